This design comes from an exercise in tuning for small area, a short achievable clock period and few clock cycles on the open sky130 flow, not from production work. At most, simulation tests tie the RTL to the original design; equivalence was not proved. Order is by start time. A run may have started before the one above it ended, and the first run may already hold edits. Some runs may be left out. An edit can pass the tests and still lose a function that they never use. Function not checked in runs 1, 6 and 7: the RTL went through the layout flow alone.

File: flow/config.mk
export PLATFORM = sky130hd
export DESIGN_NAME = lve_modarith
export DESIGN_NICKNAME = lve_modarith
export VERILOG_FILES = /design/flow/design.v
export SDC_FILE = /design/flow/constraint.sdc
export NUM_CORES = 4
export LEC_CHECK = 0
export CAP_MARGIN = 20
export CORE_MARGIN = 2
export CORE_UTILIZATION = 40
export SLEW_MARGIN = 20
File: flow/constraint.sdc
create_clock -name core_clock -period 30.0 [get_ports {clk}]
set_input_delay 6.0000 -clock core_clock [delete_from_list [all_inputs] [get_ports {clk}]]
set_output_delay 6.0000 -clock core_clock [all_outputs]
set_load 0.01 [all_outputs]
File: flow/design.v
module lve_mod_lane #(
    parameter integer N    = 16,
    parameter integer QW   = 12,           
    parameter integer Q    = 3329,
    parameter integer MU   = 19,           
    parameter integer QINV = 32'h0cff,     
    parameter integer R2   = 1353          
) (
    input  wire          clk,
    input  wire [3:0]    op,
    input  wire [3:0]    imm,
    input  wire [31:0]   a,
    input  wire [31:0]   b,
    input  wire [31:0]   w,
    output reg  [QW-1:0] r0,
    output reg  [QW-1:0] r1
);
    localparam [3:0] OP_MADD = 4'd0, OP_MSUB = 4'd1, OP_MNEG = 4'd2, OP_MRED = 4'd3,
                     OP_MMONT = 4'd4, OP_MBAR = 4'd5, OP_TOMONT = 4'd6,
                     OP_CMPR = 4'd7, OP_DCMPR = 4'd8, OP_P2R = 4'd9, OP_DECOMP = 4'd10,
                     OP_CT = 4'd11, OP_GS = 4'd12, OP_BMUL = 4'd13;
    localparam integer MUW = N - QW + 1;                     
    localparam integer PW  = 2 * QW + 1;                     
    localparam integer SW  = ((PW > N + QW) ? PW : N + QW) + 1;
    localparam [QW-1:0]  QV    = Q;
    localparam [QW-1:0]  R2V   = R2;
    localparam [MUW-1:0] MUV   = MU;
    localparam [N-1:0]   QINVV = QINV;
    function [QW-1:0] red;
        input [N-1:0] x;
        reg   [N+MUW-1:0] prod;
        reg   [MUW-1:0]   qe;
        reg   [QW:0]      r, d;
        begin
            prod = x * MUV;
            qe   = prod[N+MUW-1:N];
            r    = x[QW:0] - qe * QV;
            d    = r - {1'b0, QV};
            red  = d[QW] ? r[QW-1:0] : d[QW-1:0];
        end
    endfunction
    function [QW-1:0] modadd;
        input [QW-1:0] x, y;    
        reg   [QW:0]   s, d;
        begin
            s      = {1'b0, x} + {1'b0, y};
            d      = s - {1'b0, QV};
            modadd = d[QW] ? s[QW-1:0] : d[QW-1:0];
        end
    endfunction
    function [QW-1:0] modsub;
        input [QW-1:0] x, y;    
        reg   [QW:0]   d;
        begin
            d      = {1'b0, x} - {1'b0, y};
            modsub = d[QW] ? d[QW-1:0] + QV : d[QW-1:0];
        end
    endfunction
    function [QW-1:0] redc;
        input [PW-1:0] p;
        reg   [N-1:0]  m;
        reg   [SW-1:0] s;
        reg   [QW:0]   t, d;
        begin
            m    = p[N-1:0] * QINVV;
            s    = p + m * QV;
            t    = s[SW-1:N];
            d    = t - {1'b0, QV};
            redc = d[QW] ? t[QW-1:0] : d[QW-1:0];
        end
    endfunction
    reg [3:0]    op2;
    reg [QW-1:0] ar2, br2, m1_2, e0_2, e1_2;
    reg [3:0]    op3;
    reg [QW-1:0] ar3, br3, m1_3, m2_3, e0_3, e1_3;
    reg  [3:0]    op1;
    reg  [QW-1:0] ar1, br1, wr1;
    always @(posedge clk) begin
        op1 <= op;
        ar1 <= red(a[N-1:0]);
        br1 <= red(b[N-1:0]);
        wr1 <= red(w[N-1:0]);
    end
    reg  [QW-1:0] x1, y1;
    wire [QW-1:0] b1r1;                       
    always @(*) begin
        case (op1)
            OP_TOMONT: begin x1 = ar1;                y1 = R2V; end
            OP_CT:     begin x1 = br1;                y1 = wr1; end
            OP_GS:     begin x1 = modsub(ar1, br1);   y1 = wr1; end
            OP_BMUL:   begin x1 = b1r1;               y1 = wr1; end
            default:   begin x1 = ar1;                y1 = br1; end
        endcase
    end
    wire [2*QW-1:0] p1 = x1 * y1;
    wire [QW-1:0]   m1 = redc({1'b0, p1});
    reg  [QW-1:0] e0, e1;
    wire [QW-1:0] bm0;                        
    generate
        if (N == 16) begin : g_kem
            reg [QW-1:0] a1r1, b1r1_q, a1r2, a1r3;
            reg [3:0]    d1;
            reg [11:0]   araw1;               
            always @(posedge clk) begin
                a1r1   <= red(a[31:16]);
                b1r1_q <= red(b[31:16]);
                d1     <= imm;
                araw1  <= a[11:0];
                a1r2   <= a1r1;
                a1r3   <= a1r2;
            end
            assign b1r1 = b1r1_q;
            reg [25:0] num;
            reg [39:0] qprod;
            reg [13:0] qe;
            reg [25:0] rem;
            reg [11:0] dmask;
            reg [23:0] dnum;
            wire [2*QW-1:0] pa = ar1 * b1r1_q;
            wire [2*QW-1:0] pb = a1r1 * br1;
            wire [QW-1:0]   bm1 = redc({1'b0, pa} + {1'b0, pb});
            wire [2*QW-1:0] pc = ar3 * br3;
            wire [2*QW-1:0] pd = a1r3 * m2_3;
            assign bm0 = redc({1'b0, pc} + {1'b0, pd});
            always @(*) begin
                dmask = ~(12'hfff << d1);
                num   = ({14'd0, ar1} << (d1 + 4'd1)) + 26'd3329;
                qprod = num * 14'd10079;
                qe    = qprod[39:26];
                rem   = num - qe * 13'd6658;
                if (rem >= 26'd6658) qe = qe + 14'd1;
                dnum  = (araw1 & dmask) * 12'd3329 + ((24'd1 << d1) >> 1);
                e0 = {QW{1'b0}};
                e1 = {QW{1'b0}};
                case (op1)
                    OP_CMPR:  e0 = qe[11:0] & dmask;
                    OP_DCMPR: e0 = dnum >> d1;
                    OP_BMUL:  e1 = bm1;
                    default:  ;
                endcase
            end
        end else begin : g_dsa
            reg        sel1;
            always @(posedge clk) sel1 <= imm[0];
            assign b1r1 = {QW{1'b0}};
            assign bm0  = {QW{1'b0}};
            reg [18:0] g2;
            reg [19:0] alpha;
            reg [6:0]  mu;
            reg [23:0] num;
            reg [30:0] qprod;
            reg [5:0]  qe;
            reg [23:0] rem;
            reg [22:0] hi, lo;
            reg        neg;
            always @(*) begin
                e0 = {QW{1'b0}};
                e1 = {QW{1'b0}};
                g2    = sel1 ? 19'd261888 : 19'd95232;
                alpha = sel1 ? 20'd523776 : 20'd190464;
                mu    = sel1 ? 7'd32 : 7'd88;
                num   = {1'b0, ar1} + {5'd0, g2} - 24'd1;
                qprod = num * mu;
                qe    = qprod[29:24];
                rem   = num - qe * alpha;
                if (rem >= {4'd0, alpha}) qe = qe + 6'd1;
                hi    = qe * alpha;                    
                lo    = modsub(ar1, hi);               
                neg   = ar1[12:0] > 13'd4096;          
                case (op1)
                    OP_P2R: begin
                        e0 = {13'd0, ar1[22:13] + {9'd0, neg}};
                        e1 = neg ? {10'd0, ar1[12:0]} + (QV - 23'd8192) : {10'd0, ar1[12:0]};
                    end
                    OP_DECOMP: begin
                        if (hi == QV - 23'd1) begin    
                            e0 = {QW{1'b0}};
                            e1 = (lo == {QW{1'b0}}) ? QV - 23'd1 : lo - 23'd1;
                        end else begin
                            e0 = {17'd0, qe};
                            e1 = lo;
                        end
                    end
                    default: ;
                endcase
            end
        end
    endgenerate
    always @(posedge clk) begin
        op2  <= op1;
        ar2  <= ar1;
        br2  <= br1;
        m1_2 <= m1;
        e0_2 <= e0;
        e1_2 <= e1;
    end
    wire [2*QW-1:0] p2 = m1_2 * R2V;
    wire [QW-1:0]   m2 = redc({1'b0, p2});
    always @(posedge clk) begin
        op3  <= op2;
        ar3  <= ar2;
        br3  <= br2;
        m1_3 <= m1_2;
        m2_3 <= m2;
        e0_3 <= e0_2;
        e1_3 <= e1_2;
    end
    always @(*) begin
        r0 = {QW{1'b0}};
        r1 = {QW{1'b0}};
        case (op3)
            OP_MADD:   r0 = modadd(ar3, br3);
            OP_MSUB:   r0 = modsub(ar3, br3);
            OP_MNEG:   r0 = modsub({QW{1'b0}}, ar3);
            OP_MRED:   r0 = ar3;
            OP_MMONT:  r0 = m1_3;
            OP_MBAR:   r0 = m2_3;
            OP_TOMONT: r0 = m1_3;
            OP_CT:     begin r0 = modadd(ar3, m1_3); r1 = modsub(ar3, m1_3); end
            OP_GS:     begin r0 = modadd(ar3, br3);  r1 = m1_3; end
            OP_BMUL:   begin r0 = bm0;               r1 = e1_3; end
            default:   begin r0 = e0_3;              r1 = e1_3; end
        endcase
    end
endmodule
module lve_modarith (
    input  wire        clk,
    input  wire        rst,         
    input  wire        in_valid,
    output wire        in_ready,
    input  wire [3:0]  in_op,
    input  wire        in_qsel,     
    input  wire [3:0]  in_imm,
    input  wire [31:0] in_a,
    input  wire [31:0] in_b,
    input  wire [31:0] in_w,
    output reg         out_valid,
    output wire [31:0] out_r0,
    output wire [31:0] out_r1
);
    assign in_ready = 1'b1;
    wire [11:0] kem_r0, kem_r1;
    wire [22:0] dsa_r0, dsa_r1;
    lve_mod_lane #(.N(16), .QW(12), .Q(3329), .MU(19), .QINV(32'h00000cff), .R2(1353)) u_kem (
        .clk(clk), .op(in_op), .imm(in_imm), .a(in_a), .b(in_b), .w(in_w),
        .r0(kem_r0), .r1(kem_r1)
    );
    lve_mod_lane #(.N(32), .QW(23), .Q(8380417), .MU(512), .QINV(32'hfc7fdfff), .R2(2365951)) u_dsa (
        .clk(clk), .op(in_op), .imm(in_imm), .a(in_a), .b(in_b), .w(in_w),
        .r0(dsa_r0), .r1(dsa_r1)
    );
    reg [2:0]  vld;
    reg [2:0]  qsel;
    reg [22:0] r0_q, r1_q;
    always @(posedge clk) begin
        if (rst) begin
            vld       <= 3'd0;
            out_valid <= 1'b0;
        end else begin
            vld       <= {vld[1:0], in_valid & in_ready};
            out_valid <= vld[2];
        end
        qsel <= {qsel[1:0], in_qsel};
        r0_q <= qsel[2] ? dsa_r0 : {11'd0, kem_r0};
        r1_q <= qsel[2] ? dsa_r1 : {11'd0, kem_r1};
    end
    assign out_r0 = {9'd0, r0_q};
    assign out_r1 = {9'd0, r1_q};
endmodule
File: flow/run.sh
#!/bin/bash
# synth_recipe.tcl (not shown) runs the flow's synth.tcl, then flattens the netlist and writes it again
# the make line also repeats each setting of config.mk as NAME=value (left out here)
make -C /OpenROAD-flow-scripts/flow DESIGN_CONFIG=/design/flow/config.mk WORK_HOME=/design/flow/orfs CLKGATE_MAP_FILE= SYNTH_SCRIPT=/design/flow/synth_recipe.tcl finish
==> impl_metrics.env, run 1 <==
export IMPL_cts_root_buffer="clkbuf_16"
export IMPL_slowest_stage="xnor2_1"
export IMPL_synth_edff_count=0
export IMPL_cts_made_buffers=73
export IMPL_rsz0062_at_grt="no"
export IMPL_path_class="reg2reg"
export IMPL_crit_family="adder cells"
export IMPL_hold_viol=0
export IMPL_syn2layout_area_growth_pct=6.766
export IMPL_syn_area_per_cell_um2=8.900
export IMPL_crit_cells=92
export IMPL_cpPeakStageDelay_ps=780
export IMPL_run_status="finished clean"
export IMPL_crit_path_start_kind="flop"
export IMPL_ys_top_cells_by_area="fa_1 (31%), ha_1 (22%), inv_1 (9.1%)"
export IMPL_cp_startpoint="u_dsa.ar1[0]"
export IMPL_finalSetupViolations=0
export IMPL_seq_area_frac_synth_pct=6.442
export IMPL_critPathArrivalTime_ps=26000
export IMPL_netlist_area_um2=184300
export IMPL_viasPerCell=5.219
export IMPL_boundaryPins=174
export IMPL_slew_violations=0
export IMPL_place_hpwl_mm=478.9
export IMPL_slew_headroom_pct=22.02
export IMPL_tightest_slew_ps=1155
export IMPL_skew_ps=85.58
export IMPL_netlist_cell_type_count=111
export IMPL_postCtsResizedCells=0
export IMPL_cap_violations=0
export IMPL_timing_final_crit_share_pct=84.38
export IMPL_endpoint="u_dsa.m1_2[14]"
export IMPL_firstDrtPassIters=8
export IMPL_synthCells=20700
export IMPL_yosys_warnings=3
export IMPL_vias=141000
export IMPL_period_needed_ps=25310
export IMPL_antenna_found_initial=62
export IMPL_cts_tree="done"
export IMPL_avgRoutedWirePerCell_um=20.45
export IMPL_clock_latency_ps=750
export IMPL_core_um2=459200
export IMPL_drc_errors=0
export IMPL_grt_ovfl_total=0
export IMPL_yosysTopAreaCellShare_pct=31.18
export IMPL_drt_iter0_drc=9152
export IMPL_ys_flop_type="dfxtp_1"
export IMPL_grt_pass1_wl_mm=856.6
export IMPL_r2r_cells=92
export IMPL_reg2reg_from="u_dsa.ar1[0]"
export IMPL_postCtsSetupBuffers=0
export IMPL_synth_area_leader_cell="fa_1"
export IMPL_hold_class="reg2reg"
export IMPL_path_max_fanout=16
export IMPL_end_kind="flop"
export IMPL_die_h_um=682.7
export IMPL_route_antenna_remaining_nets=0
export IMPL_path_common_cell="fa_1"
export IMPL_cts_sinks=593
export IMPL_finalSetupTns_ps=0
export IMPL_ff2ff_setup_slack_ps=4690
export IMPL_htreeDepth=3
export IMPL_die_w_um=682.7
export IMPL_yosys_register_bits=593
export IMPL_clk_pin_slew_ps=80
export IMPL_hold_path_depth=0
export IMPL_finalWirelength_mm=552.4
export IMPL_postCtsHoldBufs=0
export IMPL_clockBufferDepth=3
export IMPL_io_buffer_count=154
export IMPL_grt_max_degree=47
export IMPL_synth_async_reset_ratio_pct=0
export IMPL_dieArea_um2=466100
export IMPL_rows=249
export IMPL_initial_utilization_pct=40.13
export IMPL_grt_usage_pct=23.74
export IMPL_grt_pass1_vias=145300
export IMPL_timing_rr_end="u_dsa.m1_2[14]"
export IMPL_gp_congestion=0.9607
export IMPL_critPathBufInv=12
export IMPL_worstPathRequired_ps=30680
export IMPL_final_cell_mix="inv_1 (4459), ha_1 (3172), fa_1 (2870)"
export IMPL_fmax_mhz=39.50
export IMPL_final_common_cell="inv_1"
export IMPL_post_route_cells_drive_above_1_share_pct=2.922
export IMPL_nets=26900
[worst min-delay path by stage]
stage / start / end / slack [ps]
3_3_place_gp: u_kem.e1_2[3] / u_kem.e1_3[3] / 310
4_1_cts: u_dsa.e1_2[3] / u_dsa.e1_3[3] / 320
5_1_grt: u_kem.e0_2[4] / u_kem.e0_3[4] / 320
6_report: u_dsa.e1_2[3] / u_dsa.e1_3[3] / 320
2_1_floorplan: qsel[0] / qsel[1] / 310
3_5_place_dp: u_dsa.ar2[14] / u_dsa.ar3[14] / 310
[per-layer routing]
layer | part of all wire [%] | track usage [%] | up-vias
met1 | 44 | 31.64 | 69470
met4 | 4.9 | 9.827 | 18
met2 | 46 | 39.11 | 3645
met5 | 0.019 | 0 | -
li1 | - | - | 67040
met3 | 5.4 | 2.744 | 798
[logic make-up after synthesis]
logic type	count (synthesis)	synth area share, %
other cells	2	0.004076
fa+ha+maj	6049	52.76
buf+inv	4915	10.06
compound gates	3104	11.19
simple gates	4442	11.80
xor+xnor	1463	6.984
mux	136	0.7686
flops	593	6.442
[area by class of cell]
| cell class | count | area (µm²) |
|---|---|---|
| sequential | 593 | 11880 |
| antenna | 54 | 135.1 |
| clock inverter | 53 | 809.5 |
| clock buffer | 80 | 1903 |
| tap | 6149 | 7694 |
| fill | 45480 | 262500 |
| timing repair buffer | 403 | 3408 |
| multi-input combinational | 15210 | 154100 |
| inverter | 4466 | 16760 |
[through the flow]
stage	worst slack, ps	hold slack [ps]	utilization (%)	std cells	instance area [µm²]
finish	4686	321.7	42.84	27010	196700
global route	2853	320.1	42.84	27000	196700
CTS	4816	318.1	42.81	26960	196600
detailed placement	4916	312.1	42.22	26830	193900
global placement	5074	309.9	42.22	26820	193900
floorplan	7433	309.6	-	20720	184300
[cell usage after synthesis, types with 260 or more instances]
cell and count:
and2_1 555, inv_1 4459, dfxtp_1 593, a21o_1 300, nand2_1 1159, nand3_1 260
xnor2_1 1036, fa_1 2870, xor2_1 422, ha_1 3172, nor2_1 1150, a21oi_1 815
o21ai_0 547, nor3_1 304, clkbuf_1 396
[state kept, by name (all words and copies together), names as in the netlist, 23 cells and up]
signal,cells
u_dsa.m2_3,23
u_dsa.br3,23
u_dsa.m1_2,23
u_dsa.e1_3,23
u_dsa.e1_2,23
u_dsa.br1,23
u_dsa.wr1,23
u_dsa.ar2,23
u_dsa.ar3,23
u_dsa.m1_3,23
u_dsa.ar1,23
r1_q,23
u_dsa.br2,23
r0_q,23
Power of run 1 is left out: the tool's default activity adds up to more than one toggle a clock period on the data nets, which glitch-free logic cannot reach.
==> run 2, diff against run 1 <==
==> flow/design.v (replaced) <==
module lve_redd (
    input  wire [31:0] x,
    output wire [22:0] r
);
    wire [8:0]  h = x[31:23];
    wire [23:0] t = {1'b0, x[22:0]} + {2'd0, h, 13'd0} - {15'd0, h};
    wire [24:0] d = {1'b0, t} - 25'd8380417;
    assign r = d[24] ? t[22:0] : d[22:0];
endmodule
module lve_redk (
    input  wire [15:0] x,
    output wire [11:0] r
);
    reg [11:0] th;
    always @(*) begin
        case (x[15:12])
            4'd0:  th = 12'd0;
            4'd1:  th = 12'd767;
            4'd2:  th = 12'd1534;
            4'd3:  th = 12'd2301;
            4'd4:  th = 12'd3068;
            4'd5:  th = 12'd506;
            4'd6:  th = 12'd1273;
            4'd7:  th = 12'd2040;
            4'd8:  th = 12'd2807;
            4'd9:  th = 12'd245;
            4'd10: th = 12'd1012;
            4'd11: th = 12'd1779;
            4'd12: th = 12'd2546;
            4'd13: th = 12'd3313;
            4'd14: th = 12'd751;
            default: th = 12'd1518;
        endcase
    end
    wire [12:0] t  = {1'b0, x[11:0]} + {1'b0, th};
    wire [13:0] d1 = {1'b0, t} - 14'd3329;
    wire [13:0] d2 = {1'b0, t} - 14'd6658;
    assign r = !d2[13] ? d2[11:0] : !d1[13] ? d1[11:0] : t[11:0];
endmodule
module lve_montk #(parameter integer W = 27) (
    input  wire [W-1:0] x,
    output wire [12:0]  r
);
    wire [26:0] xe = x;
    wire [7:0]  m1 = -xe[7:0];
    wire [19:0] x1 = {1'b0, xe[26:8]} + {19'd0, |xe[7:0]} + {8'd0, m1, 3'd0} + {9'd0, m1, 2'd0} + {12'd0, m1};
    wire [7:0]  m2 = -x1[7:0];
    wire [13:0] x2 = {2'b0, x1[19:8]} + {13'd0, |x1[7:0]} + {3'd0, m2, 3'd0} + {4'd0, m2, 2'd0} + {6'd0, m2};
    assign r = x2[12:0];
endmodule
module lve_modarith (
    input  wire        clk,
    input  wire        rst,         
    input  wire        in_valid,
    output wire        in_ready,
    input  wire [3:0]  in_op,
    input  wire        in_qsel,     
    input  wire [3:0]  in_imm,
    input  wire [31:0] in_a,
    input  wire [31:0] in_b,
    input  wire [31:0] in_w,
    output wire        out_valid,
    output wire [31:0] out_r0,
    output wire [31:0] out_r1
);
    localparam [3:0] OP_MADD = 4'd0, OP_MSUB = 4'd1, OP_MNEG = 4'd2, OP_MRED = 4'd3,
                     OP_MMONT = 4'd4, OP_MBAR = 4'd5, OP_TOMONT = 4'd6,
                     OP_CMPR = 4'd7, OP_DCMPR = 4'd8, OP_P2R = 4'd9, OP_DECOMP = 4'd10,
                     OP_CT = 4'd11, OP_GS = 4'd12, OP_BMUL = 4'd13;
    localparam [22:0] QD = 23'd8380417;
    localparam [22:0] QK = 23'd3329;
    assign in_ready = 1'b1;
    reg [5:0] vld;
    always @(posedge clk) begin
        if (rst) vld <= 6'd0;
        else     vld <= {vld[4:0], in_valid};
    end
    assign out_valid = vld[5];
    reg [3:0]  op0;
    reg        qs0;
    reg [3:0]  imm0;
    reg [31:0] a0, b0, w0;
    always @(posedge clk) begin
        op0 <= in_op; qs0 <= in_qsel; imm0 <= in_imm;
        a0 <= in_a; b0 <= in_b; w0 <= in_w;
    end
    wire [22:0] ad, bd, wd;
    wire [11:0] ak0, ak1, bk0, bk1, wk;
    lve_redd u_ra (.x(a0), .r(ad));
    lve_redd u_rb (.x(b0), .r(bd));
    lve_redd u_rw (.x(w0), .r(wd));
    lve_redk u_ka0 (.x(a0[15:0]),  .r(ak0));
    lve_redk u_ka1 (.x(a0[31:16]), .r(ak1));
    lve_redk u_kb0 (.x(b0[15:0]),  .r(bk0));
    lve_redk u_kb1 (.x(b0[31:16]), .r(bk1));
    lve_redk u_kw  (.x(w0[15:0]),  .r(wk));
    wire [22:0] ar = qs0 ? ad : {11'd0, ak0};
    wire [22:0] br = qs0 ? bd : {11'd0, bk0};
    wire [22:0] wr = qs0 ? wd : {11'd0, wk};
    wire [22:0] q0 = qs0 ? QD : QK;
    wire [23:0] dgs = {1'b0, ar} + {1'b0, q0} - {1'b0, br};    
    wire [23:0] dec_x = {8'd0, ({1'b0, ad} + 24'd127) >> 7};   
    wire [3:0]  dsh = 4'd12 - imm0;
    wire [11:0] dcy = a0[11:0] << dsh;                         
    reg [23:0] x1, y1;
    reg [22:0] u1, v1;
    always @(*) begin
        x1 = {1'b0, ar};
        y1 = {1'b0, br};
        u1 = ar;
        v1 = br;
        case (op0)
            OP_MNEG:   begin u1 = 23'd0; v1 = ar; end
            OP_MRED:   v1 = 23'd0;
            OP_MBAR:   if (!qs0) v1 = 23'd1353;
            OP_TOMONT: y1 = qs0 ? 24'd2365951 : 24'd1353;
            OP_CMPR:   y1 = 24'd10321339;
            OP_DCMPR:  begin x1 = {12'd0, dcy}; y1 = 24'd3329; end
            OP_DECOMP: begin x1 = dec_x; y1 = imm0[0] ? 24'd1025 : 24'd11275; end
            OP_CT:     begin x1 = {1'b0, br}; y1 = {1'b0, wr}; end
            OP_GS:     begin x1 = dgs; y1 = {1'b0, wr}; end
            OP_BMUL:   begin x1 = {ak1, ak0}; y1 = {bk1, bk0}; v1 = {11'd0, wk}; end
            default:   ;
        endcase
    end
    reg [23:0] x2r, y2r;
    reg [22:0] u2r, v2r;
    reg [3:0]  op1, imm1;
    reg        qs1;
    always @(posedge clk) begin
        x2r <= x1; y2r <= y1; u2r <= u1; v2r <= v1;
        op1 <= op0; qs1 <= qs0; imm1 <= imm0;
    end
    wire [23:0] p00 = x2r[11:0] * y2r[11:0];
    wire [24:0] pc  = x2r[11:0] * y2r[23:12] + x2r[23:12] * y2r[11:0];
    wire [23:0] p11 = x2r[23:12] * y2r[23:12];
    wire [22:0] g1353 = v2r[11:0] * 11'd1353;
    wire [12:0] gm;
    lve_montk u_mg (.x({4'd0, g1353}), .r(gm));                   
    reg [23:0] p00_3, p11_3;
    reg [24:0] pc_3;
    reg [22:0] u3r, v3r;
    reg [3:0]  op2, imm2;
    reg        qs2;
    always @(posedge clk) begin
        p00_3 <= p00; pc_3 <= pc; p11_3 <= p11;
        u3r <= u2r;
        v3r <= (op1 == OP_BMUL) ? {10'd0, gm} : v2r;
        op2 <= op1; qs2 <= qs1; imm2 <= imm1;
    end
    wire [47:0] p = {24'd0, p00_3} + {11'd0, pc_3, 12'd0} + {p11_3, 24'd0};
    wire [31:0] pl = p[31:0];
    wire [31:0] md = (pl << 23) - pl - (pl << 13) - (pl << 26);
    wire [36:0] f1 = {14'd0, p[22:0]} + {p[46:23], 13'd0} - {13'd0, p[46:23]};
    wire [12:0] mk1, mk2;
    lve_montk u_mk1 (.x(op2 == OP_BMUL ? p11_3[23:0] : p[26:0]), .r(mk1));
    lve_montk u_mk2 (.x({2'd0, pc_3}), .r(mk2));
    wire [12:0] cz   = p[34:22];
    wire [3:0]  csh  = 4'd12 - imm2;
    wire [12:0] czs  = cz >> csh;
    wire [12:0] czr  = czs + 13'd1;
    wire [11:0] cmsk = ~(12'hfff << imm2);
    wire [11:0] cmpr = czr[12:1] & cmsk;
    wire [11:0] dcmpr = p[23:12] + {11'd0, p[11]};
    wire [7:0]  dq88 = p[31:24] + {7'd0, p[23]};
    wire [5:0]  dq32 = p[25:22] + {3'd0, p[21]};
    wire [5:0]  dq   = imm2[0] ? {2'd0, dq32[3:0]} : (dq88 > 8'd43 ? 6'd0 : dq88[5:0]);
    reg [48:0] dm4;      
    reg [36:0] f4;       
    reg [12:0] k4;       
    reg [22:0] u4r, v4r;
    reg [3:0]  op3, imm3;
    reg        qs3;
    always @(posedge clk) begin
        dm4 <= {p[47:32], |pl, md};
        f4  <= (op2 == OP_BMUL) ? {13'd0, p00_3} : f1;
        k4  <= mk1;
        u4r <= (op2 == OP_BMUL) ? {10'd0, mk2} : u3r;
        case (op2)
            OP_CMPR:   v4r <= {11'd0, cmpr};
            OP_DCMPR:  v4r <= {11'd0, dcmpr};
            OP_DECOMP: v4r <= {17'd0, dq};
            default:   v4r <= v3r;
        endcase
        op3 <= op2; qs3 <= qs2; imm3 <= imm2;
    end
    wire [31:0] m4 = dm4[31:0];
    wire [55:0] mq = {m4, 23'd0} - {10'd0, m4, 13'd0} + {23'd0, m4};
    wire [23:0] td = {8'd0, dm4[48:33]} + {23'd0, dm4[32]} + mq[55:32];     
    wire [24:0] tdd = {1'b0, td} - {2'd0, QD};
    wire [22:0] tdr = tdd[24] ? td[22:0] : tdd[22:0];
    wire [27:0] f2 = {5'd0, f4[22:0]} + {1'b0, f4[36:23], 13'd0} - {14'd0, f4[36:23]};
    wire [23:0] f3 = {1'b0, f2[22:0]} + {6'd0, f2[27:23], 13'd0} - {19'd0, f2[27:23]};
    wire [24:0] f3d = {1'b0, f3} - {2'd0, QD};
    wire [22:0] f3r = f3d[24] ? f3[22:0] : f3d[22:0];
    wire [13:0] kd  = {1'b0, k4} - 14'd3329;
    wire [11:0] kr  = kd[13] ? k4[11:0] : kd[11:0];
    wire [13:0] bd1 = {1'b0, u4r[12:0]} - 14'd3329;
    wire [11:0] br1 = bd1[13] ? u4r[11:0] : bd1[11:0];
    wire [25:0] sg = k4 * v4r[12:0] + ((op3 == OP_BMUL) ? {2'd0, f4[23:0]} : 26'd0);
    wire [9:0]  p2h  = ({1'b0, u4r} + 24'd4095) >> 13;
    wire [23:0] p2l  = {1'b0, u4r} - {1'b0, p2h, 13'd0};
    wire [22:0] p2r0 = p2l[23] ? p2l[22:0] + QD : p2l[22:0];
    wire [23:0] dal  = imm3[0] ? {v4r[5:0], 9'd0} * 10'd1023 : {v4r[5:0], 11'd0} * 7'd93;
    wire [23:0] del  = {1'b0, u4r} - dal;
    wire [22:0] dcr0 = del[23] ? del[22:0] + QD : del[22:0];
    reg [22:0] t5, u5r, v5r;
    reg [25:0] sg5;
    reg [3:0]  op4;
    reg        qs4;
    always @(posedge clk) begin
        u5r <= u4r;
        v5r <= v4r;
        t5  <= qs3 ? (op3 == OP_MBAR ? f3r : tdr) : {11'd0, kr};
        case (op3)
            OP_CMPR, OP_DCMPR: t5 <= v4r;
            OP_P2R:    begin t5 <= {13'd0, p2h}; v5r <= p2r0; end
            OP_DECOMP: begin t5 <= v4r;          v5r <= dcr0; end
            OP_BMUL:   v5r <= {11'd0, br1};
            default:   ;
        endcase
        sg5 <= sg;
        op4 <= op3; qs4 <= qs3;
    end
    wire [22:0] q4  = qs4 ? QD : QK;
    wire [22:0] tt  = (op4 == OP_CT) ? t5 : v5r;
    wire [23:0] sum = {1'b0, u5r} + {1'b0, tt};
    wire [24:0] sumd = {1'b0, sum} - {2'd0, q4};
    wire [22:0] radd = sumd[24] ? sum[22:0] : sumd[22:0];
    wire [23:0] dif = {1'b0, u5r} - {1'b0, tt};
    wire [22:0] rsub = dif[23] ? dif[22:0] + q4 : dif[22:0];
    wire [12:0] mk3;
    lve_montk u_mk3 (.x({1'b0, sg5}), .r(mk3));
    wire [13:0] m3d = {1'b0, mk3} - 14'd3329;
    wire [11:0] m3r = m3d[13] ? mk3[11:0] : m3d[11:0];
    reg [22:0] r0n, r1n;
    always @(*) begin
        r0n = t5;
        r1n = 23'd0;
        case (op4)
            OP_MADD, OP_MRED: r0n = radd;
            OP_MSUB, OP_MNEG: r0n = rsub;
            OP_MBAR:   if (!qs4) r0n = {11'd0, m3r};
            OP_P2R, OP_DECOMP: r1n = v5r;
            OP_CT:     begin r0n = radd; r1n = rsub; end
            OP_GS:     begin r0n = radd; r1n = t5; end
            OP_BMUL:   begin r0n = {11'd0, m3r}; r1n = v5r; end
            default:   ;
        endcase
    end
    reg [22:0] r0o, r1o;
    always @(posedge clk) begin
        r0o <= r0n;
        r1o <= r1n;
    end
    assign out_r0 = {9'd0, r0o};
    assign out_r1 = {9'd0, r1o};
endmodule
==> impl_metrics.env, run 2 <==
export IMPL_seq_area_frac_synth_pct=14.96
export IMPL_slew_violations=0
export IMPL_viasPerCell=5.490
export IMPL_ys_top_cells_by_area="fa_1 (17%), ha_1 (17%), dfxtp_1 (15%)"
export IMPL_yosys_register_bits=689
export IMPL_cts_made_buffers=87
export IMPL_postCtsResizedCells=0
export IMPL_multi_input_area_um2=71030
export IMPL_syn2layout_area_growth_pct=8.543
export IMPL_rsz0062_at_grt="no"
export IMPL_synth_area_leader_cell="fa_1"
export IMPL_period_needed_ps=9689
export IMPL_yosys_warnings=2
export IMPL_rows=176
export IMPL_grt_pass1_vias=78850
export IMPL_syn_area_per_cell_um2=8.289
export IMPL_end_kind="flop"
export IMPL_cts_root_buffer="clkbuf_16"
export IMPL_finalNonFillerCells=14250
export IMPL_antenna_found_initial=26
export IMPL_netlist_cell_type_count=105
export IMPL_drc_errors=0
export IMPL_placed_cells=14080
export IMPL_postCtsSetupBuffers=0
export IMPL_yosysMostFrequentCell="inv_1"
export IMPL_io_buffer_count=154
export IMPL_worstPathRequired_ps=30590
export IMPL_grt_ovfl_total=0
export IMPL_path_common_cell="fa_1"
export IMPL_die_w_um=484.2
export IMPL_place_hpwl_mm=254.0
export IMPL_run_status="finished clean"
export IMPL_avgRoutedWirePerCell_um=21.46
export IMPL_yosysTopAreaCellShare_pct=17.34
export IMPL_ys_flop_type="dfxtp_1"
export IMPL_grt_usage_pct=25.56
export IMPL_path_max_fanout=7
export IMPL_boundaryPins=174
export IMPL_clk_pin_slew_ps=60
export IMPL_largest_registers="dm4 x49, f4 x37"
export IMPL_path_class="reg2reg"
export IMPL_vias=78230
export IMPL_synthCells=11130
export IMPL_grt_pass1_wl_mm=464.9
export IMPL_hold_class="reg2reg"
export IMPL_gp_congestion=0.9811
export IMPL_firstDrtPassIters=10
export IMPL_cap_violations=0
export IMPL_fmax_mhz=103.2
export IMPL_largest_reg_flops=49
export IMPL_cpPeakStageDelay_ps=540
export IMPL_ff2ff_setup_slack_ps=20310
export IMPL_die_h_um=484.2
export IMPL_synth_edff_count=0
export IMPL_synth_common_cells="inv_1 (1616), ha_1 (1275), nand2_1 (1108), fa_1 (799), dfxtp_1 (689)"
export IMPL_finalWirelength_mm=305.8
export IMPL_top_register="dm4"
export IMPL_nets=13330
export IMPL_core_um2=229700
export IMPL_final_cell_mix="inv_1 (1616), ha_1 (1275), nand2_1 (1108)"
export IMPL_critPathArrivalTime_ps=10280
export IMPL_hold_viol=0
export IMPL_register_area_um2=13800
export IMPL_tightest_slew_ps=1239
export IMPL_initial_utilization_pct=40.15
export IMPL_drt_iter0_drc=4971
export IMPL_finalSetupViolations=0
export IMPL_fillCellCount=22850
export IMPL_clockBufferDepth=3
export IMPL_final_common_cell="inv_1"
export IMPL_synth_async_reset_ratio_pct=0
export IMPL_cts_tree="done"
export IMPL_slowest_stage="fa_1"
export IMPL_timing_final_crit_share_pct=32.30
export IMPL_cts_sinks=689
export IMPL_dieArea_um2=234400
export IMPL_skew_ps=64.13
export IMPL_netlist_area_um2=92220
export IMPL_slew_headroom_pct=17.32
export IMPL_clock_latency_ps=770
export IMPL_postCtsHoldBufs=0
export IMPL_finish_utilization_pct=43.58
export IMPL_crit_path_start_kind="flop"
export IMPL_htreeDepth=3
export IMPL_route_antenna_remaining_nets=0
export IMPL_post_route_cells_drive_above_1_share_pct=3.808
export IMPL_grt_max_degree=73
export IMPL_finalSetupTns_ps=0
[run 2: cell count changes in the layout (fill, tap and decap cells not counted), moves of 120 or more]
cell | previous run | this run
a21oi_1 | 807 | 618
and2_1 | 555 | 354
buf_4 | 248 | 116
fa_1 | 2870 | 799
ha_1 | 3172 | 1275
inv_1 | 4459 | 1616
nor2_1 | 1146 | 641
o21ai_0 | 538 | 413
xnor2_1 | 1034 | 613
xor2_1 | 422 | 302
[run 2: kinds of logic (layout without fill, tap and decap cells)]
kind of cell	Yosys count	after routing	synth area share (%)
xor+xnor	917	917	8.709
simple gates	3135	3135	16.37
compound gates	2219	2219	15.80
flops	689	689	14.96
buf+inv	1982	2047	8.172
fa+ha+maj	2076	2076	34.66
mux	106	106	1.317
other cells	2	35	0.008143
[run 2: path summary, 6_finish.rpt]
kind | from | endpoint | cells after the start
setup / recovery | v2r[1] | v3r[12] | 38
hold / removal | u2r[13] | u3r[13] | 0
setup reg to reg | v2r[1] | v3r[12] | 38
hold reg to reg | u2r[13] | u3r[13] | 0
[run 2: area by class of cell]
cell class              count  area share [%]
clock buffers             106           2.327
diodes                     12         0.03000
flip-flops and latches    689           13.79
inverters                1619           6.071
repair buffers            271           2.425
multi-input cells        8476           70.96
well taps                3026           3.782
clock inverters            51          0.6212
[run 2: layer usage]
metal  share of wire, %  track usage [%]  vias to the layer above
met1                 40            29.74                    37780
met2                 48            44.58                     2435
met5             0.0075                0                        -
met3                5.2            3.213                      712
li1                   -                -                    37300
met4                7.0            15.75                        4
[run 2: stage by stage]
step           hold WS [ps]  worst slack (ps)  area, µm²
3_3_place_gp          311.2             20310      97080
6_report              297.9             20310     100100
4_1_cts               306.3             20210     100000
2_1_floorplan         309.6             21130      92300
3_5_place_dp          312.1             20250      97090
5_1_grt               311.9             19530     100100
[run 2: critical path: cells and delay by family (launching register included)]
family | cells | cell delay (ps)
DFF | 1 | 490
AOI/OAI and AO/OA | 14 | 2670
adders and majority gates | 13 | 5070
and+or+nand+nor | 6 | 880
xor gates and xnor gates | 1 | 190
buffers and inverters | 4 | 280
Testbench counts for the RTL of run 2, summed over its fixed seeds: cycles 16,048.
Power of run 2 is left out for the same reason.
==> run 3, diff against run 2 <==
==> flow/design.v (replaced) <==
module lve_fold23 #(parameter integer W = 32, parameter integer OW = 24) (
    input  wire [W-1:0]  x,
    output wire [OW-1:0] r
);
    wire [W-24:0] h = x[W-1:23];
    assign r = {{(OW-23){1'b0}}, x[22:0]} + ({{OW{1'b0}}, h} << 13) - {{OW{1'b0}}, h};
endmodule
module lve_csub #(parameter integer W = 24, parameter [W-1:0] Q = 8380417) (
    input  wire [W-1:0] x,
    output wire [W-1:0] r
);
    wire [W:0] d = {1'b0, x} - {1'b0, Q};
    assign r = d[W] ? x : d[W-1:0];
endmodule
module lve_redk (
    input  wire [15:0] x,
    output wire [11:0] r
);
    reg [11:0] th;
    always @(*) begin
        case (x[15:11])
            5'd0:  th = 12'd0;    5'd1:  th = 12'd2048; 5'd2:  th = 12'd767;  5'd3:  th = 12'd2815;
            5'd4:  th = 12'd1534; 5'd5:  th = 12'd253;  5'd6:  th = 12'd2301; 5'd7:  th = 12'd1020;
            5'd8:  th = 12'd3068; 5'd9:  th = 12'd1787; 5'd10: th = 12'd506;  5'd11: th = 12'd2554;
            5'd12: th = 12'd1273; 5'd13: th = 12'd3321; 5'd14: th = 12'd2040; 5'd15: th = 12'd759;
            5'd16: th = 12'd2807; 5'd17: th = 12'd1526; 5'd18: th = 12'd245;  5'd19: th = 12'd2293;
            5'd20: th = 12'd1012; 5'd21: th = 12'd3060; 5'd22: th = 12'd1779; 5'd23: th = 12'd498;
            5'd24: th = 12'd2546; 5'd25: th = 12'd1265; 5'd26: th = 12'd3313; 5'd27: th = 12'd2032;
            5'd28: th = 12'd751;  5'd29: th = 12'd2799; 5'd30: th = 12'd1518; default: th = 12'd237;
        endcase
    end
    wire [12:0] t = {2'b0, x[10:0]} + {1'b0, th};
    wire [13:0] d = {1'b0, t} - 14'd3329;
    assign r = d[13] ? t[11:0] : d[11:0];
endmodule
module lve_montk (
    input  wire [26:0] x,
    output wire [12:0] r
);
    wire [19:0] x1 = {1'b0, x[26:8]} + 20'd3329 - {8'd0, x[7:0], 3'd0} - {10'd0, x[7:0], 2'd0} - {12'd0, x[7:0]};
    wire [13:0] x2 = {2'd0, x1[19:8]} + 14'd3329 - {3'd0, x1[7:0], 3'd0} - {4'd0, x1[7:0], 2'd0} - {6'd0, x1[7:0]};
    assign r = x2[12:0];
endmodule
module lve_modarith (
    input  wire        clk,
    input  wire        rst,         
    input  wire        in_valid,
    output wire        in_ready,
    input  wire [3:0]  in_op,
    input  wire        in_qsel,     
    input  wire [3:0]  in_imm,
    input  wire [31:0] in_a,
    input  wire [31:0] in_b,
    input  wire [31:0] in_w,
    output wire        out_valid,
    output wire [31:0] out_r0,
    output wire [31:0] out_r1
);
    localparam [3:0] OP_MADD = 4'd0, OP_MSUB = 4'd1, OP_MNEG = 4'd2, OP_MRED = 4'd3,
                     OP_MMONT = 4'd4, OP_MBAR = 4'd5, OP_TOMONT = 4'd6,
                     OP_CMPR = 4'd7, OP_DCMPR = 4'd8, OP_P2R = 4'd9, OP_DECOMP = 4'd10,
                     OP_CT = 4'd11, OP_GS = 4'd12, OP_BMUL = 4'd13;
    localparam [24:0] QD = 25'd8380417;
    localparam [24:0] QK = 25'd3329;
    assign in_ready = 1'b1;
    reg [6:0] vld;
    always @(posedge clk) begin
        if (rst) vld <= 7'd0;
        else     vld <= {vld[5:0], in_valid};
    end
    assign out_valid = vld[6];
    reg [3:0]  op0;
    reg        qs0;
    reg [3:0]  imm0;
    reg [31:0] a0, b0, w0;
    always @(posedge clk) begin
        op0 <= in_op; qs0 <= in_qsel; imm0 <= in_imm;
        a0 <= in_a; b0 <= in_b; w0 <= in_w;
    end
    wire [23:0] ap, bp, wp, ard, brd;
    lve_fold23 u_fa (.x(a0), .r(ap));
    lve_fold23 u_fb (.x(b0), .r(bp));
    lve_fold23 u_fw (.x(w0), .r(wp));
    lve_csub u_ca (.x(ap), .r(ard));
    lve_csub u_cb (.x(bp), .r(brd));
    wire        s_neg = (op0 == OP_MNEG);
    wire        s_sub = (op0 != OP_MADD);
    wire [31:0] sa = s_neg ? 32'd0 : a0;
    wire [31:0] sb = s_neg ? a0 : b0;
    wire [24:0] sbl = {2'd0, sb[22:0]} ^ {25{s_sub}};
    wire [24:0] sbh = {3'd0, sb[31:23], 13'd0} ^ {25{s_sub}};
    wire [24:0] sbm = {16'd0, sb[31:23]} ^ {25{~s_sub}};
    wire [24:0] sx = {2'd0, sa[22:0]} + {3'd0, sa[31:23], 13'd0} - {16'd0, sa[31:23]} +
                     sbl + sbh + sbm + {24'd0, s_sub} + {24'd0, s_sub} + {24'd0, ~s_sub} +
                     (s_sub ? 25'd16760834 : 25'd0);
    wire [11:0] akr, bkr, wkr, a1r, b1r;
    lve_redk u_ka0 (.x(a0[15:0]),  .r(akr));
    lve_redk u_kb0 (.x(b0[15:0]),  .r(bkr));
    lve_redk u_kw  (.x(w0[15:0]),  .r(wkr));
    lve_redk u_ka1 (.x(a0[31:16]), .r(a1r));
    lve_redk u_kb1 (.x(b0[31:16]), .r(b1r));
    wire [12:0] kad = {1'b0, akr} + {1'b0, bkr};
    wire [12:0] kas = {1'b0, akr} + {1'b0, bkr} - 13'd3329;
    wire [11:0] kadd = kas[12] ? kad[11:0] : kas[11:0];
    wire [12:0] ksd = {1'b0, akr} - {1'b0, bkr};
    wire [12:0] kss = {1'b0, akr} - {1'b0, bkr} + 13'd3329;
    wire [11:0] ksub = ksd[12] ? kss[11:0] : ksd[11:0];
    wire [11:0] kneg = 12'd3329 - akr;
    wire [3:0]  dsh  = 4'd12 - imm0;
    wire [11:0] dcy  = a0[11:0] << dsh;                        
    reg [24:0] x1;
    reg [23:0] y1;
    reg [26:0] v1;
    always @(*) begin
        v1 = qs0 ? {3'd0, brd} : {15'd0, bkr};
        if (qs0) begin
            x1 = {1'b0, ap};
            y1 = bp;
            case (op0)
                OP_MADD, OP_MSUB, OP_MNEG: begin x1 = sx; y1 = 24'd4193792; end
                OP_MRED:   y1 = 24'd4193792;                   
                OP_TOMONT: y1 = 24'd2365951;                   
                OP_DECOMP: begin x1 = {1'b0, ard}; y1 = imm0[0] ? 24'd1049601 : 24'd2886403; end
                OP_CT:     begin x1 = {1'b0, bp}; y1 = wp; end
                OP_GS:     begin x1 = sx; y1 = wp; end
                default:   ;
            endcase
        end else begin
            x1 = {13'd0, akr};
            y1 = {12'd0, bkr};
            case (op0)
                OP_MADD:   begin x1 = {13'd0, kadd}; y1 = 24'd2285; end
                OP_MSUB:   begin x1 = {13'd0, ksub}; y1 = 24'd2285; end
                OP_MNEG:   begin x1 = {13'd0, kneg}; y1 = 24'd2285; end
                OP_MRED:   y1 = 24'd2285;                      
                OP_TOMONT: y1 = 24'd1353;                      
                OP_CMPR:   y1 = 24'd10321339;
                OP_DCMPR:  begin x1 = {13'd0, dcy}; y1 = 24'd3329; end
                OP_CT:     begin x1 = {13'd0, bkr}; y1 = {12'd0, wkr}; end
                OP_GS:     begin x1 = {13'd0, ksub}; y1 = {12'd0, wkr}; end
                OP_BMUL:   begin x1 = {1'b0, a1r, akr}; y1 = {b1r, bkr}; v1 = w0[15:0] * 11'd1353; end
                default:   ;
            endcase
        end
    end
    reg [24:0] x2r;
    reg [23:0] y2r, u2r;
    reg [26:0] v2r;
    reg [3:0]  op1, imm1;
    reg        qs1;
    always @(posedge clk) begin
        x2r <= x1; y2r <= y1; v2r <= v1;
        u2r <= qs0 ? ard : {12'd0, akr};
        op1 <= op0; qs1 <= qs0; imm1 <= imm0;
    end
    wire [23:0] p00 = x2r[11:0] * y2r[11:0];
    wire [25:0] pc  = x2r[11:0] * y2r[23:12] + x2r[24:12] * y2r[11:0];
    wire [24:0] p11 = x2r[24:12] * y2r[23:12];
    wire [12:0] gm;
    lve_montk u_mg (.x(v2r), .r(gm));                          
    reg [23:0] p00_3;
    reg [25:0] pc_3;
    reg [24:0] p11_3, u3r;
    reg [3:0]  op2, imm2;
    reg        qs2;
    always @(posedge clk) begin
        p00_3 <= p00; pc_3 <= pc; p11_3 <= p11;
        case (op1)
            OP_GS:   u3r <= {1'b0, u2r} + {1'b0, v2r[23:0]};   
            OP_BMUL: u3r <= {12'd0, gm};
            default: u3r <= {1'b0, u2r};
        endcase
        op2 <= op1; qs2 <= qs1; imm2 <= imm1;
    end
    wire [12:0] pl13 = {p00_3[12] ^ pc_3[0], p00_3[11:0]};
    wire        c13  = p00_3[12] & pc_3[0];
    wire [36:0] dm1 = {26'd0, p00_3[23:13]} + {12'd0, pc_3[25:1]} + {1'b0, p11_3, 11'd0} + {36'd0, c13} +
                      {12'd0, QD} - {14'd0, pl13, 10'd0} + {24'd0, pl13};
    wire [26:0] fh  = {26'd0, p00_3[23]} + {12'd0, pc_3[25:11]} + {1'b0, p11_3, 1'b0};
    wire [39:0] df1 = {17'd0, p00_3[22:0]} + {17'd0, pc_3[10:0], 12'd0} + {fh, 13'd0} - {13'd0, fh};
    wire        bm2 = (op2 == OP_BMUL);
    wire [12:0] mk1, mk2;
    lve_montk u_mk1 (.x({3'd0, bm2 ? p11_3[23:0] : p00_3}), .r(mk1));
    lve_montk u_mk2 (.x({1'b0, pc_3}), .r(mk2));
    wire [36:0] dcc = imm2[0] ? 37'd67108736 : 37'd67108258;
    wire [36:0] pm  = {25'd0, p00_3[23:12]} + {11'd0, pc_3} + {p11_3, 12'd0} +
                      ((op2 == OP_DECOMP) ? dcc : 37'd0);
    wire [12:0] cz   = pm[22:10];
    wire [3:0]  csh  = 4'd12 - imm2;
    wire [12:0] czs  = cz >> csh;
    wire [12:0] czr  = czs + 13'd1;
    wire [11:0] cmsk = ~(12'hfff << imm2);
    wire [11:0] cmpr = czr[12:1] & cmsk;
    wire [11:0] dcmpr = pm[11:0] + {11'd0, p00_3[11]};
    wire [6:0]  dq  = pm[33:27];
    wire [5:0]  dqr = (dq == (imm2[0] ? 7'd16 : 7'd44)) ? 6'd0 : dq[5:0];
    reg [39:0] d4;
    reg [12:0] k4;
    reg [24:0] u4r;
    reg [3:0]  op3, imm3;
    reg        qs3;
    always @(posedge clk) begin
        d4 <= {3'd0, dm1};
        case (op2)
            OP_MBAR:   if (qs2) d4 <= df1;
            OP_CMPR:   d4 <= {28'd0, cmpr};
            OP_DCMPR:  d4 <= {28'd0, dcmpr};
            OP_DECOMP: d4 <= {34'd0, dqr};
            OP_BMUL:   d4 <= {3'd0, mk2, p00_3};
            default:   ;
        endcase
        k4  <= mk1;
        u4r <= u3r;
        op3 <= op2; qs3 <= qs2; imm3 <= imm2;
    end
    wire [24:0] dm2 = {1'b0, d4[36:13]} + QD - {2'd0, d4[12:0], 10'd0} + {12'd0, d4[12:0]};
    wire [30:0] df2;
    lve_fold23 #(.W(40), .OW(31)) u_f2 (.x(d4), .r(df2));
    wire        bm3 = (op3 == OP_BMUL);
    wire [25:0] sg  = k4 * (bm3 ? u4r[12:0] : 13'd1353) + (bm3 ? {2'd0, d4[23:0]} : 26'd0);
    wire [9:0]  p2h = ({1'b0, u4r[22:0]} + 24'd4095) >> 13;
    wire [23:0] dal = imm3[0] ? {d4[5:0], 9'd0} * 10'd1023 : {d4[5:0], 11'd0} * 7'd93;
    reg [38:0] e5;
    reg [24:0] u5r;
    reg [3:0]  op4;
    reg        qs4;
    always @(posedge clk) begin
        e5 <= {14'd0, dm2};
        if (!qs3) e5 <= {26'd0, k4};
        case (op3)
            OP_MBAR:   e5 <= qs3 ? {8'd0, df2} : {13'd0, sg};
            OP_CMPR, OP_DCMPR: e5 <= {27'd0, d4[11:0]};
            OP_P2R:    e5 <= {3'd0, p2h, 3'd0, p2h, 13'd0};
            OP_DECOMP: e5 <= {7'd0, d4[5:0], 2'd0, dal};
            OP_BMUL:   e5 <= {d4[36:24], sg};
            default:   ;
        endcase
        u5r <= u4r;
        op4 <= op3; qs4 <= qs3;
    end
    wire [23:0] dm3 = {5'd0, e5[24:6]} + QD[23:0] - {1'b0, e5[5:0], 17'd0} + {11'd0, e5[5:0], 7'd0};
    wire [23:0] dm3r;
    lve_csub u_c3 (.x(dm3), .r(dm3r));
    wire [23:0] df3;
    lve_fold23 #(.W(31), .OW(24)) u_f3 (.x(e5[30:0]), .r(df3));
    wire [23:0] df3r;
    lve_csub u_c4 (.x(df3), .r(df3r));
    wire [12:0] mk3;
    lve_montk u_mk3 (.x({1'b0, e5[25:0]}), .r(mk3));
    wire [12:0] k5r, b5r;
    lve_csub #(.W(13), .Q(13'd3329)) u_c5 (.x(e5[12:0]), .r(k5r));
    lve_csub #(.W(13), .Q(13'd3329)) u_c6 (.x(e5[38:26]), .r(b5r));
    reg [23:0] t6;
    reg [12:0] v6;
    reg [24:0] u6r;
    reg [3:0]  op5;
    reg        qs5;
    always @(posedge clk) begin
        t6 <= qs4 ? dm3r : {11'd0, k5r};
        v6 <= b5r;
        case (op4)
            OP_MBAR:   t6 <= qs4 ? df3r : {11'd0, mk3};
            OP_CMPR, OP_DCMPR: t6 <= {12'd0, e5[11:0]};
            OP_P2R, OP_DECOMP: begin t6 <= e5[23:0]; v6 <= {3'd0, e5[35:26]}; end
            OP_BMUL:   t6 <= {11'd0, mk3};
            default:   ;
        endcase
        u6r <= u5r;
        op5 <= op4; qs5 <= qs4;
    end
    wire [24:0] q5   = qs5 ? QD : QK;
    wire        kfin = (op5 == OP_BMUL) || (op5 == OP_MBAR && !qs5);
    wire [24:0] ua   = kfin ? 25'd0 : u6r;                     
    wire [24:0] ta   = (op5 == OP_GS) ? 25'd0 : {1'b0, t6};
    wire [25:0] sum  = {1'b0, ua} + {1'b0, ta};
    wire [25:0] sumq = {1'b0, ua} + {1'b0, ta} - {1'b0, q5};
    wire [22:0] radd = sumq[25] ? sum[22:0] : sumq[22:0];
    wire [25:0] dif  = {1'b0, u6r} - {2'd0, t6};
    wire [25:0] difq = {1'b0, u6r} - {2'd0, t6} + {1'b0, q5};
    wire [22:0] rsub = dif[25] ? difq[22:0] : dif[22:0];
    reg [22:0] r0n, r1n;
    always @(*) begin
        r0n = t6[22:0];
        r1n = 23'd0;
        case (op5)
            OP_MBAR:   if (!qs5) r0n = radd;
            OP_P2R, OP_DECOMP: begin r0n = {13'd0, v6[9:0]}; r1n = rsub; end
            OP_CT:     begin r0n = radd; r1n = rsub; end
            OP_GS:     begin r0n = radd; r1n = t6[22:0]; end
            OP_BMUL:   begin r0n = radd; r1n = {11'd0, v6[11:0]}; end
            default:   ;
        endcase
    end
    reg [22:0] r0o, r1o;
    always @(posedge clk) begin
        r0o <= r0n;
        r1o <= r1n;
    end
    assign out_r0 = {9'd0, r0o};
    assign out_r1 = {9'd0, r1o};
endmodule
==> impl_metrics.env, run 3 <==
export IMPL_run_status="finished clean"
export IMPL_skew_ps=45.66
export IMPL_firstDrtPassIters=6
export IMPL_rows=181
export IMPL_r2r_cells=35
export IMPL_tightest_slew_ps=1193
export IMPL_finalWirelength_mm=308.8
export IMPL_postCtsResizedCells=0
export IMPL_place_hpwl_mm=254.9
export IMPL_viasPerCell=5.436
export IMPL_slew_headroom_pct=19.65
export IMPL_fillCellCount=24260
export IMPL_slowest_stage="or4_1"
export IMPL_cts_tree="done"
export IMPL_cap_violations=0
export IMPL_yosysTopAreaCellShare_pct=18.91
export IMPL_finalSetupViolations=0
export IMPL_slew_violations=0
export IMPL_end_kind="flop"
export IMPL_antenna_found_initial=15
export IMPL_clock_latency_ps=760
export IMPL_initial_utilization_pct=40.18
export IMPL_die_w_um=498.0
export IMPL_yosys_warnings=2
export IMPL_grt_pass1_wl_mm=474.6
export IMPL_largest_reg_flops=40
export IMPL_ys_flop_type="dfxtp_1"
export IMPL_dieArea_um2=248000
export IMPL_ys_top_cells_by_area="fa_1 (19%), ha_1 (18%), dfxtp_1 (13%)"
export IMPL_cpPeakStageDelay_ps=530
export IMPL_postCtsHoldBufs=0
export IMPL_cts_made_buffers=80
export IMPL_final_cell_mix="inv_1 (1932), ha_1 (1424), nand2_1 (1049)"
export IMPL_hold_ws_ps=318.1
export IMPL_seq_area_frac_synth_pct=13.23
export IMPL_placed_cells=14960
export IMPL_hold_path_depth=0
export IMPL_gp_congestion=1.018
export IMPL_synth_edff_count=0
export IMPL_core_um2=243000
export IMPL_grt_max_degree=73
export IMPL_synthCells=11820
export IMPL_nets=14290
export IMPL_vias=82120
export IMPL_yosysMostFrequentCell="inv_1"
export IMPL_final_common_cell="inv_1"
export IMPL_timing_final_crit_share_pct=28.19
export IMPL_netlist_cell_type_count=117
export IMPL_grt_ovfl_total=0
export IMPL_path_class="reg2reg"
export IMPL_critPathArrivalTime_ps=9060
export IMPL_timing_final_ws_setup_ps=21540
export IMPL_die_h_um=498.0
export IMPL_boundaryPins=174
export IMPL_synth_area_leader_cell="fa_1"
export IMPL_avgRoutedWirePerCell_um=20.44
export IMPL_largest_registers="d4 x40, e5 x39"
export IMPL_rsz0062_at_grt="no"
export IMPL_finalNonFillerCells=15110
export IMPL_path_max_fanout=5
export IMPL_path_common_cell="a21oi_1"
export IMPL_io_buffer_count=154
export IMPL_cts_root_buffer="clkbuf_16"
export IMPL_netlist_area_um2=97630
export IMPL_crit_path_start_kind="flop"
export IMPL_hold_class="reg2reg"
export IMPL_dp_slack_ps=21610
export IMPL_grt_pass1_vias=79830
export IMPL_period_needed_ps=8456
export IMPL_syn_area_per_cell_um2=8.257
export IMPL_yosys_register_bits=645
export IMPL_fmax_mhz=118.3
export IMPL_finalSetupTns_ps=0
export IMPL_worstPathRequired_ps=30600
export IMPL_post_route_cells_drive_above_1_share_pct=3.672
export IMPL_drc_errors=0
export IMPL_postCtsSetupBuffers=0
export IMPL_htreeDepth=3
export IMPL_hold_viol=0
export IMPL_drt_iter0_drc=6106
export IMPL_clockBufferDepth=3
export IMPL_grt_usage_pct=24.48
export IMPL_synth_async_reset_ratio_pct=0
export IMPL_top_register="d4"
export IMPL_synth_common_cells="inv_1 (1933), ha_1 (1424), nand2_1 (1050), fa_1 (922), nor2_1 (674)"
export IMPL_clk_pin_slew_ps=70
export IMPL_route_antenna_remaining_nets=0
export IMPL_cts_sinks=645
export IMPL_syn2layout_area_growth_pct=8.196
==> run 3: cell type report <==
| cell class | instances | area, µm² | area share, % |
|---|---|---|---|
| Sequential cell | 645 | 12920 | 12.23 |
| Clock inverter | 56 | 658.1 | 0.6231 |
| Clock buffer | 91 | 2125 | 2.011 |
| Multi-Input combinational cell | 8879 | 76060 | 72.01 |
| Inverter | 1938 | 7274 | 6.887 |
| Tap cell | 3202 | 4006 | 3.793 |
| Antenna cell | 4 | 10.01 | 0.009476 |
| Timing Repair Buffer | 292 | 2577 | 2.440 |
==> run 3: final timing paths <==
path,to,slack (ps),from
max,d4[38],21540,p00_3[23]
min,u5r[23],320,u4r[23]
max reg2reg,d4[38],21540,p00_3[23]
min reg2reg,u5r[23],320,u4r[23]
==> run 3: worst max-delay path, delay by kind of cell, from the launching register on <==
kind	cells	cell delay, ps
adder cells (fa/ha/maj)	5	1860
buffers and inverters	3	240
AO/OA/AOI/OAI	20	4210
AND/OR/NAND/NOR	5	1110
flip-flops	1	430
XOR/XNOR	2	410
==> run 3: logic make-up (layout without fill, tap and decap cells) <==
group | Yosys count | count (layout) | synth area share (%)
other | 2 | 23 | 0.007692
DFF | 645 | 645 | 13.23
and+or+nand+nor | 3073 | 3073 | 14.99
adders and majority gates | 2346 | 2346 | 37.16
xor gates and xnor gates | 889 | 889 | 8.047
muxes | 141 | 141 | 1.566
AOI/OAI and AO/OA | 2411 | 2411 | 15.99
buffers and inverters | 2317 | 2377 | 9.012
==> run 3: layer usage <==
metal	vias to the layer above	GRT usage, %	share of wire, %
met1	39600	32.77	44
li1	39290	-	-
met3	647	2.967	5.9
met2	2581	39.39	45
met4	10	11.10	5.2
met5	-	0	0.021
==> run 3: metrics by stage <==
stage,cell area (µm²),util [%]
finish,105600,43.47
global route,105600,43.47
CTS,105600,43.46
detailed placement,102800,42.32
global placement,102800,42.32
floorplan,97690,-
Testbench counts for the RTL of run 3, summed over its fixed seeds: cycles 16,056.
Power of run 3 is left out for the same reason.
==> run 4, diff against run 3 <==
==> flow/design.v (replaced) <==
module lve_fold23 #(parameter integer W = 32, parameter integer OW = 24) (
    input  wire [W-1:0]  x,
    output wire [OW-1:0] r
);
    wire [W-24:0] h = x[W-1:23];
    assign r = {{(OW-23){1'b0}}, x[22:0]} + ({{OW{1'b0}}, h} << 13) - {{OW{1'b0}}, h};
endmodule
module lve_csub #(parameter integer W = 24, parameter [W-1:0] Q = 8380417) (
    input  wire [W-1:0] x,
    output wire [W-1:0] r
);
    wire [W:0] d = {1'b0, x} - {1'b0, Q};
    assign r = d[W] ? x : d[W-1:0];
endmodule
module lve_redk (
    input  wire [15:0] x,
    output wire [11:0] r
);
    reg [11:0] th;
    reg [13:0] tl;
    always @(*) begin
        case (x[15:11])
            5'd0: begin th = 12'd0; tl = 14'd13055; end
            5'd1: begin th = 12'd2048; tl = 14'd15103; end
            5'd2: begin th = 12'd767; tl = 14'd13822; end
            5'd3: begin th = 12'd2815; tl = 14'd15870; end
            5'd4: begin th = 12'd1534; tl = 14'd14589; end
            5'd5: begin th = 12'd253; tl = 14'd13308; end
            5'd6: begin th = 12'd2301; tl = 14'd15356; end
            5'd7: begin th = 12'd1020; tl = 14'd14075; end
            5'd8: begin th = 12'd3068; tl = 14'd16123; end
            5'd9: begin th = 12'd1787; tl = 14'd14842; end
            5'd10: begin th = 12'd506; tl = 14'd13561; end
            5'd11: begin th = 12'd2554; tl = 14'd15609; end
            5'd12: begin th = 12'd1273; tl = 14'd14328; end
            5'd13: begin th = 12'd3321; tl = 14'd16376; end
            5'd14: begin th = 12'd2040; tl = 14'd15095; end
            5'd15: begin th = 12'd759; tl = 14'd13814; end
            5'd16: begin th = 12'd2807; tl = 14'd15862; end
            5'd17: begin th = 12'd1526; tl = 14'd14581; end
            5'd18: begin th = 12'd245; tl = 14'd13300; end
            5'd19: begin th = 12'd2293; tl = 14'd15348; end
            5'd20: begin th = 12'd1012; tl = 14'd14067; end
            5'd21: begin th = 12'd3060; tl = 14'd16115; end
            5'd22: begin th = 12'd1779; tl = 14'd14834; end
            5'd23: begin th = 12'd498; tl = 14'd13553; end
            5'd24: begin th = 12'd2546; tl = 14'd15601; end
            5'd25: begin th = 12'd1265; tl = 14'd14320; end
            5'd26: begin th = 12'd3313; tl = 14'd16368; end
            5'd27: begin th = 12'd2032; tl = 14'd15087; end
            5'd28: begin th = 12'd751; tl = 14'd13806; end
            5'd29: begin th = 12'd2799; tl = 14'd15854; end
            5'd30: begin th = 12'd1518; tl = 14'd14573; end
            default: begin th = 12'd237; tl = 14'd13292; end
        endcase
    end
    wire [12:0] t = {2'b0, x[10:0]} + {1'b0, th};
    wire [13:0] d = {3'b0, x[10:0]} + tl;                      
    assign r = d[13] ? t[11:0] : d[11:0];
endmodule
module lve_montk (
    input  wire [26:0] x,
    output wire [12:0] r
);
    wire [19:0] x1 = {1'b0, x[26:8]} + 20'd3329 - {8'd0, x[7:0], 3'd0} - {10'd0, x[7:0], 2'd0} - {12'd0, x[7:0]};
    wire [13:0] x2 = {2'd0, x1[19:8]} + 14'd3329 - {3'd0, x1[7:0], 3'd0} - {4'd0, x1[7:0], 2'd0} - {6'd0, x1[7:0]};
    assign r = x2[12:0];
endmodule
module lve_csa3 #(parameter integer W = 37) (
    input  wire [W-1:0] x, y, z,
    output wire [W-1:0] s, c
);
    assign s = x ^ y ^ z;
    assign c = {(x[W-2:0] & y[W-2:0]) | (x[W-2:0] & z[W-2:0]) | (y[W-2:0] & z[W-2:0]), 1'b0};
endmodule
module lve_modarith (
    input  wire        clk,
    input  wire        rst,         
    input  wire        in_valid,
    output wire        in_ready,
    input  wire [3:0]  in_op,
    input  wire        in_qsel,     
    input  wire [3:0]  in_imm,
    input  wire [31:0] in_a,
    input  wire [31:0] in_b,
    input  wire [31:0] in_w,
    output wire        out_valid,
    output wire [31:0] out_r0,
    output wire [31:0] out_r1
);
    localparam [3:0] OP_MADD = 4'd0, OP_MSUB = 4'd1, OP_MNEG = 4'd2, OP_MRED = 4'd3,
                     OP_MMONT = 4'd4, OP_MBAR = 4'd5, OP_TOMONT = 4'd6,
                     OP_CMPR = 4'd7, OP_DCMPR = 4'd8, OP_P2R = 4'd9, OP_DECOMP = 4'd10,
                     OP_CT = 4'd11, OP_GS = 4'd12, OP_BMUL = 4'd13;
    localparam [24:0] QD = 25'd8380417;
    localparam [24:0] QK = 25'd3329;
    assign in_ready = 1'b1;
    reg [6:0] vld;
    always @(posedge clk) begin
        if (rst) vld <= 7'd0;
        else     vld <= {vld[5:0], in_valid};
    end
    assign out_valid = vld[6];
    reg [3:0]  op0;
    reg        qs0;
    reg [3:0]  imm0;
    reg [31:0] a0, b0, w0;
    always @(posedge clk) begin
        op0 <= in_op; qs0 <= in_qsel; imm0 <= in_imm;
        a0 <= in_a; b0 <= in_b; w0 <= in_w;
    end
    wire [23:0] ap, bp, wp, ard, brd;
    lve_fold23 u_fa (.x(a0), .r(ap));
    lve_fold23 u_fb (.x(b0), .r(bp));
    lve_fold23 u_fw (.x(w0), .r(wp));
    lve_csub u_ca (.x(ap), .r(ard));
    lve_csub u_cb (.x(bp), .r(brd));
    wire        s_neg = (op0 == OP_MNEG);
    wire        s_sub = (op0 != OP_MADD);
    wire [24:0] sa = s_neg ? 25'd0 : {1'b0, ap};
    wire [24:0] sb = ({1'b0, s_neg ? ap : bp}) ^ {25{s_sub}};
    wire [24:0] sx = sa + sb + {24'd0, s_sub} + (s_sub ? 25'd16760834 : 25'd0);
    wire [11:0] akr, bkr, wkr, a1r, b1r;
    lve_redk u_ka0 (.x(a0[15:0]),  .r(akr));
    lve_redk u_kb0 (.x(b0[15:0]),  .r(bkr));
    lve_redk u_kw  (.x(w0[15:0]),  .r(wkr));
    lve_redk u_ka1 (.x(a0[31:16]), .r(a1r));
    lve_redk u_kb1 (.x(b0[31:16]), .r(b1r));
    wire [12:0] kad = {1'b0, akr} + {1'b0, bkr};
    wire [12:0] kas = {1'b0, akr} + {1'b0, bkr} - 13'd3329;
    wire [11:0] kadd = kas[12] ? kad[11:0] : kas[11:0];
    wire [12:0] ksd = {1'b0, akr} - {1'b0, bkr};
    wire [12:0] kss = {1'b0, akr} - {1'b0, bkr} + 13'd3329;
    wire [11:0] ksub = ksd[12] ? kss[11:0] : ksd[11:0];
    wire [11:0] kneg = 12'd3329 - akr;
    wire [3:0]  dsh  = 4'd12 - imm0;
    wire [11:0] dcy  = a0[11:0] << dsh;                        
    reg [24:0] x1;
    reg [23:0] y1, u1;
    reg [26:0] v1;
    always @(*) begin
        u1 = qs0 ? ard : {12'd0, akr};
        v1 = qs0 ? {3'd0, brd} : {15'd0, bkr};
        if (qs0) begin
            x1 = {1'b0, ap};
            y1 = bp;
            case (op0)
                OP_MADD, OP_MSUB, OP_MNEG: begin x1 = sx; y1 = 24'd4193792; end
                OP_MRED:   y1 = 24'd4193792;                   
                OP_TOMONT: y1 = 24'd2365951;                   
                OP_DECOMP: begin x1 = {1'b0, ard}; y1 = imm0[0] ? 24'd1049601 : 24'd2886403; end
                OP_CT:     begin x1 = {1'b0, bp}; y1 = wp; end
                OP_GS:     begin x1 = sx; y1 = wp; end
                default:   ;
            endcase
        end else begin
            x1 = {13'd0, akr};
            y1 = {12'd0, bkr};
            case (op0)
                OP_MADD:   begin x1 = {13'd0, kadd}; y1 = 24'd2285; end
                OP_MSUB:   begin x1 = {13'd0, ksub}; y1 = 24'd2285; end
                OP_MNEG:   begin x1 = {13'd0, kneg}; y1 = 24'd2285; end
                OP_MRED:   y1 = 24'd2285;                      
                OP_MBAR:   u1 = 24'd1353;                      
                OP_TOMONT: y1 = 24'd1353;                      
                OP_CMPR:   y1 = 24'd10321339;
                OP_DCMPR:  begin x1 = {13'd0, dcy}; y1 = 24'd3329; end
                OP_CT:     begin x1 = {13'd0, bkr}; y1 = {12'd0, wkr}; end
                OP_GS:     begin x1 = {13'd0, ksub}; y1 = {12'd0, wkr}; end
                OP_BMUL:   begin x1 = {1'b0, akr, a1r}; y1 = {bkr, b1r}; v1 = w0[15:0] * 11'd1353; end
                default:   ;
            endcase
        end
    end
    reg [24:0] x2r;
    reg [23:0] y2r, u2r;
    reg [26:0] v2r;
    reg [3:0]  op1, imm1;
    reg        qs1;
    always @(posedge clk) begin
        x2r <= x1; y2r <= y1; u2r <= u1; v2r <= v1;
        op1 <= op0; qs1 <= qs0; imm1 <= imm0;
    end
    wire [23:0] p00 = x2r[11:0] * y2r[11:0];
    wire [23:0] pca = x2r[11:0] * y2r[23:12];
    wire [24:0] pcb = x2r[24:12] * y2r[11:0];
    wire [24:0] p11 = x2r[24:12] * y2r[23:12];
    wire [12:0] gm;
    lve_montk u_mg (.x(v2r), .r(gm));                          
    reg [23:0] p00_3, pca_3;
    reg [24:0] pcb_3, p11_3, u3r;
    reg [3:0]  op2, imm2;
    reg        qs2;
    always @(posedge clk) begin
        p00_3 <= p00; pca_3 <= pca; pcb_3 <= pcb; p11_3 <= p11;
        case (op1)
            OP_GS:   u3r <= {1'b0, u2r} + {1'b0, v2r[23:0]};   
            OP_BMUL: u3r <= {12'd0, gm};
            default: u3r <= {1'b0, u2r};
        endcase
        op2 <= op1; qs2 <= qs1; imm2 <= imm1;
    end
    wire [12:0] pl13 = {p00_3[12] ^ pca_3[0] ^ pcb_3[0], p00_3[11:0]};
    wire [1:0]  c13  = {1'b0, p00_3[12]} + {1'b0, pca_3[0]} + {1'b0, pcb_3[0]};
    wire [36:0] o1 = {26'd0, p00_3[23:13]};
    wire [36:0] o2 = {14'd0, pca_3[23:1]};
    wire [36:0] o3 = {13'd0, pcb_3[24:1]};
    wire [36:0] o4 = {1'b0, p11_3, 11'd0};
    wire [36:0] o5 = {24'd0, pl13};
    wire [36:0] o6 = {14'd0, ~pl13, 10'd0};                    
    wire [36:0] o7 = 37'd8373250 + {36'd0, c13[1]};            
    wire [36:0] s1a, c1a, s1b, c1b, s2a, c2a, s2b, c2b, ds, dc;
    lve_csa3 u_d1 (.x(o1), .y(o2), .z(o3), .s(s1a), .c(c1a));
    lve_csa3 u_d2 (.x(o4), .y(o5), .z(o6), .s(s1b), .c(c1b));
    lve_csa3 u_d3 (.x(s1a), .y(c1a), .z(s1b), .s(s2a), .c(c2a));
    lve_csa3 u_d4 (.x(c1b), .y(o7), .z(s2a), .s(s2b), .c(c2b));
    lve_csa3 u_d5 (.x(s2b), .y(c2b), .z(c2a), .s(ds), .c(dc));
    wire [13:0] dlo = {1'b0, ds[12:0]} + {1'b0, dc[12:0]};
    wire [12:0] mk1;
    lve_montk u_mk1 (.x({3'd0, p00_3}), .r(mk1));
    wire [8:0]  cl8 = {1'b0, pca_3[7:0]} + {1'b0, pcb_3[7:0]};
    wire [19:0] cx1 = {4'd0, pca_3[23:8]} + {3'd0, pcb_3[24:8]} + {19'd0, cl8[8]} +
                      20'd3329 - {9'd0, cl8[7:0], 3'd0} - {10'd0, cl8[7:0], 2'd0} - {12'd0, cl8[7:0]};
    wire [36:0] dcc = imm2[0] ? 37'd67108736 : 37'd67108258;
    wire [36:0] pm  = {25'd0, p00_3[23:12]} + {13'd0, pca_3} + {12'd0, pcb_3} + {p11_3, 12'd0} +
                      ((op2 == OP_DECOMP) ? dcc : 37'd0);
    wire [6:0]  dq  = pm[33:27];
    wire [5:0]  dqr = (dq == (imm2[0] ? 7'd16 : 7'd44)) ? 6'd0 : dq[5:0];
    wire [12:0] cz   = pm[22:10];
    wire [3:0]  csh  = 4'd12 - imm2;
    wire [12:0] czs  = cz >> csh;
    wire [12:0] czr  = czs + 13'd1;
    wire [11:0] cmsk = ~(12'hfff << imm2);
    wire [11:0] cmpr = czr[12:1] & cmsk;
    wire [11:0] dcmpr = pm[11:0] + {11'd0, p00_3[11]};
    reg [47:0] d4;
    reg [13:0] dlo4;
    reg [12:0] k4;
    reg [24:0] u4r;
    reg [3:0]  op3, imm3;
    reg        qs3;
    always @(posedge clk) begin
        d4 <= {ds[36:13], dc[36:13]};
        dlo4 <= dlo;
        case (op2)
            OP_MBAR:   d4 <= qs2 ? {pm[35:0], p00_3[11:0]} : 48'd0;
            OP_DECOMP: d4 <= {42'd0, dqr};
            OP_CMPR:   d4 <= {36'd0, cmpr};
            OP_DCMPR:  d4 <= {36'd0, dcmpr};
            OP_BMUL:   d4 <= {3'd0, cx1, p11_3};               
            default:   ;
        endcase
        k4  <= mk1;
        u4r <= u3r;
        op3 <= op2; qs3 <= qs2; imm3 <= imm2;
    end
    wire [24:0] dm2 = {1'b0, d4[47:24]} + {1'b0, d4[23:0]} + {24'd0, dlo4[13]} +
                      QD - {2'd0, dlo4[12:0], 10'd0} + {12'd0, dlo4[12:0]};
    wire [38:0] df1;
    lve_fold23 #(.W(48), .OW(39)) u_f1 (.x(d4), .r(df1));
    wire [30:0] df2;
    lve_fold23 #(.W(39), .OW(31)) u_f2 (.x(df1), .r(df2));
    wire [25:0] sg  = k4 * u4r[12:0] + {2'd0, d4[23:0]};
    wire [19:0] cx1r = d4[44:25];
    wire [13:0] cx2 = {2'd0, cx1r[19:8]} + 14'd3329 - {3'd0, cx1r[7:0], 3'd0} - {4'd0, cx1r[7:0], 2'd0} - {6'd0, cx1r[7:0]};
    wire [9:0]  p2h = ({1'b0, u4r[22:0]} + 24'd4095) >> 13;
    wire [23:0] dal = imm3[0] ? {d4[5:0], 9'd0} * 10'd1023 : {d4[5:0], 11'd0} * 7'd93;
    reg [38:0] e5;
    reg [24:0] u5r;
    reg [3:0]  op4;
    reg        qs4, kf4, gs4, ks4;
    always @(posedge clk) begin
        e5 <= {14'd0, dm2};
        if (!qs3) e5 <= {26'd0, k4};
        case (op3)
            OP_MBAR:   e5 <= qs3 ? {8'd0, df2} : {13'd0, sg};
            OP_CMPR, OP_DCMPR: e5 <= {27'd0, d4[11:0]};
            OP_P2R:    e5 <= {3'd0, p2h, 3'd0, p2h, 13'd0};
            OP_DECOMP: e5 <= {7'd0, d4[5:0], 2'd0, dal};
            OP_BMUL:   e5 <= {cx2[12:0], sg};
            default:   ;
        endcase
        u5r <= u4r;
        op4 <= op3; qs4 <= qs3;
        kf4 <= (op3 == OP_BMUL) || (op3 == OP_MBAR && !qs3);   
        gs4 <= (op3 == OP_GS);
        ks4 <= (op3 == OP_CT) || (op3 == OP_GS) || (op3 == OP_P2R) || (op3 == OP_DECOMP);
    end
    wire [23:0] dm3 = {5'd0, e5[24:6]} + QD[23:0] - {1'b0, e5[5:0], 17'd0} + {11'd0, e5[5:0], 7'd0};
    wire [23:0] dm3r;
    lve_csub u_c3 (.x(dm3), .r(dm3r));
    wire [23:0] df3;
    lve_fold23 #(.W(31), .OW(24)) u_f3 (.x(e5[30:0]), .r(df3));
    wire [23:0] df3r;
    lve_csub u_c4 (.x(df3), .r(df3r));
    wire [12:0] mk3;
    lve_montk u_mk3 (.x({1'b0, e5[25:0]}), .r(mk3));
    wire [12:0] k5r, b5r;
    lve_csub #(.W(13), .Q(13'd3329)) u_c5 (.x(e5[12:0]), .r(k5r));
    lve_csub #(.W(13), .Q(13'd3329)) u_c6 (.x(e5[38:26]), .r(b5r));
    wire [23:0] t5 = qs4 ? dm3r : {11'd0, k5r};                
    reg [23:0] t6, u6r, v6;
    reg        qs6, r0a6, r1s6, r1v6;
    always @(posedge clk) begin
        u6r <= kf4 ? 25'd0 : u5r;
        t6  <= gs4 ? 24'd0 : kf4 ? {11'd0, mk3} : (op4 == OP_P2R || op4 == OP_DECOMP) ? e5[23:0] : t5;
        v6  <= (op4 == OP_MBAR && qs4) ? df3r : t5;
        case (op4)
            OP_CMPR, OP_DCMPR: v6 <= {12'd0, e5[11:0]};
            OP_P2R, OP_DECOMP: v6 <= {14'd0, e5[35:26]};
            OP_BMUL:   v6 <= {11'd0, b5r};
            default:   ;
        endcase
        qs6  <= qs4;
        r0a6 <= kf4 || (op4 == OP_CT) || gs4;
        r1s6 <= (op4 == OP_CT) || (op4 == OP_P2R) || (op4 == OP_DECOMP);
        r1v6 <= gs4 || (op4 == OP_BMUL);
    end
    wire [24:0] q6   = qs6 ? QD : QK;
    wire [25:0] sum  = {2'b0, u6r} + {2'b0, t6};
    wire [25:0] sumq = {2'b0, u6r} + {2'b0, t6} - {1'b0, q6};
    wire [22:0] radd = sumq[25] ? sum[22:0] : sumq[22:0];
    wire [25:0] dif  = {2'b0, u6r} - {2'd0, t6};
    wire [25:0] difq = {2'b0, u6r} - {2'd0, t6} + {1'b0, q6};
    wire [22:0] rsub = dif[25] ? difq[22:0] : dif[22:0];
    wire [22:0] r0n  = r0a6 ? radd : v6[22:0];
    wire [22:0] r1n  = r1s6 ? rsub : r1v6 ? v6[22:0] : 23'd0;
    reg [22:0] r0o, r1o;
    always @(posedge clk) begin
        r0o <= r0n;
        r1o <= r1n;
    end
    assign out_r0 = {9'd0, r0o};
    assign out_r1 = {9'd0, r1o};
endmodule
==> impl_metrics.env, run 4 <==
export IMPL_yosysTopAreaCellShare_pct=17.95
export IMPL_viasPerCell=5.463
export IMPL_firstDrtPassIters=10
export IMPL_skew_ps=52.74
export IMPL_netlist_cell_type_count=110
export IMPL_grt_pass1_vias=81590
export IMPL_slew_violations=0
export IMPL_place_hpwl_mm=262.2
export IMPL_syn_area_per_cell_um2=8.266
export IMPL_grt_pass1_wl_mm=494.2
export IMPL_timing_final_crit_share_pct=26.98
export IMPL_hp_start="u3r[10]"
export IMPL_finalSetupViolations=0
export IMPL_clk_pin_slew_ps=60
export IMPL_synth_async_reset_ratio_pct=0
export IMPL_path_common_cell="a21oi_1"
export IMPL_finalSetupTns_ps=0
export IMPL_fmax_mhz=123.6
export IMPL_hold_class="reg2reg"
export IMPL_register_area_um2=14780
export IMPL_synth_compound_area_share_pct=16.96
export IMPL_die_h_um=503.7
export IMPL_synthAdderAreaFrac_pct=35.53
export IMPL_gp_congestion=0.9882
export IMPL_yosysMostFrequentCell="inv_1"
export IMPL_run_status="finished clean"
export IMPL_cts_tree="done"
export IMPL_avgRoutedWirePerCell_um=20.83
export IMPL_grt_ovfl_total=0
export IMPL_finalNonFillerCells=15480
export IMPL_boundaryPins=174
export IMPL_initial_utilization_pct=40.21
export IMPL_multi_input_area_um2=76590
export IMPL_nets=14480
export IMPL_worstPathRequired_ps=30610
export IMPL_synth_edff_count=0
export IMPL_synth_mux_area_fraction_pct=1.704
export IMPL_synth_common_cells="inv_1 (1844), ha_1 (1433), nand2_1 (1085), fa_1 (877), nor2_1 (740)"
export IMPL_path_max_fanout=7
export IMPL_yosys_warnings=2
export IMPL_period_needed_ps=8094
export IMPL_netlist_area_um2=99890
export IMPL_reg2reg_from="d4[1]"
export IMPL_io_buffer_count=154
export IMPL_cpPeakStageDelay_ps=570
export IMPL_largest_reg_flops=48
export IMPL_path_class="reg2reg"
export IMPL_clock_latency_ps=760
export IMPL_postCtsSetupBuffers=0
export IMPL_antenna_found_initial=13
export IMPL_synth_area_leader_cell="ha_1"
export IMPL_dieArea_um2=253700
export IMPL_htreeDepth=3
export IMPL_grt_usage_pct=24.87
export IMPL_slowest_stage="dfxtp_1"
export IMPL_largest_registers="d4 x48, e5 x39"
export IMPL_crit_path_start_kind="flop"
export IMPL_cp_startpoint="d4[1]"
export IMPL_critPathArrivalTime_ps=8700
export IMPL_yosys_area_share_simple_pct=15.24
export IMPL_route_antenna_remaining_nets=0
export IMPL_ys_flop_type="dfxtp_1"
export IMPL_cap_violations=0
export IMPL_cts_sinks=738
export IMPL_synthXorXnorAreaFrac_pct=7.119
export IMPL_ys_top_cells_by_area="ha_1 (18%), fa_1 (18%), dfxtp_1 (15%)"
export IMPL_clockBufferDepth=3
export IMPL_drc_errors=0
export IMPL_end_kind="flop"
export IMPL_cts_root_buffer="clkbuf_16"
export IMPL_placed_cells=15300
export IMPL_cts_made_buffers=94
export IMPL_yosys_register_bits=738
export IMPL_tightest_slew_ps=1225
export IMPL_final_cell_mix="inv_1 (1844), ha_1 (1433), nand2_1 (1085)"
export IMPL_core_um2=248400
export IMPL_grt_max_degree=52
export IMPL_fillCellCount=24990
export IMPL_crit_family="compound AO/OA/AOI/OAI gates"
export IMPL_drt_iter0_drc=7065
export IMPL_final_common_cell="inv_1"
export IMPL_rsz0062_at_grt="no"
export IMPL_seq_area_frac_synth_pct=14.79
export IMPL_hold_viol=0
export IMPL_synth_comb_area_leader="adder cells"
export IMPL_die_w_um=503.7
export IMPL_syn2layout_area_growth_pct=8.566
export IMPL_post_route_cells_drive_above_1_share_pct=3.870
export IMPL_postCtsHoldBufs=0
export IMPL_synthCells=12080
export IMPL_top_register="d4"
export IMPL_slew_headroom_pct=17.47
export IMPL_rows=183
export IMPL_critPathBufInv=1
export IMPL_postCtsResizedCells=0
export IMPL_finalWirelength_mm=322.4
export IMPL_vias=84560
[run 4: cell count changes after synthesis, sizes merged, moves of 29 or more]
cell / before / now
dfxtp: 645 / 738
inv: 1936 / 1845
xnor2: 652 / 561
a21oi: 669 / 734
nor2: 679 / 740
clkbuf: 323 / 371
fa: 922 / 877
nand2: 1051 / 1085
a21o: 165 / 194
[run 4: path summary, 6_finish.rpt]
| path | end | slack [ps] | cells past startpoint |
|---|---|---|---|
| setup / recovery | e5[28] | 21910 | 29 |
| hold / removal | u4r[10] | 330 | 0 |
| setup reg to reg | e5[28] | 21910 | 29 |
| hold reg to reg | u4r[10] | 330 | 0 |
[run 4: per-stage QoR]
step	utilization [%]	instance area [µm²]	hold slack [ps]	setup WS (ps)
CTS	43.65	108400	325.1	22030
detailed placement	42.30	105100	312.1	21490
floorplan	-	99950	309.6	22520
global placement	42.30	105100	309.9	21520
global route	43.65	108400	329.3	21360
finish	43.65	108400	325.7	21910
[run 4: routing by layer]
metal,share of wire [%],vias to the layer above,global-route usage (%)
li1,-,40530,-
met1,45,40590,34.39
met2,44,2860,39.59
met3,6.3,575,2.868
met4,4.4,6,9.572
met5,0.010,-,0
[run 4: area by class of cell]
cell class              instances  share of cell area [%]
multi-input cells            9086                   70.63
diodes                          4                0.009230
inverters                    1847                   6.393
well taps                    3330                   3.842
flip-flops and latches        738                   13.63
repair buffers                299                   2.425
clock inverters                64                  0.7534
clock buffers                 111                   2.320
[run 4: logic make-up after synthesis]
| logic type | Yosys count |
|---|---|
| and+or+nand+nor | 3187 |
| AOI/OAI and AO/OA | 2609 |
| adders and majority gates | 2310 |
| buffers and inverters | 2277 |
| xor gates and xnor gates | 811 |
| DFF | 738 |
| muxes | 150 |
| other | 2 |
Testbench counts for the RTL of run 4, summed over its fixed seeds: cycles 16,056.
Power of run 4 is left out for the same reason.
==> run 5, diff against run 4 <==
==> flow/config.mk (replaced) <==
export PLATFORM = sky130hd
export DESIGN_NAME = lve_modarith
export DESIGN_NICKNAME = lve_modarith
export VERILOG_FILES = /design/flow/design.v
export SDC_FILE = /design/flow/constraint.sdc
export NUM_CORES = 4
export LEC_CHECK = 0
export CAP_MARGIN = 0
export CORE_MARGIN = 2
export CORE_UTILIZATION = 65
export SLEW_MARGIN = 0
==> impl_metrics.env, run 5 <==
export IMPL_run_status="finished clean"
export IMPL_boundaryPins=174
export IMPL_top_register="d4"
export IMPL_grt_ovfl_total=0
export IMPL_finalWirelength_mm=326.8
export IMPL_seq_area_frac_synth_pct=14.79
export IMPL_netlist_area_um2=99890
export IMPL_fillCellCount=12080
export IMPL_crit_path_start_kind="flop"
export IMPL_netlist_cell_type_count=110
export IMPL_clock_latency_ps=740
export IMPL_synth_async_reset_ratio_pct=0
export IMPL_cts_sinks=738
export IMPL_grt_max_degree=57
export IMPL_slew_violations=0
export IMPL_initial_utilization_pct=65.60
export IMPL_path_common_cell="a21oi_1"
export IMPL_synth_compound_area_share_pct=16.96
export IMPL_hold_class="reg2reg"
export IMPL_die_h_um=396.0
export IMPL_hold_ws_ps=324.2
export IMPL_finalSetupViolations=0
export IMPL_end_kind="flop"
export IMPL_yosysMostFrequentCell="inv_1"
export IMPL_viasPerCell=6.267
export IMPL_path_class="reg2reg"
export IMPL_clk_pin_slew_ps=60
export IMPL_drt_iter0_drc=8876
export IMPL_synthCells=12080
export IMPL_slowest_stage="dfxtp_1"
export IMPL_synth_comb_area_leader="adder cells"
export IMPL_final_common_cell="inv_1"
export IMPL_fmax_mhz=120.5
export IMPL_critPathArrivalTime_ps=8910
export IMPL_rows=143
export IMPL_syn2layout_area_growth_pct=6.727
export IMPL_timing_final_crit_share_pct=27.66
export IMPL_synthAdderAreaFrac_pct=35.53
export IMPL_io_buffer_count=154
export IMPL_die_w_um=396.0
export IMPL_yosys_area_share_simple_pct=15.24
export IMPL_gp_congestion=1.078
export IMPL_synth_edff_count=0
export IMPL_yosysTopAreaCellShare_pct=17.95
export IMPL_synth_mux_area_fraction_pct=1.704
export IMPL_syn_area_per_cell_um2=8.266
export IMPL_largest_reg_flops=48
export IMPL_largest_registers="d4 x48, e5 x39"
export IMPL_grt_pass1_vias=88390
export IMPL_register_area_um2=14780
export IMPL_dieArea_um2=156800
export IMPL_postCtsSetupBuffers=0
export IMPL_yosys_register_bits=738
export IMPL_place_hpwl_mm=262.7
export IMPL_hold_viol=0
export IMPL_slew_headroom_pct=9.633
export IMPL_ys_flop_type="dfxtp_1"
export IMPL_avgRoutedWirePerCell_um=23.06
export IMPL_post_route_cells_drive_above_1_share_pct=3.717
export IMPL_path_max_fanout=7
export IMPL_nets=14480
export IMPL_synth_common_cells="inv_1 (1844), ha_1 (1433), nand2_1 (1085), fa_1 (877), nor2_1 (740)"
export IMPL_route_antenna_remaining_nets=0
export IMPL_cts_made_buffers=88
export IMPL_drc_errors=0
export IMPL_yosys_warnings=2
export IMPL_skew_ps=53.47
export IMPL_period_needed_ps=8297
export IMPL_synth_area_leader_cell="ha_1"
export IMPL_worstPathRequired_ps=30610
export IMPL_cap_violations=0
export IMPL_postCtsResizedCells=0
export IMPL_finalSetupTns_ps=0
export IMPL_rsz0062_at_grt="no"
export IMPL_final_cell_mix="inv_1 (1844), ha_1 (1433), nand2_1 (1085)"
export IMPL_firstDrtPassIters=10
export IMPL_clockBufferDepth=3
export IMPL_grt_pass1_wl_mm=501.3
export IMPL_grt_usage_pct=40.95
export IMPL_tightest_slew_ps=1344
export IMPL_synthXorXnorAreaFrac_pct=7.119
export IMPL_multi_input_area_um2=76590
export IMPL_postCtsHoldBufs=0
export IMPL_cts_root_buffer="clkbuf_16"
export IMPL_core_um2=152300
export IMPL_cpPeakStageDelay_ps=580
export IMPL_vias=88840
export IMPL_ys_top_cells_by_area="ha_1 (18%), fa_1 (18%), dfxtp_1 (15%)"
export IMPL_antenna_found_initial=19
export IMPL_cts_tree="done"
export IMPL_htreeDepth=3
-- run 5: cell counts after synthesis --
Identical to the previous run, type by type.
-- run 5: worst paths after layout --
path,start,endpoint,slack (ps),cells after the start
worst max register to register,d4[1],e5[28],21700,29
worst min-delay path,u3r[6],u4r[6],320,0
worst max-delay path,d4[1],e5[28],21700,29
worst min register to register,u3r[6],u4r[6],320,0
-- run 5: cell type report --
cell class | count | share of cell area [%]
timing repair buffer | 300 | 2.474
sequential | 738 | 13.86
tap | 2030 | 2.383
clock inverter | 48 | 0.5810
clock buffer | 115 | 2.324
multi-input combinational | 9086 | 71.85
antenna | 11 | 0.02582
inverter | 1847 | 6.503
-- run 5: routing by layer --
metal  GRT usage, %  vias to the layer above  part of all wire, %
li1               -                    40450                    -
met1          49.04                    42570                   37
met2          65.35                     4534                   45
met3          10.41                     1269                   10
met4          26.55                       18                  7.8
met5              0                        -                0.043
-- run 5: kinds of logic (layout without fill, tap and decap cells) --
family          count (synthesis)  in the layout
simple gates                 3187           3187
compound gates               2609           2609
fa+ha+maj                    2310           2310
buf+inv                      2277           2310
xor+xnor                      811            811
flops                         738            738
mux                           150            150
other cells                     2             30
-- run 5: worst max-delay path: cells and delay by family (launching register included) --
family,cells,cell delay [ps]
buffers and inverters,1,40
XOR/XNOR,1,140
AO/OA/AOI/OAI,18,4910
multiplexers,1,220
flip-flops,1,580
adder cells (fa/ha/maj),5,1710
AND/OR/NAND/NOR,3,560
-- run 5: through the flow --
stage | setup WS [ps] | std cells | util [%] | instance area [µm²]
floorplan | 22520 | 12100 | - | 99950
global placement | 21290 | 14000 | 67.96 | 103500
detailed placement | 21310 | 14000 | 67.96 | 103500
CTS | 21890 | 14160 | 70.00 | 106600
global route | 21220 | 14170 | 70.00 | 106600
finish | 21700 | 14180 | 70.01 | 106600
Power of run 5 is left out for the same reason.
==> run 6, diff against run 5 <==
--- a/flow/design.v
+++ b/flow/design.v
@@ -16,44 +16,10 @@
     input  wire [15:0] x,
     output wire [11:0] r
 );
-    reg [11:0] th;
-    reg [13:0] tl;
-    always @(*) begin
-        case (x[15:11])
-            5'd0: begin th = 12'd0; tl = 14'd13055; end
-            5'd1: begin th = 12'd2048; tl = 14'd15103; end
-            5'd2: begin th = 12'd767; tl = 14'd13822; end
-            5'd3: begin th = 12'd2815; tl = 14'd15870; end
-            5'd4: begin th = 12'd1534; tl = 14'd14589; end
-            5'd5: begin th = 12'd253; tl = 14'd13308; end
-            5'd6: begin th = 12'd2301; tl = 14'd15356; end
-            5'd7: begin th = 12'd1020; tl = 14'd14075; end
-            5'd8: begin th = 12'd3068; tl = 14'd16123; end
-            5'd9: begin th = 12'd1787; tl = 14'd14842; end
-            5'd10: begin th = 12'd506; tl = 14'd13561; end
-            5'd11: begin th = 12'd2554; tl = 14'd15609; end
-            5'd12: begin th = 12'd1273; tl = 14'd14328; end
-            5'd13: begin th = 12'd3321; tl = 14'd16376; end
-            5'd14: begin th = 12'd2040; tl = 14'd15095; end
-            5'd15: begin th = 12'd759; tl = 14'd13814; end
-            5'd16: begin th = 12'd2807; tl = 14'd15862; end
-            5'd17: begin th = 12'd1526; tl = 14'd14581; end
-            5'd18: begin th = 12'd245; tl = 14'd13300; end
-            5'd19: begin th = 12'd2293; tl = 14'd15348; end
-            5'd20: begin th = 12'd1012; tl = 14'd14067; end
-            5'd21: begin th = 12'd3060; tl = 14'd16115; end
-            5'd22: begin th = 12'd1779; tl = 14'd14834; end
-            5'd23: begin th = 12'd498; tl = 14'd13553; end
-            5'd24: begin th = 12'd2546; tl = 14'd15601; end
-            5'd25: begin th = 12'd1265; tl = 14'd14320; end
-            5'd26: begin th = 12'd3313; tl = 14'd16368; end
-            5'd27: begin th = 12'd2032; tl = 14'd15087; end
-            5'd28: begin th = 12'd751; tl = 14'd13806; end
-            5'd29: begin th = 12'd2799; tl = 14'd15854; end
-            5'd30: begin th = 12'd1518; tl = 14'd14573; end
-            default: begin th = 12'd237; tl = 14'd13292; end
-        endcase
-    end
+    localparam [383:0] TH = {12'd237, 12'd1518, 12'd2799, 12'd751, 12'd2032, 12'd3313, 12'd1265, 12'd2546, 12'd498, 12'd1779, 12'd3060, 12'd1012, 12'd2293, 12'd245, 12'd1526, 12'd2807, 12'd759, 12'd2040, 12'd3321, 12'd1273, 12'd2554, 12'd506, 12'd1787, 12'd3068, 12'd1020, 12'd2301, 12'd253, 12'd1534, 12'd2815, 12'd767, 12'd2048, 12'd0};
+    localparam [447:0] TL = {14'd13292, 14'd14573, 14'd15854, 14'd13806, 14'd15087, 14'd16368, 14'd14320, 14'd15601, 14'd13553, 14'd14834, 14'd16115, 14'd14067, 14'd15348, 14'd13300, 14'd14581, 14'd15862, 14'd13814, 14'd15095, 14'd16376, 14'd14328, 14'd15609, 14'd13561, 14'd14842, 14'd16123, 14'd14075, 14'd15356, 14'd13308, 14'd14589, 14'd15870, 14'd13822, 14'd15103, 14'd13055};
+    wire [11:0] th = TH[x[15:11] * 12 +: 12];
+    wire [13:0] tl = TL[x[15:11] * 14 +: 14];
     wire [12:0] t = {2'b0, x[10:0]} + {1'b0, th};
     wire [13:0] d = {3'b0, x[10:0]} + tl;                      
     assign r = d[13] ? t[11:0] : d[11:0];
@@ -182,29 +148,30 @@
         op1 <= op0; qs1 <= qs0; imm1 <= imm0;
     end
     wire [23:0] p00 = x2r[11:0] * y2r[11:0];
-    wire [23:0] pca = x2r[11:0] * y2r[23:12];
-    wire [24:0] pcb = x2r[24:12] * y2r[11:0];
+    wire [25:0] pc  = x2r[11:0] * y2r[23:12] + x2r[24:12] * y2r[11:0];
     wire [24:0] p11 = x2r[24:12] * y2r[23:12];
     wire [12:0] gm;
     lve_montk u_mg (.x(v2r), .r(gm));                          
-    reg [23:0] p00_3, pca_3;
-    reg [24:0] pcb_3, p11_3, u3r;
+    reg [23:0] p00_3;
+    reg [25:0] pc_3;
+    reg [24:0] p11_3, u3r;
     reg [3:0]  op2, imm2;
-    reg        qs2;
+    reg        qs2, dec2;
     always @(posedge clk) begin
-        p00_3 <= p00; pca_3 <= pca; pcb_3 <= pcb; p11_3 <= p11;
+        p00_3 <= p00; pc_3 <= pc; p11_3 <= p11;
         case (op1)
             OP_GS:   u3r <= {1'b0, u2r} + {1'b0, v2r[23:0]};   
             OP_BMUL: u3r <= {12'd0, gm};
             default: u3r <= {1'b0, u2r};
         endcase
         op2 <= op1; qs2 <= qs1; imm2 <= imm1;
+        dec2 <= (op1 == OP_DECOMP);
     end
-    wire [12:0] pl13 = {p00_3[12] ^ pca_3[0] ^ pcb_3[0], p00_3[11:0]};
-    wire [1:0]  c13  = {1'b0, p00_3[12]} + {1'b0, pca_3[0]} + {1'b0, pcb_3[0]};
+    wire [12:0] pl13 = {p00_3[12] ^ pc_3[0], p00_3[11:0]};
+    wire [1:0]  c13  = {1'b0, p00_3[12]} + {1'b0, pc_3[0]};
     wire [36:0] o1 = {26'd0, p00_3[23:13]};
-    wire [36:0] o2 = {14'd0, pca_3[23:1]};
-    wire [36:0] o3 = {13'd0, pcb_3[24:1]};
+    wire [36:0] o2 = {12'd0, pc_3[25:1]};
+    wire [36:0] o3 = 37'd0;
     wire [36:0] o4 = {1'b0, p11_3, 11'd0};
     wire [36:0] o5 = {24'd0, pl13};
     wire [36:0] o6 = {14'd0, ~pl13, 10'd0};                    
@@ -218,12 +185,12 @@
     wire [13:0] dlo = {1'b0, ds[12:0]} + {1'b0, dc[12:0]};
     wire [12:0] mk1;
     lve_montk u_mk1 (.x({3'd0, p00_3}), .r(mk1));
-    wire [8:0]  cl8 = {1'b0, pca_3[7:0]} + {1'b0, pcb_3[7:0]};
-    wire [19:0] cx1 = {4'd0, pca_3[23:8]} + {3'd0, pcb_3[24:8]} + {19'd0, cl8[8]} +
+    wire [8:0]  cl8 = {1'b0, pc_3[7:0]};
+    wire [19:0] cx1 = {2'd0, pc_3[25:8]} +
                       20'd3329 - {9'd0, cl8[7:0], 3'd0} - {10'd0, cl8[7:0], 2'd0} - {12'd0, cl8[7:0]};
     wire [36:0] dcc = imm2[0] ? 37'd67108736 : 37'd67108258;
-    wire [36:0] pm  = {25'd0, p00_3[23:12]} + {13'd0, pca_3} + {12'd0, pcb_3} + {p11_3, 12'd0} +
-                      ((op2 == OP_DECOMP) ? dcc : 37'd0);
+    wire [36:0] pm  = {25'd0, p00_3[23:12]} + {11'd0, pc_3} + {p11_3, 12'd0} +
+                      (dec2 ? dcc : 37'd0);
     wire [6:0]  dq  = pm[33:27];
     wire [5:0]  dqr = (dq == (imm2[0] ? 7'd16 : 7'd44)) ? 6'd0 : dq[5:0];
     wire [12:0] cz   = pm[22:10];
@@ -256,10 +223,8 @@
     end
     wire [24:0] dm2 = {1'b0, d4[47:24]} + {1'b0, d4[23:0]} + {24'd0, dlo4[13]} +
                       QD - {2'd0, dlo4[12:0], 10'd0} + {12'd0, dlo4[12:0]};
-    wire [38:0] df1;
-    lve_fold23 #(.W(48), .OW(39)) u_f1 (.x(d4), .r(df1));
-    wire [30:0] df2;
-    lve_fold23 #(.W(39), .OW(31)) u_f2 (.x(df1), .r(df2));
+    wire [26:0] df2 = {4'd0, d4[22:0]} + {4'd0, d4[32:23], 13'd0} + {1'b0, d4[45:33], 13'd0} -
+                      {14'd0, d4[45:33]} - {4'd0, d4[45:23]} + d4[47:46] * 16'd49145 + 27'd16760834;
     wire [25:0] sg  = k4 * u4r[12:0] + {2'd0, d4[23:0]};
     wire [19:0] cx1r = d4[44:25];
     wire [13:0] cx2 = {2'd0, cx1r[19:8]} + 14'd3329 - {3'd0, cx1r[7:0], 3'd0} - {4'd0, cx1r[7:0], 2'd0} - {6'd0, cx1r[7:0]};
@@ -273,7 +238,7 @@
         e5 <= {14'd0, dm2};
         if (!qs3) e5 <= {26'd0, k4};
         case (op3)
-            OP_MBAR:   e5 <= qs3 ? {8'd0, df2} : {13'd0, sg};
+            OP_MBAR:   e5 <= qs3 ? {12'd0, df2} : {13'd0, sg};
             OP_CMPR, OP_DCMPR: e5 <= {27'd0, d4[11:0]};
             OP_P2R:    e5 <= {3'd0, p2h, 3'd0, p2h, 13'd0};
             OP_DECOMP: e5 <= {7'd0, d4[5:0], 2'd0, dal};
@@ -290,7 +255,7 @@
     wire [23:0] dm3r;
     lve_csub u_c3 (.x(dm3), .r(dm3r));
     wire [23:0] df3;
-    lve_fold23 #(.W(31), .OW(24)) u_f3 (.x(e5[30:0]), .r(df3));
+    lve_fold23 #(.W(27), .OW(24)) u_f3 (.x(e5[26:0]), .r(df3));
     wire [23:0] df3r;
     lve_csub u_c4 (.x(df3), .r(df3r));
     wire [12:0] mk3;
==> flow/flow/run.sh (new file) <==
#!/bin/bash
set -euo pipefail
bash standard.sh \
  BUFFER_PORTS_ARGS="-buffer_cell sky130_fd_sc_hd__buf_4" \
  SETUP_SLACK_MARGIN=23 \
  finish > flow_layout.log 2>&1
==> flow/standard.sh (new file) <==
#!/bin/bash
# synth_recipe.tcl (not shown) runs the flow's synth.tcl, then flattens the netlist and writes it again
# the make line also repeats each setting of config.mk as NAME=value (left out here)
make -C /OpenROAD-flow-scripts/flow DESIGN_CONFIG=/design/flow/config.mk WORK_HOME=/design/flow/orfs CLKGATE_MAP_FILE= SYNTH_SCRIPT=/design/flow/synth_recipe.tcl "${@:-finish}"
==> flow/config.mk (replaced) <==
export PLATFORM = sky130hd
export DESIGN_NAME = lve_modarith
export DESIGN_NICKNAME = lve_modarith
export VERILOG_FILES = /design/flow/design.v
export SDC_FILE = /design/flow/constraint.sdc
export NUM_CORES = 4
export LEC_CHECK = 0
export CAP_MARGIN = 20
export CORE_MARGIN = 2
export CORE_UTILIZATION = 40
export CTS_BUF_LIST = sky130_fd_sc_hd__clkbuf_8
export CTS_CLUSTER_SIZE = 24
export SLEW_MARGIN = 20
removed: flow/run.sh
==> impl_metrics.env, run 6 <==
export IMPL_run_status="finished clean"
export IMPL_nets=13940
export IMPL_critPathArrivalTime_ps=1420
export IMPL_yosysMostFrequentCell="inv_1"
export IMPL_timing_rr_end="x2r[4]"
export IMPL_path_class="reg2out"
export IMPL_cpPeakStageDelay_ps=360
export IMPL_critPathBufInv=1
export IMPL_seq_area_frac_synth_pct=13.23
export IMPL_viasPerCell=5.524
export IMPL_end_kind="output port"
export IMPL_hp_start="u3r[4]"
export IMPL_synthCells=11490
export IMPL_final_cell_mix="inv_1 (1913), ha_1 (1352), nand2_1 (1015)"
export IMPL_cap_violations=0
export IMPL_slew_violations=0
export IMPL_period_needed_ps=7421
export IMPL_ys_top_cells_by_area="fa_1 (20%), ha_1 (18%), dfxtp_1 (13%)"
export IMPL_grt_pass1_vias=81850
export IMPL_hold_viol=0
export IMPL_crit_path_start_kind="flop"
export IMPL_endpoint="out_r0[3]"
export IMPL_drt_iter0_drc=6515
export IMPL_hold_ws_ps=275.3
export IMPL_io_buffer_count=154
export IMPL_rsz0062_at_grt="yes"
export IMPL_grt_usage_pct=26.76
export IMPL_cp_startpoint="r0o[3]"
export IMPL_avgRoutedWirePerCell_um=22.21
export IMPL_yosys_warnings=1
export IMPL_yosys_register_bits=626
export IMPL_die_w_um=490.6
export IMPL_netlist_area_um2=94690
export IMPL_hold_class="reg2reg"
export IMPL_die_h_um=490.6
export IMPL_synth_common_cells="inv_1 (1900), ha_1 (1365), nand2_1 (1015), fa_1 (926), a21oi_1 (665)"
export IMPL_ff2ff_setup_slack_ps=23190
export IMPL_syn2layout_area_growth_pct=9.448
export IMPL_slowest_stage="dfxtp_2"
export IMPL_worstPathRequired_ps=24000
export IMPL_ys_flop_type="dfxtp_1"
export IMPL_tightest_slew_ps=1155
export IMPL_htreeDepth=3
export IMPL_finalSetupTns_ps=0
export IMPL_antenna_found_initial=9
export IMPL_route_antenna_remaining_nets=0
export IMPL_yosysTopAreaCellShare_pct=19.58
export IMPL_netlist_cell_type_count=101
export IMPL_cts_made_buffers=118
export IMPL_finalWirelength_mm=328.7
export IMPL_dieArea_um2=240600
export IMPL_synth_area_leader_cell="fa_1"
export IMPL_largest_reg_flops=48
export IMPL_grt_max_degree=74
export IMPL_firstDrtPassIters=7
export IMPL_syn_area_per_cell_um2=8.241
export IMPL_boundaryPins=174
export IMPL_finalSetupViolations=0
export IMPL_synth_async_reset_ratio_pct=0
export IMPL_top_register="d4"
export IMPL_synth_edff_count=0
export IMPL_clk_pin_slew_ps=70
export IMPL_timing_final_crit_share_pct=24.74
export IMPL_grt_pass1_wl_mm=497.0
export IMPL_skew_ps=119.9
export IMPL_grt_ovfl_total=0
export IMPL_largest_registers="d4 x48, e5 x39"
export IMPL_crit_chain="buf_6"
export IMPL_finish_utilization_pct=44.03
export IMPL_r2r_cells=26
export IMPL_cts_tree="done"
export IMPL_fmax_mhz=134.8
export IMPL_path_max_fanout=1
export IMPL_slew_headroom_pct=23.03
export IMPL_post_route_cells_drive_above_1_share_pct=7.420
export IMPL_crit_family="flip-flops"
export IMPL_clockBufferDepth=3
export IMPL_place_hpwl_mm=268.7
export IMPL_cts_sinks=626
export IMPL_final_common_cell="inv_1"
export IMPL_reg2reg_from="a0[12]"
export IMPL_drc_errors=0
export IMPL_cts_root_buffer="clkbuf_8"
export IMPL_vias=81750
export IMPL_initial_utilization_pct=40.23
export IMPL_core_um2=235400
export IMPL_gp_congestion=0.9989
export IMPL_rows=178
export IMPL_postCtsHoldBufs=0
export IMPL_crit_cells=1
export IMPL_clock_latency_ps=1010
## run 6: cell count changes in the layout (fill, tap and decap cells not counted), sizes merged, moves of 49 or more
cell / delta
and2: +57
clkdlybuf4s50: -154
nand2: -69
fa: +49
buf: +186
nor2: -126
ha: -68
a21oi: -69
dfxtp: -112
inv: +68
## run 6: how the worst min path moves through the flow
stage	slack, ps	cells past startpoint	end
floorplan	310	0	imm2[0]
global placement	310	0	u4r[9]
detailed placement	310	0	imm2[1]
CTS	270	0	u4r[4]
global route	270	0	u4r[4]
finish	280	0	u4r[4]
## run 6: metrics by stage
step	cells	setup WS (ps)	cell area, µm²
global placement	14540	21810	99370
floorplan	11510	23170	94760
detailed placement	14540	21640	99370
finish	14800	22580	103600
CTS	14770	22500	102900
global route	14800	22510	103600
## run 6: logic make-up (layout without fill, tap and decap cells)
group | Yosys count | count (layout) | share of synthesized area, %
compound gates | 2416 | 2417 | 16.57
xor+xnor | 752 | 752 | 6.963
fa+ha+maj | 2292 | 2292 | 37.62
buf+inv | 2327 | 2462 | 9.302
flops | 626 | 626 | 13.23
mux | 109 | 109 | 1.230
other cells | 2 | 25 | 0.007931
simple gates | 2967 | 2967 | 15.07
## run 6: layer usage
metal	wire (µm)	track usage, %	vias to the layer above
met4	18020	12.78	4
met3	22400	4.607	671
met2	150900	44.09	2935
met1	137300	33.88	39820
met5	20	0	-
li1	-	-	38320
## run 6: final cells by class
class	count	area (µm²)
antenna	6	15.01
clock buffer	141	1941
clock inverter	78	1011
fill	23450	131800
inverter	1911	7212
multi-input combinational	8556	74070
sequential	626	12730
tap	3150	3941
timing repair buffer	332	2726
## run 6: what timing repair did
item	4_1_cts	5_1_grt
gates cloned	0	1
resized for setup	170	148
pin swaps	3	18
setup buffers	8	28
setup endpoints to repair	73	96
hold endpoints to repair	0	0
Power of run 6 is left out for the same reason.
==> run 7, diff against run 6 <==
--- a/flow/config.mk
+++ b/flow/config.mk
@@ -8,6 +8,4 @@
 export CAP_MARGIN = 20
 export CORE_MARGIN = 2
 export CORE_UTILIZATION = 40
-export CTS_BUF_LIST = sky130_fd_sc_hd__clkbuf_8
-export CTS_CLUSTER_SIZE = 24
 export SLEW_MARGIN = 20
==> impl_metrics.env, run 7 <==
export IMPL_tightest_slew_ps=1189
export IMPL_largest_reg_flops=48
export IMPL_critPathBufInv=1
export IMPL_slowest_stage="dfxtp_2"
export IMPL_netlist_cell_type_count=101
export IMPL_finalSetupTns_ps=0
export IMPL_register_area_um2=12730
export IMPL_grt_ovfl_total=0
export IMPL_finalNonFillerCells=14730
export IMPL_period_needed_ps=7228
export IMPL_htreeDepth=3
export IMPL_end_kind="output port"
export IMPL_crit_path_start_kind="flop"
export IMPL_syn2layout_area_growth_pct=9.240
export IMPL_ys_top_cells_by_area="fa_1 (20%), ha_1 (18%), dfxtp_1 (13%)"
export IMPL_nets=13910
export IMPL_yosys_warnings=1
export IMPL_drc_errors=0
export IMPL_place_hpwl_mm=268.7
export IMPL_cts_made_buffers=82
export IMPL_post_route_cells_drive_above_1_share_pct=6.909
export IMPL_initial_utilization_pct=40.23
export IMPL_skew_ps=63.30
export IMPL_crit_chain="buf_6"
export IMPL_gp_congestion=0.9989
export IMPL_path_max_fanout=1
export IMPL_cpPeakStageDelay_ps=360
export IMPL_yosysMostFrequentCell="inv_1"
export IMPL_clk_pin_slew_ps=60
export IMPL_vias=81650
export IMPL_timing_final_crit_share_pct=24.09
export IMPL_finalSetupViolations=0
export IMPL_cts_sinks=626
export IMPL_final_cell_mix="inv_1 (1890), ha_1 (1353), nand2_1 (1015)"
export IMPL_placed_cells=14540
export IMPL_grt_max_degree=74
export IMPL_seq_area_frac_synth_pct=13.23
export IMPL_rsz0062_at_grt="yes"
export IMPL_fmax_mhz=138.4
export IMPL_ys_flop_type="dfxtp_1"
export IMPL_top_register="d4"
export IMPL_clock_latency_ps=780
export IMPL_firstDrtPassIters=7
export IMPL_cap_violations=0
export IMPL_fillCellCount=23420
export IMPL_antenna_found_initial=6
export IMPL_grt_pass1_vias=81480
export IMPL_route_antenna_remaining_nets=0
export IMPL_slew_violations=0
export IMPL_netlist_area_um2=94690
export IMPL_critPathArrivalTime_ps=1230
export IMPL_grt_pass1_wl_mm=496.3
export IMPL_run_status="finished clean"
export IMPL_grt_usage_pct=26.73
export IMPL_hold_ws_ps=322.2
export IMPL_final_common_cell="inv_1"
export IMPL_hold_viol=0
export IMPL_core_um2=235400
export IMPL_dieArea_um2=240600
export IMPL_boundaryPins=174
export IMPL_drt_iter0_drc=6701
export IMPL_hold_class="reg2reg"
export IMPL_clockBufferDepth=3
export IMPL_io_buffer_count=154
export IMPL_synth_common_cells="inv_1 (1900), ha_1 (1365), nand2_1 (1015), fa_1 (926), a21oi_1 (665)"
export IMPL_multi_input_area_um2=73940
export IMPL_syn_area_per_cell_um2=8.241
export IMPL_die_h_um=490.6
export IMPL_synth_async_reset_ratio_pct=0
export IMPL_yosys_register_bits=626
export IMPL_avgRoutedWirePerCell_um=22.27
export IMPL_synth_edff_count=0
export IMPL_largest_registers="d4 x48, e5 x39"
export IMPL_synth_area_leader_cell="fa_1"
export IMPL_yosysTopAreaCellShare_pct=19.58
export IMPL_cts_tree="done"
export IMPL_cts_root_buffer="clkbuf_16"
export IMPL_slew_headroom_pct=20.76
export IMPL_die_w_um=490.6
export IMPL_crit_family="flip-flops"
export IMPL_viasPerCell=5.543
export IMPL_synthCells=11490
export IMPL_path_class="reg2out"
export IMPL_finalWirelength_mm=328.1
export IMPL_worstPathRequired_ps=24000
export IMPL_rows=178
==> run 7: final cells by class <==
| class | instances | share of cell area, % |
|---|---|---|
| Multi-Input combinational cell | 8556 | 71.48 |
| Sequential cell | 626 | 12.31 |
| Inverter | 1911 | 6.973 |
| Tap cell | 3150 | 3.810 |
| Timing Repair Buffer | 335 | 2.639 |
| Clock buffer | 97 | 2.135 |
| Clock inverter | 54 | 0.6519 |
| Antenna cell | 1 | 0.002419 |
==> run 7: path summary, 6_finish.rpt <==
kind	start	to	slack, ps	cells past startpoint
max	r0o[3]	out_r0[3]	22770	1
min	imm1[3]	imm2[3]	320	0
max reg2reg	b0[12]	x2r[4]	23170	25
min reg2reg	imm1[3]	imm2[3]	320	0
==> run 7: repair_timing <==
action                                  in CTS  in global routing
hold buffers                                 0                  0
cloned                                       0                  1
gates resized for setup                    173                123
endpoints found under the setup margin      73                 97
setup buffers                                5                 34
pin swaps                                    0                 12
==> run 7: cells by family after synthesis <==
kind of cell    after synthesis  synth area share [%]
fa+ha+maj                  2292                 37.62
compound gates             2416                 16.57
simple gates               2967                 15.07
other cells                   2              0.007931
mux                         109                 1.230
buf+inv                    2327                 9.302
flops                       626                 13.23
xor+xnor                    752                 6.963
==> run 7: through the flow <==
| step | cell area [µm²] | setup WS, ps | utilization, % |
|---|---|---|---|
| final | 103400 | 22770 | 43.94 |
| after global routing | 103400 | 22730 | 43.94 |
| after CTS | 102700 | 22730 | 43.64 |
| after detailed placement | 99370 | 21640 | 42.21 |
| after global placement | 99370 | 21810 | 42.21 |
| after floorplan | 94760 | 23170 | - |
==> run 7: routing by layer <==
metal  wire length [µm]  share of wire, %  global-route usage (%)
met3              21270               6.5                   4.413
met4              18050               5.5                   12.53
met1             137600                42                   33.93
met5                 33             0.010                       0
met2             151200                46                   44.18
Power of run 7 is left out for the same reason.
==> run 8, diff against run 7 <==
--- a/flow/design.v
+++ b/flow/design.v
@@ -12,16 +12,14 @@
     wire [W:0] d = {1'b0, x} - {1'b0, Q};
     assign r = d[W] ? x : d[W-1:0];
 endmodule
-module lve_redk (
+module lve_redks (
     input  wire [15:0] x,
     output wire [11:0] r
 );
     localparam [383:0] TH = {12'd237, 12'd1518, 12'd2799, 12'd751, 12'd2032, 12'd3313, 12'd1265, 12'd2546, 12'd498, 12'd1779, 12'd3060, 12'd1012, 12'd2293, 12'd245, 12'd1526, 12'd2807, 12'd759, 12'd2040, 12'd3321, 12'd1273, 12'd2554, 12'd506, 12'd1787, 12'd3068, 12'd1020, 12'd2301, 12'd253, 12'd1534, 12'd2815, 12'd767, 12'd2048, 12'd0};
-    localparam [447:0] TL = {14'd13292, 14'd14573, 14'd15854, 14'd13806, 14'd15087, 14'd16368, 14'd14320, 14'd15601, 14'd13553, 14'd14834, 14'd16115, 14'd14067, 14'd15348, 14'd13300, 14'd14581, 14'd15862, 14'd13814, 14'd15095, 14'd16376, 14'd14328, 14'd15609, 14'd13561, 14'd14842, 14'd16123, 14'd14075, 14'd15356, 14'd13308, 14'd14589, 14'd15870, 14'd13822, 14'd15103, 14'd13055};
     wire [11:0] th = TH[x[15:11] * 12 +: 12];
-    wire [13:0] tl = TL[x[15:11] * 14 +: 14];
     wire [12:0] t = {2'b0, x[10:0]} + {1'b0, th};
-    wire [13:0] d = {3'b0, x[10:0]} + tl;                      
+    wire [13:0] d = {1'b0, t} - 14'd3329;
     assign r = d[13] ? t[11:0] : d[11:0];
 endmodule
 module lve_montk (
@@ -87,11 +85,11 @@
     wire [24:0] sb = ({1'b0, s_neg ? ap : bp}) ^ {25{s_sub}};
     wire [24:0] sx = sa + sb + {24'd0, s_sub} + (s_sub ? 25'd16760834 : 25'd0);
     wire [11:0] akr, bkr, wkr, a1r, b1r;
-    lve_redk u_ka0 (.x(a0[15:0]),  .r(akr));
-    lve_redk u_kb0 (.x(b0[15:0]),  .r(bkr));
-    lve_redk u_kw  (.x(w0[15:0]),  .r(wkr));
-    lve_redk u_ka1 (.x(a0[31:16]), .r(a1r));
-    lve_redk u_kb1 (.x(b0[31:16]), .r(b1r));
+    lve_redks u_ka0 (.x(a0[15:0]),  .r(akr));
+    lve_redks u_kb0 (.x(b0[15:0]),  .r(bkr));
+    lve_redks u_kw  (.x(w0[15:0]),  .r(wkr));
+    lve_redks u_ka1 (.x(a0[31:16]), .r(a1r));
+    lve_redks u_kb1 (.x(b0[31:16]), .r(b1r));
     wire [12:0] kad = {1'b0, akr} + {1'b0, bkr};
     wire [12:0] kas = {1'b0, akr} + {1'b0, bkr} - 13'd3329;
     wire [11:0] kadd = kas[12] ? kad[11:0] : kas[11:0];
==> impl_metrics.env, run 8 <==
export IMPL_synth_common_cells="inv_1 (1859), ha_1 (1333), nand2_1 (1045), fa_1 (921), a21oi_1 (634)"
export IMPL_endpoint="out_r1[20]"
export IMPL_yosys_warnings=1
export IMPL_boundaryPins=174
export IMPL_reg2reg_from="a0[12]"
export IMPL_fmax_mhz=137.6
export IMPL_critPathBufInv=1
export IMPL_htreeDepth=3
export IMPL_netlist_area_um2=92610
export IMPL_run_status="finished clean"
export IMPL_critPathArrivalTime_ps=1270
export IMPL_worstPathRequired_ps=24000
export IMPL_cts_made_buffers=81
export IMPL_fillCellCount=22560
export IMPL_clockBufferDepth=3
export IMPL_cpPeakStageDelay_ps=360
export IMPL_top_register="d4"
export IMPL_finalSetupTns_ps=0
export IMPL_cts_sinks=626
export IMPL_path_max_fanout=1
export IMPL_grt_ovfl_total=0
export IMPL_die_w_um=485.2
export IMPL_hold_class="reg2reg"
export IMPL_final_common_cell="inv_1"
export IMPL_synth_async_reset_ratio_pct=0
export IMPL_hold_viol=0
export IMPL_cts_tree="done"
export IMPL_ys_top_cells_by_area="fa_1 (20%), ha_1 (18%), dfxtp_1 (14%)"
export IMPL_avgRoutedWirePerCell_um=23.05
export IMPL_drt_iter0_drc=6604
export IMPL_yosysMostFrequentCell="inv_1"
export IMPL_grt_max_degree=55
export IMPL_hold_path_depth=0
export IMPL_io_buffer_count=154
export IMPL_rsz0062_at_grt="yes"
export IMPL_rows=176
export IMPL_timing_rr_end="x2r[4]"
export IMPL_gp_congestion=0.9963
export IMPL_vias=79820
export IMPL_largest_reg_flops=48
export IMPL_dieArea_um2=235400
export IMPL_drc_errors=0
export IMPL_nets=13620
export IMPL_slew_violations=0
export IMPL_seq_area_frac_synth_pct=13.53
export IMPL_finalSetupViolations=0
export IMPL_yosysTopAreaCellShare_pct=19.91
export IMPL_timing_final_crit_share_pct=24.22
export IMPL_cp_startpoint="r1o[20]"
export IMPL_tightest_slew_ps=1252
export IMPL_grt_usage_pct=27.16
export IMPL_r2r_cells=32
export IMPL_synth_edff_count=0
export IMPL_crit_family="flip-flops"
export IMPL_die_h_um=485.2
export IMPL_initial_utilization_pct=40.24
export IMPL_syn_area_per_cell_um2=8.350
export IMPL_clock_latency_ps=770
export IMPL_finalWirelength_mm=330.9
export IMPL_period_needed_ps=7266
export IMPL_viasPerCell=5.561
export IMPL_netlist_cell_type_count=124
export IMPL_post_route_cells_drive_above_1_share_pct=9.545
export IMPL_route_antenna_remaining_nets=0
export IMPL_synthCells=11090
export IMPL_core_um2=230100
export IMPL_synth_area_leader_cell="fa_1"
export IMPL_syn2layout_area_growth_pct=11.89
export IMPL_clk_pin_slew_ps=60
export IMPL_crit_path_start_kind="flop"
export IMPL_crit_cells=1
export IMPL_crit_chain="buf_6"
export IMPL_final_cell_mix="inv_1 (1840), ha_1 (1309), nand2_1 (1037)"
export IMPL_grt_pass1_wl_mm=488.9
export IMPL_yosys_register_bits=626
export IMPL_cap_violations=0
export IMPL_antenna_found_initial=16
export IMPL_slowest_stage="dfxtp_4"
export IMPL_path_class="reg2out"
export IMPL_largest_registers="d4 x48, e5 x39"
export IMPL_end_kind="output port"
export IMPL_skew_ps=93.60
export IMPL_cts_root_buffer="clkbuf_16"
export IMPL_place_hpwl_mm=265.7
export IMPL_ys_flop_type="dfxtp_1"
export IMPL_slew_headroom_pct=16.51
export IMPL_firstDrtPassIters=14
export IMPL_grt_pass1_vias=79830
export IMPL_ff2ff_setup_slack_ps=23010
[run 8: area by class of cell]
type | instances | area, µm² | area share [%]
tap | 3026 | 3786 | 3.654
antenna | 12 | 30.03 | 0.02898
timing repair buffer | 450 | 4135 | 3.991
clock buffer | 93 | 2132 | 2.058
multi-input combinational | 8222 | 72900 | 70.35
clock inverter | 52 | 757.0 | 0.7305
sequential | 626 | 12810 | 12.36
inverter | 1872 | 7069 | 6.822
[run 8: worst min-delay path by stage]
stage	end	slack, ps	from
2_1_floorplan	imm2[0]	310	imm1[0]
3_3_place_gp	u4r[2]	310	u3r[2]
3_5_place_dp	imm2[2]	310	imm1[2]
4_1_cts	op2[3]	320	op1[3]
5_1_grt	op2[3]	330	op1[3]
6_report	op2[3]	320	op1[3]
[run 8: layer usage]
layer  share of wire [%]  track usage (%)  wire length (µm)
met4                 5.9            14.32             19600
met2                  47            45.59            154800
met3                 6.4            3.724             21340
met1                  41            33.79            135100
met5               0.015                0                50
[run 8: logic make-up after synthesis]
kind of cell	synth area share, %
AO/OA/AOI/OAI	16.03
XOR/XNOR	7.389
adder cells (fa/ha/maj)	37.94
buffers and inverters	9.260
flip-flops	13.53
multiplexers	1.405
other	0.008109
AND/OR/NAND/NOR	14.43
[run 8: per-stage QoR]
step                instances  util [%]  hold slack, ps  cell area [µm²]  worst slack (ps)
global route            14350     45.02           325.8           103600             22700
finish                  14350     45.03           322.2           103600             22730
floorplan               11110         -           309.6            92690             23020
detailed placement      14040     42.24           312.1            97190             21540
CTS                     14210     43.97           316.4           101200             22670
global placement        14040     42.23           309.7            97190             21610
[run 8: timing repair]
item,4_1_cts,5_1_grt
setup buffers,28,110
endpoints found under the setup margin,86,115
gates resized for setup,257,296
cloned,1,17
hold buffers,0,0
pin swaps,22,93
Testbench counts for the RTL of run 8, summed over its fixed seeds: cycles 16,056.
Power of run 8 is left out for the same reason.
==> run 9, diff against run 8 <==
==> flow/flow/run.sh (replaced) <==
#!/bin/bash
set -euo pipefail
bash standard.sh \
  BUFFER_PORTS_ARGS="-buffer_cell sky130_fd_sc_hd__buf_2" \
  SETUP_SLACK_MARGIN=23 \
  finish > flow_layout.log 2>&1
--- a/flow/config.mk
+++ b/flow/config.mk
@@ -8,4 +8,6 @@
 export CAP_MARGIN = 20
 export CORE_MARGIN = 2
 export CORE_UTILIZATION = 40
+export CTS_CLUSTER_DIAMETER = 100
+export CTS_CLUSTER_SIZE = 24
 export SLEW_MARGIN = 20
==> impl_metrics.env, run 9 <==
export IMPL_tightest_slew_ps=1149
export IMPL_final_common_cell="inv_1"
export IMPL_finalSetupViolations=0
export IMPL_ys_flop_type="dfxtp_1"
export IMPL_viasPerCell=5.556
export IMPL_highest_layer="met5"
export IMPL_worstPathRequired_ps=24000
export IMPL_drt_iter0_drc=7027
export IMPL_cp_startpoint="r1o[18]"
export IMPL_clockBufferDepth=3
export IMPL_netlist_cell_type_count=124
export IMPL_top_register="d4"
export IMPL_final_cell_mix="inv_1 (1831), ha_1 (1301), nand2_1 (1033)"
export IMPL_cap_violations=0
export IMPL_cts_sinks=626
export IMPL_end_kind="output port"
export IMPL_reg2reg_from="a0[12]"
export IMPL_cts_made_buffers=48
export IMPL_endpoint="out_r1[18]"
export IMPL_yosys_warnings=1
export IMPL_grt_pass1_wl_mm=476.0
export IMPL_cpPeakStageDelay_ps=360
export IMPL_period_needed_ps=7210
export IMPL_yosysTopAreaCellShare_pct=19.91
export IMPL_register_area_um2=12790
export IMPL_met1_length_mm=129.0
export IMPL_crit_family="flip-flops"
export IMPL_avgRoutedWirePerCell_um=22.23
export IMPL_drc_errors=0
export IMPL_clock_latency_ps=760
export IMPL_seq_area_frac_synth_pct=13.53
export IMPL_dieArea_um2=235400
export IMPL_largest_reg_flops=48
export IMPL_ys_top_cells_by_area="fa_1 (20%), ha_1 (18%), dfxtp_1 (14%)"
export IMPL_syn2layout_area_growth_pct=11.20
export IMPL_synth_async_reset_ratio_pct=0
export IMPL_die_w_um=485.2
export IMPL_finalWirelength_mm=319.2
export IMPL_grt_pass1_vias=79230
export IMPL_crit_path_start_kind="flop"
export IMPL_cts_root_buffer="clkbuf_16"
export IMPL_core_um2=230100
export IMPL_met3WireLength_mm=21.77
export IMPL_die_h_um=485.2
export IMPL_wl_met2_mm=147.6
export IMPL_htreeDepth=2
export IMPL_post_route_cells_drive_above_1_share_pct=9.877
export IMPL_slowest_stage="dfxtp_2"
export IMPL_gp_congestion=1.057
export IMPL_largest_registers="d4 x48, e5 x39"
export IMPL_clk_pin_slew_ps=90
export IMPL_crit_cells=1
export IMPL_syn_area_per_cell_um2=8.350
export IMPL_grt_usage_pct=26.13
export IMPL_critPathBufInv=1
export IMPL_boundaryPins=174
export IMPL_cts_tree="done"
export IMPL_yosysMostFrequentCell="inv_1"
export IMPL_slew_violations=0
export IMPL_synth_edff_count=0
export IMPL_synth_area_leader_cell="fa_1"
export IMPL_r2r_cells=29
export IMPL_crit_chain="buf_6"
export IMPL_yosys_register_bits=626
export IMPL_antenna_found_initial=23
export IMPL_nets=13650
export IMPL_synth_common_cells="inv_1 (1859), ha_1 (1333), nand2_1 (1045), fa_1 (921), a21oi_1 (634)"
export IMPL_run_status="finished clean"
export IMPL_ff2ff_setup_slack_ps=23120
export IMPL_grt_ovfl_total=0
export IMPL_timing_final_crit_share_pct=24.03
export IMPL_hold_class="reg2reg"
export IMPL_multi_input_area_um2=73160
export IMPL_path_max_fanout=1
export IMPL_rsz0062_at_grt="yes"
export IMPL_slew_headroom_pct=22.46
export IMPL_initial_utilization_pct=40.24
export IMPL_route_antenna_remaining_nets=0
export IMPL_firstDrtPassIters=8
export IMPL_timing_rr_end="x2r[5]"
export IMPL_hold_viol=0
export IMPL_grt_max_degree=78
export IMPL_skew_ps=51.58
export IMPL_netlist_area_um2=92610
export IMPL_finalSetupTns_ps=0
export IMPL_path_class="reg2out"
export IMPL_rows=176
export IMPL_fmax_mhz=138.7
export IMPL_vias=79790
export IMPL_io_buffer_count=154
export IMPL_fillCellCount=22360
export IMPL_critPathArrivalTime_ps=1210
export IMPL_postCtsHoldBufs=0
export IMPL_synthCells=11090
export IMPL_place_hpwl_mm=255.9
[run 9: worst min path at each step]
stage | from | endpoint | slack [ps] | cells past startpoint
after global routing | u3r[21] | u4r[21] | 330 | 0
after global placement | u3r[4] | u4r[4] | 310 | 0
final | u3r[2] | u4r[2] | 320 | 0
after CTS | u3r[2] | u4r[2] | 330 | 0
after floorplan | imm1[0] | imm2[0] | 310 | 0
after detailed placement | u3r[10] | u4r[10] | 310 | 0
[run 9: final cells by class]
class	instances	area share [%]
tap	3026	3.676
clock buffer	52	1.191
antenna	15	0.03645
timing repair buffer	515	4.169
inverter	1872	6.891
sequential	626	12.42
clock inverter	32	0.5710
timing repair inverter	1	0.004860
multi-input combinational	8221	71.04
[run 9: cell families after synthesis]
group | Yosys count | share of synthesized area [%]
AO/OA/AOI/OAI | 2254 | 16.03
XOR/XNOR | 777 | 7.389
adder cells (fa/ha/maj) | 2256 | 37.94
buffers and inverters | 2261 | 9.260
flip-flops | 626 | 13.53
multiplexers | 112 | 1.405
other | 2 | 0.008109
AND/OR/NAND/NOR | 2803 | 14.43
[run 9: through the flow]
step / area, µm² / instances / hold slack, ps / setup slack [ps] / utilization (%)
2_1_floorplan: 92690 / 11110 / 309.6 / 23020 / -
3_3_place_gp: 96710 / 14030 / 310.1 / 21670 / 42.03
3_5_place_dp: 96710 / 14030 / 312.1 / 21560 / 42.03
4_1_cts: 99610 / 14150 / 326.0 / 22720 / 43.29
5_1_grt: 103000 / 14350 / 330.7 / 22750 / 44.74
6_report: 103000 / 14360 / 324.5 / 22790 / 44.75
[run 9: layer usage]
layer | global-route usage, % | vias to the layer above
met3 | 3.190 | 790
li1 | - | 37090
met1 | 32.77 | 38830
met4 | 13.99 | 10
met2 | 43.76 | 3059
met5 | 0 | -
[run 9: repair_timing]
item | CTS | global route
resized for setup | 206 | 400
setup endpoints to repair | 83 | 124
cloned | 0 | 14
setup buffers | 36 | 183
pin swaps | 17 | 112
Power of run 9 is left out for the same reason.
==> run 10, diff against run 9 <==
--- a/flow/config.mk
+++ b/flow/config.mk
@@ -7,7 +7,7 @@
 export LEC_CHECK = 0
 export CAP_MARGIN = 20
 export CORE_MARGIN = 2
-export CORE_UTILIZATION = 40
+export CORE_UTILIZATION = 55
 export CTS_CLUSTER_DIAMETER = 100
 export CTS_CLUSTER_SIZE = 24
 export SLEW_MARGIN = 20
==> impl_metrics.env, run 10 <==
export IMPL_cts_sinks=626
export IMPL_synthXorXnorAreaFrac_pct=7.389
export IMPL_slowest_stage="dfxtp_4"
export IMPL_io_buffer_count=154
export IMPL_cpPeakStageDelay_ps=370
export IMPL_cts_root_buffer="clkbuf_16"
export IMPL_grt_max_degree=80
export IMPL_synthCells=11090
export IMPL_grt_pass1_vias=78880
export IMPL_rsz0062_at_grt="yes"
export IMPL_grt_usage_pct=35.64
export IMPL_fmax_mhz=138.6
export IMPL_clock_latency_ps=730
export IMPL_grt_ovfl_total=0
export IMPL_die_h_um=414.3
export IMPL_route_antenna_remaining_nets=0
export IMPL_finalSetupTns_ps=0
export IMPL_top_register="d4"
export IMPL_fillCellCount=14940
export IMPL_synth_async_reset_ratio_pct=0
export IMPL_htreeDepth=2
export IMPL_avgRoutedWirePerCell_um=23.60
export IMPL_crit_cells=1
export IMPL_slew_headroom_pct=20.79
export IMPL_grt_met1_usage_pct=45.08
export IMPL_viasPerCell=5.948
export IMPL_synth_edff_count=0
export IMPL_rows=150
export IMPL_synth_compound_area_share_pct=16.03
export IMPL_synth_area_leader_cell="fa_1"
export IMPL_seq_area_frac_synth_pct=13.53
export IMPL_yosysMostFrequentCell="inv_1"
export IMPL_largest_registers="d4 x48, e5 x39"
export IMPL_grt_use_met2_pct=58.06
export IMPL_cap_violations=0
export IMPL_end_kind="output port"
export IMPL_die_w_um=414.3
export IMPL_finalWirelength_mm=317.5
export IMPL_synth_mux_area_fraction_pct=1.405
export IMPL_critPathArrivalTime_ps=1210
export IMPL_syn_area_per_cell_um2=8.350
export IMPL_r2r_cells=30
export IMPL_synth_comb_area_leader="adder cells"
export IMPL_use_met3_pct=5.577
export IMPL_timing_final_crit_share_pct=24.04
export IMPL_hold_class="reg2reg"
export IMPL_yosys_warnings=1
export IMPL_period_needed_ps=7213
export IMPL_worstPathRequired_ps=24000
export IMPL_syn2layout_area_growth_pct=8.904
export IMPL_boundaryPins=174
export IMPL_antenna_found_initial=22
export IMPL_finalSetupViolations=0
export IMPL_skew_ps=54.54
export IMPL_drc_errors=0
export IMPL_place_hpwl_mm=254.0
export IMPL_core_um2=167200
export IMPL_final_cell_mix="inv_1 (1836), ha_1 (1306), nand2_1 (1036)"
export IMPL_grt_pass1_wl_mm=471.2
export IMPL_synthAdderAreaFrac_pct=37.94
export IMPL_dieArea_um2=171700
export IMPL_tightest_slew_ps=1180
export IMPL_clockBufferDepth=3
export IMPL_cts_tree="done"
export IMPL_firstDrtPassIters=7
export IMPL_path_max_fanout=1
export IMPL_yosys_register_bits=626
export IMPL_drt_iter0_drc=6881
export IMPL_run_status="finished clean"
export IMPL_yosysTopAreaCellShare_pct=19.91
export IMPL_netlist_area_um2=92610
export IMPL_clk_pin_slew_ps=100
export IMPL_nets=13580
export IMPL_initial_utilization_pct=55.38
export IMPL_post_route_cells_drive_above_1_share_pct=8.977
export IMPL_slew_violations=0
export IMPL_ys_top_cells_by_area="fa_1 (20%), ha_1 (18%), dfxtp_1 (14%)"
export IMPL_vias=80020
export IMPL_largest_reg_flops=48
export IMPL_ys_flop_type="dfxtp_1"
export IMPL_hold_viol=0
export IMPL_crit_chain="buf_6"
export IMPL_yosys_area_share_simple_pct=14.43
export IMPL_final_common_cell="inv_1"
export IMPL_critPathBufInv=1
export IMPL_netlist_cell_type_count=124
export IMPL_hold_path_depth=0
export IMPL_grt_busiest_layer="met2"
export IMPL_cts_made_buffers=43
export IMPL_gp_congestion=1.010
export IMPL_crit_family="flip-flops"
export IMPL_synth_common_cells="inv_1 (1859), ha_1 (1333), nand2_1 (1045), fa_1 (921), a21oi_1 (634)"
export IMPL_path_class="reg2out"
export IMPL_crit_path_start_kind="flop"
-- run 10: cell counts after synthesis --
No cell type changed its count.
-- run 10: final timing paths --
| check | start | end | slack [ps] |
|---|---|---|---|
| setup / recovery | r0o[21] | out_r0[21] | 22790 |
| hold reg to reg | u3r[5] | u4r[5] | 330 |
| hold / removal | u3r[5] | u4r[5] | 330 |
| setup reg to reg | x2r[5] | pc_3[25] | 23150 |
-- run 10: cell families after synthesis --
family | Yosys count
DFF | 626
AOI/OAI and AO/OA | 2254
adders and majority gates | 2256
muxes | 112
and+or+nand+nor | 2803
buffers and inverters | 2261
other | 2
xor gates and xnor gates | 777
-- run 10: cell type report --
| type | instances | area [µm²] | share of cell area, % |
|---|---|---|---|
| Antenna cell | 10 | 25.02 | 0.02481 |
| Clock buffer | 45 | 1115 | 1.105 |
| Clock inverter | 24 | 391.6 | 0.3883 |
| Inverter | 1872 | 7063 | 7.003 |
| Multi-Input combinational cell | 8221 | 72930 | 72.31 |
| Sequential cell | 626 | 12780 | 12.67 |
| Tap cell | 2204 | 2758 | 2.734 |
| Timing Repair Buffer | 452 | 3797 | 3.765 |
-- run 10: worst register-to-register path, delay by kind of cell (launching register included) --
kind,cells,cell delay [ps]
adders and majority gates,8,3470
AOI/OAI and AO/OA,11,1860
and+or+nand+nor,4,450
buffers and inverters,6,430
DFF,1,370
xor gates and xnor gates,1,130
-- run 10: metal layers --
layer | vias up | wire [µm]
met4 | 12 | 21660
li1 | 36990 | -
met5 | - | 82
met3 | 781 | 24330
met1 | 38970 | 127100
met2 | 3264 | 144300
-- run 10: timing repair --
action / in CTS / in global routing
gates cloned: 2 / 13
pin swaps: 24 / 91
setup buffers: 30 / 127
endpoints found under the setup margin: 86 / 118
hold buffers: 0 / 0
resized for setup: 225 / 311
-- run 10: metrics by stage --
stage               setup slack [ps]  instance area [µm²]  cells  util (%)  hold WS (ps)
global placement               21610                95640  13200     57.19         310.5
detailed placement             21620                95660  13200     57.21         312.1
CTS                            22750                98230  13300     58.74         333.2
finish                         22790               100900  13450     60.31         330.7
floorplan                      23020                92690  11110         -         309.6
global route                   22770               100800  13440     60.30         338.7
Power of run 10 is left out for the same reason.
==> run 11, diff against run 10 <==
==> flow/flow/run.sh (replaced) <==
#!/bin/bash
set -euo pipefail
bash standard.sh \
  BUFFER_PORTS_ARGS="-buffer_cell sky130_fd_sc_hd__buf_2" \
  SETUP_SLACK_MARGIN=22.8 \
  finish > flow_layout.log 2>&1
--- a/flow/config.mk
+++ b/flow/config.mk
@@ -7,7 +7,7 @@
 export LEC_CHECK = 0
 export CAP_MARGIN = 20
 export CORE_MARGIN = 2
-export CORE_UTILIZATION = 55
+export CORE_UTILIZATION = 40
 export CTS_CLUSTER_DIAMETER = 100
 export CTS_CLUSTER_SIZE = 24
 export SLEW_MARGIN = 20
==> impl_metrics.env, run 11 <==
export IMPL_cpPeakStageDelay_ps=400
export IMPL_cts_sinks=626
export IMPL_grt_ovfl_total=0
export IMPL_grt_max_degree=52
export IMPL_clock_latency_ps=760
export IMPL_worstPathRequired_ps=24000
export IMPL_hold_viol=0
export IMPL_core_um2=230100
export IMPL_viasPerCell=5.541
export IMPL_finalSetupTns_ps=0
export IMPL_slew_violations=0
export IMPL_final_common_cell="inv_1"
export IMPL_place_hpwl_mm=259.8
export IMPL_htreeDepth=2
export IMPL_synth_area_leader_cell="fa_1"
export IMPL_critPathBufInv=1
export IMPL_skew_ps=68.37
export IMPL_drc_errors=0
export IMPL_finalWirelength_mm=316.2
export IMPL_drt_iter0_drc=5765
export IMPL_postCtsHoldBufs=0
export IMPL_synth_common_cells="inv_1 (1859), ha_1 (1333), nand2_1 (1045), fa_1 (921), a21oi_1 (634)"
export IMPL_hold_class="reg2reg"
export IMPL_largest_reg_flops=48
export IMPL_grt_pass1_wl_mm=478.0
export IMPL_initial_utilization_pct=40.24
export IMPL_post_route_cells_drive_above_1_share_pct=7.818
export IMPL_yosys_register_bits=626
export IMPL_crit_path_start_kind="flop"
export IMPL_slowest_stage="dfxtp_4"
export IMPL_antenna_found_initial=19
export IMPL_yosysTopAreaCellShare_pct=19.91
export IMPL_vias=78760
export IMPL_ys_flop_type="dfxtp_1"
export IMPL_syn_area_per_cell_um2=8.350
export IMPL_path_class="reg2out"
export IMPL_slew_headroom_pct=21.29
export IMPL_synth_async_reset_ratio_pct=0
export IMPL_dieArea_um2=235400
export IMPL_netlist_area_um2=92610
export IMPL_fmax_mhz=137.8
export IMPL_path_max_fanout=1
export IMPL_clockBufferDepth=3
export IMPL_finalSetupViolations=0
export IMPL_run_status="finished clean"
export IMPL_avgRoutedWirePerCell_um=22.25
export IMPL_top_register="d4"
export IMPL_rsz0062_at_grt="yes"
export IMPL_largest_registers="d4 x48, e5 x39"
export IMPL_tightest_slew_ps=1172
export IMPL_yosysMostFrequentCell="inv_1"
export IMPL_route_antenna_remaining_nets=0
export IMPL_crit_family="flip-flops"
export IMPL_cts_root_buffer="clkbuf_16"
export IMPL_clk_pin_slew_ps=90
export IMPL_gp_congestion=0.9817
export IMPL_final_cell_mix="inv_1 (1845), ha_1 (1316), nand2_1 (1042)"
export IMPL_netlist_cell_type_count=124
export IMPL_firstDrtPassIters=8
export IMPL_boundaryPins=174
export IMPL_grt_pass1_vias=78620
export IMPL_die_h_um=485.2
export IMPL_cap_violations=0
export IMPL_end_kind="output port"
export IMPL_timing_final_crit_share_pct=24.18
export IMPL_nets=13510
export IMPL_ys_top_cells_by_area="fa_1 (20%), ha_1 (18%), dfxtp_1 (14%)"
export IMPL_synthCells=11090
export IMPL_yosys_warnings=1
export IMPL_die_w_um=485.2
export IMPL_grt_usage_pct=26.39
export IMPL_synth_edff_count=0
export IMPL_syn2layout_area_growth_pct=8.870
export IMPL_cts_tree="done"
export IMPL_io_buffer_count=154
export IMPL_period_needed_ps=7255
export IMPL_seq_area_frac_synth_pct=13.53
export IMPL_cts_made_buffers=48
export IMPL_crit_chain="buf_6"
export IMPL_rows=176
export IMPL_critPathArrivalTime_ps=1250
==> run 11: worst register-to-register path, delay by kind of cell, from the launching register on <==
kind | cells | cell delay (ps)
xor gates and xnor gates | 1 | 130
adders and majority gates | 8 | 3480
buffers and inverters | 5 | 380
AOI/OAI and AO/OA | 12 | 2070
DFF | 1 | 360
and+or+nand+nor | 4 | 490
==> run 11: cell type report <==
class | instances | area [µm²]
diodes | 8 | 20.02
clock buffers | 53 | 1281
clock inverters | 32 | 550.5
fillers | 22690 | 129300
inverters | 1872 | 7082
multi-input cells | 8221 | 72590
flip-flops and latches | 626 | 12710
well taps | 3026 | 3786
repair buffers | 374 | 2791
repair inverters | 1 | 5.005
==> run 11: what timing repair did <==
action	in CTS	in global routing
setup buffers	26	45
setup endpoints to repair	79	103
hold endpoints to repair	0	0
gates cloned	1	0
gates resized for setup	201	199
pin swaps	13	42
==> run 11: path summary, 6_finish.rpt <==
| path | start | cells after the start | slack, ps | end |
|---|---|---|---|---|
| max reg2reg | x2r[6] | 30 | 22930 | pc_3[25] |
| min reg2reg | u3r[4] | 0 | 330 | u4r[4] |
| max | r1o[19] | 1 | 22750 | out_r1[19] |
| min | u3r[4] | 0 | 330 | u4r[4] |
==> run 11: cell families (layout without fill, tap and decap cells) <==
kind of cell,Yosys count,in the layout,synth area share (%)
adder cells (fa/ha/maj),2256,2256,37.94
XOR/XNOR,777,777,7.389
buffers and inverters,2261,2332,9.260
AO/OA/AOI/OAI,2254,2254,16.03
multiplexers,112,112,1.405
flip-flops,626,626,13.53
AND/OR/NAND/NOR,2803,2803,14.43
other,2,27,0.008109
==> run 11: metrics by stage <==
| step | setup slack (ps) | hold WS, ps | util (%) | cell area [µm²] | instances |
|---|---|---|---|---|---|
| 3_3_place_gp | 21230 | 310.0 | 42.09 | 96860 | 14050 |
| 5_1_grt | 22570 | 340.9 | 43.81 | 100800 | 14210 |
| 3_5_place_dp | 21140 | 312.1 | 42.09 | 96860 | 14050 |
| 2_1_floorplan | 22970 | 309.6 | - | 92670 | 11110 |
| 4_1_cts | 22690 | 333.8 | 43.30 | 99640 | 14160 |
| 6_report | 22750 | 332.0 | 43.81 | 100800 | 14210 |
==> run 11: per-layer routing <==
metal  global-route usage [%]  routed length (µm)  vias up
met5                        0                  62        -
met4                    13.12               18460       10
met3                    3.190               18710      642
met2                    43.81              146000     2658
met1                    33.81              133000    38650
li1                         -                   -    36800
Power of run 11 is left out for the same reason.
==> run 12, diff against run 11 <==
--- a/flow/config.mk
+++ b/flow/config.mk
@@ -7,7 +7,7 @@
 export LEC_CHECK = 0
 export CAP_MARGIN = 20
 export CORE_MARGIN = 2
-export CORE_UTILIZATION = 40
+export CORE_UTILIZATION = 55
 export CTS_CLUSTER_DIAMETER = 100
 export CTS_CLUSTER_SIZE = 24
 export SLEW_MARGIN = 20
==> impl_metrics.env, run 12 <==
export IMPL_endpoint="out_r0[19]"
export IMPL_crit_path_start_kind="flop"
export IMPL_die_h_um=414.3
export IMPL_fillCellCount=15140
export IMPL_io_buffer_count=154
export IMPL_ys_flop_type="dfxtp_1"
export IMPL_cts_made_buffers=42
export IMPL_initial_utilization_pct=55.38
export IMPL_cap_violations=0
export IMPL_fmax_mhz=138.3
export IMPL_period_needed_ps=7230
export IMPL_grt_ovfl_total=0
export IMPL_multi_input_area_um2=72490
export IMPL_crit_chain="buf_6"
export IMPL_rsz0062_at_grt="yes"
export IMPL_critPathArrivalTime_ps=1230
export IMPL_gp_congestion=1.017
export IMPL_grt_pass1_vias=78080
export IMPL_netlist_area_um2=92610
export IMPL_core_um2=167200
export IMPL_cpPeakStageDelay_ps=380
export IMPL_post_route_cells_drive_above_1_share_pct=7.357
export IMPL_grt_pass1_wl_mm=468.0
export IMPL_cts_tree="done"
export IMPL_reg2reg_from="op0[3]"
export IMPL_postCtsHoldBufs=0
export IMPL_drc_errors=0
export IMPL_tightest_slew_ps=1211
export IMPL_critPathBufInv=1
export IMPL_finalSetupViolations=0
export IMPL_viasPerCell=5.886
export IMPL_crit_cells=1
export IMPL_slowest_stage="dfxtp_4"
export IMPL_cts_root_buffer="clkbuf_16"
export IMPL_timing_final_crit_share_pct=24.10
export IMPL_grt_usage_pct=35.40
export IMPL_synth_area_leader_cell="fa_1"
export IMPL_ff2ff_setup_slack_ps=23030
export IMPL_syn2layout_area_growth_pct=7.203
export IMPL_synth_common_cells="inv_1 (1859), ha_1 (1333), nand2_1 (1045), fa_1 (921), a21oi_1 (634)"
export IMPL_finish_utilization_pct=59.37
export IMPL_hold_viol=0
export IMPL_drt_iter0_drc=6683
export IMPL_clockBufferDepth=3
export IMPL_cp_startpoint="r0o[19]"
export IMPL_finalWirelength_mm=310.1
export IMPL_largest_reg_flops=48
export IMPL_slew_violations=0
export IMPL_netlist_cell_type_count=124
export IMPL_htreeDepth=2
export IMPL_worstPathRequired_ps=24000
export IMPL_yosysMostFrequentCell="inv_1"
export IMPL_nets=13480
export IMPL_hold_class="reg2reg"
export IMPL_yosys_warnings=1
export IMPL_slew_headroom_pct=18.65
export IMPL_synth_async_reset_ratio_pct=0
export IMPL_boundaryPins=174
export IMPL_yosys_register_bits=626
export IMPL_clock_latency_ps=730
export IMPL_top_register="d4"
export IMPL_skew_ps=42.97
export IMPL_clk_pin_slew_ps=110
export IMPL_cts_sinks=626
export IMPL_synthCells=11090
export IMPL_path_max_fanout=1
export IMPL_firstDrtPassIters=8
export IMPL_ys_top_cells_by_area="fa_1 (20%), ha_1 (18%), dfxtp_1 (14%)"
export IMPL_crit_family="flip-flops"
export IMPL_yosysTopAreaCellShare_pct=19.91
export IMPL_route_antenna_remaining_nets=0
export IMPL_end_kind="output port"
export IMPL_finalSetupTns_ps=0
export IMPL_final_cell_mix="inv_1 (1852), ha_1 (1315), nand2_1 (1043)"
export IMPL_seq_area_frac_synth_pct=13.53
export IMPL_run_status="finished clean"
export IMPL_place_hpwl_mm=253.8
export IMPL_register_area_um2=12730
export IMPL_syn_area_per_cell_um2=8.350
export IMPL_final_common_cell="inv_1"
export IMPL_r2r_cells=24
export IMPL_synth_edff_count=0
export IMPL_largest_registers="d4 x48, e5 x39"
export IMPL_rows=150
export IMPL_avgRoutedWirePerCell_um=23.21
export IMPL_vias=78640
export IMPL_dieArea_um2=171700
export IMPL_die_w_um=414.3
export IMPL_timing_rr_end="x2r[19]"
export IMPL_path_class="reg2out"
export IMPL_antenna_found_initial=20
export IMPL_grt_max_degree=67
==> run 12: cell counts after synthesis <==
No cell type changed its count.
==> run 12: worst reg2reg max path, delay by kind of cell, from the launching register on <==
family                     cells  cell delay (ps)
AOI/OAI and AO/OA             16             3400
and+or+nand+nor                2             1290
adders and majority gates      2              790
buffers and inverters          2              650
DFF                            1              310
xor gates and xnor gates       2              290
==> run 12: layout make-up <==
type / count / area share [%]
Clock buffer: 44 / 1.076
Sequential cell: 626 / 12.83
Inverter: 1872 / 7.107
Multi-Input combinational cell: 8221 / 73.01
Antenna cell: 10 / 0.02521
Tap cell: 2204 / 2.778
Clock inverter: 24 / 0.4550
Timing Repair Buffer: 359 / 2.721
==> run 12: cell families (layout without fill, tap and decap cells) <==
group,count (synthesis),count (layout),synth area share (%)
buf+inv,2261,2299,9.260
simple gates,2803,2803,14.43
other cells,2,29,0.008109
mux,112,112,1.405
compound gates,2254,2254,16.03
xor+xnor,777,777,7.389
fa+ha+maj,2256,2256,37.94
flops,626,626,13.53
==> run 12: worst min path at each step <==
stage	end	from	cells past startpoint
floorplan	imm2[0]	imm1[0]	0
global placement	u4r[9]	u3r[9]	0
detailed placement	imm2[2]	imm1[2]	0
CTS	u4r[13]	u3r[13]	0
global route	u5r[23]	u4r[23]	0
finish	u5r[23]	u4r[23]	0
==> run 12: routing by layer <==
metal  vias up  GRT usage (%)  wire length (µm)
li1      36760              -                 -
met1     38190          45.41            126800
met2      2980          57.31            139600
met3       695          4.963             22370
met4         6          20.08             21260
met5         -              0                34
==> run 12: through the flow <==
step | hold slack [ps] | std cells | setup WS (ps) | instance area (µm²)
3_3_place_gp | 310.8 | 13200 | 21480 | 95580
3_5_place_dp | 312.1 | 13200 | 21430 | 95580
5_1_grt | 329.7 | 13350 | 22740 | 99260
4_1_cts | 316.2 | 13280 | 22720 | 97930
2_1_floorplan | 309.6 | 11110 | 22970 | 92670
6_report | 316.9 | 13360 | 22770 | 99280
==> run 12: what timing repair did <==
item,4_1_cts,5_1_grt
resized for setup,205,171
setup endpoints to repair,74,78
cloned,0,2
pin swaps,14,42
setup buffers,15,70
Power of run 12 is left out for the same reason.
==> run 13, diff against run 12 <==
--- a/flow/design.v
+++ b/flow/design.v
@@ -22,6 +22,16 @@
     wire [13:0] d = {1'b0, t} - 14'd3329;
     assign r = d[13] ? t[11:0] : d[11:0];
 endmodule
+module lve_redk12 (
+    input  wire [15:0] x,
+    output wire [11:0] r
+);
+    localparam [191:0] TH = {12'd1518, 12'd751, 12'd3313, 12'd2546, 12'd1779, 12'd1012, 12'd245, 12'd2807, 12'd2040, 12'd1273, 12'd506, 12'd3068, 12'd2301, 12'd1534, 12'd767, 12'd0};
+    wire [11:0] th = TH[x[15:12] * 12 +: 12];
+    wire [12:0] t = {1'b0, x[11:0]} + {1'b0, th};
+    wire [12:0] d = t - 13'd3329;
+    assign r = t[12] ? d[11:0] : t[11:0];
+endmodule
 module lve_montk (
     input  wire [26:0] x,
     output wire [12:0] r
@@ -87,9 +97,9 @@
     wire [11:0] akr, bkr, wkr, a1r, b1r;
     lve_redks u_ka0 (.x(a0[15:0]),  .r(akr));
     lve_redks u_kb0 (.x(b0[15:0]),  .r(bkr));
-    lve_redks u_kw  (.x(w0[15:0]),  .r(wkr));
-    lve_redks u_ka1 (.x(a0[31:16]), .r(a1r));
-    lve_redks u_kb1 (.x(b0[31:16]), .r(b1r));
+    lve_redk12 u_kw  (.x(w0[15:0]),  .r(wkr));
+    lve_redk12 u_ka1 (.x(a0[31:16]), .r(a1r));
+    lve_redk12 u_kb1 (.x(b0[31:16]), .r(b1r));
     wire [12:0] kad = {1'b0, akr} + {1'b0, bkr};
     wire [12:0] kas = {1'b0, akr} + {1'b0, bkr} - 13'd3329;
     wire [11:0] kadd = kas[12] ? kad[11:0] : kas[11:0];
==> impl_metrics.env, run 13 <==
export IMPL_period_needed_ps=7226
export IMPL_cts_root_buffer="clkbuf_16"
export IMPL_yosysTopAreaCellShare_pct=20.02
export IMPL_antenna_found_initial=14
export IMPL_clock_latency_ps=730
export IMPL_ys_top_cells_by_area="fa_1 (20%), ha_1 (18%), dfxtp_1 (14%)"
export IMPL_slew_headroom_pct=20.37
export IMPL_vias=79170
export IMPL_netlist_area_um2=92090
export IMPL_synth_common_cells="inv_1 (1858), ha_1 (1332), nand2_1 (957), fa_1 (921), a21oi_1 (629)"
export IMPL_slowest_stage="dfxtp_2"
export IMPL_final_cell_mix="inv_1 (1839), ha_1 (1305), nand2_1 (947)"
export IMPL_run_status="finished clean"
export IMPL_yosys_register_bits=626
export IMPL_crit_family="flip-flops"
export IMPL_end_kind="output port"
export IMPL_finalSetupViolations=0
export IMPL_nets=13570
export IMPL_firstDrtPassIters=8
export IMPL_drt_iter0_drc=7193
export IMPL_cts_made_buffers=43
export IMPL_io_buffer_count=154
export IMPL_drc_errors=0
export IMPL_largest_reg_flops=48
export IMPL_avgRoutedWirePerCell_um=22.87
export IMPL_post_route_cells_drive_above_1_share_pct=9.101
export IMPL_boundaryPins=174
export IMPL_core_um2=166700
export IMPL_fillCellCount=15040
export IMPL_clockBufferDepth=3
export IMPL_seq_area_frac_synth_pct=13.61
export IMPL_syn2layout_area_growth_pct=9.796
export IMPL_cts_sinks=626
export IMPL_critPathArrivalTime_ps=1230
export IMPL_ys_flop_type="dfxtp_1"
export IMPL_final_common_cell="inv_1"
export IMPL_top_register="d4"
export IMPL_hold_class="reg2reg"
export IMPL_slew_violations=0
export IMPL_initial_utilization_pct=55.26
export IMPL_path_max_fanout=1
export IMPL_netlist_cell_type_count=113
export IMPL_rsz0062_at_grt="yes"
export IMPL_cpPeakStageDelay_ps=380
export IMPL_crit_path_start_kind="flop"
export IMPL_crit_chain="buf_6"
export IMPL_cap_violations=0
export IMPL_grt_usage_pct=34.65
export IMPL_hold_viol=0
export IMPL_skew_ps=39.61
export IMPL_gp_congestion=1.023
export IMPL_finalWirelength_mm=307.4
export IMPL_synthCells=11010
export IMPL_die_w_um=413.2
export IMPL_htreeDepth=2
export IMPL_largest_registers="d4 x48, e5 x39"
export IMPL_yosys_warnings=1
export IMPL_cts_tree="done"
export IMPL_syn_area_per_cell_um2=8.365
export IMPL_synth_edff_count=0
export IMPL_hold_ws_ps=331.8
export IMPL_critPathBufInv=1
export IMPL_timing_final_crit_share_pct=24.09
export IMPL_fmax_mhz=138.4
export IMPL_grt_pass1_vias=76690
export IMPL_synth_area_leader_cell="fa_1"
export IMPL_place_hpwl_mm=241.9
export IMPL_route_antenna_remaining_nets=0
export IMPL_clk_pin_slew_ps=100
export IMPL_grt_ovfl_total=0
export IMPL_dieArea_um2=170700
export IMPL_viasPerCell=5.889
export IMPL_tightest_slew_ps=1182
export IMPL_grt_pass1_wl_mm=454.0
export IMPL_finalSetupTns_ps=0
export IMPL_grt_max_degree=68
export IMPL_synth_async_reset_ratio_pct=0
export IMPL_die_h_um=413.2
export IMPL_yosysMostFrequentCell="inv_1"
export IMPL_postCtsHoldBufs=0
export IMPL_path_class="reg2out"
export IMPL_worstPathRequired_ps=24000
export IMPL_rows=150
run 13: stage by stage:
step           util [%]  worst slack, ps  instance area [µm²]  std cells
2_1_floorplan         -            22800                92170      11030
3_3_place_gp      57.17            21200                95290      13150
3_5_place_dp      57.18            21080                95290      13150
4_1_cts           58.82            22700                98030      13260
5_1_grt           60.65            22630               101100      13430
6_report          60.67            22770               101100      13440
run 13: layout make-up:
| class | instances | area [µm²] | area share, % |
|---|---|---|---|
| Inverter | 1863 | 7019 | 6.942 |
| Timing Repair Buffer | 520 | 4628 | 4.577 |
| Sequential cell | 626 | 12770 | 12.63 |
| Clock buffer | 45 | 1084 | 1.072 |
| Multi-Input combinational cell | 8150 | 72400 | 71.60 |
| Antenna cell | 9 | 22.52 | 0.02227 |
| Clock inverter | 26 | 426.7 | 0.4220 |
| Tap cell | 2204 | 2758 | 2.727 |
run 13: kinds of logic (layout without fill, tap and decap cells):
logic type / count (synthesis) / count (layout) / share of synthesized area [%]
adder cells (fa/ha/maj): 2253 / 2253 / 38.12
multiplexers: 95 / 95 / 1.236
flip-flops: 626 / 626 / 13.61
XOR/XNOR: 798 / 798 / 7.629
buffers and inverters: 2250 / 2454 / 9.283
AO/OA/AOI/OAI: 2245 / 2245 / 15.97
other: 2 / 28 / 0.008155
AND/OR/NAND/NOR: 2740 / 2740 / 14.14
run 13: final timing paths:
kind,startpoint,cells past startpoint,slack (ps),endpoint
hold reg to reg,u3r[13],0,330,u4r[13]
setup / recovery,r1o[22],1,22770,out_r1[22]
hold / removal,u3r[13],0,330,u4r[13]
setup reg to reg,a0[11],30,22880,x2r[3]
run 13: timing repair:
action,4_1_cts,5_1_grt
gates resized for setup,228,306
setup endpoints to repair,73,85
setup buffers,37,154
pin swaps,32,97
cloned,2,25
run 13: metal layers:
layer	vias to the layer above	wire (µm)	global-route usage [%]	part of all wire [%]
met5	-	79	0	0.026
met3	783	22750	5.420	7.4
met2	3176	138200	55.76	45
li1	36730	-	-	-
met1	38470	127800	45.77	42
met4	12	18580	15.79	6.0
Testbench counts for the RTL of run 13, summed over its fixed seeds: cycles 16,056.
Power of run 13 is left out for the same reason.
==> run 14, diff against run 13 <==
--- a/flow/design.v
+++ b/flow/design.v
@@ -241,7 +241,7 @@
     reg [38:0] e5;
     reg [24:0] u5r;
     reg [3:0]  op4;
-    reg        qs4, kf4, gs4, ks4;
+    reg        qs4, kf4, gs4, fd4;
     always @(posedge clk) begin
         e5 <= {14'd0, dm2};
         if (!qs3) e5 <= {26'd0, k4};
@@ -256,28 +256,26 @@
         u5r <= u4r;
         op4 <= op3; qs4 <= qs3;
         kf4 <= (op3 == OP_BMUL) || (op3 == OP_MBAR && !qs3);   
+        fd4 <= (op3 == OP_MBAR) && qs3;                        
         gs4 <= (op3 == OP_GS);
-        ks4 <= (op3 == OP_CT) || (op3 == OP_GS) || (op3 == OP_P2R) || (op3 == OP_DECOMP);
     end
     wire [23:0] dm3 = {5'd0, e5[24:6]} + QD[23:0] - {1'b0, e5[5:0], 17'd0} + {11'd0, e5[5:0], 7'd0};
-    wire [23:0] dm3r;
-    lve_csub u_c3 (.x(dm3), .r(dm3r));
     wire [23:0] df3;
     lve_fold23 #(.W(27), .OW(24)) u_f3 (.x(e5[26:0]), .r(df3));
-    wire [23:0] df3r;
-    lve_csub u_c4 (.x(df3), .r(df3r));
+    wire [23:0] d3r;
+    lve_csub u_c3 (.x(fd4 ? df3 : dm3), .r(d3r));
     wire [12:0] mk3;
     lve_montk u_mk3 (.x({1'b0, e5[25:0]}), .r(mk3));
     wire [12:0] k5r, b5r;
     lve_csub #(.W(13), .Q(13'd3329)) u_c5 (.x(e5[12:0]), .r(k5r));
     lve_csub #(.W(13), .Q(13'd3329)) u_c6 (.x(e5[38:26]), .r(b5r));
-    wire [23:0] t5 = qs4 ? dm3r : {11'd0, k5r};                
+    wire [23:0] t5 = qs4 ? d3r : {11'd0, k5r};                 
     reg [23:0] t6, u6r, v6;
     reg        qs6, r0a6, r1s6, r1v6;
     always @(posedge clk) begin
         u6r <= kf4 ? 25'd0 : u5r;
         t6  <= gs4 ? 24'd0 : kf4 ? {11'd0, mk3} : (op4 == OP_P2R || op4 == OP_DECOMP) ? e5[23:0] : t5;
-        v6  <= (op4 == OP_MBAR && qs4) ? df3r : t5;
+        v6  <= t5;
         case (op4)
             OP_CMPR, OP_DCMPR: v6 <= {12'd0, e5[11:0]};
             OP_P2R, OP_DECOMP: v6 <= {14'd0, e5[35:26]};
==> impl_metrics.env, run 14 <==
export IMPL_synth_area_leader_cell="fa_1"
export IMPL_post_route_cells_drive_above_1_share_pct=7.565
export IMPL_synth_async_reset_ratio_pct=0
export IMPL_placed_cells=13020
export IMPL_netlist_cell_type_count=122
export IMPL_cts_root_buffer="clkbuf_16"
export IMPL_cpPeakStageDelay_ps=390
export IMPL_synthCells=10910
export IMPL_hold_viol=0
export IMPL_crit_path_start_kind="flop"
export IMPL_hold_ws_ps=328.7
export IMPL_viasPerCell=5.878
export IMPL_seq_area_frac_synth_pct=13.72
export IMPL_syn2layout_area_growth_pct=7.185
export IMPL_fmax_mhz=138.5
export IMPL_slew_headroom_pct=21.01
export IMPL_crit_family="flip-flops"
export IMPL_critPathArrivalTime_ps=1220
export IMPL_end_kind="output port"
export IMPL_finalNonFillerCells=13180
export IMPL_nets=13320
export IMPL_path_class="reg2out"
export IMPL_grt_usage_pct=35.25
export IMPL_syn_area_per_cell_um2=8.387
export IMPL_hold_class="reg2reg"
export IMPL_final_common_cell="inv_1"
export IMPL_grt_max_degree=61
export IMPL_largest_reg_flops=48
export IMPL_slowest_stage="dfxtp_4"
export IMPL_largest_registers="d4 x48, e5 x39"
export IMPL_crit_chain="buf_6"
export IMPL_finalWirelength_mm=301.5
export IMPL_grt_pass1_wl_mm=456.5
export IMPL_clk_pin_slew_ps=90
export IMPL_yosysMostFrequentCell="inv_1"
export IMPL_synth_common_cells="inv_1 (1869), ha_1 (1331), nand2_1 (1030), fa_1 (921), dfxtp_1 (627)"
export IMPL_vias=77440
export IMPL_grt_ovfl_total=0
export IMPL_worstPathRequired_ps=24000
export IMPL_netlist_area_um2=91470
export IMPL_fillCellCount=15140
export IMPL_slew_violations=0
export IMPL_cts_sinks=627
export IMPL_dieArea_um2=169600
export IMPL_grt_pass1_vias=76600
export IMPL_cap_violations=0
export IMPL_die_h_um=411.8
export IMPL_yosys_warnings=1
export IMPL_skew_ps=35.50
export IMPL_path_max_fanout=1
export IMPL_drc_errors=0
export IMPL_firstDrtPassIters=7
export IMPL_die_w_um=411.8
export IMPL_gp_congestion=1.013
export IMPL_cts_made_buffers=43
export IMPL_core_um2=165000
export IMPL_initial_utilization_pct=55.44
export IMPL_tightest_slew_ps=1181
export IMPL_final_cell_mix="inv_1 (1856), ha_1 (1318), nand2_1 (1027)"
export IMPL_top_register="d4"
export IMPL_clock_latency_ps=720
export IMPL_rows=149
export IMPL_run_status="finished clean"
export IMPL_avgRoutedWirePerCell_um=22.88
export IMPL_place_hpwl_mm=248.4
export IMPL_critPathBufInv=1
export IMPL_htreeDepth=2
export IMPL_route_antenna_remaining_nets=0
export IMPL_synth_edff_count=0
export IMPL_yosys_register_bits=627
export IMPL_ys_top_cells_by_area="fa_1 (20%), ha_1 (18%), dfxtp_1 (14%)"
export IMPL_postCtsHoldBufs=0
export IMPL_timing_final_crit_share_pct=24.06
export IMPL_clockBufferDepth=3
export IMPL_drt_iter0_drc=6548
export IMPL_cts_tree="done"
export IMPL_finalSetupTns_ps=0
export IMPL_finish_utilization_pct=59.43
export IMPL_finalSetupViolations=0
export IMPL_rsz0062_at_grt="yes"
export IMPL_antenna_found_initial=14
export IMPL_period_needed_ps=7218
export IMPL_yosysTopAreaCellShare_pct=20.16
export IMPL_boundaryPins=174
export IMPL_io_buffer_count=154
export IMPL_ys_flop_type="dfxtp_1"
[run 14: cell count changes in the layout (fill, tap and decap cells not counted), moves of 23 or more]
cell and delta:
buf_4 -107, and2_1 -40, nand2_1 +80, xnor2_1 -28, nor3_1 -28, nor2_1 -62
mux2i_1 +28, buf_12 -24, clkbuf_16 -23
[run 14: path summary, 6_finish.rpt]
kind         slack (ps)     from  depth (start not counted)         end
min                 330   u3r[2]                          0      u4r[2]
min reg2reg         330   u3r[2]                          0      u4r[2]
max reg2reg       22960    a0[0]                         23     x2r[19]
max               22780  r0o[20]                          1  out_r0[20]
[run 14: final cells by class]
class / instances / area, µm² / share of cell area, %
diodes: 1 / 2.502 / 0.002552
clock buffers: 45 / 1094 / 1.115
clock inverters: 27 / 384.1 / 0.3918
inverters: 1879 / 7098 / 7.240
multi-input cells: 8056 / 71480 / 72.90
flip-flops and latches: 627 / 12730 / 12.98
well taps: 2189 / 2739 / 2.793
repair buffers: 350 / 2516 / 2.566
repair inverters: 1 / 5.005 / 0.005105
[run 14: cell families (layout without fill, tap and decap cells)]
family                     after synthesis  in the layout  share of synthesized area, %
AOI/OAI and AO/OA                     2201           2201                         15.77
xor gates and xnor gates               756            756                         7.276
adders and majority gates             2254           2254                         38.39
buffers and inverters                 2241           2302                         9.299
DFF                                    627            627                         13.72
muxes                                  120            120                         1.513
other                                    2             20                      0.008210
and+or+nand+nor                       2706           2706                         14.02
[run 14: through the flow]
stage               cell area (µm²)  setup WS [ps]
finish                        98050          22780
floorplan                     91540          22900
global route                  98040          22720
CTS                           96900          22740
detailed placement            94530          21320
global placement              94530          21460
[run 14: repair_timing]
item,in CTS,in global routing
gates cloned,0,2
gates resized for setup,192,187
setup endpoints to repair,62,61
pin swaps,17,45
setup buffers,29,47
[run 14: routing by layer]
layer	vias up	part of all wire, %	global-route usage, %	routed length, µm
met5	-	0.015	0	46
met4	8	6.0	18.10	17980
met3	719	7.0	4.815	21170
met2	2923	46	57.63	138000
met1	37710	41	45.48	124300
li1	36080	-	-	-
Testbench counts for the RTL of run 14, summed over its fixed seeds: cycles 16,056.
Power of run 14 is left out for the same reason.
==> run 15, diff against run 14 <==
==> flow/design.v: back to that of run 8 <==
--- a/flow/config.mk
+++ b/flow/config.mk
@@ -7,7 +7,7 @@
 export LEC_CHECK = 0
 export CAP_MARGIN = 20
 export CORE_MARGIN = 2
-export CORE_UTILIZATION = 55
+export CORE_UTILIZATION = 60
 export CTS_CLUSTER_DIAMETER = 100
 export CTS_CLUSTER_SIZE = 24
 export SLEW_MARGIN = 20
==> impl_metrics.env, run 15 <==
export IMPL_place_hpwl_mm=247.9
export IMPL_yosys_register_bits=626
export IMPL_critPathBufInv=1
export IMPL_clock_latency_ps=680
export IMPL_htreeDepth=2
export IMPL_synth_async_reset_ratio_pct=0
export IMPL_crit_family="flip-flops"
export IMPL_design_area_um2=98680
export IMPL_grt_usage_pct=38.19
export IMPL_nets=13480
export IMPL_finalSetupViolations=0
export IMPL_crit_chain="buf_2"
export IMPL_clk_pin_slew_ps=100
export IMPL_end_kind="output port"
export IMPL_cts_sinks=626
export IMPL_tightest_slew_ps=1109
export IMPL_ff2ff_setup_slack_ps=22980
export IMPL_yosysTopAreaCellShare_pct=19.91
export IMPL_yosys_warnings=1
export IMPL_postCtsHoldBufs=0
export IMPL_fillCellCount=13150
export IMPL_synth_area_leader_cell="fa_1"
export IMPL_core_um2=153700
export IMPL_seq_area_frac_synth_pct=13.53
export IMPL_path_max_fanout=1
export IMPL_vias=79410
export IMPL_grt_pass1_vias=79170
export IMPL_crit_path_start_kind="flop"
export IMPL_synth_common_cells="inv_1 (1859), ha_1 (1333), nand2_1 (1045), fa_1 (921), a21oi_1 (634)"
export IMPL_critPathArrivalTime_ps=1180
export IMPL_ys_flop_type="dfxtp_1"
export IMPL_grt_ovfl_total=0
export IMPL_run_status="finished clean"
export IMPL_cap_violations=0
export IMPL_largest_reg_flops=48
export IMPL_path_class="reg2out"
export IMPL_slowest_stage="dfxtp_1"
export IMPL_syn2layout_area_growth_pct=6.561
export IMPL_slew_violations=0
export IMPL_synthCells=11090
export IMPL_cts_tree="done"
export IMPL_clockBufferDepth=3
export IMPL_period_needed_ps=7182
export IMPL_post_route_cells_drive_above_1_share_pct=7.084
export IMPL_synth_edff_count=0
export IMPL_gp_congestion=1.027
export IMPL_boundaryPins=174
export IMPL_dieArea_um2=157500
export IMPL_syn_area_per_cell_um2=8.350
export IMPL_grt_pass1_wl_mm=462.8
export IMPL_drt_iter0_drc=7459
export IMPL_rsz0062_at_grt="yes"
export IMPL_drc_errors=0
export IMPL_hold_ws_ps=321.9
export IMPL_final_common_cell="inv_1"
export IMPL_worstPathRequired_ps=24000
export IMPL_top_register="d4"
export IMPL_post_dp_cell_area_um2=95400
export IMPL_skew_ps=35.63
export IMPL_die_w_um=396.9
export IMPL_netlist_area_um2=92610
export IMPL_avgRoutedWirePerCell_um=23.11
export IMPL_viasPerCell=6.021
export IMPL_initial_utilization_pct=60.26
export IMPL_cts_made_buffers=42
export IMPL_final_cell_mix="inv_1 (1848), ha_1 (1316), nand2_1 (1043)"
export IMPL_cpPeakStageDelay_ps=320
export IMPL_ys_top_cells_by_area="fa_1 (20%), ha_1 (18%), dfxtp_1 (14%)"
export IMPL_antenna_found_initial=13
export IMPL_die_h_um=396.9
export IMPL_netlist_cell_type_count=124
export IMPL_finalSetupTns_ps=0
export IMPL_rows=144
export IMPL_hold_viol=0
export IMPL_hold_class="reg2reg"
export IMPL_firstDrtPassIters=8
export IMPL_yosysMostFrequentCell="inv_1"
export IMPL_route_antenna_remaining_nets=0
export IMPL_fmax_mhz=139.2
export IMPL_io_buffer_count=154
export IMPL_grt_max_degree=73
export IMPL_cts_root_buffer="clkbuf_16"
export IMPL_slew_headroom_pct=24.16
export IMPL_timing_final_crit_share_pct=23.94
export IMPL_finalWirelength_mm=304.8
export IMPL_largest_registers="d4 x48, e5 x39"
## run 15: final cells by class
type	instances	area (µm²)	share of cell area, %
antenna	7	17.52	0.01775
clock buffer	45	1092	1.107
clock inverter	24	381.6	0.3867
inverter	1872	7059	7.153
multi-input combinational	8222	72540	73.51
sequential	626	12680	12.85
tap	2044	2557	2.592
timing repair buffer	349	2355	2.386
## run 15: per-stage QoR
| step | cells | worst slack (ps) | util, % |
|---|---|---|---|
| after CTS | 13130 | 22770 | 63.39 |
| after detailed placement | 13040 | 21460 | 62.08 |
| after floorplan | 11110 | 22970 | - |
| after global placement | 13040 | 21490 | 62.07 |
| after global routing | 13180 | 22650 | 64.20 |
| final | 13190 | 22820 | 64.21 |
## run 15: logic make-up after synthesis
group	after synthesis	synth area share [%]
and+or+nand+nor	2803	14.43
buffers and inverters	2261	9.260
adders and majority gates	2256	37.94
AOI/OAI and AO/OA	2254	16.03
xor gates and xnor gates	777	7.389
DFF	626	13.53
muxes	112	1.405
other	2	0.008109
## run 15: path summary, 6_finish.rpt
check	startpoint	endpoint	depth (start not counted)
setup / recovery	r0o[18]	out_r0[18]	1
hold / removal	qs1	qs2	0
setup reg to reg	x2r[20]	pc_3[25]	28
hold reg to reg	qs1	qs2	0
## run 15: timing repair
| action | in CTS | in global routing |
|---|---|---|
| hold endpoints to repair | 0 | 0 |
| cloned | 0 | 2 |
| pin swaps | 9 | 37 |
| setup endpoints to repair | 35 | 60 |
| setup buffers | 23 | 48 |
| gates resized for setup | 107 | 193 |
## run 15: layer usage
layer	share of wire, %	vias up	global-route usage [%]	wire [µm]
li1	-	36710	-	-
met1	40	38400	48.31	121200
met2	44	3404	60.98	135400
met3	8.4	890	6.462	25520
met4	7.4	10	23.29	22600
met5	0.019	-	0	59
Testbench counts for the RTL of run 15, summed over its fixed seeds: cycles 16,056.
Power of run 15 is left out for the same reason.
==> run 16, diff against run 15 <==
==> flow/design.v: back to that of run 14 <==
==> impl_metrics.env, run 16 <==
export IMPL_netlist_cell_type_count=122
export IMPL_yosysTopAreaCellShare_pct=20.16
export IMPL_initial_utilization_pct=60.29
export IMPL_ys_flop_type="dfxtp_1"
export IMPL_post_route_cells_drive_above_1_share_pct=7.372
export IMPL_viasPerCell=6.021
export IMPL_htreeDepth=2
export IMPL_finalSetupViolations=0
export IMPL_run_status="finished clean"
export IMPL_hp_start="u3r[2]"
export IMPL_clock_latency_ps=690
export IMPL_finalWirelength_mm=300.1
export IMPL_critPathBufInv=1
export IMPL_cap_violations=0
export IMPL_hold_ws_ps=329.4
export IMPL_cts_root_buffer="clkbuf_16"
export IMPL_fillCellCount=13170
export IMPL_hold_class="reg2reg"
export IMPL_ys_top_cells_by_area="fa_1 (20%), ha_1 (18%), dfxtp_1 (14%)"
export IMPL_syn_area_per_cell_um2=8.387
export IMPL_slew_headroom_pct=18.50
export IMPL_finalSetupTns_ps=0
export IMPL_period_needed_ps=7149
export IMPL_tightest_slew_ps=1218
export IMPL_fmax_mhz=139.9
export IMPL_slew_violations=0
export IMPL_ff2ff_setup_slack_ps=22940
export IMPL_skew_ps=46.39
export IMPL_gp_congestion=1.037
export IMPL_io_buffer_count=154
export IMPL_cts_made_buffers=41
export IMPL_dieArea_um2=155600
export IMPL_syn2layout_area_growth_pct=6.804
export IMPL_die_h_um=394.5
export IMPL_end_kind="output port"
export IMPL_timing_final_ws_setup_ps=22850
export IMPL_cts_tree="done"
export IMPL_drc_errors=0
export IMPL_cpPeakStageDelay_ps=310
export IMPL_clockBufferDepth=3
export IMPL_rsz0062_at_grt="yes"
export IMPL_cp_startpoint="r1o[20]"
export IMPL_r2r_cells=34
export IMPL_place_hpwl_mm=245.9
export IMPL_hold_path_depth=0
export IMPL_grt_ovfl_total=0
export IMPL_synth_area_leader_cell="fa_1"
export IMPL_top_register="d4"
export IMPL_clk_pin_slew_ps=90
export IMPL_synthCells=10910
export IMPL_synth_async_reset_ratio_pct=0
export IMPL_drt_iter0_drc=6413
export IMPL_critPathArrivalTime_ps=1150
export IMPL_crit_path_start_kind="flop"
export IMPL_final_cell_mix="inv_1 (1857), ha_1 (1317), nand2_1 (1027)"
export IMPL_yosys_warnings=1
export IMPL_yosysMostFrequentCell="inv_1"
export IMPL_grt_max_degree=70
export IMPL_crit_chain="buf_2"
export IMPL_synth_common_cells="inv_1 (1869), ha_1 (1331), nand2_1 (1030), fa_1 (921), dfxtp_1 (627)"
export IMPL_grt_pass1_vias=78690
export IMPL_cts_sinks=627
export IMPL_dp_slack_ps=21380
export IMPL_final_common_cell="inv_1"
export IMPL_yosys_register_bits=627
export IMPL_netlist_area_um2=91470
export IMPL_timing_final_crit_share_pct=23.83
export IMPL_crit_cells=1
export IMPL_largest_registers="d4 x48, e5 x39"
export IMPL_firstDrtPassIters=6
export IMPL_nets=13340
export IMPL_boundaryPins=174
export IMPL_grt_usage_pct=38.01
export IMPL_avgRoutedWirePerCell_um=23.03
export IMPL_vias=78470
export IMPL_crit_family="flip-flops"
export IMPL_slowest_stage="dfxtp_1"
export IMPL_worstPathRequired_ps=24000
export IMPL_post_dp_cell_area_um2=94370
export IMPL_largest_reg_flops=48
export IMPL_rows=143
export IMPL_reg2reg_from="a0[11]"
export IMPL_path_max_fanout=1
export IMPL_seq_area_frac_synth_pct=13.72
export IMPL_synth_edff_count=0
export IMPL_design_area_um2=97700
export IMPL_antenna_found_initial=18
export IMPL_hold_viol=0
export IMPL_grt_pass1_wl_mm=457.4
export IMPL_die_w_um=394.5
export IMPL_route_antenna_remaining_nets=0
export IMPL_core_um2=151700
export IMPL_path_class="reg2out"
## run 16: changes by cell type after synthesis, sizes merged, moves of 17 or more
cell	previous run	this run
nand3	176	149
clkbuf	341	321
xor2	239	211
nand2	1047	1030
nor2b	127	109
nor2	542	559
a21oi	639	609
a21o	149	127
a221oi	65	43
a22oi	19	49
## run 16: worst paths after layout
path                      to
setup / recovery  out_r1[20]
hold / removal        u4r[2]
setup reg to reg      x2r[9]
hold reg to reg       u4r[2]
## run 16: per-stage QoR
stage | std cells | util (%)
after floorplan | 10920 | -
after global placement | 12870 | 62.19
after detailed placement | 12870 | 62.19
after CTS | 12970 | 63.60
after global routing | 13030 | 64.39
final | 13030 | 64.39
## run 16: area by class of cell
class / count / area [µm²] / area share [%]
multi-input combinational: 8056 / 71460 / 73.15
sequential: 627 / 12700 / 13.00
inverter: 1879 / 7102 / 7.269
tap: 2030 / 2540 / 2.600
timing repair buffer: 370 / 2487 / 2.546
clock buffer: 45 / 1051 / 1.076
clock inverter: 24 / 350.3 / 0.3586
antenna: 1 / 2.502 / 0.002561
## run 16: logic make-up after synthesis
| family | Yosys count | synth area share, % |
|---|---|---|
| DFF | 627 | 13.72 |
| buffers and inverters | 2241 | 9.299 |
| AOI/OAI and AO/OA | 2201 | 15.77 |
| and+or+nand+nor | 2706 | 14.02 |
| xor gates and xnor gates | 756 | 7.276 |
| adders and majority gates | 2254 | 38.39 |
| muxes | 120 | 1.513 |
| other | 2 | 0.008210 |
## run 16: timing repair
action                     4_1_cts  5_1_grt
hold buffers                     0        0
pin swaps                       20       40
setup buffers                   33       59
setup endpoints to repair       29       51
gates cloned                     0        0
gates resized for setup        123      176
## run 16: metal layers
layer  up-vias  global-route usage [%]  wire (µm)  share of wire (%)
li1      36150                       -          -                  -
met1     37940                   48.48     119600                 40
met2      3478                   60.93     134500                 45
met3       888                   5.896      23940                8.0
met4        16                   22.87      21960                7.3
met5         -                       0        110              0.037
## run 16: worst reg2reg max path, delay by kind of cell, from the launching register on
kind | cells | cell delay [ps]
flip-flops | 1 | 410
AO/OA/AOI/OAI | 10 | 1640
AND/OR/NAND/NOR | 8 | 1850
XOR/XNOR | 2 | 250
buffers and inverters | 9 | 1360
adder cells (fa/ha/maj) | 4 | 1100
multiplexers | 1 | 320
Testbench counts for the RTL of run 16, summed over its fixed seeds: cycles 16,056.
Power of run 16 is left out for the same reason.
==> run 17, diff against run 16 <==
--- a/flow/config.mk
+++ b/flow/config.mk
@@ -7,7 +7,7 @@
 export LEC_CHECK = 0
 export CAP_MARGIN = 20
 export CORE_MARGIN = 2
-export CORE_UTILIZATION = 60
+export CORE_UTILIZATION = 65
 export CTS_CLUSTER_DIAMETER = 100
 export CTS_CLUSTER_SIZE = 24
 export SLEW_MARGIN = 20
==> impl_metrics.env, run 17 <==
export IMPL_slew_headroom_pct=7.461
export IMPL_largest_reg_flops=48
export IMPL_cts_tree="done"
export IMPL_route_antenna_remaining_nets=0
export IMPL_yosys_register_bits=627
export IMPL_final_common_cell="inv_1"
export IMPL_final_cell_mix="inv_1 (1858), ha_1 (1314), nand2_1 (1027)"
export IMPL_die_h_um=379.1
export IMPL_yosysTopAreaCellShare_pct=20.16
export IMPL_boundaryPins=174
export IMPL_grt_pass1_vias=80430
export IMPL_path_class="reg2out"
export IMPL_initial_utilization_pct=65.56
export IMPL_synth_async_reset_ratio_pct=0
export IMPL_hold_path_depth=0
export IMPL_critPathArrivalTime_ps=1170
export IMPL_synth_area_leader_cell="fa_1"
export IMPL_ff2ff_setup_slack_ps=23000
export IMPL_avgRoutedWirePerCell_um=23.98
export IMPL_cts_made_buffers=40
export IMPL_drt_iter0_drc=8140
export IMPL_grt_max_degree=67
export IMPL_critPathBufInv=1
export IMPL_hold_class="reg2reg"
export IMPL_finalSetupViolations=0
export IMPL_grt_ovfl_total=0
export IMPL_yosys_warnings=1
export IMPL_cap_violations=0
export IMPL_grt_use_met2_pct=66.76
export IMPL_fmax_mhz=139.4
export IMPL_dieArea_um2=143700
export IMPL_grt_pass1_wl_mm=465.5
export IMPL_netlist_cell_type_count=122
export IMPL_synthCells=10910
export IMPL_netlist_area_um2=91470
export IMPL_path_max_fanout=1
export IMPL_yosysMostFrequentCell="inv_1"
export IMPL_cts_root_buffer="clkbuf_16"
export IMPL_crit_path_start_kind="flop"
export IMPL_hp_start="qs1"
export IMPL_finalSetupTns_ps=0
export IMPL_firstDrtPassIters=7
export IMPL_top_register="d4"
export IMPL_crit_family="flip-flops"
export IMPL_gp_congestion=1.067
export IMPL_antenna_found_initial=12
export IMPL_skew_ps=63.11
export IMPL_clk_pin_slew_ps=100
export IMPL_rsz0062_at_grt="yes"
export IMPL_postCtsHoldBufs=0
export IMPL_reg2reg_from="a0[11]"
export IMPL_synth_edff_count=0
export IMPL_timing_rr_end="x2r[11]"
export IMPL_grt_usage_pct=42.59
export IMPL_htreeDepth=2
export IMPL_tightest_slew_ps=1388
export IMPL_timing_final_crit_share_pct=23.92
export IMPL_viasPerCell=6.234
export IMPL_seq_area_frac_synth_pct=13.72
export IMPL_r2r_cells=31
export IMPL_io_buffer_count=154
export IMPL_syn_area_per_cell_um2=8.387
export IMPL_place_hpwl_mm=248.8
export IMPL_drc_errors=0
export IMPL_grt_busiest_layer="met2"
export IMPL_core_um2=139500
export IMPL_run_status="finished clean"
export IMPL_ys_top_cells_by_area="fa_1 (20%), ha_1 (18%), dfxtp_1 (14%)"
export IMPL_rows=137
export IMPL_slowest_stage="dfxtp_1"
export IMPL_post_route_cells_drive_above_1_share_pct=7.334
export IMPL_hold_end="qs2"
export IMPL_slew_violations=0
export IMPL_clock_latency_ps=700
export IMPL_finalWirelength_mm=308.7
export IMPL_clockBufferDepth=3
export IMPL_hold_viol=0
export IMPL_cp_startpoint="r1o[22]"
export IMPL_period_needed_ps=7175
export IMPL_cts_sinks=627
export IMPL_synth_common_cells="inv_1 (1869), ha_1 (1331), nand2_1 (1030), fa_1 (921), dfxtp_1 (627)"
export IMPL_end_kind="output port"
export IMPL_largest_registers="d4 x48, e5 x39"
export IMPL_syn2layout_area_growth_pct=6.630
export IMPL_grt_met1_usage_pct=51.96
export IMPL_cpPeakStageDelay_ps=340
export IMPL_ys_flop_type="dfxtp_1"
export IMPL_worstPathRequired_ps=24000
export IMPL_crit_chain="buf_4"
export IMPL_nets=13330
export IMPL_use_met3_pct=9.542
export IMPL_die_w_um=379.1
export IMPL_vias=80250
[run 17: cell counts after synthesis]
Identical to the previous run, type by type.
[run 17: worst max path at each step]
stage | to | cells after the start | slack [ps]
2_1_floorplan | x2r[5] | 31 | 22900
3_3_place_gp | x2r[6] | 30 | 21450
3_5_place_dp | x2r[6] | 30 | 21290
4_1_cts | pc_3[25] | 30 | 22800
5_1_grt | e5[21] | 25 | 22700
6_report | out_r1[22] | 1 | 22830
[run 17: logic make-up after synthesis]
| logic type | synth area share (%) |
|---|---|
| compound gates | 15.77 |
| xor+xnor | 7.276 |
| fa+ha+maj | 38.39 |
| buf+inv | 9.299 |
| flops | 13.72 |
| mux | 1.513 |
| other cells | 0.008210 |
| simple gates | 14.02 |
[run 17: layer usage]
metal  vias to the layer above  part of all wire [%]
li1                      36110                     -
met1                     38590                    38
met2                      4279                    44
met3                      1246                   9.8
met4                        16                   8.7
met5                         -                 0.034
[run 17: timing repair]
action                     CTS  global route
cloned                       0             1
setup buffers               29            58
setup endpoints to repair   27            64
pin swaps                   19            48
resized for setup          132           206
[run 17: layout make-up]
cell class	instances	area (µm²)
diodes	7	17.52
clock buffers	43	1033
clock inverters	23	351.6
fillers	10810	41990
inverters	1879	7101
multi-input cells	8056	71490
flip-flops and latches	627	12700
well taps	1876	2347
repair buffers	362	2494
[run 17: through the flow]
| step | hold slack, ps | cells | worst slack [ps] | cell area (µm²) | utilization (%) |
|---|---|---|---|---|---|
| 3_5_place_dp | 312.1 | 12710 | 21290 | 94150 | 67.48 |
| 5_1_grt | 332.4 | 12870 | 22700 | 97520 | 69.89 |
| 6_report | 327.6 | 12870 | 22830 | 97540 | 69.90 |
| 2_1_floorplan | 309.6 | 10920 | 22900 | 91540 | - |
| 3_3_place_gp | 310.5 | 12710 | 21450 | 94150 | 67.48 |
| 4_1_cts | 332.4 | 12810 | 22800 | 96250 | 68.98 |
Power of run 17 is left out for the same reason.

-- port drivers added, routing unchanged --
How much do the figures lean on ideal ports? The routed layouts below were timed once more, with nothing changed but the port constraints.
Step 1: set_driving_cell puts a clkbuf_16 on clk and a buf_2 on each other input, an assumption about the parent block.
Step 2 also shifts input and output timing later by t, the mid clock arrival at the registers, as if the neighbouring blocks saw the same clock.
Three values: ideal, step 1, step 2; two values: the first two.
| run | shift t [ns] | setup WS [ns] | clock arrival spread, ns | worst data-port slew with drivers (ns) | cell pins on the clock port's net |
|---|---|---|---|---|---|
| run 1 | 0.836 | 4.686 / 4.686 / 4.686 | 0.105 / 0.105 | 0.21 | 1 |
| run 2 | 0.829 | 20.311 / 20.311 / 20.311 | 0.065 / 0.064 | 0.07 | 1 |
| run 3 | 0.830 | 21.544 / 21.544 / 21.544 | 0.051 / 0.051 | 0.07 | 1 |
| run 4 | 0.827 | 21.906 / 21.906 / 21.455 | 0.053 / 0.053 | 0.09 | 1 |
| run 5 | 0.799 | 21.703 / 21.703 / 21.329 | 0.054 / 0.055 | 0.06 | 1 |
| run 6 | 1.033 | 22.579 / 22.490 / 23.194 | 0.128 / 0.128 | 0.06 | 1 |
| run 7 | 0.837 | 22.772 / 22.680 / 23.170 | 0.065 / 0.066 | 0.06 | 1 |
| run 8 | 0.828 | 22.734 / 22.641 / 23.013 | 0.112 / 0.112 | 0.07 | 1 |
| run 9 | 0.842 | 22.790 / 22.686 / 23.123 | 0.055 / 0.056 | 0.06 | 1 |
| run 10 | 0.798 | 22.787 / 22.696 / 23.149 | 0.056 / 0.056 | 0.07 | 1 |
| run 11 | 0.815 | 22.745 / 22.657 / 22.930 | 0.069 / 0.068 | 0.05 | 1 |
| run 12 | 0.796 | 22.770 / 22.687 / 23.034 | 0.057 / 0.057 | 0.08 | 1 |
| run 13 | 0.796 | 22.775 / 22.691 / 22.876 | 0.051 / 0.051 | 0.08 | 1 |
| run 14 | 0.787 | 22.782 / 22.698 / 22.964 | 0.052 / 0.052 | 0.06 | 1 |
| run 15 | 0.754 | 22.818 / 22.727 / 22.982 | 0.036 / 0.036 | 0.04 | 1 |
| run 16 | 0.756 | 22.851 / 22.761 / 22.945 | 0.053 / 0.053 | 0.04 | 1 |
| run 17 | 0.762 | 22.825 / 22.736 / 22.997 | 0.067 / 0.067 | 0.06 | 1 |
After both steps setup and hold are still met in every run listed. The setup slack of run 4, which loses most, moves by 0.000 ns with the drivers and by -0.451 ns with both steps.
